Background: an optimization exercise with open tools, aiming at small area and a short achievable clock period. Do not read the settings as production practice.
Function was checked by simulation only, so behaviour that the tests miss may differ from the original.
Order is by start time. A run may have started before the one above it ended, and the first run may already hold edits.
Not every run is shown, and edits may drop behaviour that the tests do not exercise.
No activity file was given, so power comes from the tool's default toggle rates.

<file path="design/flow/run.sh">
#!/bin/bash
# synth_recipe.tcl (not shown) runs the flow's synth.tcl, then flattens the netlist and writes it again
# the make line also repeats each setting of config.mk as NAME=value (left out here)
make -C /OpenROAD-flow-scripts/flow DESIGN_CONFIG=/design/flow/config.mk WORK_HOME=/design/flow/orfs CLKGATE_MAP_FILE= SYNTH_SCRIPT=/design/flow/synth_recipe.tcl finish
</file>
<file path="design/flow/design.v">
module frame_phase (
    input  wire        clk,
    input  wire        rst_n,         
    input  wire        cmd_valid,
    input  wire [2:0]  cmd_op,
    input  wire [2:0]  cmd_frame,
    input  wire [63:0] cmd_tick,      
    input  wire [63:0] cmd_data,
    output reg         r_valid,
    output reg  [47:0] r_acc,
    output reg  [47:0] r_phase
);
    localparam NF = 8;
    localparam OP_QUERY     = 3'd0;
    localparam OP_SET_FREQ  = 3'd1;    
    localparam OP_SHIFT     = 3'd2;    
    localparam OP_SET_PHASE = 3'd3;    
    localparam OP_PAULI     = 3'd4;    
    localparam OP_WR_PHASE  = 3'd5;    
    localparam OP_WR_ANCHOR = 3'd6;    
    localparam OP_WR_CTRL   = 3'd7;    
    reg [47:0] freq   [0:NF-1];
    reg [31:0] po     [0:NF-1];
    reg [47:0] anchor [0:NF-1];    
    reg        p_apply[0:NF-1];
    reg        p_x    [0:NF-1];
    reg        p_z    [0:NF-1];
    wire [47:0] f_freq   = freq[cmd_frame];
    wire [31:0] f_po     = po[cmd_frame];
    wire [47:0] f_anchor = anchor[cmd_frame];
    wire        f_apply  = p_apply[cmd_frame];
    wire        f_x      = p_x[cmd_frame];
    wire        f_z      = p_z[cmd_frame];
    wire [47:0] dt    = cmd_tick[47:0] - f_anchor;
    wire [47:0] c     = f_freq * dt;
    wire [47:0] o     = {f_po, 16'd0};
    wire [47:0] acc   = c + o;
    wire [47:0] p_rot = (f_apply && f_x) ? (c - o) : acc;
    wire [47:0] p_rf  = p_rot + {(f_apply && f_z), 47'd0};
    wire [1:0] x_op = cmd_data[1:0];
    wire [1:0] z_op = cmd_data[3:2];
    wire new_x = (x_op == 2'd0) ? f_x : (x_op == 2'd1) ? 1'b0 : (x_op == 2'd2) ? 1'b1 : ~f_x;
    wire new_z = (z_op == 2'd0) ? f_z : (z_op == 2'd1) ? 1'b0 : (z_op == 2'd2) ? 1'b1 : ~f_z;
    wire do_cmd = rst_n && cmd_valid;
    integer i;
    always @(posedge clk) begin
        if (!rst_n) begin
            for (i = 0; i < NF; i = i + 1) begin
                freq[i]    <= 48'd0;
                po[i]      <= 32'd0;
                anchor[i]  <= 48'd0;
                p_apply[i] <= 1'b0;
                p_x[i]     <= 1'b0;
                p_z[i]     <= 1'b0;
            end
        end else if (cmd_valid) begin
            case (cmd_op)
                OP_SET_FREQ: begin
                    freq[cmd_frame] <= cmd_data[47:0];
                    if (cmd_data[48]) begin
                        po[cmd_frame]     <= 32'd0;
                        anchor[cmd_frame] <= cmd_tick[47:0];
                    end
                end
                OP_SHIFT:     po[cmd_frame] <= f_po + cmd_data[31:0];
                OP_SET_PHASE: po[cmd_frame] <= cmd_data[31:0] - c[47:16];
                OP_PAULI: begin
                    p_x[cmd_frame] <= new_x;
                    p_z[cmd_frame] <= new_z;
                end
                OP_WR_PHASE:  po[cmd_frame]     <= cmd_data[31:0];
                OP_WR_ANCHOR: anchor[cmd_frame] <= cmd_data[47:0];
                OP_WR_CTRL: begin
                    p_apply[cmd_frame] <= cmd_data[8];
                    p_z[cmd_frame]     <= cmd_data[1];
                    p_x[cmd_frame]     <= cmd_data[0];
                end
                default: ;
            endcase
        end
    end
    always @(posedge clk) begin
        if (!rst_n) begin
            r_valid <= 1'b0;
            r_acc   <= 48'd0;
            r_phase <= 48'd0;
        end else begin
            r_valid <= do_cmd && (cmd_op == OP_QUERY);
            if (do_cmd && cmd_op == OP_QUERY) begin
                r_acc   <= acc;
                r_phase <= p_rf;
            end
        end
    end
endmodule
</file>
<file path="design/flow/constraint.sdc">
create_clock -name core_clock -period 18.0 [get_ports {clk}]
set_input_delay 3.6000 -clock core_clock [delete_from_list [all_inputs] [get_ports {clk}]]
set_output_delay 3.6000 -clock core_clock [all_outputs]
set_load 0.01 [all_outputs]
</file>
<file path="design/flow/config.mk">
export PLATFORM = sky130hd
export DESIGN_NAME = frame_phase
export DESIGN_NICKNAME = frame_phase
export VERILOG_FILES = /design/flow/design.v
export SDC_FILE = /design/flow/constraint.sdc
export NUM_CORES = 4
export LEC_CHECK = 0
export CAP_MARGIN = 20
export CORE_MARGIN = 2
export CORE_UTILIZATION = 40
export SLEW_MARGIN = 20
</file>
==> impl_metrics.env, run 1 <==
export IMPL_status="timing/DRC/antenna clean"
export IMPL_multiInputGateArea_um2=51500
export IMPL_core_area_um2=225000
export IMPL_grt_max_degree=94
export IMPL_gp_congestion=0.961
export IMPL_synth_nets=10400
export IMPL_drive_above_1_share=0.107
export IMPL_first_pass_iters=6
export IMPL_synth_seq_cells=1128
export IMPL_hold_violations=0
export IMPL_final_cells=12500
export IMPL_path_clk_slew_ns=0.06
export IMPL_die_y_um=479
export IMPL_start_util=0.402
export IMPL_drtAntennaViolNets=0
export IMPL_drt_total_wl_um=334000
export IMPL_critPathLaunchType="input pin"
export IMPL_hpwl_um=246000
export IMPL_clock_path_buffers=3
export IMPL_grt_pass1_wl_um=483000
export IMPL_yosys_warnings=1
export IMPL_synth_top_area_share=0.340
export IMPL_rows=174
export IMPL_layout_min_cycle_time_ns=17.45
export IMPL_cap_violations=0
export IMPL_worst_setup_path_type="in -> reg"
export IMPL_fin_util=0.464
export IMPL_end_kind="flop"
export IMPL_ys_types=98
export IMPL_cts_root_buf="clkbuf_16"
export IMPL_h_tree_depth=3
export IMPL_nets=10900
export IMPL_vias_per_cell=5.64
export IMPL_design_area_um2=104000
export IMPL_yosysMostFrequentCell="nor2_1"
export IMPL_grt_antenna_before_repair=12
export IMPL_ys_seq_area_frac=0.363
export IMPL_fin_skew_ns=0.0946
export IMPL_path_max_fanout=13
export IMPL_worst_skew_pair_late_latency_ns=0.81
export IMPL_rsz0062_at_grt="false"
export IMPL_regArea_um2=32800
export IMPL_cp_slowest_cell="xnor2_1"
export IMPL_hp_class="reg -> reg"
export IMPL_crit_arrival_ns=17.94
export IMPL_cts_sinks=1128
export IMPL_synth_top_cells_by_area="edfxtp_1 34%, fa_1 22%, nor2_1 5.4%"
export IMPL_maxSlewViolCount=0
export IMPL_setup_ws_ns=0.549
export IMPL_cp_common_cell="fa_1"
export IMPL_port_buffers=202
export IMPL_setup_viol=0
export IMPL_cts_tree="done"
export IMPL_area_growth_pct=15.2
export IMPL_grt_usage=0.287
export IMPL_numCtsBuffers=113
export IMPL_place_worst_setup_slack_ns=-0.0350
export IMPL_ios=234
export IMPL_slew_headroom=0.192
export IMPL_ys_top_cells_by_count="1,302 x nor2_1, 1,226 x inv_1, 1,024 x edfxtp_1"
export IMPL_synth_area_per_cell_um2=10.2
export IMPL_netlist_instances=8897
export IMPL_synth_edf_count=1024
export IMPL_cpPeakStageDelay_ns=0.55
export IMPL_synth_top_cell_by_area="edfxtp_1"
export IMPL_die_area_um2=230000
export IMPL_vias=70400
export IMPL_min_period_over_period=0.969
export IMPL_nFillCells=21000
export IMPL_max_freq_mhz=57.3
export IMPL_grt_pass1_vias=70800
export IMPL_drtIter0Drc=8089
export IMPL_syn_area_um2=90400
export IMPL_post_cts_setup_buffers=0
export IMPL_synthArstFlopShare=0
export IMPL_route_detailed_drc=0
export IMPL_worst_slew_pin_transition_ns=1.20
export IMPL_routedWlPerCell_um=26.7
export IMPL_placed_area_um2=100000
export IMPL_overflow=0
export IMPL_cts_resized=0
export IMPL_die_w_um=479
export IMPL_crit_required_ns=18.49
export IMPL_dpl_cell_count=12300
export IMPL_ctsHoldBuffers=0
export IMPL_synthFlopType="edfxtp_1"
## flip-flops by register name, indices dropped and copies added (netlist names)
signal	cells
r_valid	1
anchor	384
r_phase	31
p_apply	8
po	256
p_z	8
r_acc	48
p_x	8
freq	384
## final timing paths
| path | depth (start not counted) | to | from | slack, ns |
|---|---|---|---|---|
| worst max-delay path | 52 | po[2][31]$_SDFFCE_PN0P_ | cmd_frame[0] | 0.55 |
| worst min-delay path | 2 | r_phase[33]$_SDFFE_PN0P_ | r_phase[33]$_SDFFE_PN0P_ | 0.45 |
| worst max register to register | 50 | po[2][31]$_SDFFCE_PN0P_ | anchor[2][0]$_SDFFCE_PN0P_ | 4.14 |
| worst min register to register | 2 | r_phase[33]$_SDFFE_PN0P_ | r_phase[33]$_SDFFE_PN0P_ | 0.45 |
## area by class of cell
| class | count | area share |
|---|---|---|
| sequential | 1128 | 0.315 |
| timing repair buffer | 903 | 0.0737 |
| antenna | 4 | 0.0000961 |
| tap | 2992 | 0.0359 |
| clock buffer | 135 | 0.0279 |
| clock inverter | 69 | 0.00766 |
| multi-input combinational | 6029 | 0.495 |
| inverter | 1232 | 0.0444 |
## cell usage in the layout, fill, tap and decap left out, types with 50 or more instances in the layout
master	synthesis	layout
clkdlybuf4s50_1	0	197
fa_1	998	997
nand3_1	53	50
mux2i_1	98	98
o21ai_0	114	105
and4_1	80	76
nor3_1	60	59
dfxtp_1	104	104
o22ai_1	100	100
and2_1	447	447
a211oi_1	65	65
xor2_1	68	61
nand2_1	833	816
ha_1	379	378
clkbuf_16	0	113
buf_4	18	669
a21oi_1	219	217
xnor2_1	213	201
a21o_1	84	84
nand2b_1	61	61
inv_1	1226	1226
edfxtp_1	1024	1024
a22oi_1	358	358
nor2_1	1302	1284
## critical path, delay by kind of cell
| kind | cells | cell delay (ns) |
|---|---|---|
| muxes | 2 | 0.57 |
| xor gates and xnor gates | 14 | 4.06 |
| adders and majority gates | 10 | 4.69 |
| AOI/OAI and AO/OA | 8 | 1.41 |
| and+or+nand+nor | 10 | 2.18 |
| buffers and inverters | 8 | 1.40 |
## per-layer routing
layer / wire length [um] / GRT usage
met5: 37 / 0
met4: 12900 / 0.107
met3: 32400 / 0.0464
met2: 151000 / 0.453
met1: 137000 / 0.400
## through the flow
| step | TNS [ns] | hold slack, ns |
|---|---|---|
| CTS | 0 | 0.456 |
| global placement | 0 | 0.443 |
| floorplan | 0 | 0.434 |
| global route | 0 | 0.471 |
| finish | 0 | 0.454 |
| detailed placement | -0.202 | 0.448 |
## cell families (layout without fill, tap and decap cells)
| kind of cell | count (synthesis) | after routing | synth area share |
|---|---|---|---|
| simple gates | 3015 | 3015 | 0.151 |
| flops | 1128 | 1128 | 0.363 |
| compound gates | 1218 | 1218 | 0.0933 |
| other cells | 0 | 4 | 0 |
| buf+inv | 1740 | 2339 | 0.0732 |
| fa+ha+maj | 1377 | 1377 | 0.273 |
| xor+xnor | 300 | 300 | 0.0317 |
| mux | 119 | 119 | 0.0143 |
Power of run 1 is left out: the tool's default activity adds up to more than one toggle a clock period on the data nets, which glitch-free logic cannot reach.
==> run 2: too many edits to list; what changed since run 1 <==
design/flow/design.v: 95 -> 1960 lines; modules unchanged: 0
  frame_phase: edited, 95 -> 1960 lines, shown in part
==> module frame_phase, changes in run 2, first 49 of 2023 lines <==
@@ -10,36 +10,74 @@
     output reg  [47:0] r_acc,
-    output reg  [47:0] r_phase
+    output wire [47:0] r_phase
 );
-    localparam NF = 8;
     localparam OP_QUERY     = 3'd0;
-    localparam OP_SET_FREQ  = 3'd1;    
-    localparam OP_SHIFT     = 3'd2;    
-    localparam OP_SET_PHASE = 3'd3;    
-    localparam OP_PAULI     = 3'd4;    
-    localparam OP_WR_PHASE  = 3'd5;    
-    localparam OP_WR_ANCHOR = 3'd6;    
-    localparam OP_WR_CTRL   = 3'd7;    
-    reg [47:0] freq   [0:NF-1];
-    reg [31:0] po     [0:NF-1];
-    reg [47:0] anchor [0:NF-1];    
-    reg        p_apply[0:NF-1];
-    reg        p_x    [0:NF-1];
-    reg        p_z    [0:NF-1];
-    wire [47:0] f_freq   = freq[cmd_frame];
-    wire [31:0] f_po     = po[cmd_frame];
-    wire [47:0] f_anchor = anchor[cmd_frame];
-    wire        f_apply  = p_apply[cmd_frame];
-    wire        f_x      = p_x[cmd_frame];
-    wire        f_z      = p_z[cmd_frame];
-    wire [47:0] dt    = cmd_tick[47:0] - f_anchor;
-    wire [47:0] c     = f_freq * dt;
-    wire [47:0] o     = {f_po, 16'd0};
-    wire [47:0] acc   = c + o;
-    wire [47:0] p_rot = (f_apply && f_x) ? (c - o) : acc;
-    wire [47:0] p_rf  = p_rot + {(f_apply && f_z), 47'd0};
-    wire [1:0] x_op = cmd_data[1:0];
-    wire [1:0] z_op = cmd_data[3:2];
+    localparam OP_SET_FREQ  = 3'd1;
+    localparam OP_SHIFT     = 3'd2;
+    localparam OP_SET_PHASE = 3'd3;
+    localparam OP_PAULI     = 3'd4;
+    localparam OP_WR_PHASE  = 3'd5;
+    localparam OP_WR_ANCHOR = 3'd6;
+    localparam OP_WR_CTRL   = 3'd7;
+    reg        s0_v;
+    reg [2:0]  s0_op;
+    reg [2:0]  s0_f;
+    reg [47:0] s0_tick;      
+    reg [48:0] s0_data;
+    always @(posedge clk) begin
+        s0_v    <= rst_n & cmd_valid;
+        s0_op   <= cmd_op;
==> run 2 against run 1 <==
Still clean on timing, DRC and antenna; register-to-register slack improved by 6.7 ns; final cell count fell by 3.9%; critical path depth fell by 29; setup slack improved by 10 ns; non-clock buffer count fell by 517; clock skew fell by 0.040 ns; global-route usage fell by 3.6 points; sequential cell count rose by 404; critical endpoint is now po2[30]$_DFFE_PP_; largest cell class unchanged.
==> impl_metrics.env, run 2 <==
export IMPL_hold_slack_ns=0.310
export IMPL_crit_buf_inv=0
export IMPL_worst_setup_path_type="reg -> reg"
export IMPL_syn_area_um2=92300
export IMPL_grt_usage=0.252
export IMPL_grt_max_degree=168
export IMPL_grt_pass1_vias=67600
export IMPL_min_period_over_period=0.398
export IMPL_synth_edf_count=1024
export IMPL_drtAntennaViolNets=0
export IMPL_ys_types=85
export IMPL_ys_top_cells_by_count="1,024 x edfxtp_1, 788 x nand2_1, 736 x clkbuf_1"
export IMPL_worst_skew_pair_late_latency_ns=0.83
export IMPL_p_total_mw=8.08
export IMPL_dpl_cell_count=11700
export IMPL_synthFlopType="edfxtp_1"
export IMPL_synth_top_cell_by_area="edfxtp_1"
export IMPL_leakage_nw=34.2
export IMPL_drtIter0Drc=8649
export IMPL_cp_slowest_cell="a211oi_1"
export IMPL_path_max_fanout=8
export IMPL_die_y_um=484
export IMPL_cellPowerDensity_nw_per_um2=79.1
export IMPL_synth_top_cells_by_area="edfxtp_1 33%, dfxtp_1 11%, fa_1 10%"
export IMPL_netlist_instances=9183
export IMPL_h_tree_depth=4
export IMPL_worst_slew_pin_transition_ns=1.23
export IMPL_post_cts_setup_buffers=0
export IMPL_largest_reg_flops=49
export IMPL_place_worst_setup_slack_ns=10.74
export IMPL_ir_drop_mv=0.0886
export IMPL_numCtsBuffers=159
export IMPL_routedWlPerCell_um=25.5
export IMPL_vias=73300
export IMPL_crit_chain="ha_1 > a31oi_1 > a221oi_1 > a211oi_1 > nor2_1 > a21oi_1 > o21ai_0 > a21oi_1 > o21bai_1 > a21oi_1 > xor2_1 > o21ai_0 > ha_1 > o21ai_0 > nand2b_1 > a311o_1 > nand3_1 > nand3_1 > a311oi_1 > o21ai_0 > a21oi_1 > xnor2_1 > a221o_1"
export IMPL_core_area_um2=230000
export IMPL_setup_viol=0
export IMPL_route_detailed_drc=0
export IMPL_maxSlewViolCount=0
export IMPL_start_util=0.402
export IMPL_fin_tns_setup_ns=0
export IMPL_vias_per_cell=6.11
export IMPL_ios=234
export IMPL_final_common_cell="edfxtp_1"
export IMPL_hp_class="reg -> reg"
export IMPL_clock_path_buffers=3
export IMPL_fin_util=0.444
export IMPL_drt_total_wl_um=306000
export IMPL_hold_violations=0
export IMPL_nets=9642
export IMPL_synthArstFlopShare=0
export IMPL_grt_antenna_before_repair=19
export IMPL_final_cell_mix="1,024 x edfxtp_1, 788 x nand2_1, 686 x nor2_1, 680 x a21oi_1, 595 x o21ai_0"
export IMPL_first_pass_iters=9
export IMPL_placed_area_um2=96400
export IMPL_design_area_um2=102000
export IMPL_fin_skew_ns=0.0546
export IMPL_setup_ws_ns=10.83
export IMPL_overflow=0
export IMPL_cts_sinks=1532
export IMPL_final_cells=12000
export IMPL_synth_nets=9993
export IMPL_area_growth_pct=10.5
export IMPL_yosysMostFrequentCell="edfxtp_1"
export IMPL_grt_pass1_wl_um=446000
export IMPL_port_buffers=202
export IMPL_top_register="s0_data"
export IMPL_layout_min_cycle_time_ns=7.17
export IMPL_cts_resized=0
export IMPL_critPathLaunchType="flop"
export IMPL_rsz0062_at_grt="false"
export IMPL_max_freq_mhz=139
export IMPL_end_kind="flop"
export IMPL_path_delay_family="compound AO/OA/AOI/OAI gates"
export IMPL_die_w_um=484
export IMPL_synth_seq_cells=1532
export IMPL_rows=176
export IMPL_yosys_warnings=1
export IMPL_crit_arrival_ns=7.69
export IMPL_synth_top_area_share=0.333
export IMPL_cap_violations=0
export IMPL_crit_required_ns=18.51
export IMPL_drive_above_1_share=0.0753
export IMPL_reg2reg_slack_ns=10.83
export IMPL_ys_seq_area_frac=0.443
export IMPL_cpPeakStageDelay_ns=0.64
export IMPL_gp_congestion=0.935
export IMPL_path_clk_slew_ns=0.07
export IMPL_synth_area_per_cell_um2=10.1
export IMPL_status="timing/DRC/antenna clean"
export IMPL_die_area_um2=235000
export IMPL_ctsHoldBuffers=0
export IMPL_slew_headroom=0.181
export IMPL_cts_tree="done"
export IMPL_hpwl_um=204000
export IMPL_cts_root_buf="clkbuf_16"
## run 2: cell types whose count changed in the layout (fill, tap and decap cells not counted), moves of 463 or more
cell     before  now
a21oi_1     217  680
buf_4       669  182
fa_1        997  473
inv_1      1226  407
nor2_1     1284  686
o21ai_0     105  595
## run 2: final timing paths
kind,from,end,cells after the start
hold reg to reg,s1_data[9]$_DFF_P_,s2_data[9]$_DFF_P_,0
setup reg to reg,s2_S[2]$_DFF_P_,po2[30]$_DFFE_PP_,23
setup / recovery,s2_S[2]$_DFF_P_,po2[30]$_DFFE_PP_,23
hold / removal,s1_data[9]$_DFF_P_,s2_data[9]$_DFF_P_,0
## run 2: metal layers
layer | part of all wire | up-vias | GRT usage
met3 | 0.089 | 625 | 0.0407
met5 | 0.00091 | - | 0
met4 | 0.054 | 10 | 0.127
met1 | 0.41 | 36000 | 0.345
met2 | 0.44 | 3840 | 0.385
li1 | - | 32800 | -
## run 2: area by class of cell
cell class | count | area, um2
Antenna cell | 7 | 17.5
Fill cell | 21300 | 128000
Sequential cell | 1532 | 41000
Multi-Input combinational cell | 6333 | 46700
Clock buffer | 218 | 4670
Inverter | 420 | 1580
Tap cell | 3026 | 3790
Timing Repair Buffer | 386 | 3430
Clock inverter | 80 | 875
## run 2: where the power goes
group	internal (mW)	switching, mW	total, mW
combinational	0.245	0.519	0.764
clock	1.95	1.45	3.40
sequential	3.81	0.0995	3.91
total	6.01	2.07	8.08
## run 2: kinds of logic (layout without fill, tap and decap cells)
group,count (synthesis),in the layout,synth area share
xor+xnor,306,306,0.0290
simple gates,2103,2103,0.0996
buf+inv,1318,1104,0.0543
flops,1532,1532,0.443
other cells,0,7,0
mux,115,115,0.0136
compound gates,3015,3015,0.218
fa+ha+maj,794,794,0.143
## run 2: worst reg2reg max path, delay by kind of cell, from the launching register on
kind / cells / cell delay (ns)
adders and majority gates: 2 / 0.71
xor gates and xnor gates: 2 / 0.75
DFF: 1 / 0.30
AOI/OAI and AO/OA: 15 / 4.44
and+or+nand+nor: 4 / 0.70
## Run 3: large edit since run 2, in outline
design/flow/design.v: 1960 -> 1947 lines; modules unchanged: 0
  frame_phase: edited, 1960 -> 1947 lines, shown in part
==> module frame_phase, changes in run 3, first 42 of 2267 lines <==
@@ -20,13 +20,19 @@
     localparam OP_WR_CTRL   = 3'd7;
-    reg        s0_v;
-    reg [2:0]  s0_op;
-    reg [2:0]  s0_f;
-    reg [47:0] s0_tick;      
-    reg [48:0] s0_data;
+    wire acc_cmd = rst_n & cmd_valid;
+    reg  [7:0]  s0_sel;      
+    reg         s0_q, s0_setf, s0_sh, s0_sp, s0_pauli, s0_wp, s0_wa, s0_ctrl;
+    reg  [47:0] s0_tick;     
+    reg  [48:0] s0_data;
     always @(posedge clk) begin
-        s0_v    <= rst_n & cmd_valid;
-        s0_op   <= cmd_op;
-        s0_f    <= cmd_frame;
-        s0_tick <= cmd_tick[47:0];
-        s0_data <= cmd_data[48:0];
+        s0_sel   <= 8'd1 << cmd_frame;
+        s0_q     <= acc_cmd & (cmd_op == OP_QUERY);
+        s0_setf  <= acc_cmd & (cmd_op == OP_SET_FREQ);
+        s0_sh    <= acc_cmd & (cmd_op == OP_SHIFT);
+        s0_sp    <= acc_cmd & (cmd_op == OP_SET_PHASE);
+        s0_pauli <= acc_cmd & (cmd_op == OP_PAULI);
+        s0_wp    <= acc_cmd & (cmd_op == OP_WR_PHASE);
+        s0_wa    <= acc_cmd & (cmd_op == OP_WR_ANCHOR);
+        s0_ctrl  <= acc_cmd & (cmd_op == OP_WR_CTRL);
+        s0_tick  <= cmd_tick[47:0];
+        s0_data  <= {cmd_data[48:32], cmd_data[31:0] ^ {32{cmd_op == OP_SET_PHASE}}};
     end
@@ -36,4 +42,3 @@
     reg [7:0]  p_apply, p_x, p_z;
-    wire [7:0] s0_sel = 8'd1 << s0_f;
-    wire [7:0] s0_fsel = s0_sel & freq_ok;
+    wire [7:0] s0_fsel = s0_sel & freq_ok & {8{s0_q | s0_sp}};
     wire [7:0] s0_asel = s0_sel & anch_ok;
@@ -53,9 +58,6 @@
     wire [47:0] dt = s0_tick - f_anch;
-    wire s0_setf  = s0_v && s0_op == OP_SET_FREQ;
-    wire s0_wanch = s0_v && (s0_op == OP_WR_ANCHOR || (s0_op == OP_SET_FREQ && s0_data[48]));
-    wire s0_pauli = s0_v && s0_op == OP_PAULI;
-    wire s0_ctrl  = s0_v && s0_op == OP_WR_CTRL;
removed: design/flow/run.sh
==> design/flow/flow/run.sh (new file) <==
#!/bin/bash
set -euo pipefail
bash standard.sh SETUP_SLACK_MARGIN=13 finish > flow_make.log 2>&1
==> design/flow/standard.sh (new file) <==
#!/bin/bash
# synth_recipe.tcl (not shown) runs the flow's synth.tcl, then flattens the netlist and writes it again
# the make line also repeats each setting of config.mk as NAME=value (left out here)
make -C /OpenROAD-flow-scripts/flow DESIGN_CONFIG=/design/flow/config.mk WORK_HOME=/design/flow/orfs CLKGATE_MAP_FILE= SYNTH_SCRIPT=/design/flow/synth_recipe.tcl "${@:-finish}"
--- a/design/flow/config.mk
+++ b/design/flow/config.mk
@@ -7,2 +7,3 @@
 export LEC_CHECK = 0
+export ABC_AREA = 1
 export CAP_MARGIN = 20
==> run 3 against run 2 <==
Still clean on timing, DRC and antenna; clock skew up 0.031 ns; die area shrank 11%; count of clock-buffer cells in the layout shrank 5; sequential share of layout area grew 2.0 points; global-route usage is 1.5 points higher; fmax is 43% higher; synthesized area shrank 11%; largest cell class is now registers; highest routed layer unchanged.
==> impl_metrics.env, run 3 <==
export IMPL_cellPowerDensity_nw_per_um2=80.5
export IMPL_synth_top_cell_by_area="edfxtp_1"
export IMPL_ios=234
export IMPL_yosys_warnings=1
export IMPL_vias_per_cell=5.66
export IMPL_grt_pass1_vias=59500
export IMPL_slew_headroom=0.242
export IMPL_hold_violations=0
export IMPL_die_area_um2=210000
export IMPL_status="timing/DRC/antenna clean"
export IMPL_clock_path_buffers=3
export IMPL_synthArstFlopShare=0
export IMPL_synth_nets=8433
export IMPL_drtAntennaViolNets=0
export IMPL_hpwl_um=187000
export IMPL_cts_tree="done"
export IMPL_drtIter0Drc=7018
export IMPL_numCtsBuffers=155
export IMPL_gp_congestion=0.943
export IMPL_max_freq_mhz=199
export IMPL_h_tree_depth=4
export IMPL_rsz0062_at_grt="true"
export IMPL_cap_violations=0
export IMPL_ys_seq_area_frac=0.493
export IMPL_maxSlewViolCount=0
export IMPL_ir_drop_mv=0.0988
export IMPL_path_clk_slew_ns=0.06
export IMPL_synthFlopType="edfxtp_1"
export IMPL_worst_slew_pin_transition_ns=1.11
export IMPL_crit_arrival_ns=5.72
export IMPL_start_util=0.403
export IMPL_multiInputGateArea_um2=37900
export IMPL_port_buffers=202
export IMPL_ys_top_cells_by_count="1,148 x nand2_1, 1,024 x edfxtp_1, 931 x inv_1"
export IMPL_syn_area_um2=82500
export IMPL_ys_types=70
export IMPL_crit_required_ns=18.69
export IMPL_fin_tns_setup_ns=0
export IMPL_fin_util=0.472
export IMPL_final_cell_mix="1,113 x nand2_1, 1,024 x edfxtp_1, 888 x inv_1, 649 x xor2_1, 524 x o22ai_1"
export IMPL_synth_edf_count=1024
export IMPL_drive_above_1_share=0.134
export IMPL_core_area_um2=205000
export IMPL_rows=166
export IMPL_largest_reg_flops=49
export IMPL_critPathLaunchType="flop"
export IMPL_cts_sinks=1521
export IMPL_regArea_um2=40800
export IMPL_nets=8660
export IMPL_cts_root_buf="clkbuf_16"
export IMPL_final_common_cell="nand2_1"
export IMPL_setup_viol=0
export IMPL_area_growth_pct=17.3
export IMPL_die_w_um=458
export IMPL_layout_min_cycle_time_ns=5.03
export IMPL_ctsHoldBuffers=0
export IMPL_nFillCells=18500
export IMPL_hp_class="reg -> reg"
export IMPL_synth_top_area_share=0.373
export IMPL_yosysMostFrequentCell="nand2_1"
export IMPL_grt_max_degree=65
export IMPL_leakage_nw=36.1
export IMPL_path_max_fanout=7
export IMPL_die_y_um=458
export IMPL_routedWlPerCell_um=26.9
export IMPL_overflow=0
export IMPL_netlist_instances=7578
export IMPL_grt_pass1_wl_um=408000
export IMPL_grt_usage=0.266
export IMPL_vias=60200
export IMPL_worst_setup_path_type="reg -> reg"
export IMPL_min_period_over_period=0.280
export IMPL_fin_skew_ns=0.0855
export IMPL_top_register="s0_data"
export IMPL_drt_total_wl_um=286000
export IMPL_synth_seq_cells=1521
export IMPL_first_pass_iters=8
export IMPL_synth_area_per_cell_um2=10.9
export IMPL_worst_skew_pair_late_latency_ns=0.85
export IMPL_grt_antenna_before_repair=12
export IMPL_synth_top_cells_by_area="edfxtp_1 37%, fa_1 14%, dfxtp_1 12%"
export IMPL_end_kind="flop"
export IMPL_route_detailed_drc=0
-- run 3: cell types whose count changed after synthesis, sizes merged, moves of 107 or more --
cell	delta
clkbuf	-447
inv	+544
a22oi	-442
o22ai	+426
nand2	+375
xor2	+555
maj3	-121
o311a	-108
a211oi	-280
nor2b	-107
a21oi	-421
o21ai	-394
nor2	-419
xnor2	-128
-- run 3: kinds of logic (layout without fill, tap and decap cells) --
kind of cell,count (synthesis),after routing,share of synthesized area
mux,16,16,0.00218
fa+ha+maj,718,718,0.162
buf+inv,1397,1757,0.0655
xor+xnor,733,733,0.0782
other cells,0,12,0
flops,1521,1521,0.493
simple gates,1804,1804,0.0905
compound gates,1389,1389,0.109
-- run 3: final timing paths --
path	from	end	slack, ns	cells past startpoint
worst max register to register	s1_freq[8]$_DFF_P_	ch_[30]$_DFF_P_	12.97	15
worst max-delay path	s1_freq[8]$_DFF_P_	ch_[30]$_DFF_P_	12.97	15
worst min-delay path	s1_az$_DFF_P_	s2_az$_DFF_P_	0.32	0
worst min register to register	s1_az$_DFF_P_	s2_az$_DFF_P_	0.32	0
-- run 3: timing repair --
item                       in CTS  in global routing
resized for setup             610                293
pin swaps                      41                117
gates cloned                   22                 12
setup buffers                  55                 46
setup endpoints to repair     476                164
-- run 3: routing by layer --
layer / global-route usage / share of wire
met1: 0.332 / 0.38
met2: 0.434 / 0.47
met3: 0.0615 / 0.092
met4: 0.131 / 0.058
met5: 0 / 0.00015
-- run 3: critical path, cell delays in order, from the launching register on --
cell and delay [ns]:
dfxtp_1 0.49, nor2_4 0.08, nor2_4 0.20, clkinv_4 0.10, buf_12 0.16, buf_4 0.15
buf_6 0.13, o22ai_2 0.14, xor2_1 0.21, fa_1 0.48, fa_2 0.43, fa_1 0.52
fa_1 0.57, inv_2 0.05, fa_1 0.50, fa_2 0.68
-- run 3: through the flow --
stage               setup WS, ns  area (um2)  hold WS [ns]  instances  total power, mW
floorplan                  13.02       82500         0.310       7578             4.22
global placement           11.37       87500         0.313      10200             4.51
detailed placement         11.34       87500         0.312      10200             4.52
CTS                        12.77       95000         0.316      10600             7.80
global route               12.89       96700         0.322      10600             8.00
finish                     12.97       96800         0.321      10600             7.79
-- run 3: final cells by class --
| class | instances | area share |
|---|---|---|
| repair buffers | 477 | 0.0547 |
| clock inverters | 77 | 0.0103 |
| multi-input cells | 4660 | 0.392 |
| flip-flops and latches | 1521 | 0.422 |
| diodes | 12 | 0.000310 |
| inverters | 985 | 0.0403 |
| well taps | 2688 | 0.0348 |
| clock buffers | 213 | 0.0452 |
| repair inverters | 5 | 0.000504 |
-- run 3: power by group --
part / total [mW] / switching, mW / internal [mW] / leakage, nW
clock: 3.30 / 1.42 / 1.88 / 2.61
combinational: 0.629 / 0.463 / 0.165 / 20.1
sequential: 3.86 / 0.0706 / 3.79 / 13.4
total: 7.79 / 1.95 / 5.84 / 36.1
## Run 4: large edit since run 3, in outline
design/flow/design.v: 1947 -> 2350 lines; modules unchanged: 0
  frame_phase: edited, 1947 -> 2350 lines, shown in part
==> module frame_phase, changes in run 4, first 38 of 2915 lines <==
@@ -22,5 +22,5 @@
     reg  [7:0]  s0_sel;      
-    reg         s0_q, s0_setf, s0_sh, s0_sp, s0_pauli, s0_wp, s0_wa, s0_ctrl;
+    reg         s0_q, s0_clr, s0_sh, s0_sp, s0_pauli, s0_wp, s0_ctrl;
     reg  [47:0] s0_tick;     
-    reg  [48:0] s0_data;
+    reg  [31:0] s0_data;
     always @(posedge clk) begin
@@ -28,3 +28,3 @@
         s0_q     <= acc_cmd & (cmd_op == OP_QUERY);
-        s0_setf  <= acc_cmd & (cmd_op == OP_SET_FREQ);
+        s0_clr   <= acc_cmd & (cmd_op == OP_SET_FREQ) & cmd_data[48];
         s0_sh    <= acc_cmd & (cmd_op == OP_SHIFT);
@@ -33,6 +33,5 @@
         s0_wp    <= acc_cmd & (cmd_op == OP_WR_PHASE);
-        s0_wa    <= acc_cmd & (cmd_op == OP_WR_ANCHOR);
         s0_ctrl  <= acc_cmd & (cmd_op == OP_WR_CTRL);
         s0_tick  <= cmd_tick[47:0];
-        s0_data  <= {cmd_data[48:32], cmd_data[31:0] ^ {32{cmd_op == OP_SET_PHASE}}};
+        s0_data  <= cmd_data[31:0] ^ {32{cmd_op == OP_SET_PHASE}};
     end
@@ -41,2 +40,36 @@
     reg [7:0]  freq_ok, anch_ok;
+    wire [7:0] in_sel = 8'd1 << cmd_frame;
+    wire in_setf  = acc_cmd & (cmd_op == OP_SET_FREQ);
+    wire in_wa    = acc_cmd & (cmd_op == OP_WR_ANCHOR);
+    wire in_wanch = in_wa | (in_setf & cmd_data[48]);
+    wire [7:0] we_freq = {8{in_setf}} & in_sel;
+    wire [7:0] we_anch = {8{in_wanch}} & in_sel;
+    wire [47:0] anch_new = in_wa ? cmd_data[47:0] : cmd_tick[47:0];
+    always @(posedge clk) begin
+        if (we_freq[0]) freq0 <= cmd_data[47:0];
+        if (we_freq[1]) freq1 <= cmd_data[47:0];
+        if (we_freq[2]) freq2 <= cmd_data[47:0];
+        if (we_freq[3]) freq3 <= cmd_data[47:0];
+        if (we_freq[4]) freq4 <= cmd_data[47:0];
+        if (we_freq[5]) freq5 <= cmd_data[47:0];
+        if (we_freq[6]) freq6 <= cmd_data[47:0];
==> design/flow/flow/run.sh (replaced) <==
#!/bin/bash
set -euo pipefail
bash standard.sh SETUP_SLACK_MARGIN=13 "BUFFER_PORTS_ARGS=-buffer_cell sky130_fd_sc_hd__buf_2" finish > flow_make.log 2>&1
--- a/design/flow/config.mk
+++ b/design/flow/config.mk
@@ -10,3 +10,6 @@
 export CORE_MARGIN = 2
-export CORE_UTILIZATION = 40
+export CORE_UTILIZATION = 55
+export CTS_BUF_LIST = sky130_fd_sc_hd__clkbuf_16
+export CTS_CLUSTER_DIAMETER = 80
+export CTS_CLUSTER_SIZE = 25
 export SLEW_MARGIN = 20
==> run 4 against run 3 <==
Sequential power decreased by 2%; count of clock-buffer cells in the layout decreased by 131; core utilization increased by 14 points; clock skew decreased by 0.012 ns; synthesized area decreased by 2.6%; critical path type unchanged; global-route usage increased by 8.6 points; clock power decreased by 35%; final cell count decreased by 16%; still clean on timing, DRC and antenna; sequential cell count decreased by 3; register-to-register slack improved by 0.03 ns.
==> impl_metrics.env, run 4 <==
export IMPL_die_area_um2=149000
export IMPL_port_buffers=202
export IMPL_area_growth_pct=10.1
export IMPL_setup_ws_ns=13.00
export IMPL_synthArstFlopShare=0
export IMPL_cp_slowest_cell="fa_2"
export IMPL_leakage_nw=31.7
export IMPL_nets=7823
export IMPL_critPathLaunchType="flop"
export IMPL_start_util=0.552
export IMPL_vias_per_cell=6.16
export IMPL_first_pass_iters=7
export IMPL_worst_setup_path_type="reg -> reg"
export IMPL_ys_seq_area_frac=0.506
export IMPL_setup_viol=0
export IMPL_yosys_warnings=1
export IMPL_path_delay_family="adder cells"
export IMPL_ys_top_cells_by_count="1,024 x edfxtp_1, 934 x nand2_1, 711 x inv_1"
export IMPL_crit_end="ch_[30]$_DFF_P_"
export IMPL_routedWlPerCell_um=29.8
export IMPL_h_tree_depth=3
export IMPL_cap_violations=0
export IMPL_crit_cells=13
export IMPL_fin_tns_setup_ns=0
export IMPL_cellPowerDensity_nw_per_um2=73.0
export IMPL_placed_area_um2=83100
export IMPL_worst_skew_pair_late_latency_ns=0.76
export IMPL_route_detailed_drc=0
export IMPL_final_cell_mix="1,024 x edfxtp_1, 913 x nand2_1, 706 x inv_1, 680 x xor2_1, 629 x fa_1"
export IMPL_grt_antenna_before_repair=15
export IMPL_synth_top_cells_by_area="edfxtp_1 38%, fa_1 16%, dfxtp_1 12%"
export IMPL_cts_root_buf="clkbuf_16"
export IMPL_ctsHoldBuffers=0
export IMPL_regArea_um2=40700
export IMPL_drt_total_wl_um=265000
export IMPL_r2r_start="s1_dt[39]$_DFF_P_"
export IMPL_drive_above_1_share=0.121
export IMPL_nFillCells=11700
export IMPL_core_area_um2=145000
export IMPL_crit_chain="clkinvlp_4 > o22ai_1 > xor2_1 > fa_1 > fa_1 > fa_1 > fa_1 > fa_1 > inv_1 > fa_1 > inv_1 > fa_2 > inv_1"
export IMPL_hold_violations=0
export IMPL_grt_pass1_wl_um=375000
export IMPL_gp_congestion=0.969
export IMPL_crit_required_ns=18.60
export IMPL_die_y_um=386
export IMPL_grt_usage=0.352
export IMPL_end_kind="flop"
export IMPL_hpwl_um=170000
export IMPL_rows=140
export IMPL_holdCritStartpoint="s2_lo[7]$_DFF_P_"
export IMPL_synth_top_cell_by_area="edfxtp_1"
export IMPL_startpoint="s1_dt[39]$_DFF_P_"
export IMPL_rsz0062_at_grt="true"
export IMPL_crit_arrival_ns=5.60
export IMPL_reg2reg_depth=13
export IMPL_max_freq_mhz=200
export IMPL_p_total_mw=6.45
export IMPL_synth_nets=7729
export IMPL_synthFlopType="edfxtp_1"
export IMPL_worst_slew_pin_transition_ns=1.20
export IMPL_cp_common_cell="fa_1"
export IMPL_layout_min_cycle_time_ns=5.00
export IMPL_r2r_end="ch_[30]$_DFF_P_"
export IMPL_drtAntennaViolNets=0
export IMPL_ios=234
export IMPL_synth_area_per_cell_um2=11.8
export IMPL_reg2reg_slack_ns=13.00
export IMPL_vias=54800
export IMPL_min_period_over_period=0.278
export IMPL_path_clk_slew_ns=0.10
export IMPL_design_area_um2=88400
export IMPL_syn_area_um2=80300
export IMPL_status="timing/DRC/antenna clean"
export IMPL_slew_headroom=0.199
export IMPL_maxSlewViolCount=0
export IMPL_yosysMostFrequentCell="edfxtp_1"
export IMPL_fin_skew_ns=0.0730
export IMPL_hold_slack_ns=0.333
export IMPL_drtIter0Drc=6150
export IMPL_synth_edf_count=1024
export IMPL_place_worst_setup_slack_ns=11.21
export IMPL_synth_seq_cells=1518
export IMPL_ir_drop_mv=0.0985
export IMPL_grt_max_degree=60
export IMPL_crit_buf_inv=4
export IMPL_hp_class="reg -> reg"
export IMPL_final_common_cell="edfxtp_1"
export IMPL_overflow=0
export IMPL_die_w_um=386
export IMPL_netlist_instances=6819
export IMPL_grt_pass1_vias=53800
export IMPL_cpPeakStageDelay_ns=0.66
export IMPL_synth_top_area_share=0.383
export IMPL_multiInputGateArea_um2=35800
export IMPL_numCtsBuffers=81
export IMPL_ys_types=57
export IMPL_clock_path_buffers=3
export IMPL_cts_tree="done"
export IMPL_cts_sinks=1518
export IMPL_path_max_fanout=7
[run 4: worst min path at each step]
stage,depth (start not counted),end,slack [ns]
6_report,0,r_acc[7]$_DFF_P_,0.33
3_3_place_gp,0,r_acc[12]$_DFF_P_,0.31
3_5_place_dp,0,r_acc[8]$_DFF_P_,0.31
2_1_floorplan,0,r_acc[0]$_DFF_P_,0.31
5_1_grt,0,r_acc[7]$_DFF_P_,0.34
4_1_cts,0,r_acc[8]$_DFF_P_,0.33
[run 4: metal layers]
| layer | wire length [um] | vias up | share of wire | GRT usage |
|---|---|---|---|---|
| li1 | - | 23500 | - | - |
| met1 | 99500 | 27300 | 0.38 | 0.452 |
| met2 | 121000 | 3237 | 0.46 | 0.551 |
| met3 | 26100 | 785 | 0.099 | 0.0847 |
| met4 | 18100 | 12 | 0.068 | 0.199 |
| met5 | 152 | - | 0.00057 | 0 |
[run 4: cells by family (layout without fill, tap and decap cells)]
kind of cell | after synthesis | after routing | synth area share
buf+inv | 1179 | 1341 | 0.0583
compound gates | 1229 | 1229 | 0.103
other cells | 0 | 3 | 0
xor+xnor | 706 | 706 | 0.0770
flops | 1518 | 1518 | 0.506
simple gates | 1398 | 1399 | 0.0730
mux | 16 | 16 | 0.00224
fa+ha+maj | 773 | 773 | 0.180
[run 4: where the power goes]
group,switching [mW],internal [mW],total [mW]
clock network,1.20,0.945,2.15
logic,0.363,0.135,0.498
registers,0.0407,3.76,3.80
total,1.61,4.84,6.45
[run 4: layout make-up]
| cell class | count | area share |
|---|---|---|
| timing repair inverter | 6 | 0.000552 |
| tap | 1917 | 0.0271 |
| inverter | 782 | 0.0355 |
| timing repair buffer | 401 | 0.0402 |
| sequential | 1518 | 0.461 |
| clock buffer | 82 | 0.0232 |
| antenna | 3 | 0.0000849 |
| clock inverter | 70 | 0.00783 |
| multi-input combinational | 4123 | 0.405 |
[run 4: metrics by stage]
stage / utilization / cells
floorplan: - / 6819
global placement: 0.572 / 8669
detailed placement: 0.572 / 8670
CTS: 0.599 / 8854
global route: 0.608 / 8901
finish: 0.608 / 8902
[run 4: what timing repair did]
action | 4_1_cts | 5_1_grt
setup endpoints to repair | 1408 | 596
gates cloned | 5 | 9
gates resized for setup | 258 | 237
pin swaps | 8 | 25
setup buffers | 27 | 36
==> inputs of run 5 (changes only) <==
--- a/design/flow/design.v
+++ b/design/flow/design.v
@@ -41,4 +41,4 @@
     wire [7:0] in_sel = 8'd1 << cmd_frame;
-    wire in_setf  = acc_cmd & (cmd_op == OP_SET_FREQ);
-    wire in_wa    = acc_cmd & (cmd_op == OP_WR_ANCHOR);
+    wire in_setf  = cmd_valid & (cmd_op == OP_SET_FREQ);
+    wire in_wa    = cmd_valid & (cmd_op == OP_WR_ANCHOR);
     wire in_wanch = in_wa | (in_setf & cmd_data[48]);
@@ -1864,3 +1864,5 @@
     reg [3-1:0] s2_L;     
-    reg [7:0]  s2_rsel;      
+    reg [7:0]  po_ok;
+    wire [7:0] po_ok_nx;     
+    reg [7:0]  s2_psel;      
     reg [7:0]  s2_wsel;      
@@ -1873,3 +1875,3 @@
         s2_L    <= m_top_l;
-        s2_rsel <= s1_sel & {8{s1_q | s1_sh}};
+        s2_psel <= s1_sel & {8{s1_q | s1_sh}} & po_ok_nx;
         s2_wsel <= s1_sel & {8{rst_n & (s1_sh | s1_sp | s1_wp | s1_clr)}};
@@ -1881,4 +1883,2 @@
     reg [31:0] po0, po1, po2, po3, po4, po5, po6, po7;
-    reg [7:0]  po_ok;
-    wire [7:0] s2_psel = s2_rsel & po_ok;
     wire [31:0] po_m =
@@ -2336,8 +2336,5 @@
     end
-    always @(posedge clk) begin
-        if (!rst_n)
-            po_ok <= 8'd0;
-        else
-            po_ok <= po_ok | we_po;
-    end
+    assign po_ok_nx = {8{rst_n}} & (po_ok | we_po);
+    always @(posedge clk)
+        po_ok <= po_ok_nx;
     reg [31:0] r_ph_hi;
--- a/design/flow/config.mk
+++ b/design/flow/config.mk
@@ -10,3 +10,3 @@
 export CORE_MARGIN = 2
-export CORE_UTILIZATION = 55
+export CORE_UTILIZATION = 60
 export CTS_BUF_LIST = sky130_fd_sc_hd__clkbuf_16
==> run 5 against run 4 <==
Via count down 0.12%; clock skew down 0.038 ns; final cell count down 2.2%; sequential power about the same; largest cell class unchanged.
==> impl_metrics.env, run 5 <==
export IMPL_status="timing/DRC/antenna clean"
export IMPL_hp_class="reg -> reg"
export IMPL_crit_cells=1
export IMPL_worst_skew_pair_late_latency_ns=0.74
export IMPL_nets=7788
export IMPL_pwr_share_clk=0.328
export IMPL_cts_tree="done"
export IMPL_place_worst_setup_slack_ns=11.92
export IMPL_grt_max_degree=52
export IMPL_final_cells=8705
export IMPL_grt_usage=0.376
export IMPL_max_freq_mhz=200
export IMPL_synth_top_area_share=0.385
export IMPL_slew_headroom=0.210
export IMPL_dpl_cell_count=8456
export IMPL_end_kind="output port"
export IMPL_final_cell_mix="1,024 x edfxtp_1, 930 x nand2_1, 728 x inv_1, 686 x xor2_1, 628 x fa_1"
export IMPL_path_clk_slew_ns=0.10
export IMPL_yosys_warnings=1
export IMPL_pwr_share_seq=0.589
export IMPL_drtIter0Drc=6446
export IMPL_drtAntennaViolNets=0
export IMPL_ir_drop_mv=0.107
export IMPL_die_area_um2=136000
export IMPL_crit_arrival_ns=1.39
export IMPL_reg2reg_depth=11
export IMPL_cts_root_buf="clkbuf_16"
export IMPL_worst_slew_pin_transition_ns=1.18
export IMPL_overflow=0
export IMPL_syn_area_um2=79900
export IMPL_crit_required_ns=14.40
export IMPL_fin_skew_ns=0.0351
export IMPL_die_w_um=369
export IMPL_layout_min_cycle_time_ns=4.99
export IMPL_final_common_cell="edfxtp_1"
export IMPL_drive_above_1_share=0.120
export IMPL_cts_sinks=1518
export IMPL_synth_top_cell_by_area="edfxtp_1"
export IMPL_drt_total_wl_um=258000
export IMPL_setup_ws_ns=13.01
export IMPL_fin_tns_setup_ns=0
export IMPL_min_period_over_period=0.277
export IMPL_rsz0062_at_grt="true"
export IMPL_synth_nets=7675
export IMPL_numCtsBuffers=83
export IMPL_power_switching_mw=1.65
export IMPL_path_delay_family="flip-flops"
export IMPL_synth_top_cells_by_area="edfxtp_1 39%, fa_1 16%, dfxtp_1 12%"
export IMPL_cap_violations=0
export IMPL_h_tree_depth=3
export IMPL_cp_slowest_cell="dfxtp_1"
export IMPL_netlist_instances=6765
export IMPL_route_detailed_drc=0
export IMPL_synth_edf_count=1024
export IMPL_synthArstFlopShare=0
export IMPL_synthFlopType="edfxtp_1"
export IMPL_maxSlewViolCount=0
export IMPL_cellPowerDensity_nw_per_um2=74.0
export IMPL_ys_top_cells_by_count="1,024 x edfxtp_1, 942 x nand2_1, 735 x inv_1"
export IMPL_ios=234
export IMPL_hpwl_um=166000
export IMPL_worst_setup_path_type="reg -> out"
export IMPL_comb_power_share=0.083
export IMPL_swShare=0.254
export IMPL_die_y_um=369
export IMPL_vias=54700
export IMPL_grt_antenna_before_repair=16
export IMPL_ys_types=51
export IMPL_p_int_mw=4.85
export IMPL_grt_pass1_vias=53200
export IMPL_port_buffers=202
export IMPL_path_max_fanout=1
export IMPL_crit_buf_inv=1
export IMPL_first_pass_iters=9
export IMPL_critPathLaunchType="flop"
export IMPL_synth_area_per_cell_um2=11.8
export IMPL_hold_violations=0
export IMPL_cpPeakStageDelay_ns=0.47
export IMPL_gp_congestion=0.985
export IMPL_synth_seq_cells=1518
export IMPL_start_util=0.606
export IMPL_ys_seq_area_frac=0.509
export IMPL_leakage_nw=32.0
export IMPL_whs_path_depth=0
export IMPL_routedWlPerCell_um=29.6
export IMPL_core_area_um2=132000
export IMPL_grt_pass1_wl_um=367000
export IMPL_yosysMostFrequentCell="edfxtp_1"
export IMPL_vias_per_cell=6.29
export IMPL_clock_path_buffers=3
export IMPL_rows=133
export IMPL_setup_viol=0
export IMPL_crit_chain="buf_2"
export IMPL_area_growth_pct=9.96
## run 5: cell types whose count changed after synthesis, moves of 11 or more
cell	delta
nand3_1	-32
a21oi_1	-29
inv_1	+24
clkbuf_1	-14
buf_1	+24
a32o_1	-44
a221oi_2	-11
buf_6	-20
a221oi_1	+24
a22o_1	+14
nor2_1	-31
nor3_1	+17
xnor2_1	+14
nand4_1	+11
## run 5: routing by layer
metal,up-vias,track usage,wire length (um)
met3,793,0.0991,28800
met1,27100,0.487,93800
met5,-,0.00285,183
met2,3489,0.572,117000
li1,23300,-,-
met4,12,0.224,18400
## run 5: stage by stage
stage	hold slack, ns	area [um2]	util	power, mW
6_report	0.330	87800	0.666	6.49
5_1_grt	0.335	87800	0.666	6.67
4_1_cts	0.332	86600	0.657	6.48
3_5_place_dp	0.312	82700	0.627	4.38
3_3_place_gp	0.312	82700	0.627	4.37
2_1_floorplan	0.310	80000	-	4.15
## run 5: logic make-up after synthesis
family	after synthesis	synth area share
DFF	1518	0.509
and+or+nand+nor	1370	0.0727
buffers and inverters	1187	0.0571
AOI/OAI and AO/OA	1178	0.0986
adders and majority gates	773	0.181
xor gates and xnor gates	722	0.0792
muxes	17	0.00238
## run 5: cell type report
type | count | area (um2)
antenna | 9 | 22.5
clock buffer | 85 | 2130
clock inverter | 63 | 591
fill | 10000 | 44000
inverter | 798 | 3240
multi-input combinational | 4060 | 35500
sequential | 1518 | 40800
tap | 1755 | 2200
timing repair buffer | 410 | 3360
timing repair inverter | 7 | 52.6
## run 5: final timing paths
path,startpoint,end,slack (ns)
worst max register to register,s1_neg[5]$_DFF_P_,ch_[27]$_DFF_P_,13.03
worst min-delay path,s2_lo[8]$_DFF_P_,r_acc[8]$_DFF_P_,0.33
worst max-delay path,r_ph_hi[26]$_DFF_P_,r_phase[42],13.01
worst min register to register,s2_lo[8]$_DFF_P_,r_acc[8]$_DFF_P_,0.33
## run 5: power groups by stage
stage	Combinational [mW]	Clock [mW]	Sequential [mW]
detailed placement	0.484	0	3.90
global route	0.563	2.28	3.83
finish	0.541	2.13	3.82
floorplan	0.267	0	3.88
CTS	0.505	2.15	3.82
global placement	0.477	0	3.90
## run 5: what timing repair did
item	4_1_cts	5_1_grt
cloned	7	4
endpoints found under the setup margin	782	745
pin swaps	7	12
gates resized for setup	233	261
hold buffers	0	0
setup buffers	54	27
==> inputs of run 6 (changes only) <==
--- a/design/flow/design.v
+++ b/design/flow/design.v
@@ -1891,4 +1891,4 @@
     wire [31:0] ch_ = s2_C[47:16];
-    wire [31:0] a1x = po_m ^ sh_ ^ ch_;
-    wire [31:0] a1y = (po_m & sh_) | (ch_ & (po_m ^ sh_));
+    wire [31:0] a1x, a1y;
+    assign {a1y, a1x} = {po_m & sh_ | ch_ & (po_m ^ sh_), po_m ^ sh_ ^ ch_};
     wire [31:0] a1z = {a1y[30:0], c16};
@@ -2107,5 +2107,6 @@
     wire [31:0] a1 = ad1_s;
-    wire [31:0] a2x = po_m ^ ~sh_ ^ ~ch_;
-    wire [31:0] a2y = (po_m & ~sh_) | (~ch_ & (po_m ^ ~sh_));
-    wire [31:0] a2z = {a2y[30:0], 1'b0};
+    wire [31:0] npo = ~po_m;
+    wire [31:0] a2x, a2y;
+    assign {a2y, a2x} = {npo & sh_ | ch_ & (npo ^ sh_), npo ^ sh_ ^ ch_};
+    wire [31:0] a2z = {a2y[30:0], c16};
     wire [31:0] ad2_p, ad2_g, ad2_s;
@@ -2113,3 +2114,3 @@
     assign ad2_p[0] = a2x[0] ^ a2z[0];
-    assign ad2_g[0] = (a2x[0] & a2z[0]) | (ad2_p[0] & ~c16);
+    assign ad2_g[0] = (a2x[0] & a2z[0]) | (ad2_p[0] & 1'b1);
     assign ad2_p[1] = a2x[1] ^ a2z[1];
@@ -2289,3 +2290,3 @@
     wire ad2_P56 = ad2_p[30] & ad2_P41;
-    assign ad2_s[0] = ad2_p[0] ^ ~c16;
+    assign ad2_s[0] = ad2_p[0] ^ 1'b1;
     assign ad2_s[1] = ad2_p[1] ^ ad2_g[0];
@@ -2323,4 +2324,4 @@
     wire [31:0] a2 = ad2_s;
-    wire [31:0] ph_hi = (s2_ax ? ~a2 : a1) ^ {s2_az, 31'd0};
-    wire [31:0] po_new = s2_sp ? a2 : a1;
+    wire [31:0] ph_hi = (s2_ax ? a2 : a1) ^ {s2_az, 31'd0};
+    wire [31:0] po_new = a1 ^ {32{s2_sp}};
     wire [7:0] we_po = s2_wsel;
==> run 6 against run 5 <==
Still clean on timing, DRC and antenna; final cell count shrank 0.43%; combinational power is essentially flat; non-clock buffer count grew 1; final area grew 0.31%; critical path depth grew 5; register-to-register slack lost 0.02 ns; largest cell class unchanged; highest routed layer unchanged.
==> impl_metrics.env, run 6 <==
export IMPL_grt_pass1_vias=52900
export IMPL_ys_seq_area_frac=0.508
export IMPL_drtAntennaViolNets=0
export IMPL_layout_min_cycle_time_ns=5.00
export IMPL_final_common_cell="edfxtp_1"
export IMPL_leakage_nw=32.0
export IMPL_synth_top_cells_by_area="edfxtp_1 38%, fa_1 16%, dfxtp_1 12%"
export IMPL_reg2reg_slack_ns=13.01
export IMPL_clock_path_buffers=3
export IMPL_synth_compound_area_share=0.101
export IMPL_nets=7750
export IMPL_ys_top_cells_by_count="1,024 x edfxtp_1, 828 x nand2_1, 738 x inv_1"
export IMPL_synthAdderAreaFrac=0.181
export IMPL_grt_usage=0.374
export IMPL_cp_common_cell="nor2_4"
export IMPL_first_pass_iters=9
export IMPL_status="timing/DRC/antenna clean"
export IMPL_vias=54000
export IMPL_overflow=0
export IMPL_rows=133
export IMPL_cts_tree="done"
export IMPL_yosysMostFrequentCell="edfxtp_1"
export IMPL_wl_met2_um=118000
export IMPL_routedWlPerCell_um=29.6
export IMPL_ys_types=56
export IMPL_synth_top_area_share=0.384
export IMPL_die_w_um=369
export IMPL_setup_viol=0
export IMPL_synth_nets=7635
export IMPL_grt_max_degree=50
export IMPL_synthFlopType="edfxtp_1"
export IMPL_start_util=0.606
export IMPL_vias_per_cell=6.23
export IMPL_dpl_cell_count=8423
export IMPL_top_layer="met5"
export IMPL_worst_slew_pin_transition_ns=1.11
export IMPL_ctsHoldBuffers=0
export IMPL_dr_wl_met3_um=25800
export IMPL_crit_chain="buf_2 > inv_8 > nor2_4 > nand3_2 > nor2_4 > buf_4"
export IMPL_core_area_um2=132000
export IMPL_final_cells=8668
export IMPL_cts_sinks=1518
export IMPL_min_period_over_period=0.278
export IMPL_drtIter0Drc=6646
export IMPL_end_kind="flop"
export IMPL_rsz0062_at_grt="true"
export IMPL_drive_above_1_share=0.123
export IMPL_synth_comb_area_leader="adder cells"
export IMPL_hold_violations=0
export IMPL_h_tree_depth=3
export IMPL_grt_antenna_before_repair=16
export IMPL_cts_root_buf="clkbuf_16"
export IMPL_worst_setup_path_type="in -> reg"
export IMPL_die_area_um2=136000
export IMPL_yosys_area_share_simple=0.0672
export IMPL_area_growth_pct=10.1
export IMPL_synth_seq_cells=1518
export IMPL_path_max_fanout=25
export IMPL_port_buffers=202
export IMPL_hp_class="reg -> reg"
export IMPL_synth_edf_count=1024
export IMPL_max_freq_mhz=200
export IMPL_ir_drop_mv=0.0955
export IMPL_crit_arrival_ns=5.37
export IMPL_cpPeakStageDelay_ns=0.50
export IMPL_fin_skew_ns=0.0492
export IMPL_synth_top_cell_by_area="edfxtp_1"
export IMPL_ios=234
export IMPL_yosys_warnings=1
export IMPL_drt_total_wl_um=256000
export IMPL_synth_area_per_cell_um2=11.9
export IMPL_die_y_um=369
export IMPL_fin_util=0.668
export IMPL_fin_tns_setup_ns=0
export IMPL_synth_xor_area_frac=0.0816
export IMPL_slew_headroom=0.257
export IMPL_synthArstFlopShare=0
export IMPL_final_cell_mix="1,024 x edfxtp_1, 816 x nand2_1, 743 x inv_1, 664 x xor2_1, 630 x fa_1"
export IMPL_cap_violations=0
export IMPL_grt_pass1_wl_um=366000
export IMPL_muxShareOfSynthArea=0.00238
export IMPL_maxSlewViolCount=0
export IMPL_syn_area_um2=80000
export IMPL_gp_congestion=0.993
export IMPL_crit_required_ns=18.37
export IMPL_critPathLaunchType="input pin"
export IMPL_netlist_instances=6725
export IMPL_numCtsBuffers=83
export IMPL_cellPowerDensity_nw_per_um2=74.1
export IMPL_wl_met1_um=95300
export IMPL_hpwl_um=167000
export IMPL_route_detailed_drc=0
export IMPL_worst_skew_pair_late_latency_ns=0.74
export IMPL_path_clk_slew_ns=0.09
export IMPL_cp_slowest_cell="nand3_2"
==> run 6: cell count changes after synthesis, moves of 11 or more <==
cell and change:
a221oi_2 +14, nand2_1 -114, xor2_1 -11, inv_2 +11
xnor2_1 +34, nor2_1 +30, clkbuf_1 -14, buf_6 +16
==> run 6: area by class of cell <==
cell class	count	area [um2]
clock inverter	68	691
fill	9978	43900
inverter	812	3220
multi-input combinational	4010	35600
tap	1755	2200
sequential	1518	40700
antenna	4	10.0
timing repair inverter	4	30.0
timing repair buffer	411	3470
clock buffer	86	2150
==> run 6: what timing repair did <==
item	in CTS	in global routing
gates cloned	8	2
pin swaps	22	21
gates resized for setup	229	209
setup buffers	48	29
setup endpoints to repair	1119	647
==> run 6: worst max-delay path: cells and delay by family <==
family | cells | cell delay (ns)
buffers and inverters | 3 | 0.71
and+or+nand+nor | 3 | 1.00
==> run 6: path summary, 6_finish.rpt <==
kind | end | start | cells after the start
setup / recovery | freq1[0]$_DFFE_PP_ | cmd_op[0] | 6
hold / removal | r_acc[14]$_DFF_P_ | s2_lo[14]$_DFF_P_ | 0
setup reg to reg | s1_dt[47]$_DFF_P_ | s0_sel[5]$_DFF_P_ | 22
hold reg to reg | r_acc[14]$_DFF_P_ | s2_lo[14]$_DFF_P_ | 0
==> run 6: layer usage <==
| metal | up-vias | global-route usage |
|---|---|---|
| li1 | 23100 | - |
| met1 | 27000 | 0.487 |
| met2 | 3220 | 0.584 |
| met3 | 679 | 0.0847 |
| met4 | 8 | 0.204 |
| met5 | - | 0 |
==> run 6: cell families (layout without fill, tap and decap cells) <==
kind of cell | Yosys count | in the layout
AO/OA/AOI/OAI | 1196 | 1196
XOR/XNOR | 745 | 745
adder cells (fa/ha/maj) | 773 | 773
buffers and inverters | 1198 | 1381
flip-flops | 1518 | 1518
multiplexers | 17 | 17
other | 0 | 4
AND/OR/NAND/NOR | 1278 | 1279
==> run 6: power breakdown <==
group | total, mW | switching (mW) | internal [mW]
Combinational | 0.540 | 0.384 | 0.156
Sequential | 3.82 | 0.0402 | 3.78
Clock | 2.17 | 1.22 | 0.952
==> run 6: metrics by stage <==
stage	hold WS, ns	power, mW	setup WS [ns]	cell area, um2
5_1_grt	0.336	6.69	12.86	88100
3_5_place_dp	0.312	4.37	11.67	82700
2_1_floorplan	0.310	4.14	12.58	80200
6_report	0.332	6.52	13.00	88100
3_3_place_gp	0.311	4.36	11.70	82700
4_1_cts	0.333	6.50	13.00	87000
==> inputs of run 7 (changes only) <==
--- a/design/flow/design.v
+++ b/design/flow/design.v
@@ -35,3 +35,3 @@
         s0_tick  <= cmd_tick[47:0];
-        s0_data  <= cmd_data[31:0] ^ {32{cmd_op == OP_SET_PHASE}};
+        s0_data  <= cmd_data[31:0];
     end
@@ -519,3 +519,3 @@
         s1_dt   <= dt_s;
-        s1_y    <= s0_data[31:0] & {32{s0_sh | s0_sp | s0_wp}};
+        s1_y    <= (s0_data[31:0] ^ {32{s0_sp}}) & {32{s0_sh | s0_sp | s0_wp}};
         s1_sel  <= s0_sel;
@@ -1872,4 +1872,4 @@
         s2_c16  <= lo_co;
-        s2_S    <= m_S[47:16];
-        s2_C    <= m_C[47:16];
+        s2_S    <= ~m_S[47:16];      
+        s2_C    <= ~m_C[47:16];
         s2_L    <= m_top_l;
@@ -1889,4 +1889,4 @@
     wire        c16 = s2_c16;
-    wire [31:0] sh_ = {s2_S[47] ^ (^s2_L), s2_S[46:16]};
-    wire [31:0] ch_ = s2_C[47:16];
+    wire [31:0] sh_ = ~{s2_S[47] ^ (^s2_L), s2_S[46:16]};
+    wire [31:0] ch_ = ~s2_C[47:16];
     wire [31:0] a1x, a1y;
@@ -1896,66 +1896,66 @@
     wire ad1_co;
-    assign ad1_p[0] = a1x[0] ^ a1z[0];
-    assign ad1_g[0] = a1x[0] & a1z[0];
-    assign ad1_p[1] = a1x[1] ^ a1z[1];
-    assign ad1_g[1] = a1x[1] & a1z[1];
-    assign ad1_p[2] = a1x[2] ^ a1z[2];
-    assign ad1_g[2] = a1x[2] & a1z[2];
-    assign ad1_p[3] = a1x[3] ^ a1z[3];
-    assign ad1_g[3] = a1x[3] & a1z[3];
-    assign ad1_p[4] = a1x[4] ^ a1z[4];
-    assign ad1_g[4] = a1x[4] & a1z[4];
-    assign ad1_p[5] = a1x[5] ^ a1z[5];
-    assign ad1_g[5] = a1x[5] & a1z[5];
-    assign ad1_p[6] = a1x[6] ^ a1z[6];
-    assign ad1_g[6] = a1x[6] & a1z[6];
-    assign ad1_p[7] = a1x[7] ^ a1z[7];
-    assign ad1_g[7] = a1x[7] & a1z[7];
-    assign ad1_p[8] = a1x[8] ^ a1z[8];
-    assign ad1_g[8] = a1x[8] & a1z[8];
-    assign ad1_p[9] = a1x[9] ^ a1z[9];
-    assign ad1_g[9] = a1x[9] & a1z[9];
-    assign ad1_p[10] = a1x[10] ^ a1z[10];
-    assign ad1_g[10] = a1x[10] & a1z[10];
-    assign ad1_p[11] = a1x[11] ^ a1z[11];
-    assign ad1_g[11] = a1x[11] & a1z[11];
-    assign ad1_p[12] = a1x[12] ^ a1z[12];
-    assign ad1_g[12] = a1x[12] & a1z[12];
-    assign ad1_p[13] = a1x[13] ^ a1z[13];
-    assign ad1_g[13] = a1x[13] & a1z[13];
-    assign ad1_p[14] = a1x[14] ^ a1z[14];
-    assign ad1_g[14] = a1x[14] & a1z[14];
-    assign ad1_p[15] = a1x[15] ^ a1z[15];
-    assign ad1_g[15] = a1x[15] & a1z[15];
-    assign ad1_p[16] = a1x[16] ^ a1z[16];
-    assign ad1_g[16] = a1x[16] & a1z[16];
-    assign ad1_p[17] = a1x[17] ^ a1z[17];
-    assign ad1_g[17] = a1x[17] & a1z[17];
-    assign ad1_p[18] = a1x[18] ^ a1z[18];
-    assign ad1_g[18] = a1x[18] & a1z[18];
-    assign ad1_p[19] = a1x[19] ^ a1z[19];
-    assign ad1_g[19] = a1x[19] & a1z[19];
-    assign ad1_p[20] = a1x[20] ^ a1z[20];
-    assign ad1_g[20] = a1x[20] & a1z[20];
-    assign ad1_p[21] = a1x[21] ^ a1z[21];
-    assign ad1_g[21] = a1x[21] & a1z[21];
-    assign ad1_p[22] = a1x[22] ^ a1z[22];
-    assign ad1_g[22] = a1x[22] & a1z[22];
-    assign ad1_p[23] = a1x[23] ^ a1z[23];
-    assign ad1_g[23] = a1x[23] & a1z[23];
-    assign ad1_p[24] = a1x[24] ^ a1z[24];
-    assign ad1_g[24] = a1x[24] & a1z[24];
-    assign ad1_p[25] = a1x[25] ^ a1z[25];
-    assign ad1_g[25] = a1x[25] & a1z[25];
-    assign ad1_p[26] = a1x[26] ^ a1z[26];
-    assign ad1_g[26] = a1x[26] & a1z[26];
-    assign ad1_p[27] = a1x[27] ^ a1z[27];
-    assign ad1_g[27] = a1x[27] & a1z[27];
-    assign ad1_p[28] = a1x[28] ^ a1z[28];
-    assign ad1_g[28] = a1x[28] & a1z[28];
-    assign ad1_p[29] = a1x[29] ^ a1z[29];
-    assign ad1_g[29] = a1x[29] & a1z[29];
-    assign ad1_p[30] = a1x[30] ^ a1z[30];
-    assign ad1_g[30] = a1x[30] & a1z[30];
-    assign ad1_p[31] = a1x[31] ^ a1z[31];
-    assign ad1_g[31] = a1x[31] & a1z[31];
+    assign ad1_p[0] = ~a1x[0] ^ ~a1z[0];
+    assign ad1_g[0] = (~a1x[0] & ~a1z[0]) | (ad1_p[0] & 1'b1);
+    assign ad1_p[1] = ~a1x[1] ^ ~a1z[1];
+    assign ad1_g[1] = ~a1x[1] & ~a1z[1];
+    assign ad1_p[2] = ~a1x[2] ^ ~a1z[2];
+    assign ad1_g[2] = ~a1x[2] & ~a1z[2];
+    assign ad1_p[3] = ~a1x[3] ^ ~a1z[3];
+    assign ad1_g[3] = ~a1x[3] & ~a1z[3];
+    assign ad1_p[4] = ~a1x[4] ^ ~a1z[4];
+    assign ad1_g[4] = ~a1x[4] & ~a1z[4];
+    assign ad1_p[5] = ~a1x[5] ^ ~a1z[5];
+    assign ad1_g[5] = ~a1x[5] & ~a1z[5];
+    assign ad1_p[6] = ~a1x[6] ^ ~a1z[6];
+    assign ad1_g[6] = ~a1x[6] & ~a1z[6];
+    assign ad1_p[7] = ~a1x[7] ^ ~a1z[7];
+    assign ad1_g[7] = ~a1x[7] & ~a1z[7];
+    assign ad1_p[8] = ~a1x[8] ^ ~a1z[8];
+    assign ad1_g[8] = ~a1x[8] & ~a1z[8];
+    assign ad1_p[9] = ~a1x[9] ^ ~a1z[9];
+    assign ad1_g[9] = ~a1x[9] & ~a1z[9];
+    assign ad1_p[10] = ~a1x[10] ^ ~a1z[10];
+    assign ad1_g[10] = ~a1x[10] & ~a1z[10];
+    assign ad1_p[11] = ~a1x[11] ^ ~a1z[11];
+    assign ad1_g[11] = ~a1x[11] & ~a1z[11];
+    assign ad1_p[12] = ~a1x[12] ^ ~a1z[12];
+    assign ad1_g[12] = ~a1x[12] & ~a1z[12];
+    assign ad1_p[13] = ~a1x[13] ^ ~a1z[13];
+    assign ad1_g[13] = ~a1x[13] & ~a1z[13];
+    assign ad1_p[14] = ~a1x[14] ^ ~a1z[14];
+    assign ad1_g[14] = ~a1x[14] & ~a1z[14];
+    assign ad1_p[15] = ~a1x[15] ^ ~a1z[15];
+    assign ad1_g[15] = ~a1x[15] & ~a1z[15];
+    assign ad1_p[16] = ~a1x[16] ^ ~a1z[16];
+    assign ad1_g[16] = ~a1x[16] & ~a1z[16];
+    assign ad1_p[17] = ~a1x[17] ^ ~a1z[17];
+    assign ad1_g[17] = ~a1x[17] & ~a1z[17];
+    assign ad1_p[18] = ~a1x[18] ^ ~a1z[18];
+    assign ad1_g[18] = ~a1x[18] & ~a1z[18];
+    assign ad1_p[19] = ~a1x[19] ^ ~a1z[19];
+    assign ad1_g[19] = ~a1x[19] & ~a1z[19];
+    assign ad1_p[20] = ~a1x[20] ^ ~a1z[20];
+    assign ad1_g[20] = ~a1x[20] & ~a1z[20];
+    assign ad1_p[21] = ~a1x[21] ^ ~a1z[21];
+    assign ad1_g[21] = ~a1x[21] & ~a1z[21];
+    assign ad1_p[22] = ~a1x[22] ^ ~a1z[22];
+    assign ad1_g[22] = ~a1x[22] & ~a1z[22];
+    assign ad1_p[23] = ~a1x[23] ^ ~a1z[23];
+    assign ad1_g[23] = ~a1x[23] & ~a1z[23];
+    assign ad1_p[24] = ~a1x[24] ^ ~a1z[24];
+    assign ad1_g[24] = ~a1x[24] & ~a1z[24];
+    assign ad1_p[25] = ~a1x[25] ^ ~a1z[25];
+    assign ad1_g[25] = ~a1x[25] & ~a1z[25];
+    assign ad1_p[26] = ~a1x[26] ^ ~a1z[26];
+    assign ad1_g[26] = ~a1x[26] & ~a1z[26];
+    assign ad1_p[27] = ~a1x[27] ^ ~a1z[27];
+    assign ad1_g[27] = ~a1x[27] & ~a1z[27];
+    assign ad1_p[28] = ~a1x[28] ^ ~a1z[28];
+    assign ad1_g[28] = ~a1x[28] & ~a1z[28];
+    assign ad1_p[29] = ~a1x[29] ^ ~a1z[29];
+    assign ad1_g[29] = ~a1x[29] & ~a1z[29];
+    assign ad1_p[30] = ~a1x[30] ^ ~a1z[30];
+    assign ad1_g[30] = ~a1x[30] & ~a1z[30];
+    assign ad1_p[31] = ~a1x[31] ^ ~a1z[31];
+    assign ad1_g[31] = ~a1x[31] & ~a1z[31];
     wire ad1_G0 = ad1_g[1] | (ad1_p[1] & ad1_g[0]);
@@ -2073,3 +2073,3 @@
     wire ad1_P56 = ad1_p[30] & ad1_P41;
-    assign ad1_s[0] = ad1_p[0] ^ 1'b0;
+    assign ad1_s[0] = ad1_p[0] ^ 1'b1;
     assign ad1_s[1] = ad1_p[1] ^ ad1_g[0];
@@ -2106,3 +2106,3 @@
     assign ad1_co = ad1_G30;
-    wire [31:0] a1 = ad1_s;
+    wire [31:0] a1 = ~ad1_s;
     wire [31:0] npo = ~po_m;
@@ -2113,66 +2113,66 @@
     wire ad2_co;
-    assign ad2_p[0] = a2x[0] ^ a2z[0];
-    assign ad2_g[0] = (a2x[0] & a2z[0]) | (ad2_p[0] & 1'b1);
-    assign ad2_p[1] = a2x[1] ^ a2z[1];
-    assign ad2_g[1] = a2x[1] & a2z[1];
-    assign ad2_p[2] = a2x[2] ^ a2z[2];
-    assign ad2_g[2] = a2x[2] & a2z[2];
-    assign ad2_p[3] = a2x[3] ^ a2z[3];
-    assign ad2_g[3] = a2x[3] & a2z[3];
-    assign ad2_p[4] = a2x[4] ^ a2z[4];
-    assign ad2_g[4] = a2x[4] & a2z[4];
-    assign ad2_p[5] = a2x[5] ^ a2z[5];
-    assign ad2_g[5] = a2x[5] & a2z[5];
-    assign ad2_p[6] = a2x[6] ^ a2z[6];
-    assign ad2_g[6] = a2x[6] & a2z[6];
-    assign ad2_p[7] = a2x[7] ^ a2z[7];
-    assign ad2_g[7] = a2x[7] & a2z[7];
-    assign ad2_p[8] = a2x[8] ^ a2z[8];
-    assign ad2_g[8] = a2x[8] & a2z[8];
-    assign ad2_p[9] = a2x[9] ^ a2z[9];
-    assign ad2_g[9] = a2x[9] & a2z[9];
-    assign ad2_p[10] = a2x[10] ^ a2z[10];
-    assign ad2_g[10] = a2x[10] & a2z[10];
-    assign ad2_p[11] = a2x[11] ^ a2z[11];
-    assign ad2_g[11] = a2x[11] & a2z[11];
-    assign ad2_p[12] = a2x[12] ^ a2z[12];
-    assign ad2_g[12] = a2x[12] & a2z[12];
-    assign ad2_p[13] = a2x[13] ^ a2z[13];
-    assign ad2_g[13] = a2x[13] & a2z[13];
-    assign ad2_p[14] = a2x[14] ^ a2z[14];
-    assign ad2_g[14] = a2x[14] & a2z[14];
-    assign ad2_p[15] = a2x[15] ^ a2z[15];
-    assign ad2_g[15] = a2x[15] & a2z[15];
-    assign ad2_p[16] = a2x[16] ^ a2z[16];
-    assign ad2_g[16] = a2x[16] & a2z[16];
-    assign ad2_p[17] = a2x[17] ^ a2z[17];
-    assign ad2_g[17] = a2x[17] & a2z[17];
-    assign ad2_p[18] = a2x[18] ^ a2z[18];
-    assign ad2_g[18] = a2x[18] & a2z[18];
-    assign ad2_p[19] = a2x[19] ^ a2z[19];
-    assign ad2_g[19] = a2x[19] & a2z[19];
-    assign ad2_p[20] = a2x[20] ^ a2z[20];
-    assign ad2_g[20] = a2x[20] & a2z[20];
-    assign ad2_p[21] = a2x[21] ^ a2z[21];
-    assign ad2_g[21] = a2x[21] & a2z[21];
-    assign ad2_p[22] = a2x[22] ^ a2z[22];
-    assign ad2_g[22] = a2x[22] & a2z[22];
-    assign ad2_p[23] = a2x[23] ^ a2z[23];
-    assign ad2_g[23] = a2x[23] & a2z[23];
-    assign ad2_p[24] = a2x[24] ^ a2z[24];
-    assign ad2_g[24] = a2x[24] & a2z[24];
-    assign ad2_p[25] = a2x[25] ^ a2z[25];
-    assign ad2_g[25] = a2x[25] & a2z[25];
-    assign ad2_p[26] = a2x[26] ^ a2z[26];
-    assign ad2_g[26] = a2x[26] & a2z[26];
-    assign ad2_p[27] = a2x[27] ^ a2z[27];
-    assign ad2_g[27] = a2x[27] & a2z[27];
-    assign ad2_p[28] = a2x[28] ^ a2z[28];
-    assign ad2_g[28] = a2x[28] & a2z[28];
-    assign ad2_p[29] = a2x[29] ^ a2z[29];
-    assign ad2_g[29] = a2x[29] & a2z[29];
-    assign ad2_p[30] = a2x[30] ^ a2z[30];
-    assign ad2_g[30] = a2x[30] & a2z[30];
-    assign ad2_p[31] = a2x[31] ^ a2z[31];
-    assign ad2_g[31] = a2x[31] & a2z[31];
+    assign ad2_p[0] = ~a2x[0] ^ ~a2z[0];
+    assign ad2_g[0] = ~a2x[0] & ~a2z[0];
+    assign ad2_p[1] = ~a2x[1] ^ ~a2z[1];
+    assign ad2_g[1] = ~a2x[1] & ~a2z[1];
+    assign ad2_p[2] = ~a2x[2] ^ ~a2z[2];
+    assign ad2_g[2] = ~a2x[2] & ~a2z[2];
+    assign ad2_p[3] = ~a2x[3] ^ ~a2z[3];
+    assign ad2_g[3] = ~a2x[3] & ~a2z[3];
+    assign ad2_p[4] = ~a2x[4] ^ ~a2z[4];
+    assign ad2_g[4] = ~a2x[4] & ~a2z[4];
+    assign ad2_p[5] = ~a2x[5] ^ ~a2z[5];
+    assign ad2_g[5] = ~a2x[5] & ~a2z[5];
+    assign ad2_p[6] = ~a2x[6] ^ ~a2z[6];
+    assign ad2_g[6] = ~a2x[6] & ~a2z[6];
+    assign ad2_p[7] = ~a2x[7] ^ ~a2z[7];
+    assign ad2_g[7] = ~a2x[7] & ~a2z[7];
+    assign ad2_p[8] = ~a2x[8] ^ ~a2z[8];
+    assign ad2_g[8] = ~a2x[8] & ~a2z[8];
+    assign ad2_p[9] = ~a2x[9] ^ ~a2z[9];
+    assign ad2_g[9] = ~a2x[9] & ~a2z[9];
+    assign ad2_p[10] = ~a2x[10] ^ ~a2z[10];
+    assign ad2_g[10] = ~a2x[10] & ~a2z[10];
+    assign ad2_p[11] = ~a2x[11] ^ ~a2z[11];
+    assign ad2_g[11] = ~a2x[11] & ~a2z[11];
+    assign ad2_p[12] = ~a2x[12] ^ ~a2z[12];
+    assign ad2_g[12] = ~a2x[12] & ~a2z[12];
+    assign ad2_p[13] = ~a2x[13] ^ ~a2z[13];
+    assign ad2_g[13] = ~a2x[13] & ~a2z[13];
+    assign ad2_p[14] = ~a2x[14] ^ ~a2z[14];
+    assign ad2_g[14] = ~a2x[14] & ~a2z[14];
+    assign ad2_p[15] = ~a2x[15] ^ ~a2z[15];
+    assign ad2_g[15] = ~a2x[15] & ~a2z[15];
+    assign ad2_p[16] = ~a2x[16] ^ ~a2z[16];
+    assign ad2_g[16] = ~a2x[16] & ~a2z[16];
+    assign ad2_p[17] = ~a2x[17] ^ ~a2z[17];
+    assign ad2_g[17] = ~a2x[17] & ~a2z[17];
+    assign ad2_p[18] = ~a2x[18] ^ ~a2z[18];
+    assign ad2_g[18] = ~a2x[18] & ~a2z[18];
+    assign ad2_p[19] = ~a2x[19] ^ ~a2z[19];
+    assign ad2_g[19] = ~a2x[19] & ~a2z[19];
+    assign ad2_p[20] = ~a2x[20] ^ ~a2z[20];
+    assign ad2_g[20] = ~a2x[20] & ~a2z[20];
+    assign ad2_p[21] = ~a2x[21] ^ ~a2z[21];
+    assign ad2_g[21] = ~a2x[21] & ~a2z[21];
+    assign ad2_p[22] = ~a2x[22] ^ ~a2z[22];
+    assign ad2_g[22] = ~a2x[22] & ~a2z[22];
+    assign ad2_p[23] = ~a2x[23] ^ ~a2z[23];
+    assign ad2_g[23] = ~a2x[23] & ~a2z[23];
+    assign ad2_p[24] = ~a2x[24] ^ ~a2z[24];
+    assign ad2_g[24] = ~a2x[24] & ~a2z[24];
+    assign ad2_p[25] = ~a2x[25] ^ ~a2z[25];
+    assign ad2_g[25] = ~a2x[25] & ~a2z[25];
+    assign ad2_p[26] = ~a2x[26] ^ ~a2z[26];
+    assign ad2_g[26] = ~a2x[26] & ~a2z[26];
+    assign ad2_p[27] = ~a2x[27] ^ ~a2z[27];
+    assign ad2_g[27] = ~a2x[27] & ~a2z[27];
+    assign ad2_p[28] = ~a2x[28] ^ ~a2z[28];
+    assign ad2_g[28] = ~a2x[28] & ~a2z[28];
+    assign ad2_p[29] = ~a2x[29] ^ ~a2z[29];
+    assign ad2_g[29] = ~a2x[29] & ~a2z[29];
+    assign ad2_p[30] = ~a2x[30] ^ ~a2z[30];
+    assign ad2_g[30] = ~a2x[30] & ~a2z[30];
+    assign ad2_p[31] = ~a2x[31] ^ ~a2z[31];
+    assign ad2_g[31] = ~a2x[31] & ~a2z[31];
     wire ad2_G0 = ad2_g[1] | (ad2_p[1] & ad2_g[0]);
@@ -2290,3 +2290,3 @@
     wire ad2_P56 = ad2_p[30] & ad2_P41;
-    assign ad2_s[0] = ad2_p[0] ^ 1'b1;
+    assign ad2_s[0] = ad2_p[0] ^ 1'b0;
     assign ad2_s[1] = ad2_p[1] ^ ad2_g[0];
@@ -2323,3 +2323,3 @@
     assign ad2_co = ad2_G30;
-    wire [31:0] a2 = ad2_s;
+    wire [31:0] a2 = ~ad2_s;
     wire [31:0] ph_hi = (s2_ax ? a2 : a1) ^ {s2_az, 31'd0};
==> run 7 against run 6 <==
Highest routed layer unchanged; sequential power is essentially flat; sequential share of layout area grew 0.27 points; setup slack lost 0.040 ns; core utilization is essentially flat; still clean on timing, DRC and antenna; final area shrank 0.47%.
==> impl_metrics.env, run 7 <==
export IMPL_status="timing/DRC/antenna clean"
export IMPL_synth_nets=7444
export IMPL_path_max_fanout=21
export IMPL_yosys_warnings=1
export IMPL_first_pass_iters=8
export IMPL_synth_top_cells_by_area="edfxtp_1 39%, fa_1 16%, dfxtp_1 12%"
export IMPL_ios=234
export IMPL_design_area_um2=87700
export IMPL_worst_skew_pair_late_latency_ns=0.75
export IMPL_drt_total_wl_um=252000
export IMPL_die_w_um=367
export IMPL_maxSlewViolCount=0
export IMPL_fin_tns_setup_ns=0
export IMPL_start_util=0.603
export IMPL_fin_skew_ns=0.0414
export IMPL_route_detailed_drc=0
export IMPL_yosysMostFrequentCell="edfxtp_1"
export IMPL_synth_area_per_cell_um2=12.1
export IMPL_routedWlPerCell_um=29.6
export IMPL_crit_required_ns=18.43
export IMPL_area_growth_pct=10.7
export IMPL_grt_usage=0.372
export IMPL_grt_pass1_wl_um=363000
export IMPL_drtIter0Drc=6338
export IMPL_ir_drop_mv=0.106
export IMPL_dpl_cell_count=8229
export IMPL_netlist_instances=6534
export IMPL_end_kind="flop"
export IMPL_place_worst_setup_slack_ns=11.63
export IMPL_rsz0062_at_grt="true"
export IMPL_die_area_um2=135000
export IMPL_hp_class="reg -> reg"
export IMPL_hpwl_um=162000
export IMPL_port_buffers=202
export IMPL_die_y_um=367
export IMPL_reg2reg_slack_ns=13.00
export IMPL_synthArstFlopShare=0
export IMPL_cts_sinks=1518
export IMPL_holdCritStartpoint="s1_az$_DFF_P_"
export IMPL_gp_congestion=0.981
export IMPL_nets=7581
export IMPL_ctsHoldBuffers=0
export IMPL_final_cell_mix="1,024 x edfxtp_1, 884 x nand2_1, 652 x xor2_1, 605 x fa_1, 532 x o22ai_1"
export IMPL_drive_above_1_share=0.137
export IMPL_syn_area_um2=79200
export IMPL_grt_antenna_before_repair=22
export IMPL_synth_top_cell_by_area="edfxtp_1"
export IMPL_hold_violations=0
export IMPL_cts_root_buf="clkbuf_16"
export IMPL_cap_violations=0
export IMPL_setup_ws_ns=12.96
export IMPL_overflow=0
export IMPL_h_tree_depth=3
export IMPL_clock_path_buffers=3
export IMPL_numCtsBuffers=80
export IMPL_min_period_over_period=0.280
export IMPL_synth_top_area_share=0.388
export IMPL_startpoint="cmd_op[1]"
export IMPL_grt_pass1_vias=53100
export IMPL_vias_per_cell=6.31
export IMPL_r2r_start="s1_dt[10]$_DFF_P_"
export IMPL_final_common_cell="edfxtp_1"
export IMPL_worst_slew_pin_transition_ns=1.14
export IMPL_crit_arrival_ns=5.47
export IMPL_placed_area_um2=82000
export IMPL_synthFlopType="edfxtp_1"
export IMPL_grt_max_degree=50
export IMPL_drtAntennaViolNets=0
export IMPL_worst_setup_path_type="in -> reg"
export IMPL_synth_seq_cells=1518
export IMPL_ys_seq_area_frac=0.513
export IMPL_vias=53700
export IMPL_synth_edf_count=1024
export IMPL_path_clk_slew_ns=0.10
export IMPL_setup_viol=0
export IMPL_cellPowerDensity_nw_per_um2=73.8
export IMPL_slew_headroom=0.242
export IMPL_core_area_um2=131000
export IMPL_ys_types=52
export IMPL_max_freq_mhz=199
export IMPL_critPathLaunchType="input pin"
export IMPL_ys_top_cells_by_count="1,024 x edfxtp_1, 892 x nand2_1, 668 x xor2_1"
export IMPL_rows=133
export IMPL_final_cells=8501
export IMPL_leakage_nw=30.5
export IMPL_cts_tree="done"
export IMPL_layout_min_cycle_time_ns=5.04
run 7: cell types whose count changed in the layout (fill, tap and decap cells not counted), moves of 12 or more:
| cell | delta |
|---|---|
| nand2_1 | +68 |
| a22o_1 | -34 |
| buf_12 | +14 |
| buf_4 | +14 |
| fa_2 | +25 |
| nand3_1 | +32 |
| mux2_2 | +32 |
| o21ai_1 | -23 |
| xor2_1 | -12 |
| clkinvlp_4 | +15 |
| inv_1 | -255 |
| fa_1 | -25 |
| dfxtp_1 | -18 |
| a211oi_1 | +14 |
run 7: metal layers:
metal  global-route usage  up-vias  wire (um)  share of wire
met3               0.0904      766      26900           0.11
met1                0.484    26800      93100           0.37
li1                     -    22900          -              -
met5                    0        -         93        0.00037
met4                0.205       16      16300          0.065
met2                0.577     3260     115000           0.46
run 7: worst paths after layout:
kind / endpoint / cells past startpoint
worst max-delay path: anch5[12]$_DFFE_PP_ / 9
worst min-delay path: s2_az$_DFF_P_ / 0
worst max register to register: s2_C[46]$_DFF_P_ / 13
worst min register to register: s2_az$_DFF_P_ / 0
run 7: area by class of cell:
class                   instances  area [um2]
clock inverters                68         599
multi-input cells            4073       35800
inverters                     556        2300
flip-flops and latches       1518       40800
fillers                      9806       43600
well taps                    1755        2200
diodes                          7        17.5
clock buffers                  82        2050
repair buffers                436        3910
repair inverters                6        42.5
run 7: report_power, final:
| part | internal [mW] | total [mW] | switching [mW] |
|---|---|---|---|
| Clock | 0.894 | 2.09 | 1.20 |
| Combinational | 0.168 | 0.553 | 0.385 |
| Sequential | 3.78 | 3.83 | 0.0496 |
| Total | 4.84 | 6.47 | 1.63 |
run 7: what timing repair did:
| action | CTS | global route |
|---|---|---|
| cloned | 11 | 6 |
| gates resized for setup | 242 | 269 |
| pin swaps | 9 | 31 |
| setup endpoints to repair | 799 | 358 |
| setup buffers | 57 | 41 |
run 7: per-stage QoR:
stage / total power, mW / hold WS, ns / util
after floorplan: 4.14 / 0.310 / -
after global placement: 4.38 / 0.309 / 0.624
after detailed placement: 4.39 / 0.313 / 0.624
after CTS: 6.45 / 0.332 / 0.657
after global routing: 6.65 / 0.338 / 0.668
final: 6.47 / 0.332 / 0.668
run 7: kinds of logic (layout without fill, tap and decap cells):
kind of cell / count (synthesis) / count (layout) / share of synthesized area
AOI/OAI and AO/OA: 1154 / 1154 / 0.0974
muxes: 48 / 48 / 0.00682
DFF: 1518 / 1518 / 0.513
adders and majority gates: 773 / 773 / 0.183
and+or+nand+nor: 1362 / 1363 / 0.0719
buffers and inverters: 944 / 1148 / 0.0468
xor gates and xnor gates: 735 / 735 / 0.0813
other: 0 / 7 / 0
run 7: critical path, stage by stage:
cell	delay, ns
buf_2	0.19
inv_8	0.04
nor2_4	0.07
nand2_2	0.29
nand2_4	0.19
clkinvlp_4	0.11
buf_12	0.16
nor2_4	0.42
clkbuf_16	0.36
==> inputs of run 8 (changes only) <==
==> design/flow/flow/run.sh (replaced) <==
#!/bin/bash
set -euo pipefail
bash standard.sh SETUP_SLACK_MARGIN=13.1 "BUFFER_PORTS_ARGS=-buffer_cell sky130_fd_sc_hd__buf_2" finish > flow_make.log 2>&1
==> run 8 against run 7 <==
First-iteration DRC count grew 2.8%; worst hold slack lost 0.0017 ns; die area is the same; clock power shrank 5%; global-route usage shrank 0.053 points; register-to-register slack gained 0.10 ns; power shrank 1.5%; fmax grew 2.8%; sequential cell count is the same; non-clock buffer count grew 32; core utilization grew 0.45 points; highest routed layer unchanged; final area grew 0.67%.
==> impl_metrics.env, run 8 <==
export IMPL_comb_power_share=0.089
export IMPL_core_area_um2=131000
export IMPL_netlist_instances=6534
export IMPL_path_clk_slew_ns=0.09
export IMPL_grt_max_degree=60
export IMPL_cts_sinks=1518
export IMPL_setup_viol=0
export IMPL_routedWlPerCell_um=29.8
export IMPL_status="timing/DRC/antenna clean"
export IMPL_critPathLaunchType="flop"
export IMPL_rows=133
export IMPL_fin_tns_setup_ns=0
export IMPL_top_layer="met5"
export IMPL_route_detailed_drc=0
export IMPL_power_switching_mw=1.58
export IMPL_slew_headroom=0.203
export IMPL_clock_path_buffers=3
export IMPL_first_pass_iters=8
export IMPL_ys_types=52
export IMPL_grt_pass1_vias=52900
export IMPL_cts_tree="done"
export IMPL_final_common_cell="edfxtp_1"
export IMPL_cap_violations=0
export IMPL_ir_drop_mv=0.110
export IMPL_die_w_um=367
export IMPL_nFillCells=9738
export IMPL_drive_above_1_share=0.150
export IMPL_hp_class="reg -> reg"
export IMPL_overflow=0
export IMPL_start_util=0.603
export IMPL_yosys_warnings=1
export IMPL_grt_usage=0.371
export IMPL_wl_met2_um=116000
export IMPL_die_y_um=367
export IMPL_h_tree_depth=3
export IMPL_leakage_nw=30.7
export IMPL_worst_skew_pair_late_latency_ns=0.73
export IMPL_yosysMostFrequentCell="edfxtp_1"
export IMPL_vias=53900
export IMPL_cellPowerDensity_nw_per_um2=72.2
export IMPL_maxSlewViolCount=0
export IMPL_gp_congestion=0.987
export IMPL_synth_top_cell_by_area="edfxtp_1"
export IMPL_syn_area_um2=79200
export IMPL_grt_pass1_wl_um=362000
export IMPL_synth_seq_cells=1518
export IMPL_dr_wl_met3_um=27200
export IMPL_synth_nets=7444
export IMPL_ys_top_cells_by_count="1,024 x edfxtp_1, 892 x nand2_1, 668 x xor2_1"
export IMPL_nets=7611
export IMPL_synth_top_area_share=0.388
export IMPL_port_buffers=202
export IMPL_hold_violations=0
export IMPL_grt_antenna_before_repair=25
export IMPL_layout_min_cycle_time_ns=4.90
export IMPL_crit_required_ns=18.58
export IMPL_min_period_over_period=0.272
export IMPL_die_area_um2=135000
export IMPL_synthArstFlopShare=0
export IMPL_synth_area_per_cell_um2=12.1
export IMPL_cts_root_buf="clkbuf_16"
export IMPL_p_int_mw=4.79
export IMPL_synth_top_cells_by_area="edfxtp_1 39%, fa_1 16%, dfxtp_1 12%"
export IMPL_drtAntennaViolNets=0
export IMPL_ios=234
export IMPL_synthFlopType="edfxtp_1"
export IMPL_area_growth_pct=11.4
export IMPL_ys_seq_area_frac=0.513
export IMPL_rsz0062_at_grt="true"
export IMPL_worst_slew_pin_transition_ns=1.20
export IMPL_path_max_fanout=27
export IMPL_drt_total_wl_um=254000
export IMPL_crit_arrival_ns=5.48
export IMPL_numCtsBuffers=76
export IMPL_end_kind="flop"
export IMPL_synth_edf_count=1024
export IMPL_hpwl_um=162000
export IMPL_ctsHoldBuffers=0
export IMPL_drtIter0Drc=6515
export IMPL_hold_slack_ns=0.331
export IMPL_swShare=0.248
export IMPL_worst_setup_path_type="reg -> reg"
export IMPL_vias_per_cell=6.33
export IMPL_pwr_share_seq=0.601
export IMPL_max_freq_mhz=204
export IMPL_wl_met1_um=92800
export IMPL_final_cell_mix="1,024 x edfxtp_1, 883 x nand2_1, 646 x xor2_1, 578 x fa_1, 511 x o22ai_1"
export IMPL_fin_util=0.672
export IMPL_pwr_share_clk=0.311
export IMPL_fin_skew_ns=0.0302
export IMPL_p_total_mw=6.38
## run 8: logic make-up after synthesis
logic type / count (synthesis) / synth area share
AOI/OAI and AO/OA: 1154 / 0.0974
adders and majority gates: 773 / 0.183
DFF: 1518 / 0.513
muxes: 48 / 0.00682
xor gates and xnor gates: 735 / 0.0813
buffers and inverters: 944 / 0.0468
and+or+nand+nor: 1362 / 0.0719
## run 8: path summary, 6_finish.rpt
check	startpoint	endpoint	slack, ns	cells past startpoint
min reg2reg	s2_lo[13]$_DFF_P_	r_acc[13]$_DFF_P_	0.33	0
min	s2_lo[13]$_DFF_P_	r_acc[13]$_DFF_P_	0.33	0
max reg2reg	s1_dt[7]$_DFF_P_	s2_C[40]$_DFF_P_	13.10	12
max	s1_dt[7]$_DFF_P_	s2_C[40]$_DFF_P_	13.10	12
## run 8: area by class of cell
type / count / area [um2] / area share
Sequential cell: 1518 / 40800 / 0.462
Multi-Input combinational cell: 4072 / 36000 / 0.408
Clock buffer: 79 / 1980 / 0.0224
Inverter: 556 / 2320 / 0.0263
Clock inverter: 57 / 403 / 0.00456
Antenna cell: 5 / 12.5 / 0.000142
Tap cell: 1755 / 2200 / 0.0249
Timing Repair Buffer: 468 / 4500 / 0.0509
Timing Repair inverter: 9 / 60.1 / 0.000680
## run 8: layer usage
metal | GRT usage | vias to the layer above
met5 | 0.00356 | -
met4 | 0.199 | 20
met3 | 0.0912 | 827
met2 | 0.582 | 3175
met1 | 0.479 | 26900
li1 | - | 22900
## run 8: power by group through the flow
stage / Clock (mW) / Combinational (mW) / Sequential [mW]
floorplan: 0 / 0.252 / 3.89
global placement: 0 / 0.473 / 3.90
detailed placement: 0 / 0.480 / 3.90
CTS: 2.00 / 0.515 / 3.83
global route: 2.12 / 0.587 / 3.83
finish: 1.98 / 0.564 / 3.83
## run 8: worst max-delay path, stage by stage, from the launching register on
cell and delay (ns):
dfxtp_4 0.46, clkinvlp_4 0.12, buf_8 0.15, buf_8 0.18, o22ai_2 0.18, xor2_1 0.22, fa_1 0.47, fa_1 0.43
fa_1 0.49, fa_2 0.44, fa_1 0.45, fa_1 0.58, fa_2 0.51
## run 8: repair_timing
item | in CTS | in global routing
gates resized for setup | 310 | 295
pin swaps | 22 | 60
gates cloned | 15 | 13
endpoints found under the setup margin | 669 | 624
setup buffers | 60 | 58
## run 8: through the flow
step	setup slack [ns]	std cells	cell area, um2
5_1_grt	12.95	8517	88300
3_5_place_dp	11.65	8232	82000
2_1_floorplan	12.53	6534	79400
4_1_cts	13.03	8443	86300
6_report	13.10	8519	88300
3_3_place_gp	11.65	8232	82000
==> inputs of run 9 (changes only) <==
--- a/design/flow/design.v
+++ b/design/flow/design.v
@@ -65,14 +65,14 @@
     end
+    wire [7:0] freq_ok_nx = {8{rst_n}} & (freq_ok | we_freq);
+    wire [7:0] anch_ok_nx = {8{rst_n}} & (anch_ok | we_anch);
     always @(posedge clk) begin
-        if (!rst_n) begin
-            freq_ok <= 8'd0;
-            anch_ok <= 8'd0;
-        end else begin
-            freq_ok <= freq_ok | we_freq;
-            anch_ok <= anch_ok | we_anch;
-        end
+        freq_ok <= freq_ok_nx;
+        anch_ok <= anch_ok_nx;
+    end
+    reg [7:0] s0_fsel, s0_asel;
+    always @(posedge clk) begin
+        s0_fsel <= in_sel & {8{acc_cmd & (cmd_op == OP_QUERY || cmd_op == OP_SET_PHASE)}} & freq_ok_nx;
+        s0_asel <= in_sel & anch_ok_nx;
     end
     reg [7:0]  p_apply, p_x, p_z;
-    wire [7:0] s0_fsel = s0_sel & freq_ok & {8{s0_q | s0_sp}};
-    wire [7:0] s0_asel = s0_sel & anch_ok;
     wire [47:0] f_freq =
@@ -235,130 +235,210 @@
     wire dt_P23 = dt_p[47] & dt_p[46];
-    wire dt_G24 = dt_G1 | (dt_P1 & dt_G0);
-    wire dt_P24 = dt_P1 & dt_p[1];
-    wire dt_G25 = dt_G3 | (dt_P3 & dt_G2);
-    wire dt_P25 = dt_P3 & dt_P2;
-    wire dt_G26 = dt_G5 | (dt_P5 & dt_G4);
-    wire dt_P26 = dt_P5 & dt_P4;
-    wire dt_G27 = dt_G7 | (dt_P7 & dt_G6);
-    wire dt_P27 = dt_P7 & dt_P6;
-    wire dt_G28 = dt_G9 | (dt_P9 & dt_G8);
-    wire dt_P28 = dt_P9 & dt_P8;
-    wire dt_G29 = dt_G11 | (dt_P11 & dt_G10);
-    wire dt_P29 = dt_P11 & dt_P10;
-    wire dt_G30 = dt_G13 | (dt_P13 & dt_G12);
-    wire dt_P30 = dt_P13 & dt_P12;
-    wire dt_G31 = dt_G15 | (dt_P15 & dt_G14);
-    wire dt_P31 = dt_P15 & dt_P14;
-    wire dt_G32 = dt_G17 | (dt_P17 & dt_G16);
-    wire dt_P32 = dt_P17 & dt_P16;
-    wire dt_G33 = dt_G19 | (dt_P19 & dt_G18);
-    wire dt_P33 = dt_P19 & dt_P18;
-    wire dt_G34 = dt_G21 | (dt_P21 & dt_G20);
-    wire dt_P34 = dt_P21 & dt_P20;
-    wire dt_G35 = dt_G23 | (dt_P23 & dt_G22);
-    wire dt_P35 = dt_P23 & dt_P22;
-    wire dt_G36 = dt_G25 | (dt_P25 & dt_G24);
-    wire dt_P36 = dt_P25 & dt_P24;
-    wire dt_G37 = dt_G27 | (dt_P27 & dt_G26);
-    wire dt_P37 = dt_P27 & dt_P26;
-    wire dt_G38 = dt_G29 | (dt_P29 & dt_G28);
-    wire dt_P38 = dt_P29 & dt_P28;
-    wire dt_G39 = dt_G31 | (dt_P31 & dt_G30);
-    wire dt_P39 = dt_P31 & dt_P30;
-    wire dt_G40 = dt_G33 | (dt_P33 & dt_G32);
-    wire dt_P40 = dt_P33 & dt_P32;
-    wire dt_G41 = dt_G35 | (dt_P35 & dt_G34);
-    wire dt_P41 = dt_P35 & dt_P34;
-    wire dt_G42 = dt_G37 | (dt_P37 & dt_G36);
-    wire dt_P42 = dt_P37 & dt_P36;
-    wire dt_G43 = dt_G39 | (dt_P39 & dt_G38);
-    wire dt_P43 = dt_P39 & dt_P38;
-    wire dt_G44 = dt_G41 | (dt_P41 & dt_G40);
-    wire dt_P44 = dt_P41 & dt_P40;
-    wire dt_G45 = dt_G43 | (dt_P43 & dt_G42);
-    wire dt_P45 = dt_P43 & dt_P42;
-    wire dt_G46 = dt_G44 | (dt_P44 & dt_G45);
-    wire dt_P46 = dt_P44 & dt_P45;
-    wire dt_G47 = dt_G38 | (dt_P38 & dt_G42);
-    wire dt_P47 = dt_P38 & dt_P42;
-    wire dt_G48 = dt_G40 | (dt_P40 & dt_G45);
-    wire dt_P48 = dt_P40 & dt_P45;
-    wire dt_G49 = dt_G26 | (dt_P26 & dt_G36);
-    wire dt_P49 = dt_P26 & dt_P36;
-    wire dt_G50 = dt_G28 | (dt_P28 & dt_G42);
-    wire dt_P50 = dt_P28 & dt_P42;
-    wire dt_G51 = dt_G30 | (dt_P30 & dt_G47);
-    wire dt_P51 = dt_P30 & dt_P47;
-    wire dt_G52 = dt_G32 | (dt_P32 & dt_G45);
-    wire dt_P52 = dt_P32 & dt_P45;
-    wire dt_G53 = dt_G34 | (dt_P34 & dt_G48);
-    wire dt_P53 = dt_P34 & dt_P48;
-    wire dt_G54 = dt_G2 | (dt_P2 & dt_G24);
-    wire dt_P54 = dt_P2 & dt_P24;
-    wire dt_G55 = dt_G4 | (dt_P4 & dt_G36);
-    wire dt_P55 = dt_P4 & dt_P36;
-    wire dt_G56 = dt_G6 | (dt_P6 & dt_G49);
-    wire dt_P56 = dt_P6 & dt_P49;
-    wire dt_G57 = dt_G8 | (dt_P8 & dt_G42);
-    wire dt_P57 = dt_P8 & dt_P42;
-    wire dt_G58 = dt_G10 | (dt_P10 & dt_G50);
-    wire dt_P58 = dt_P10 & dt_P50;
-    wire dt_G59 = dt_G12 | (dt_P12 & dt_G47);
-    wire dt_P59 = dt_P12 & dt_P47;
-    wire dt_G60 = dt_G14 | (dt_P14 & dt_G51);
-    wire dt_P60 = dt_P14 & dt_P51;
-    wire dt_G61 = dt_G16 | (dt_P16 & dt_G45);
-    wire dt_P61 = dt_P16 & dt_P45;
-    wire dt_G62 = dt_G18 | (dt_P18 & dt_G52);
-    wire dt_P62 = dt_P18 & dt_P52;
-    wire dt_G63 = dt_G20 | (dt_P20 & dt_G48);
-    wire dt_P63 = dt_P20 & dt_P48;
-    wire dt_G64 = dt_G22 | (dt_P22 & dt_G53);
-    wire dt_P64 = dt_P22 & dt_P53;
-    wire dt_G65 = dt_g[2] | (dt_p[2] & dt_G0);
-    wire dt_P65 = dt_p[2] & dt_p[1];
-    wire dt_G66 = dt_g[4] | (dt_p[4] & dt_G24);
-    wire dt_P66 = dt_p[4] & dt_P24;
-    wire dt_G67 = dt_g[6] | (dt_p[6] & dt_G54);
-    wire dt_P67 = dt_p[6] & dt_P54;
-    wire dt_G68 = dt_g[8] | (dt_p[8] & dt_G36);
-    wire dt_P68 = dt_p[8] & dt_P36;
-    wire dt_G69 = dt_g[10] | (dt_p[10] & dt_G55);
-    wire dt_P69 = dt_p[10] & dt_P55;
-    wire dt_G70 = dt_g[12] | (dt_p[12] & dt_G49);
-    wire dt_P70 = dt_p[12] & dt_P49;
-    wire dt_G71 = dt_g[14] | (dt_p[14] & dt_G56);
-    wire dt_P71 = dt_p[14] & dt_P56;
-    wire dt_G72 = dt_g[16] | (dt_p[16] & dt_G42);
-    wire dt_P72 = dt_p[16] & dt_P42;
-    wire dt_G73 = dt_g[18] | (dt_p[18] & dt_G57);
-    wire dt_P73 = dt_p[18] & dt_P57;
-    wire dt_G74 = dt_g[20] | (dt_p[20] & dt_G50);
-    wire dt_P74 = dt_p[20] & dt_P50;
-    wire dt_G75 = dt_g[22] | (dt_p[22] & dt_G58);
-    wire dt_P75 = dt_p[22] & dt_P58;
-    wire dt_G76 = dt_g[24] | (dt_p[24] & dt_G47);
-    wire dt_P76 = dt_p[24] & dt_P47;
-    wire dt_G77 = dt_g[26] | (dt_p[26] & dt_G59);
-    wire dt_P77 = dt_p[26] & dt_P59;
-    wire dt_G78 = dt_g[28] | (dt_p[28] & dt_G51);
-    wire dt_P78 = dt_p[28] & dt_P51;
-    wire dt_G79 = dt_g[30] | (dt_p[30] & dt_G60);
-    wire dt_P79 = dt_p[30] & dt_P60;
-    wire dt_G80 = dt_g[32] | (dt_p[32] & dt_G45);
-    wire dt_P80 = dt_p[32] & dt_P45;
-    wire dt_G81 = dt_g[34] | (dt_p[34] & dt_G61);
-    wire dt_P81 = dt_p[34] & dt_P61;
-    wire dt_G82 = dt_g[36] | (dt_p[36] & dt_G52);
-    wire dt_P82 = dt_p[36] & dt_P52;
-    wire dt_G83 = dt_g[38] | (dt_p[38] & dt_G62);
-    wire dt_P83 = dt_p[38] & dt_P62;
-    wire dt_G84 = dt_g[40] | (dt_p[40] & dt_G48);
-    wire dt_P84 = dt_p[40] & dt_P48;
-    wire dt_G85 = dt_g[42] | (dt_p[42] & dt_G63);
-    wire dt_P85 = dt_p[42] & dt_P63;
-    wire dt_G86 = dt_g[44] | (dt_p[44] & dt_G53);
-    wire dt_P86 = dt_p[44] & dt_P53;
-    wire dt_G87 = dt_g[46] | (dt_p[46] & dt_G64);
-    wire dt_P87 = dt_p[46] & dt_P64;
+    wire dt_G24 = dt_g[2] | (dt_p[2] & dt_G0);
+    wire dt_P24 = dt_p[2] & dt_p[1];
+    wire dt_G25 = dt_G1 | (dt_P1 & dt_G0);
+    wire dt_P25 = dt_P1 & dt_p[1];
+    wire dt_G26 = dt_g[6] | (dt_p[6] & dt_G2);
+    wire dt_P26 = dt_p[6] & dt_P2;
+    wire dt_G27 = dt_G3 | (dt_P3 & dt_G2);
+    wire dt_P27 = dt_P3 & dt_P2;
+    wire dt_G28 = dt_g[10] | (dt_p[10] & dt_G4);
+    wire dt_P28 = dt_p[10] & dt_P4;
+    wire dt_G29 = dt_G5 | (dt_P5 & dt_G4);
+    wire dt_P29 = dt_P5 & dt_P4;
+    wire dt_G30 = dt_g[14] | (dt_p[14] & dt_G6);
+    wire dt_P30 = dt_p[14] & dt_P6;
+    wire dt_G31 = dt_G7 | (dt_P7 & dt_G6);
+    wire dt_P31 = dt_P7 & dt_P6;
+    wire dt_G32 = dt_g[18] | (dt_p[18] & dt_G8);
+    wire dt_P32 = dt_p[18] & dt_P8;
+    wire dt_G33 = dt_G9 | (dt_P9 & dt_G8);
+    wire dt_P33 = dt_P9 & dt_P8;
+    wire dt_G34 = dt_g[22] | (dt_p[22] & dt_G10);
+    wire dt_P34 = dt_p[22] & dt_P10;
+    wire dt_G35 = dt_G11 | (dt_P11 & dt_G10);
+    wire dt_P35 = dt_P11 & dt_P10;
+    wire dt_G36 = dt_g[26] | (dt_p[26] & dt_G12);
+    wire dt_P36 = dt_p[26] & dt_P12;
+    wire dt_G37 = dt_G13 | (dt_P13 & dt_G12);
+    wire dt_P37 = dt_P13 & dt_P12;
+    wire dt_G38 = dt_g[30] | (dt_p[30] & dt_G14);
+    wire dt_P38 = dt_p[30] & dt_P14;
+    wire dt_G39 = dt_G15 | (dt_P15 & dt_G14);
+    wire dt_P39 = dt_P15 & dt_P14;
+    wire dt_G40 = dt_g[34] | (dt_p[34] & dt_G16);
+    wire dt_P40 = dt_p[34] & dt_P16;
+    wire dt_G41 = dt_G17 | (dt_P17 & dt_G16);
+    wire dt_P41 = dt_P17 & dt_P16;
+    wire dt_G42 = dt_g[38] | (dt_p[38] & dt_G18);
+    wire dt_P42 = dt_p[38] & dt_P18;
+    wire dt_G43 = dt_G19 | (dt_P19 & dt_G18);
+    wire dt_P43 = dt_P19 & dt_P18;
+    wire dt_G44 = dt_g[42] | (dt_p[42] & dt_G20);
+    wire dt_P44 = dt_p[42] & dt_P20;
+    wire dt_G45 = dt_G21 | (dt_P21 & dt_G20);
+    wire dt_P45 = dt_P21 & dt_P20;
+    wire dt_G46 = dt_g[46] | (dt_p[46] & dt_G22);
+    wire dt_P46 = dt_p[46] & dt_P22;
+    wire dt_G47 = dt_G23 | (dt_P23 & dt_G22);
+    wire dt_P47 = dt_P23 & dt_P22;
+    wire dt_G48 = dt_g[4] | (dt_p[4] & dt_G25);
+    wire dt_P48 = dt_p[4] & dt_P25;
+    wire dt_G49 = dt_G2 | (dt_P2 & dt_G25);
+    wire dt_P49 = dt_P2 & dt_P25;
+    wire dt_G50 = dt_G26 | (dt_P26 & dt_G25);
+    wire dt_P50 = dt_P26 & dt_P25;
+    wire dt_G51 = dt_G27 | (dt_P27 & dt_G25);
+    wire dt_P51 = dt_P27 & dt_P25;
+    wire dt_G52 = dt_g[12] | (dt_p[12] & dt_G29);
+    wire dt_P52 = dt_p[12] & dt_P29;
+    wire dt_G53 = dt_G6 | (dt_P6 & dt_G29);
+    wire dt_P53 = dt_P6 & dt_P29;
+    wire dt_G54 = dt_G30 | (dt_P30 & dt_G29);
+    wire dt_P54 = dt_P30 & dt_P29;
+    wire dt_G55 = dt_G31 | (dt_P31 & dt_G29);
+    wire dt_P55 = dt_P31 & dt_P29;
+    wire dt_G56 = dt_g[20] | (dt_p[20] & dt_G33);
+    wire dt_P56 = dt_p[20] & dt_P33;
+    wire dt_G57 = dt_G10 | (dt_P10 & dt_G33);
+    wire dt_P57 = dt_P10 & dt_P33;
+    wire dt_G58 = dt_G34 | (dt_P34 & dt_G33);
+    wire dt_P58 = dt_P34 & dt_P33;
+    wire dt_G59 = dt_G35 | (dt_P35 & dt_G33);
+    wire dt_P59 = dt_P35 & dt_P33;
+    wire dt_G60 = dt_g[28] | (dt_p[28] & dt_G37);
+    wire dt_P60 = dt_p[28] & dt_P37;
+    wire dt_G61 = dt_G14 | (dt_P14 & dt_G37);
+    wire dt_P61 = dt_P14 & dt_P37;
+    wire dt_G62 = dt_G38 | (dt_P38 & dt_G37);
+    wire dt_P62 = dt_P38 & dt_P37;
+    wire dt_G63 = dt_G39 | (dt_P39 & dt_G37);
+    wire dt_P63 = dt_P39 & dt_P37;
+    wire dt_G64 = dt_g[36] | (dt_p[36] & dt_G41);
+    wire dt_P64 = dt_p[36] & dt_P41;
+    wire dt_G65 = dt_G18 | (dt_P18 & dt_G41);
+    wire dt_P65 = dt_P18 & dt_P41;
+    wire dt_G66 = dt_G42 | (dt_P42 & dt_G41);
+    wire dt_P66 = dt_P42 & dt_P41;
+    wire dt_G67 = dt_G43 | (dt_P43 & dt_G41);
+    wire dt_P67 = dt_P43 & dt_P41;
+    wire dt_G68 = dt_g[44] | (dt_p[44] & dt_G45);
+    wire dt_P68 = dt_p[44] & dt_P45;
+    wire dt_G69 = dt_G22 | (dt_P22 & dt_G45);
+    wire dt_P69 = dt_P22 & dt_P45;
+    wire dt_G70 = dt_G46 | (dt_P46 & dt_G45);
+    wire dt_P70 = dt_P46 & dt_P45;
+    wire dt_G71 = dt_G47 | (dt_P47 & dt_G45);
+    wire dt_P71 = dt_P47 & dt_P45;
+    wire dt_G72 = dt_g[8] | (dt_p[8] & dt_G51);
+    wire dt_P72 = dt_p[8] & dt_P51;
+    wire dt_G73 = dt_G4 | (dt_P4 & dt_G51);
+    wire dt_P73 = dt_P4 & dt_P51;
+    wire dt_G74 = dt_G28 | (dt_P28 & dt_G51);
+    wire dt_P74 = dt_P28 & dt_P51;
+    wire dt_G75 = dt_G29 | (dt_P29 & dt_G51);
+    wire dt_P75 = dt_P29 & dt_P51;
+    wire dt_G76 = dt_G52 | (dt_P52 & dt_G51);
+    wire dt_P76 = dt_P52 & dt_P51;
+    wire dt_G77 = dt_G53 | (dt_P53 & dt_G51);
+    wire dt_P77 = dt_P53 & dt_P51;
+    wire dt_G78 = dt_G54 | (dt_P54 & dt_G51);
+    wire dt_P78 = dt_P54 & dt_P51;
+    wire dt_G79 = dt_G55 | (dt_P55 & dt_G51);
+    wire dt_P79 = dt_P55 & dt_P51;
+    wire dt_G80 = dt_g[24] | (dt_p[24] & dt_G59);
+    wire dt_P80 = dt_p[24] & dt_P59;
+    wire dt_G81 = dt_G12 | (dt_P12 & dt_G59);
+    wire dt_P81 = dt_P12 & dt_P59;
+    wire dt_G82 = dt_G36 | (dt_P36 & dt_G59);
+    wire dt_P82 = dt_P36 & dt_P59;
+    wire dt_G83 = dt_G37 | (dt_P37 & dt_G59);
+    wire dt_P83 = dt_P37 & dt_P59;
+    wire dt_G84 = dt_G60 | (dt_P60 & dt_G59);
+    wire dt_P84 = dt_P60 & dt_P59;
+    wire dt_G85 = dt_G61 | (dt_P61 & dt_G59);
+    wire dt_P85 = dt_P61 & dt_P59;
+    wire dt_G86 = dt_G62 | (dt_P62 & dt_G59);
+    wire dt_P86 = dt_P62 & dt_P59;
+    wire dt_G87 = dt_G63 | (dt_P63 & dt_G59);
+    wire dt_P87 = dt_P63 & dt_P59;
+    wire dt_G88 = dt_g[40] | (dt_p[40] & dt_G67);
+    wire dt_P88 = dt_p[40] & dt_P67;
+    wire dt_G89 = dt_G20 | (dt_P20 & dt_G67);
+    wire dt_P89 = dt_P20 & dt_P67;
+    wire dt_G90 = dt_G44 | (dt_P44 & dt_G67);
+    wire dt_P90 = dt_P44 & dt_P67;
+    wire dt_G91 = dt_G45 | (dt_P45 & dt_G67);
+    wire dt_P91 = dt_P45 & dt_P67;
+    wire dt_G92 = dt_G68 | (dt_P68 & dt_G67);
+    wire dt_P92 = dt_P68 & dt_P67;
+    wire dt_G93 = dt_G69 | (dt_P69 & dt_G67);
+    wire dt_P93 = dt_P69 & dt_P67;
+    wire dt_G94 = dt_G70 | (dt_P70 & dt_G67);
+    wire dt_P94 = dt_P70 & dt_P67;
+    wire dt_G95 = dt_G71 | (dt_P71 & dt_G67);
+    wire dt_P95 = dt_P71 & dt_P67;
+    wire dt_G96 = dt_g[16] | (dt_p[16] & dt_G79);
+    wire dt_P96 = dt_p[16] & dt_P79;
+    wire dt_G97 = dt_G8 | (dt_P8 & dt_G79);
+    wire dt_P97 = dt_P8 & dt_P79;
+    wire dt_G98 = dt_G32 | (dt_P32 & dt_G79);
+    wire dt_P98 = dt_P32 & dt_P79;
+    wire dt_G99 = dt_G33 | (dt_P33 & dt_G79);
+    wire dt_P99 = dt_P33 & dt_P79;
+    wire dt_G100 = dt_G56 | (dt_P56 & dt_G79);
+    wire dt_P100 = dt_P56 & dt_P79;
+    wire dt_G101 = dt_G57 | (dt_P57 & dt_G79);
+    wire dt_P101 = dt_P57 & dt_P79;
+    wire dt_G102 = dt_G58 | (dt_P58 & dt_G79);
+    wire dt_P102 = dt_P58 & dt_P79;
+    wire dt_G103 = dt_G59 | (dt_P59 & dt_G79);
+    wire dt_P103 = dt_P59 & dt_P79;
+    wire dt_G104 = dt_G80 | (dt_P80 & dt_G79);
+    wire dt_P104 = dt_P80 & dt_P79;
+    wire dt_G105 = dt_G81 | (dt_P81 & dt_G79);
+    wire dt_P105 = dt_P81 & dt_P79;
+    wire dt_G106 = dt_G82 | (dt_P82 & dt_G79);
+    wire dt_P106 = dt_P82 & dt_P79;
+    wire dt_G107 = dt_G83 | (dt_P83 & dt_G79);
+    wire dt_P107 = dt_P83 & dt_P79;
+    wire dt_G108 = dt_G84 | (dt_P84 & dt_G79);
+    wire dt_P108 = dt_P84 & dt_P79;
+    wire dt_G109 = dt_G85 | (dt_P85 & dt_G79);
+    wire dt_P109 = dt_P85 & dt_P79;
+    wire dt_G110 = dt_G86 | (dt_P86 & dt_G79);
+    wire dt_P110 = dt_P86 & dt_P79;
+    wire dt_G111 = dt_G87 | (dt_P87 & dt_G79);
+    wire dt_P111 = dt_P87 & dt_P79;
+    wire dt_G112 = dt_g[32] | (dt_p[32] & dt_G111);
+    wire dt_P112 = dt_p[32] & dt_P111;
+    wire dt_G113 = dt_G16 | (dt_P16 & dt_G111);
+    wire dt_P113 = dt_P16 & dt_P111;
+    wire dt_G114 = dt_G40 | (dt_P40 & dt_G111);
+    wire dt_P114 = dt_P40 & dt_P111;
+    wire dt_G115 = dt_G41 | (dt_P41 & dt_G111);
+    wire dt_P115 = dt_P41 & dt_P111;
+    wire dt_G116 = dt_G64 | (dt_P64 & dt_G111);
+    wire dt_P116 = dt_P64 & dt_P111;
+    wire dt_G117 = dt_G65 | (dt_P65 & dt_G111);
+    wire dt_P117 = dt_P65 & dt_P111;
+    wire dt_G118 = dt_G66 | (dt_P66 & dt_G111);
+    wire dt_P118 = dt_P66 & dt_P111;
+    wire dt_G119 = dt_G67 | (dt_P67 & dt_G111);
+    wire dt_P119 = dt_P67 & dt_P111;
+    wire dt_G120 = dt_G88 | (dt_P88 & dt_G111);
+    wire dt_P120 = dt_P88 & dt_P111;
+    wire dt_G121 = dt_G89 | (dt_P89 & dt_G111);
+    wire dt_P121 = dt_P89 & dt_P111;
+    wire dt_G122 = dt_G90 | (dt_P90 & dt_G111);
+    wire dt_P122 = dt_P90 & dt_P111;
+    wire dt_G123 = dt_G91 | (dt_P91 & dt_G111);
+    wire dt_P123 = dt_P91 & dt_P111;
+    wire dt_G124 = dt_G92 | (dt_P92 & dt_G111);
+    wire dt_P124 = dt_P92 & dt_P111;
+    wire dt_G125 = dt_G93 | (dt_P93 & dt_G111);
+    wire dt_P125 = dt_P93 & dt_P111;
+    wire dt_G126 = dt_G94 | (dt_P94 & dt_G111);
+    wire dt_P126 = dt_P94 & dt_P111;
+    wire dt_G127 = dt_G95 | (dt_P95 & dt_G111);
+    wire dt_P127 = dt_P95 & dt_P111;
     assign dt_s[0] = dt_p[0] ^ 1'b1;
@@ -366,48 +446,48 @@
     assign dt_s[2] = dt_p[2] ^ dt_G0;
-    assign dt_s[3] = dt_p[3] ^ dt_G65;
-    assign dt_s[4] = dt_p[4] ^ dt_G24;
-    assign dt_s[5] = dt_p[5] ^ dt_G66;
-    assign dt_s[6] = dt_p[6] ^ dt_G54;
-    assign dt_s[7] = dt_p[7] ^ dt_G67;
-    assign dt_s[8] = dt_p[8] ^ dt_G36;
-    assign dt_s[9] = dt_p[9] ^ dt_G68;
-    assign dt_s[10] = dt_p[10] ^ dt_G55;
-    assign dt_s[11] = dt_p[11] ^ dt_G69;
-    assign dt_s[12] = dt_p[12] ^ dt_G49;
-    assign dt_s[13] = dt_p[13] ^ dt_G70;
-    assign dt_s[14] = dt_p[14] ^ dt_G56;
-    assign dt_s[15] = dt_p[15] ^ dt_G71;
-    assign dt_s[16] = dt_p[16] ^ dt_G42;
-    assign dt_s[17] = dt_p[17] ^ dt_G72;
-    assign dt_s[18] = dt_p[18] ^ dt_G57;
-    assign dt_s[19] = dt_p[19] ^ dt_G73;
-    assign dt_s[20] = dt_p[20] ^ dt_G50;
-    assign dt_s[21] = dt_p[21] ^ dt_G74;
-    assign dt_s[22] = dt_p[22] ^ dt_G58;
-    assign dt_s[23] = dt_p[23] ^ dt_G75;
-    assign dt_s[24] = dt_p[24] ^ dt_G47;
-    assign dt_s[25] = dt_p[25] ^ dt_G76;
-    assign dt_s[26] = dt_p[26] ^ dt_G59;
-    assign dt_s[27] = dt_p[27] ^ dt_G77;
-    assign dt_s[28] = dt_p[28] ^ dt_G51;
-    assign dt_s[29] = dt_p[29] ^ dt_G78;
-    assign dt_s[30] = dt_p[30] ^ dt_G60;
-    assign dt_s[31] = dt_p[31] ^ dt_G79;
-    assign dt_s[32] = dt_p[32] ^ dt_G45;
-    assign dt_s[33] = dt_p[33] ^ dt_G80;
-    assign dt_s[34] = dt_p[34] ^ dt_G61;
-    assign dt_s[35] = dt_p[35] ^ dt_G81;
-    assign dt_s[36] = dt_p[36] ^ dt_G52;
-    assign dt_s[37] = dt_p[37] ^ dt_G82;
-    assign dt_s[38] = dt_p[38] ^ dt_G62;
-    assign dt_s[39] = dt_p[39] ^ dt_G83;
-    assign dt_s[40] = dt_p[40] ^ dt_G48;
-    assign dt_s[41] = dt_p[41] ^ dt_G84;
-    assign dt_s[42] = dt_p[42] ^ dt_G63;
-    assign dt_s[43] = dt_p[43] ^ dt_G85;
-    assign dt_s[44] = dt_p[44] ^ dt_G53;
-    assign dt_s[45] = dt_p[45] ^ dt_G86;
-    assign dt_s[46] = dt_p[46] ^ dt_G64;
-    assign dt_s[47] = dt_p[47] ^ dt_G87;
-    assign dt_co = dt_G46;
+    assign dt_s[3] = dt_p[3] ^ dt_G24;
+    assign dt_s[4] = dt_p[4] ^ dt_G25;
+    assign dt_s[5] = dt_p[5] ^ dt_G48;
+    assign dt_s[6] = dt_p[6] ^ dt_G49;
+    assign dt_s[7] = dt_p[7] ^ dt_G50;
+    assign dt_s[8] = dt_p[8] ^ dt_G51;
+    assign dt_s[9] = dt_p[9] ^ dt_G72;
+    assign dt_s[10] = dt_p[10] ^ dt_G73;
+    assign dt_s[11] = dt_p[11] ^ dt_G74;
+    assign dt_s[12] = dt_p[12] ^ dt_G75;
+    assign dt_s[13] = dt_p[13] ^ dt_G76;
+    assign dt_s[14] = dt_p[14] ^ dt_G77;
+    assign dt_s[15] = dt_p[15] ^ dt_G78;
+    assign dt_s[16] = dt_p[16] ^ dt_G79;
+    assign dt_s[17] = dt_p[17] ^ dt_G96;
+    assign dt_s[18] = dt_p[18] ^ dt_G97;
+    assign dt_s[19] = dt_p[19] ^ dt_G98;
+    assign dt_s[20] = dt_p[20] ^ dt_G99;
+    assign dt_s[21] = dt_p[21] ^ dt_G100;
+    assign dt_s[22] = dt_p[22] ^ dt_G101;
+    assign dt_s[23] = dt_p[23] ^ dt_G102;
+    assign dt_s[24] = dt_p[24] ^ dt_G103;
+    assign dt_s[25] = dt_p[25] ^ dt_G104;
+    assign dt_s[26] = dt_p[26] ^ dt_G105;
+    assign dt_s[27] = dt_p[27] ^ dt_G106;
+    assign dt_s[28] = dt_p[28] ^ dt_G107;
+    assign dt_s[29] = dt_p[29] ^ dt_G108;
+    assign dt_s[30] = dt_p[30] ^ dt_G109;
+    assign dt_s[31] = dt_p[31] ^ dt_G110;
+    assign dt_s[32] = dt_p[32] ^ dt_G111;
+    assign dt_s[33] = dt_p[33] ^ dt_G112;
+    assign dt_s[34] = dt_p[34] ^ dt_G113;
+    assign dt_s[35] = dt_p[35] ^ dt_G114;
+    assign dt_s[36] = dt_p[36] ^ dt_G115;
+    assign dt_s[37] = dt_p[37] ^ dt_G116;
+    assign dt_s[38] = dt_p[38] ^ dt_G117;
+    assign dt_s[39] = dt_p[39] ^ dt_G118;
+    assign dt_s[40] = dt_p[40] ^ dt_G119;
+    assign dt_s[41] = dt_p[41] ^ dt_G120;
+    assign dt_s[42] = dt_p[42] ^ dt_G121;
+    assign dt_s[43] = dt_p[43] ^ dt_G122;
+    assign dt_s[44] = dt_p[44] ^ dt_G123;
+    assign dt_s[45] = dt_p[45] ^ dt_G124;
+    assign dt_s[46] = dt_p[46] ^ dt_G125;
+    assign dt_s[47] = dt_p[47] ^ dt_G126;
+    assign dt_co = dt_G127;
     wire [1:0] x_op = s0_data[1:0];
==> run 9 against run 8 <==
Still clean; count of clock-buffer cells in the layout grew 7; worst hold slack lost 0.0013 ns; clock skew grew 0.018 ns; sequential power is essentially flat; die area grew 0.74%; critical path type unchanged; largest power group unchanged.
==> impl_metrics.env, run 9 <==
export IMPL_status="timing/DRC/antenna clean"
export IMPL_netlist_instances=6622
export IMPL_drt_total_wl_um=255000
export IMPL_grt_antenna_before_repair=15
export IMPL_leakage_nw=30.9
export IMPL_cts_sinks=1534
export IMPL_path_clk_slew_ns=0.10
export IMPL_cts_root_buf="clkbuf_16"
export IMPL_grt_pass1_wl_um=364000
export IMPL_cp_slowest_cell="o211ai_1"
export IMPL_path_delay_family="adder cells"
export IMPL_vias_per_cell=6.35
export IMPL_core_area_um2=132000
export IMPL_critPathLaunchType="flop"
export IMPL_route_detailed_drc=0
export IMPL_rows=133
export IMPL_drtAntennaViolNets=0
export IMPL_synthArstFlopShare=0
export IMPL_synth_seq_cells=1534
export IMPL_nets=7620
export IMPL_ir_drop_mv=0.104
export IMPL_setup_viol=0
export IMPL_synth_nets=7515
export IMPL_maxSlewViolCount=0
export IMPL_syn_area_um2=79800
export IMPL_rsz0062_at_grt="true"
export IMPL_cts_tree="done"
export IMPL_ys_types=61
export IMPL_numCtsBuffers=83
export IMPL_port_buffers=202
export IMPL_synth_top_cell_by_area="edfxtp_1"
export IMPL_worst_skew_pair_late_latency_ns=0.75
export IMPL_h_tree_depth=3
export IMPL_ys_top_cells_by_count="1,024 x edfxtp_1, 972 x nand2_1, 668 x xor2_1"
export IMPL_synthFlopType="edfxtp_1"
export IMPL_fin_util=0.668
export IMPL_ys_seq_area_frac=0.513
export IMPL_fin_tns_setup_ns=0
export IMPL_final_cell_mix="1,024 x edfxtp_1, 966 x nand2_1, 661 x xor2_1, 594 x fa_1, 543 x o22ai_1"
export IMPL_fin_skew_ns=0.0481
export IMPL_synth_edf_count=1024
export IMPL_ios=234
export IMPL_placed_area_um2=82600
export IMPL_hpwl_um=159000
export IMPL_worst_setup_path_type="reg -> reg"
export IMPL_max_freq_mhz=203
export IMPL_cap_violations=0
export IMPL_synth_area_per_cell_um2=12.1
export IMPL_cpPeakStageDelay_ns=0.76
export IMPL_yosys_warnings=1
export IMPL_worst_slew_pin_transition_ns=1.16
export IMPL_crit_required_ns=18.54
export IMPL_ctsHoldBuffers=0
export IMPL_grt_max_degree=60
export IMPL_hold_violations=0
export IMPL_design_area_um2=88000
export IMPL_drtIter0Drc=6964
export IMPL_nFillCells=9910
export IMPL_overflow=0
export IMPL_clock_path_buffers=3
export IMPL_gp_congestion=0.939
export IMPL_cellPowerDensity_nw_per_um2=74.6
export IMPL_drive_above_1_share=0.135
export IMPL_start_util=0.605
export IMPL_crit_buf_inv=4
export IMPL_area_growth_pct=10.3
export IMPL_die_w_um=369
export IMPL_vias=54400
export IMPL_min_period_over_period=0.273
export IMPL_grt_usage=0.372
export IMPL_grt_pass1_vias=53200
export IMPL_path_max_fanout=11
export IMPL_end_kind="flop"
export IMPL_die_y_um=369
export IMPL_die_area_um2=136000
export IMPL_synth_top_cells_by_area="edfxtp_1 39%, fa_1 16%, dfxtp_1 13%"
export IMPL_first_pass_iters=7
export IMPL_routedWlPerCell_um=29.8
export IMPL_final_common_cell="edfxtp_1"
export IMPL_cp_common_cell="fa_1"
export IMPL_layout_min_cycle_time_ns=4.92
export IMPL_crit_chain="inv_4 > buf_12 > o22ai_1 > xor2_1 > fa_1 > inv_2 > fa_2 > fa_1 > fa_1 > inv_1 > ha_2 > ha_4 > nand2_1 > o211ai_1"
export IMPL_crit_arrival_ns=5.47
export IMPL_slew_headroom=0.219
export IMPL_synth_top_area_share=0.385
export IMPL_hp_class="reg -> reg"
export IMPL_yosysMostFrequentCell="edfxtp_1"
==> run 9: cell types whose count changed in the layout (fill, tap and decap cells not counted), sizes merged, moves of 17 or more <==
cell      previous run  this run
clkinvlp            42        25
nor4                34        79
inv                544       571
nand3              152       135
a211oi              22         5
buf                446       388
fa                 640       622
nor2               183       161
nand2              892       988
a22o               166       196
o21ai              155       110
==> run 9: cell families after synthesis <==
logic type,Yosys count,share of synthesized area
xor+xnor,743,0.0816
fa+ha+maj,756,0.177
compound gates,1118,0.0942
buf+inv,943,0.0462
simple gates,1478,0.0806
flops,1534,0.513
mux,50,0.00702
==> run 9: metal layers <==
layer  up-vias  track usage  share of wire
li1      23100            -              -
met1     27000        0.495           0.38
met2      3435        0.569           0.45
met4         8        0.183          0.061
met3       845       0.0996           0.11
met5         -            0        0.00021
==> run 9: area by class of cell <==
class,instances,area [um2],area share
flip-flops and latches,1534,41100,0.467
multi-input cells,4145,36000,0.409
repair buffers,407,3610,0.0410
inverters,551,2280,0.0259
well taps,1755,2200,0.0249
clock buffers,86,2150,0.0245
clock inverters,70,612,0.00695
repair inverters,5,38.8,0.000441
diodes,6,15.0,0.000171
==> run 9: metrics by stage <==
stage	setup slack, ns	total power [mW]	std cells	hold WS [ns]
2_1_floorplan	12.65	4.19	6622	0.310
3_3_place_gp	11.94	4.43	8313	0.311
3_5_place_dp	11.95	4.43	8314	0.313
4_1_cts	13.08	6.56	8515	0.330
5_1_grt	13.03	6.74	8554	0.333
6_report	13.08	6.56	8559	0.329
==> run 9: path summary, 6_finish.rpt <==
kind | slack [ns] | endpoint | start | cells past startpoint
worst max-delay path | 13.08 | s2_c16$_DFF_P_ | s1_one[1]$_DFF_P_ | 14
worst min-delay path | 0.33 | r_acc[7]$_DFF_P_ | s2_lo[7]$_DFF_P_ | 0
worst max register to register | 13.08 | s2_c16$_DFF_P_ | s1_one[1]$_DFF_P_ | 14
worst min register to register | 0.33 | r_acc[7]$_DFF_P_ | s2_lo[7]$_DFF_P_ | 0
==> run 9: power by group <==
| part | leakage [nW] | internal (mW) | switching (mW) | total [mW] |
|---|---|---|---|---|
| clock network | 1.47 | 0.928 | 1.23 | 2.15 |
| registers | 13.7 | 3.81 | 0.0439 | 3.86 |
| logic | 15.7 | 0.158 | 0.394 | 0.552 |
==> run 9: repair_timing <==
item,CTS,global route
endpoints found under the hold margin,0,0
pin swaps,6,35
gates resized for setup,272,148
gates cloned,13,6
setup endpoints to repair,658,451
setup buffers,32,31
==> run 9: worst register-to-register path: stages (launching register included) <==
cell and delay (ns):
dfxtp_2 0.38, inv_4 0.20, buf_12 0.22, o22ai_1 0.12
xor2_1 0.18, fa_1 0.53, inv_2 0.10, fa_2 0.46
fa_1 0.48, fa_1 0.53, inv_1 0.06, ha_2 0.35
ha_4 0.32, nand2_1 0.05, o211ai_1 0.76
==> inputs of run 10 (changes only) <==
--- a/design/flow/design.v
+++ b/design/flow/design.v
@@ -22,5 +22,5 @@
     reg  [7:0]  s0_sel;      
-    reg         s0_q, s0_clr, s0_sh, s0_sp, s0_pauli, s0_wp, s0_ctrl;
+    reg         s0_q, s0_clr, s0_sh, s0_sp, s0_pauli, s0_wp, s0_ctrl, s0_setf, s0_wa;
     reg  [47:0] s0_tick;     
-    reg  [31:0] s0_data;
+    reg  [48:0] s0_data;
     always @(posedge clk) begin
@@ -34,4 +34,6 @@
         s0_ctrl  <= acc_cmd & (cmd_op == OP_WR_CTRL);
+        s0_setf  <= acc_cmd & (cmd_op == OP_SET_FREQ);
+        s0_wa    <= acc_cmd & (cmd_op == OP_WR_ANCHOR);
         s0_tick  <= cmd_tick[47:0];
-        s0_data  <= cmd_data[31:0];
+        s0_data  <= cmd_data[48:0];
     end
@@ -41,17 +43,15 @@
     wire [7:0] in_sel = 8'd1 << cmd_frame;
-    wire in_setf  = cmd_valid & (cmd_op == OP_SET_FREQ);
-    wire in_wa    = cmd_valid & (cmd_op == OP_WR_ANCHOR);
-    wire in_wanch = in_wa | (in_setf & cmd_data[48]);
-    wire [7:0] we_freq = {8{in_setf}} & in_sel;
-    wire [7:0] we_anch = {8{in_wanch}} & in_sel;
-    wire [47:0] anch_new = in_wa ? cmd_data[47:0] : cmd_tick[47:0];
+    wire s0_wanch = s0_wa | (s0_setf & s0_data[48]);
+    wire [7:0] we_freq = {8{s0_setf}} & s0_sel;
+    wire [7:0] we_anch = {8{s0_wanch}} & s0_sel;
+    wire [47:0] anch_new = s0_wa ? s0_data[47:0] : s0_tick;
     always @(posedge clk) begin
-        if (we_freq[0]) freq0 <= cmd_data[47:0];
-        if (we_freq[1]) freq1 <= cmd_data[47:0];
-        if (we_freq[2]) freq2 <= cmd_data[47:0];
-        if (we_freq[3]) freq3 <= cmd_data[47:0];
-        if (we_freq[4]) freq4 <= cmd_data[47:0];
-        if (we_freq[5]) freq5 <= cmd_data[47:0];
-        if (we_freq[6]) freq6 <= cmd_data[47:0];
-        if (we_freq[7]) freq7 <= cmd_data[47:0];
+        if (we_freq[0]) freq0 <= s0_data[47:0];
+        if (we_freq[1]) freq1 <= s0_data[47:0];
+        if (we_freq[2]) freq2 <= s0_data[47:0];
+        if (we_freq[3]) freq3 <= s0_data[47:0];
+        if (we_freq[4]) freq4 <= s0_data[47:0];
+        if (we_freq[5]) freq5 <= s0_data[47:0];
+        if (we_freq[6]) freq6 <= s0_data[47:0];
+        if (we_freq[7]) freq7 <= s0_data[47:0];
         if (we_anch[0]) anch0 <= anch_new;
==> run 10 against run 9 <==
Register-to-register slack worse by 0.07 ns; sequential cell count up 19; first-iteration DRC count about the same; largest cell class unchanged; sequential share of layout area up 0.32 points; synthesized cell count up 2.2%; clock power down 2%; still clean on timing, DRC and antenna; power down 0.84%; critical path depth unchanged; count of clock-buffer cells in the layout down 3; worst hold slack worse by 0.020 ns; highest routed layer unchanged; final area up 0.26%; routed wire length up 0.25%.
==> impl_metrics.env, run 10 <==
export IMPL_grt_usage=0.371
export IMPL_synth_nets=7659
export IMPL_leakage_nw=30.8
export IMPL_hp_class="reg -> reg"
export IMPL_setup_viol=0
export IMPL_holdCritStartpoint="s2_lo[9]$_DFF_P_"
export IMPL_top_register="s0_data"
export IMPL_ys_top_cells_by_count="1,109 x nand2_1, 1,024 x edfxtp_1, 664 x xor2_1"
export IMPL_yosys_warnings=1
export IMPL_ios=234
export IMPL_synthArstFlopShare=0
export IMPL_core_area_um2=133000
export IMPL_ir_drop_mv=0.0992
export IMPL_min_period_over_period=0.277
export IMPL_crit_required_ns=18.54
export IMPL_grt_pass1_vias=53200
export IMPL_die_w_um=370
export IMPL_final_cell_mix="1,105 x nand2_1, 1,024 x edfxtp_1, 652 x xor2_1, 593 x fa_1, 535 x o22ai_1"
export IMPL_port_buffers=202
export IMPL_drtAntennaViolNets=0
export IMPL_crit_arrival_ns=5.54
export IMPL_p_total_mw=6.51
export IMPL_maxSlewViolCount=0
export IMPL_drive_above_1_share=0.129
export IMPL_vias=54500
export IMPL_worst_skew_pair_late_latency_ns=0.74
export IMPL_layout_min_cycle_time_ns=4.99
export IMPL_ys_types=62
export IMPL_area_growth_pct=9.78
export IMPL_end_kind="flop"
export IMPL_critPathLaunchType="flop"
export IMPL_synth_top_cells_by_area="edfxtp_1 38%, fa_1 15%, dfxtp_1 13%"
export IMPL_r2r_end="s2_c16$_DFF_P_"
export IMPL_reg2reg_depth=14
export IMPL_hpwl_um=162000
export IMPL_die_y_um=370
export IMPL_numCtsBuffers=82
export IMPL_path_clk_slew_ns=0.08
export IMPL_ctsHoldBuffers=0
export IMPL_fin_util=0.662
export IMPL_route_detailed_drc=0
export IMPL_synth_area_per_cell_um2=11.9
export IMPL_path_max_fanout=36
export IMPL_placed_area_um2=83100
export IMPL_rows=134
export IMPL_grt_max_degree=60
export IMPL_cts_root_buf="clkbuf_16"
export IMPL_gp_congestion=0.985
export IMPL_synth_edf_count=1024
export IMPL_grt_pass1_wl_um=366000
export IMPL_synthFlopType="edfxtp_1"
export IMPL_overflow=0
export IMPL_slew_headroom=0.241
export IMPL_final_common_cell="nand2_1"
export IMPL_drt_total_wl_um=256000
export IMPL_cap_violations=0
export IMPL_place_worst_setup_slack_ns=12.22
export IMPL_design_area_um2=88200
export IMPL_cellPowerDensity_nw_per_um2=73.8
export IMPL_max_freq_mhz=200
export IMPL_largest_reg_flops=49
export IMPL_drtIter0Drc=6970
export IMPL_yosysMostFrequentCell="nand2_1"
export IMPL_first_pass_iters=7
export IMPL_rsz0062_at_grt="true"
export IMPL_setup_ws_ns=13.01
export IMPL_worst_setup_path_type="reg -> reg"
export IMPL_die_area_um2=137000
export IMPL_r2r_start="s1_dt[11]$_DFF_P_"
export IMPL_whs_path_depth=0
export IMPL_hold_violations=0
export IMPL_fin_skew_ns=0.0526
export IMPL_grt_antenna_before_repair=7
export IMPL_ys_seq_area_frac=0.514
export IMPL_cts_sinks=1553
export IMPL_synth_seq_cells=1553
export IMPL_nets=7754
export IMPL_reg2reg_slack_ns=13.01
export IMPL_synth_top_area_share=0.383
export IMPL_worst_slew_pin_transition_ns=1.13
export IMPL_vias_per_cell=6.26
export IMPL_fin_tns_setup_ns=0
export IMPL_netlist_instances=6766
export IMPL_syn_area_um2=80400
export IMPL_holdPathEnd="r_acc[9]$_DFF_P_"
export IMPL_status="timing/DRC/antenna clean"
export IMPL_cts_tree="done"
export IMPL_synth_top_cell_by_area="edfxtp_1"
export IMPL_h_tree_depth=3
export IMPL_start_util=0.603
export IMPL_clock_path_buffers=3
export IMPL_routedWlPerCell_um=29.4
## run 10: cell types whose count changed after synthesis, moves of 10 or more
cell	change
a22o_1	-52
nor3_1	-14
nand3_1	+19
inv_1	+20
nor4_1	-13
buf_1	-13
dfxtp_1	+19
nand4_1	+10
nand2_1	+137
nor2_1	+19
buf_2	+12
## run 10: kinds of logic after synthesis
group,after synthesis,share of synthesized area
adder cells (fa/ha/maj),756,0.176
XOR/XNOR,740,0.0806
flip-flops,1553,0.514
AND/OR/NAND/NOR,1649,0.0882
multiplexers,47,0.00649
buffers and inverters,967,0.0471
AO/OA/AOI/OAI,1054,0.0875
## run 10: metrics by stage
stage / std cells / hold WS, ns
floorplan: 6766 / 0.310
global placement: 8477 / 0.311
detailed placement: 8477 / 0.313
CTS: 8669 / 0.318
global route: 8697 / 0.320
finish: 8702 / 0.309
## run 10: final cells by class
class                           instances  area (um2)
Clock inverter                         69         557
Timing Repair inverter                  4        28.8
Antenna cell                            5        12.5
Fill cell                           10100       45100
Inverter                              576        2360
Timing Repair Buffer                  398        3480
Sequential cell                      1553       41500
Multi-Input combinational cell       4246       36000
Clock buffer                           83        2080
Tap cell                             1768        2210
## run 10: what timing repair did
action | in CTS | in global routing
resized for setup | 226 | 208
setup buffers | 34 | 20
pin swaps | 8 | 28
gates cloned | 6 | 8
endpoints found under the setup margin | 152 | 110
## run 10: critical path: stages, from the launching register on
cell	delay, ns
dfxtp_1	0.34
inv_2	0.07
buf_8	0.29
o22ai_2	0.15
xor2_1	0.18
fa_1	0.51
inv_1	0.12
fa_2	0.47
fa_1	0.49
fa_1	0.52
inv_1	0.06
ha_4	0.26
ha_4	0.30
nand2_1	0.05
o211ai_1	0.89
## run 10: where the power goes
group | switching (mW) | total, mW | internal [mW]
registers | 0.0776 | 3.92 | 3.85
logic | 0.338 | 0.485 | 0.147
clock network | 1.20 | 2.10 | 0.896
total | 1.62 | 6.51 | 4.89
## run 10: per-layer routing
metal,GRT usage,vias up,wire length (um)
met2,0.572,3308,116000
met3,0.0955,761,27700
met1,0.487,27000,95700
met4,0.194,4,16200
met5,0.000699,-,78
li1,-,23400,-
## run 10: how the worst max path moves through the flow
stage,end,cells after the start,from
floorplan,s2_C[45]$_DFF_P_,12,s1_one[4]$_DFF_P_
global placement,po1[31]$_DFFE_PP_,20,s2_psel[1]$_DFF_P_
detailed placement,po6[31]$_DFFE_PP_,19,s2_psel[0]$_DFF_P_
CTS,r_acc[15],1,r_acc[15]$_DFF_P_
global route,r_ph_hi[31]$_DFF_P_,24,s2_psel[6]$_DFF_P_
finish,s2_c16$_DFF_P_,14,s1_dt[11]$_DFF_P_
==> inputs of run 11 (changes only) <==
--- a/design/flow/design.v
+++ b/design/flow/design.v
@@ -22,5 +22,5 @@
     reg  [7:0]  s0_sel;      
-    reg         s0_q, s0_clr, s0_sh, s0_sp, s0_pauli, s0_wp, s0_ctrl, s0_setf, s0_wa;
+    reg         s0_q, s0_clr, s0_sh, s0_sp, s0_pauli, s0_wp, s0_ctrl;
     reg  [47:0] s0_tick;     
-    reg  [48:0] s0_data;
+    reg  [31:0] s0_data;
     always @(posedge clk) begin
@@ -34,6 +34,4 @@
         s0_ctrl  <= acc_cmd & (cmd_op == OP_WR_CTRL);
-        s0_setf  <= acc_cmd & (cmd_op == OP_SET_FREQ);
-        s0_wa    <= acc_cmd & (cmd_op == OP_WR_ANCHOR);
         s0_tick  <= cmd_tick[47:0];
-        s0_data  <= cmd_data[48:0];
+        s0_data  <= cmd_data[31:0];
     end
@@ -43,15 +41,17 @@
     wire [7:0] in_sel = 8'd1 << cmd_frame;
-    wire s0_wanch = s0_wa | (s0_setf & s0_data[48]);
-    wire [7:0] we_freq = {8{s0_setf}} & s0_sel;
-    wire [7:0] we_anch = {8{s0_wanch}} & s0_sel;
-    wire [47:0] anch_new = s0_wa ? s0_data[47:0] : s0_tick;
+    wire in_setf  = cmd_valid & (cmd_op == OP_SET_FREQ);
+    wire in_wa    = cmd_valid & (cmd_op == OP_WR_ANCHOR);
+    wire in_wanch = in_wa | (in_setf & cmd_data[48]);
+    wire [7:0] we_freq = {8{in_setf}} & in_sel;
+    wire [7:0] we_anch = {8{in_wanch}} & in_sel;
+    wire [47:0] anch_new = in_wa ? cmd_data[47:0] : cmd_tick[47:0];
     always @(posedge clk) begin
-        if (we_freq[0]) freq0 <= s0_data[47:0];
-        if (we_freq[1]) freq1 <= s0_data[47:0];
-        if (we_freq[2]) freq2 <= s0_data[47:0];
-        if (we_freq[3]) freq3 <= s0_data[47:0];
-        if (we_freq[4]) freq4 <= s0_data[47:0];
-        if (we_freq[5]) freq5 <= s0_data[47:0];
-        if (we_freq[6]) freq6 <= s0_data[47:0];
-        if (we_freq[7]) freq7 <= s0_data[47:0];
+        if (we_freq[0]) freq0 <= cmd_data[47:0];
+        if (we_freq[1]) freq1 <= cmd_data[47:0];
+        if (we_freq[2]) freq2 <= cmd_data[47:0];
+        if (we_freq[3]) freq3 <= cmd_data[47:0];
+        if (we_freq[4]) freq4 <= cmd_data[47:0];
+        if (we_freq[5]) freq5 <= cmd_data[47:0];
+        if (we_freq[6]) freq6 <= cmd_data[47:0];
+        if (we_freq[7]) freq7 <= cmd_data[47:0];
         if (we_anch[0]) anch0 <= anch_new;
==> design/flow/flow/run.sh (replaced) <==
#!/bin/bash
set -euo pipefail
bash standard.sh SETUP_SLACK_MARGIN=13.2 "BUFFER_PORTS_ARGS=-buffer_cell sky130_fd_sc_hd__buf_2" finish > flow_make.log 2>&1
==> run 11 against run 10 <==
Die area is 0.72% lower; global-route usage is 0.62 points higher; clock power barely moved; core utilization is 1.4 points higher; setup slack improved by 0.15 ns; still clean on timing, DRC and antenna; critical path depth is the same; via count grew 0.62%; critical path type unchanged; highest routed layer unchanged.
==> impl_metrics.env, run 11 <==
export IMPL_status="timing/DRC/antenna clean"
export IMPL_r2r_start="s1_dt[11]$_DFF_P_"
export IMPL_crit_buf_inv=4
export IMPL_synth_top_cell_by_area="edfxtp_1"
export IMPL_grt_usage=0.377
export IMPL_die_y_um=369
export IMPL_h_tree_depth=3
export IMPL_ys_top_cells_by_count="1,024 x edfxtp_1, 972 x nand2_1, 668 x xor2_1"
export IMPL_worst_slew_pin_transition_ns=1.20
export IMPL_ys_types=61
export IMPL_synth_seq_cells=1534
export IMPL_cp_common_cell="fa_1"
export IMPL_leakage_nw=31.2
export IMPL_cts_sinks=1534
export IMPL_crit_cells=14
export IMPL_synth_nets=7515
export IMPL_nets=7641
export IMPL_reg2reg_depth=14
export IMPL_start_util=0.605
export IMPL_cpPeakStageDelay_ns=0.79
export IMPL_min_period_over_period=0.269
export IMPL_swShare=0.254
export IMPL_yosys_warnings=1
export IMPL_path_max_fanout=36
export IMPL_path_delay_family="adder cells"
export IMPL_core_area_um2=132000
export IMPL_setup_ws_ns=13.16
export IMPL_grt_max_degree=54
export IMPL_synth_top_cells_by_area="edfxtp_1 39%, fa_1 16%, dfxtp_1 13%"
export IMPL_pwr_share_seq=0.588
export IMPL_hp_class="reg -> reg"
export IMPL_drtAntennaViolNets=0
export IMPL_crit_chain="inv_2 > buf_8 > o22ai_1 > xor2_1 > fa_1 > inv_2 > fa_2 > fa_1 > fa_1 > inv_1 > ha_4 > ha_4 > nand2_1 > o211ai_1"
export IMPL_cap_violations=0
export IMPL_ios=234
export IMPL_design_area_um2=89000
export IMPL_die_w_um=369
export IMPL_ctsHoldBuffers=0
export IMPL_drt_total_wl_um=260000
export IMPL_critPathLaunchType="flop"
export IMPL_rows=133
export IMPL_yosysMostFrequentCell="edfxtp_1"
export IMPL_ir_drop_mv=0.101
export IMPL_comb_power_share=0.087
export IMPL_startpoint="s1_dt[11]$_DFF_P_"
export IMPL_cellPowerDensity_nw_per_um2=73.7
export IMPL_setup_viol=0
export IMPL_routedWlPerCell_um=30.3
export IMPL_place_worst_setup_slack_ns=12.02
export IMPL_route_detailed_drc=0
export IMPL_worst_setup_path_type="reg -> reg"
export IMPL_rsz0062_at_grt="true"
export IMPL_overflow=0
export IMPL_final_common_cell="edfxtp_1"
export IMPL_hpwl_um=159000
export IMPL_first_pass_iters=7
export IMPL_synthArstFlopShare=0
export IMPL_clock_path_buffers=3
export IMPL_vias=54800
export IMPL_cts_tree="done"
export IMPL_pwr_share_clk=0.325
export IMPL_max_freq_mhz=207
export IMPL_layout_min_cycle_time_ns=4.84
export IMPL_synthFlopType="edfxtp_1"
export IMPL_dpl_cell_count=8311
export IMPL_netlist_instances=6622
export IMPL_cp_slowest_cell="o211ai_1"
export IMPL_syn_area_um2=79800
export IMPL_final_cells=8578
export IMPL_crit_required_ns=18.54
export IMPL_whs_path_depth=0
export IMPL_gp_congestion=0.957
export IMPL_power_switching_mw=1.67
export IMPL_synth_area_per_cell_um2=12.1
export IMPL_ys_seq_area_frac=0.513
export IMPL_crit_arrival_ns=5.38
export IMPL_worst_skew_pair_late_latency_ns=0.75
export IMPL_path_clk_slew_ns=0.09
export IMPL_area_growth_pct=11.6
export IMPL_cts_root_buf="clkbuf_16"
export IMPL_maxSlewViolCount=0
export IMPL_drive_above_1_share=0.149
export IMPL_vias_per_cell=6.39
export IMPL_synth_edf_count=1024
export IMPL_numCtsBuffers=83
export IMPL_drtIter0Drc=6932
export IMPL_die_area_um2=136000
export IMPL_port_buffers=202
export IMPL_placed_area_um2=82600
export IMPL_final_cell_mix="1,024 x edfxtp_1, 964 x nand2_1, 655 x xor2_1, 577 x fa_1, 538 x o22ai_1"
export IMPL_holdCritStartpoint="s2_lo[2]$_DFF_P_"
export IMPL_end_kind="flop"
export IMPL_grt_antenna_before_repair=15
export IMPL_hold_violations=0
export IMPL_p_int_mw=4.90
export IMPL_slew_headroom=0.194
export IMPL_grt_pass1_vias=53600
export IMPL_synth_top_area_share=0.385
export IMPL_grt_pass1_wl_um=369000
export IMPL_fin_skew_ns=0.0736
export IMPL_fin_tns_setup_ns=0
run 11: cell types whose count changed after synthesis, sizes merged, moves of 7 or more:
cell,delta
a21oi,+11
a22o,+52
dfxtp,-19
inv,-23
mux2,+7
nand2,-136
nand3,-20
nand4,-11
nor2,-21
nor3,+13
nor3b,-9
nor4,+14
run 11: stage by stage:
step	power, mW	hold WS (ns)	util
after floorplan	4.19	0.310	-
after global placement	4.42	0.310	0.627
after detailed placement	4.43	0.313	0.627
after CTS	6.55	0.329	0.665
after global routing	6.72	0.330	0.676
final	6.56	0.327	0.676
run 11: cell families (layout without fill, tap and decap cells):
group,after synthesis,in the layout,share of synthesized area
flip-flops,1534,1534,0.513
other,0,5,0
multiplexers,50,50,0.00702
adder cells (fa/ha/maj),756,756,0.177
buffers and inverters,943,1139,0.0462
AND/OR/NAND/NOR,1478,1478,0.0806
AO/OA/AOI/OAI,1118,1118,0.0942
XOR/XNOR,743,743,0.0816
run 11: timing repair:
| action | 4_1_cts | 5_1_grt |
|---|---|---|
| hold endpoints to repair | 0 | 0 |
| endpoints found under the setup margin | 1006 | 810 |
| setup buffers | 54 | 31 |
| gates cloned | 11 | 10 |
| resized for setup | 383 | 221 |
| pin swaps | 11 | 58 |
run 11: final cells by class:
cell class,count,area [um2]
Tap cell,1755,2200
Timing Repair inverter,2,16.3
Antenna cell,5,12.5
Sequential cell,1534,41200
Inverter,551,2360
Multi-Input combinational cell,4145,36200
Clock buffer,85,2130
Timing Repair Buffer,431,4330
Clock inverter,70,612
Fill cell,9813,42700
run 11: worst paths after layout:
| path | end | slack, ns |
|---|---|---|
| min reg2reg | r_acc[2]$_DFF_P_ | 0.33 |
| min | r_acc[2]$_DFF_P_ | 0.33 |
| max | s2_c16$_DFF_P_ | 13.16 |
| max reg2reg | s2_c16$_DFF_P_ | 13.16 |
run 11: layer usage:
layer | GRT usage | vias up | share of wire | wire length, um
met5 | 0 | - | 0.00050 | 129
met4 | 0.195 | 12 | 0.068 | 17700
met3 | 0.104 | 932 | 0.12 | 30100
met2 | 0.576 | 3645 | 0.45 | 116000
met1 | 0.497 | 27100 | 0.37 | 96500
li1 | - | 23200 | - | -
run 11: power groups by stage:
stage	sequential (mW)	clock, mW	combinational, mW
2_1_floorplan	3.92	0	0.267
3_3_place_gp	3.93	0	0.490
3_5_place_dp	3.93	0	0.496
4_1_cts	3.86	2.16	0.535
5_1_grt	3.86	2.27	0.591
6_report	3.86	2.13	0.571
==> inputs of run 12 (changes only) <==
==> design/flow/flow/run.sh (replaced) <==
#!/bin/bash
set -euo pipefail
bash standard.sh SETUP_SLACK_MARGIN=13.3 "BUFFER_PORTS_ARGS=-buffer_cell sky130_fd_sc_hd__buf_2" finish > flow_make.log 2>&1
==> run 12 against run 11 <==
Still clean on timing, DRC and antenna; sequential share of layout area shrank 0.59 points; die area unchanged; first-iteration DRC count up 2.0%; sequential power about the same; count of clock-buffer cells in the layout stayed put; final area is 1.3% higher; sequential cell count unchanged; worst hold slack worse by 0.00073 ns; register-to-register slack improved by 0.02 ns; via count is 1.0% higher; critical path type is now reg -> out; critical endpoint is now r_phase[16]; largest power group unchanged; highest routed layer unchanged.
==> impl_metrics.env, run 12 <==
export IMPL_synthArstFlopShare=0
export IMPL_multiInputGateArea_um2=36600
export IMPL_route_detailed_drc=0
export IMPL_cap_violations=0
export IMPL_final_cells=8631
export IMPL_grt_pass1_vias=54000
export IMPL_p_int_mw=4.91
export IMPL_cpPeakStageDelay_ns=0.38
export IMPL_routedWlPerCell_um=30.7
export IMPL_ys_types=61
export IMPL_netlist_instances=6622
export IMPL_drt_total_wl_um=265000
export IMPL_rsz0062_at_grt="true"
export IMPL_slew_headroom=0.212
export IMPL_synth_nets=7515
export IMPL_dpl_cell_count=8311
export IMPL_yosys_warnings=1
export IMPL_syn_area_um2=79800
export IMPL_cts_root_buf="clkbuf_16"
export IMPL_status="timing/DRC/antenna clean"
export IMPL_numCtsBuffers=83
export IMPL_clock_path_buffers=3
export IMPL_grt_max_degree=54
export IMPL_hold_slack_ns=0.327
export IMPL_worst_setup_path_type="reg -> out"
export IMPL_crit_arrival_ns=1.24
export IMPL_end_kind="output port"
export IMPL_pwr_share_seq=0.585
export IMPL_grt_antenna_before_repair=15
export IMPL_fin_skew_ns=0.0686
export IMPL_layout_min_cycle_time_ns=4.84
export IMPL_rows=133
export IMPL_grt_usage=0.382
export IMPL_yosysMostFrequentCell="edfxtp_1"
export IMPL_vias=55400
export IMPL_ctsHoldBuffers=0
export IMPL_ys_seq_area_frac=0.513
export IMPL_die_w_um=369
export IMPL_max_freq_mhz=206
export IMPL_final_common_cell="edfxtp_1"
export IMPL_ir_drop_mv=0.101
export IMPL_ys_top_cells_by_count="1,024 x edfxtp_1, 972 x nand2_1, 668 x xor2_1"
export IMPL_fin_tns_setup_ns=0
export IMPL_synth_area_per_cell_um2=12.1
export IMPL_core_area_um2=132000
export IMPL_drtIter0Drc=7074
export IMPL_setup_ws_ns=13.16
export IMPL_cp_slowest_cell="dfxtp_4"
export IMPL_regArea_um2=41200
export IMPL_start_util=0.605
export IMPL_crit_cells=1
export IMPL_path_delay_family="flip-flops"
export IMPL_path_max_fanout=1
export IMPL_synth_top_area_share=0.385
export IMPL_hp_class="reg -> reg"
export IMPL_maxSlewViolCount=0
export IMPL_nFillCells=9663
export IMPL_comb_power_share=0.091
export IMPL_worst_slew_pin_transition_ns=1.18
export IMPL_final_cell_mix="1,024 x edfxtp_1, 959 x nand2_1, 651 x xor2_1, 548 x fa_1, 527 x o22ai_1"
export IMPL_synth_edf_count=1024
export IMPL_drive_above_1_share=0.167
export IMPL_synth_top_cell_by_area="edfxtp_1"
export IMPL_setup_viol=0
export IMPL_critPathLaunchType="flop"
export IMPL_port_buffers=202
export IMPL_leakage_nw=31.6
export IMPL_hold_violations=0
export IMPL_synthFlopType="edfxtp_1"
export IMPL_reg2reg_depth=12
export IMPL_nets=7696
export IMPL_gp_congestion=0.957
export IMPL_crit_chain="buf_6"
export IMPL_pwr_share_clk=0.324
export IMPL_min_period_over_period=0.269
export IMPL_path_clk_slew_ns=0.09
export IMPL_cts_tree="done"
export IMPL_overflow=0
export IMPL_swShare=0.255
export IMPL_worst_skew_pair_late_latency_ns=0.75
export IMPL_area_growth_pct=13.1
export IMPL_die_y_um=369
export IMPL_power_switching_mw=1.68
export IMPL_place_worst_setup_slack_ns=12.02
export IMPL_crit_buf_inv=1
export IMPL_whs_path_depth=0
export IMPL_synth_top_cells_by_area="edfxtp_1 39%, fa_1 16%, dfxtp_1 13%"
export IMPL_first_pass_iters=9
export IMPL_cts_sinks=1534
export IMPL_grt_pass1_wl_um=372000
export IMPL_die_area_um2=136000
export IMPL_h_tree_depth=3
export IMPL_drtAntennaViolNets=0
export IMPL_crit_required_ns=14.40
export IMPL_synth_seq_cells=1534
export IMPL_vias_per_cell=6.42
export IMPL_hpwl_um=159000
export IMPL_ios=234
export IMPL_cellPowerDensity_nw_per_um2=73.1
run 12: cell count changes in the layout (fill, tap and decap cells not counted), sizes merged:
cell    previous run  this run
bufinv             1         0
buf              409       462
clkinv            35        36
clkbuf            98        94
inv              560       561
diode              5         3
bufbuf             9        14
run 12: final timing paths:
kind                                         start          endpoint  slack, ns
worst max register to register   s1_neg[6]$_DFF_P_  s2_C[46]$_DFF_P_      13.18
worst min-delay path              s2_lo[2]$_DFF_P_  r_acc[2]$_DFF_P_       0.33
worst min register to register    s2_lo[2]$_DFF_P_  r_acc[2]$_DFF_P_       0.33
worst max-delay path            r_ph_hi[0]$_DFF_P_       r_phase[16]      13.16
run 12: area by class of cell:
type | instances | share of cell area
antenna | 3 | 0.0000832
clock buffer | 85 | 0.0236
clock inverter | 70 | 0.00678
inverter | 551 | 0.0264
multi-input combinational | 4145 | 0.405
sequential | 1534 | 0.457
tap | 1755 | 0.0243
timing repair buffer | 485 | 0.0569
timing repair inverter | 3 | 0.000263
run 12: cell families (layout without fill, tap and decap cells):
kind of cell | count (synthesis) | in the layout | synth area share
other | 0 | 3 | 0
XOR/XNOR | 743 | 743 | 0.0816
AO/OA/AOI/OAI | 1118 | 1118 | 0.0942
buffers and inverters | 943 | 1194 | 0.0462
flip-flops | 1534 | 1534 | 0.513
multiplexers | 50 | 50 | 0.00702
AND/OR/NAND/NOR | 1478 | 1478 | 0.0806
adder cells (fa/ha/maj) | 756 | 756 | 0.177
run 12: layer usage:
metal	share of wire	vias to the layer above	track usage
li1	-	23300	-
met1	0.37	27600	0.502
met2	0.45	3612	0.585
met3	0.11	935	0.105
met4	0.070	10	0.197
met5	0.00025	-	0
run 12: power groups by stage:
stage / combinational (mW) / sequential (mW) / clock, mW
finish: 0.599 / 3.86 / 2.14
floorplan: 0.267 / 3.92 / 0
global placement: 0.490 / 3.93 / 0
global route: 0.618 / 3.86 / 2.27
detailed placement: 0.496 / 3.93 / 0
CTS: 0.544 / 3.86 / 2.16
run 12: stage by stage:
stage,util,power (mW),cell area [um2]
CTS,0.671,6.56,88500
detailed placement,0.627,4.43,82600
global route,0.685,6.75,90200
finish,0.685,6.60,90200
floorplan,-,4.19,80000
global placement,0.627,4.42,82600
run 12: timing repair:
action / CTS / global route
setup endpoints to repair: 1390 / 870
resized for setup: 493 / 234
cloned: 17 / 14
pin swaps: 44 / 98
setup buffers: 74 / 56
==> inputs of run 13 (changes only) <==
--- a/design/flow/design.v
+++ b/design/flow/design.v
@@ -1887,38 +1887,50 @@
     wire lo_P7 = lo_p[15] & lo_p[14];
-    wire lo_G8 = lo_G1 | (lo_P1 & lo_G0);
-    wire lo_P8 = lo_P1 & lo_p[1];
-    wire lo_G9 = lo_G3 | (lo_P3 & lo_G2);
-    wire lo_P9 = lo_P3 & lo_P2;
-    wire lo_G10 = lo_G5 | (lo_P5 & lo_G4);
-    wire lo_P10 = lo_P5 & lo_P4;
-    wire lo_G11 = lo_G7 | (lo_P7 & lo_G6);
-    wire lo_P11 = lo_P7 & lo_P6;
-    wire lo_G12 = lo_G9 | (lo_P9 & lo_G8);
-    wire lo_P12 = lo_P9 & lo_P8;
-    wire lo_G13 = lo_G11 | (lo_P11 & lo_G10);
-    wire lo_P13 = lo_P11 & lo_P10;
-    wire lo_G14 = lo_G13 | (lo_P13 & lo_G12);
-    wire lo_P14 = lo_P13 & lo_P12;
-    wire lo_G15 = lo_G10 | (lo_P10 & lo_G12);
-    wire lo_P15 = lo_P10 & lo_P12;
-    wire lo_G16 = lo_G2 | (lo_P2 & lo_G8);
-    wire lo_P16 = lo_P2 & lo_P8;
-    wire lo_G17 = lo_G4 | (lo_P4 & lo_G12);
-    wire lo_P17 = lo_P4 & lo_P12;
-    wire lo_G18 = lo_G6 | (lo_P6 & lo_G15);
-    wire lo_P18 = lo_P6 & lo_P15;
-    wire lo_G19 = lo_g[2] | (lo_p[2] & lo_G0);
-    wire lo_P19 = lo_p[2] & lo_p[1];
-    wire lo_G20 = lo_g[4] | (lo_p[4] & lo_G8);
-    wire lo_P20 = lo_p[4] & lo_P8;
-    wire lo_G21 = lo_g[6] | (lo_p[6] & lo_G16);
-    wire lo_P21 = lo_p[6] & lo_P16;
-    wire lo_G22 = lo_g[8] | (lo_p[8] & lo_G12);
-    wire lo_P22 = lo_p[8] & lo_P12;
-    wire lo_G23 = lo_g[10] | (lo_p[10] & lo_G17);
-    wire lo_P23 = lo_p[10] & lo_P17;
-    wire lo_G24 = lo_g[12] | (lo_p[12] & lo_G15);
-    wire lo_P24 = lo_p[12] & lo_P15;
-    wire lo_G25 = lo_g[14] | (lo_p[14] & lo_G18);
-    wire lo_P25 = lo_p[14] & lo_P18;
+    wire lo_G8 = lo_g[2] | (lo_p[2] & lo_G0);
+    wire lo_P8 = lo_p[2] & lo_p[1];
+    wire lo_G9 = lo_G1 | (lo_P1 & lo_G0);
+    wire lo_P9 = lo_P1 & lo_p[1];
+    wire lo_G10 = lo_g[6] | (lo_p[6] & lo_G2);
+    wire lo_P10 = lo_p[6] & lo_P2;
+    wire lo_G11 = lo_G3 | (lo_P3 & lo_G2);
+    wire lo_P11 = lo_P3 & lo_P2;
+    wire lo_G12 = lo_g[10] | (lo_p[10] & lo_G4);
+    wire lo_P12 = lo_p[10] & lo_P4;
+    wire lo_G13 = lo_G5 | (lo_P5 & lo_G4);
+    wire lo_P13 = lo_P5 & lo_P4;
+    wire lo_G14 = lo_g[14] | (lo_p[14] & lo_G6);
+    wire lo_P14 = lo_p[14] & lo_P6;
+    wire lo_G15 = lo_G7 | (lo_P7 & lo_G6);
+    wire lo_P15 = lo_P7 & lo_P6;
+    wire lo_G16 = lo_g[4] | (lo_p[4] & lo_G9);
+    wire lo_P16 = lo_p[4] & lo_P9;
+    wire lo_G17 = lo_G2 | (lo_P2 & lo_G9);
+    wire lo_P17 = lo_P2 & lo_P9;
+    wire lo_G18 = lo_G10 | (lo_P10 & lo_G9);
+    wire lo_P18 = lo_P10 & lo_P9;
+    wire lo_G19 = lo_G11 | (lo_P11 & lo_G9);
+    wire lo_P19 = lo_P11 & lo_P9;
+    wire lo_G20 = lo_g[12] | (lo_p[12] & lo_G13);
+    wire lo_P20 = lo_p[12] & lo_P13;
+    wire lo_G21 = lo_G6 | (lo_P6 & lo_G13);
+    wire lo_P21 = lo_P6 & lo_P13;
+    wire lo_G22 = lo_G14 | (lo_P14 & lo_G13);
+    wire lo_P22 = lo_P14 & lo_P13;
+    wire lo_G23 = lo_G15 | (lo_P15 & lo_G13);
+    wire lo_P23 = lo_P15 & lo_P13;
+    wire lo_G24 = lo_g[8] | (lo_p[8] & lo_G19);
+    wire lo_P24 = lo_p[8] & lo_P19;
+    wire lo_G25 = lo_G4 | (lo_P4 & lo_G19);
+    wire lo_P25 = lo_P4 & lo_P19;
+    wire lo_G26 = lo_G12 | (lo_P12 & lo_G19);
+    wire lo_P26 = lo_P12 & lo_P19;
+    wire lo_G27 = lo_G13 | (lo_P13 & lo_G19);
+    wire lo_P27 = lo_P13 & lo_P19;
+    wire lo_G28 = lo_G20 | (lo_P20 & lo_G19);
+    wire lo_P28 = lo_P20 & lo_P19;
+    wire lo_G29 = lo_G21 | (lo_P21 & lo_G19);
+    wire lo_P29 = lo_P21 & lo_P19;
+    wire lo_G30 = lo_G22 | (lo_P22 & lo_G19);
+    wire lo_P30 = lo_P22 & lo_P19;
+    wire lo_G31 = lo_G23 | (lo_P23 & lo_G19);
+    wire lo_P31 = lo_P23 & lo_P19;
     assign lo_s[0] = lo_p[0] ^ 1'b0;
@@ -1926,16 +1938,16 @@
     assign lo_s[2] = lo_p[2] ^ lo_G0;
-    assign lo_s[3] = lo_p[3] ^ lo_G19;
-    assign lo_s[4] = lo_p[4] ^ lo_G8;
-    assign lo_s[5] = lo_p[5] ^ lo_G20;
-    assign lo_s[6] = lo_p[6] ^ lo_G16;
-    assign lo_s[7] = lo_p[7] ^ lo_G21;
-    assign lo_s[8] = lo_p[8] ^ lo_G12;
-    assign lo_s[9] = lo_p[9] ^ lo_G22;
-    assign lo_s[10] = lo_p[10] ^ lo_G17;
-    assign lo_s[11] = lo_p[11] ^ lo_G23;
-    assign lo_s[12] = lo_p[12] ^ lo_G15;
-    assign lo_s[13] = lo_p[13] ^ lo_G24;
-    assign lo_s[14] = lo_p[14] ^ lo_G18;
-    assign lo_s[15] = lo_p[15] ^ lo_G25;
-    assign lo_co = lo_G14;
+    assign lo_s[3] = lo_p[3] ^ lo_G8;
+    assign lo_s[4] = lo_p[4] ^ lo_G9;
+    assign lo_s[5] = lo_p[5] ^ lo_G16;
+    assign lo_s[6] = lo_p[6] ^ lo_G17;
+    assign lo_s[7] = lo_p[7] ^ lo_G18;
+    assign lo_s[8] = lo_p[8] ^ lo_G19;
+    assign lo_s[9] = lo_p[9] ^ lo_G24;
+    assign lo_s[10] = lo_p[10] ^ lo_G25;
+    assign lo_s[11] = lo_p[11] ^ lo_G26;
+    assign lo_s[12] = lo_p[12] ^ lo_G27;
+    assign lo_s[13] = lo_p[13] ^ lo_G28;
+    assign lo_s[14] = lo_p[14] ^ lo_G29;
+    assign lo_s[15] = lo_p[15] ^ lo_G30;
+    assign lo_co = lo_G31;
     reg [15:0] s2_lo;
==> design/flow/flow/run.sh (replaced) <==
#!/bin/bash
set -euo pipefail
bash standard.sh SETUP_SLACK_MARGIN=13.2 "BUFFER_PORTS_ARGS=-buffer_cell sky130_fd_sc_hd__buf_2" finish > flow_make.log 2>&1
==> run 13 against run 12 <==
Still clean on timing, DRC and antenna; routed wire length shrank 4.1%; via count shrank 2.2%; critical path depth grew 12; non-clock buffer count shrank 50; worst hold slack is essentially flat; first-iteration DRC count shrank 10%.
==> impl_metrics.env, run 13 <==
export IMPL_layout_min_cycle_time_ns=4.87
export IMPL_end_kind="flop"
export IMPL_grt_pass1_wl_um=363000
export IMPL_ios=234
export IMPL_worst_skew_pair_late_latency_ns=0.76
export IMPL_grt_usage=0.371
export IMPL_fin_util=0.675
export IMPL_first_pass_iters=8
export IMPL_overflow=0
export IMPL_ys_top_cells_by_count="1,024 x edfxtp_1, 946 x nand2_1, 672 x xor2_1"
export IMPL_path_max_fanout=23
export IMPL_nets=7613
export IMPL_max_freq_mhz=205
export IMPL_clock_path_buffers=3
export IMPL_crit_arrival_ns=5.49
export IMPL_fin_skew_ns=0.0485
export IMPL_swShare=0.251
export IMPL_hpwl_um=159000
export IMPL_place_worst_setup_slack_ns=11.70
export IMPL_reg2reg_depth=13
export IMPL_synth_top_area_share=0.385
export IMPL_die_area_um2=136000
export IMPL_start_util=0.606
export IMPL_comb_power_share=0.088
export IMPL_synth_edf_count=1024
export IMPL_maxSlewViolCount=0
export IMPL_vias_per_cell=6.33
export IMPL_fin_tns_setup_ns=0
export IMPL_p_total_mw=6.51
export IMPL_vias=54200
export IMPL_setup_ws_ns=13.13
export IMPL_routedWlPerCell_um=29.7
export IMPL_pwr_share_seq=0.593
export IMPL_cellPowerDensity_nw_per_um2=73.2
export IMPL_critPathLaunchType="flop"
export IMPL_core_area_um2=132000
export IMPL_synth_area_per_cell_um2=12.1
export IMPL_synth_seq_cells=1534
export IMPL_area_growth_pct=11.4
export IMPL_setup_viol=0
export IMPL_final_cell_mix="1,024 x edfxtp_1, 940 x nand2_1, 655 x xor2_1, 569 x fa_1, 535 x o22ai_1"
export IMPL_crit_required_ns=18.62
export IMPL_numCtsBuffers=82
export IMPL_cts_sinks=1534
export IMPL_path_delay_family="adder cells"
export IMPL_synthFlopType="edfxtp_1"
export IMPL_worst_setup_path_type="reg -> reg"
export IMPL_power_switching_mw=1.64
export IMPL_synth_top_cells_by_area="edfxtp_1 39%, fa_1 15%, dfxtp_1 13%"
export IMPL_hold_violations=0
export IMPL_crit_chain="inv_1 > buf_4 > o22ai_1 > xor2_1 > fa_1 > fa_1 > fa_1 > fa_2 > fa_1 > inv_1 > fa_1 > fa_2 > inv_1"
export IMPL_synthArstFlopShare=0
export IMPL_cts_root_buf="clkbuf_16"
export IMPL_drive_above_1_share=0.150
export IMPL_ys_seq_area_frac=0.513
export IMPL_final_common_cell="edfxtp_1"
export IMPL_worst_slew_pin_transition_ns=1.17
export IMPL_cpPeakStageDelay_ns=0.71
export IMPL_status="timing/DRC/antenna clean"
export IMPL_drtIter0Drc=6357
export IMPL_ir_drop_mv=0.114
export IMPL_gp_congestion=1.02
export IMPL_netlist_instances=6596
export IMPL_yosysMostFrequentCell="edfxtp_1"
export IMPL_die_y_um=369
export IMPL_p_int_mw=4.88
export IMPL_yosys_warnings=1
export IMPL_rows=133
export IMPL_syn_area_um2=79800
export IMPL_port_buffers=202
export IMPL_grt_antenna_before_repair=22
export IMPL_grt_pass1_vias=53000
export IMPL_synth_top_cell_by_area="edfxtp_1"
export IMPL_die_w_um=369
export IMPL_synth_nets=7485
export IMPL_grt_max_degree=60
export IMPL_reg2reg_slack_ns=13.13
export IMPL_crit_buf_inv=4
export IMPL_path_clk_slew_ns=0.09
export IMPL_leakage_nw=31.0
export IMPL_pwr_share_clk=0.319
export IMPL_drt_total_wl_um=254000
export IMPL_whs_path_depth=0
export IMPL_crit_cells=13
export IMPL_hp_class="reg -> reg"
export IMPL_rsz0062_at_grt="true"
export IMPL_h_tree_depth=3
export IMPL_cp_common_cell="fa_1"
export IMPL_slew_headroom=0.219
export IMPL_min_period_over_period=0.271
export IMPL_ctsHoldBuffers=0
export IMPL_drtAntennaViolNets=0
export IMPL_ys_types=56
export IMPL_cp_slowest_cell="fa_2"
export IMPL_cts_tree="done"
export IMPL_route_detailed_drc=0
export IMPL_cap_violations=0
==> run 13: cell types whose count changed in the layout (fill, tap and decap cells not counted), sizes merged, moves of 8 or more <==
cell    delta
nand3     +18
a221oi     -8
nor4       -8
buf       -45
diode      +8
a21oi     +21
inv       -29
nand2     -27
==> run 13: what timing repair did <==
item,in CTS,in global routing
gates resized for setup,388,233
cloned,12,7
setup buffers,45,45
pin swaps,29,46
setup endpoints to repair,766,652
==> run 13: path summary, 6_finish.rpt <==
| kind | to | startpoint |
|---|---|---|
| setup / recovery | s2_C[46]$_DFF_P_ | s1_two[12]$_DFF_P_ |
| setup reg to reg | s2_C[46]$_DFF_P_ | s1_two[12]$_DFF_P_ |
| hold / removal | r_acc[10]$_DFF_P_ | s2_lo[10]$_DFF_P_ |
| hold reg to reg | r_acc[10]$_DFF_P_ | s2_lo[10]$_DFF_P_ |
==> run 13: power by group through the flow <==
stage / Clock (mW) / Sequential [mW] / Combinational [mW]
floorplan: 0 / 3.92 / 0.267
global placement: 0 / 3.93 / 0.488
detailed placement: 0 / 3.93 / 0.495
CTS: 2.10 / 3.86 / 0.531
global route: 2.23 / 3.86 / 0.595
finish: 2.08 / 3.86 / 0.573
==> run 13: worst register-to-register path, cell delays in order, from the launching register on <==
cell and delay, ns:
dfxtp_1 0.31, inv_1 0.04, buf_4 0.40, o22ai_1 0.24, xor2_1 0.19, fa_1 0.44, fa_1 0.58, fa_1 0.47
fa_2 0.38, fa_1 0.43, inv_1 0.10, fa_1 0.42, fa_2 0.71, inv_1 0.07
==> run 13: routing by layer <==
layer	track usage	vias up	wire length [um]
met5	0	-	62
li1	-	23100	-
met1	0.480	27000	94400
met2	0.583	3301	117000
met4	0.188	6	15900
met3	0.0927	778	27600
==> run 13: kinds of logic after synthesis <==
| kind of cell | count (synthesis) | share of synthesized area |
|---|---|---|
| fa+ha+maj | 752 | 0.176 |
| compound gates | 1126 | 0.0943 |
| flops | 1534 | 0.513 |
| xor+xnor | 753 | 0.0826 |
| simple gates | 1466 | 0.0817 |
| mux | 52 | 0.00727 |
| buf+inv | 913 | 0.0450 |
==> run 13: final cells by class <==
class / instances / area (um2)
fillers: 9711 / 42900
flip-flops and latches: 1534 / 41200
multi-input cells: 4149 / 36300
repair buffers: 435 / 4410
well taps: 1755 / 2200
inverters: 521 / 2180
clock buffers: 84 / 2100
clock inverters: 70 / 532
diodes: 11 / 27.5
repair inverters: 1 / 7.51
==> run 13: per-stage QoR <==
stage | instance area [um2] | instances | hold WS (ns)
floorplan | 80000 | 6596 | 0.310
global placement | 82600 | 8286 | 0.312
detailed placement | 82600 | 8286 | 0.312
CTS | 87500 | 8497 | 0.328
global route | 88900 | 8554 | 0.331
finish | 88900 | 8560 | 0.327
==> inputs of run 14 (changes only) <==
--- a/design/flow/design.v
+++ b/design/flow/design.v
@@ -22,5 +22,5 @@
     reg  [7:0]  s0_sel;      
-    reg         s0_q, s0_clr, s0_sh, s0_sp, s0_pauli, s0_wp, s0_ctrl;
+    reg         s0_q, s0_clr, s0_sh, s0_sp, s0_pauli, s0_wp, s0_ctrl, s0_setf, s0_wa;
     reg  [47:0] s0_tick;     
-    reg  [31:0] s0_data;
+    reg  [48:0] s0_data;
     always @(posedge clk) begin
@@ -34,4 +34,6 @@
         s0_ctrl  <= acc_cmd & (cmd_op == OP_WR_CTRL);
+        s0_setf  <= acc_cmd & (cmd_op == OP_SET_FREQ);
+        s0_wa    <= acc_cmd & (cmd_op == OP_WR_ANCHOR);
         s0_tick  <= cmd_tick[47:0];
-        s0_data  <= cmd_data[31:0];
+        s0_data  <= cmd_data[48:0];
     end
@@ -41,17 +43,15 @@
     wire [7:0] in_sel = 8'd1 << cmd_frame;
-    wire in_setf  = cmd_valid & (cmd_op == OP_SET_FREQ);
-    wire in_wa    = cmd_valid & (cmd_op == OP_WR_ANCHOR);
-    wire in_wanch = in_wa | (in_setf & cmd_data[48]);
-    wire [7:0] we_freq = {8{in_setf}} & in_sel;
-    wire [7:0] we_anch = {8{in_wanch}} & in_sel;
-    wire [47:0] anch_new = in_wa ? cmd_data[47:0] : cmd_tick[47:0];
+    wire s0_wanch = s0_wa | (s0_setf & s0_data[48]);
+    wire [7:0] we_freq = {8{s0_setf}} & s0_sel;
+    wire [7:0] we_anch = {8{s0_wanch}} & s0_sel;
+    wire [47:0] anch_new = s0_wa ? s0_data[47:0] : s0_tick;
     always @(posedge clk) begin
-        if (we_freq[0]) freq0 <= cmd_data[47:0];
-        if (we_freq[1]) freq1 <= cmd_data[47:0];
-        if (we_freq[2]) freq2 <= cmd_data[47:0];
-        if (we_freq[3]) freq3 <= cmd_data[47:0];
-        if (we_freq[4]) freq4 <= cmd_data[47:0];
-        if (we_freq[5]) freq5 <= cmd_data[47:0];
-        if (we_freq[6]) freq6 <= cmd_data[47:0];
-        if (we_freq[7]) freq7 <= cmd_data[47:0];
+        if (we_freq[0]) freq0 <= s0_data[47:0];
+        if (we_freq[1]) freq1 <= s0_data[47:0];
+        if (we_freq[2]) freq2 <= s0_data[47:0];
+        if (we_freq[3]) freq3 <= s0_data[47:0];
+        if (we_freq[4]) freq4 <= s0_data[47:0];
+        if (we_freq[5]) freq5 <= s0_data[47:0];
+        if (we_freq[6]) freq6 <= s0_data[47:0];
+        if (we_freq[7]) freq7 <= s0_data[47:0];
         if (we_anch[0]) anch0 <= anch_new;
==> run 14 against run 13 <==
Via count up 2.6%; die area grew 0.67%; final area up 1.1%; global-route usage grew 1.3 points; fmax up 0.71%; first-iteration DRC count up 16%; synthesized area increased by 0.68%; sequential cell count rose by 19; clock power rose by 2%; clock skew shrank 0.0025 ns; critical path type is now reg -> out; critical endpoint is now r_phase[18]; highest routed layer unchanged.
==> impl_metrics.env, run 14 <==
export IMPL_ys_types=58
export IMPL_hpwl_um=160000
export IMPL_clock_path_buffers=3
export IMPL_synth_seq_cells=1553
export IMPL_worst_skew_pair_late_latency_ns=0.75
export IMPL_min_period_over_period=0.269
export IMPL_dpl_cell_count=8413
export IMPL_grt_max_degree=59
export IMPL_cts_sinks=1553
export IMPL_first_pass_iters=10
export IMPL_crit_required_ns=14.40
export IMPL_synth_area_per_cell_um2=12.0
export IMPL_largest_reg_flops=49
export IMPL_crit_arrival_ns=1.24
export IMPL_rows=134
export IMPL_synth_edf_count=1024
export IMPL_path_clk_slew_ns=0.09
export IMPL_h_tree_depth=3
export IMPL_crit_cells=1
export IMPL_port_buffers=202
export IMPL_grt_usage=0.384
export IMPL_final_cell_mix="1,024 x edfxtp_1, 1,015 x nand2_1, 650 x xor2_1, 577 x fa_1, 518 x o22ai_1"
export IMPL_grt_antenna_before_repair=8
export IMPL_routedWlPerCell_um=30.6
export IMPL_ios=234
export IMPL_area_growth_pct=11.8
export IMPL_ir_drop_mv=0.0826
export IMPL_swShare=0.250
export IMPL_numCtsBuffers=82
export IMPL_die_area_um2=137000
export IMPL_worst_setup_path_type="reg -> out"
export IMPL_overflow=0
export IMPL_gp_congestion=0.997
export IMPL_p_total_mw=6.58
export IMPL_route_detailed_drc=0
export IMPL_start_util=0.603
export IMPL_cts_root_buf="clkbuf_16"
export IMPL_ys_seq_area_frac=0.514
export IMPL_cellPowerDensity_nw_per_um2=73.2
export IMPL_pwr_share_seq=0.597
export IMPL_path_max_fanout=1
export IMPL_vias=55600
export IMPL_drtAntennaViolNets=0
export IMPL_pwr_share_clk=0.322
export IMPL_drive_above_1_share=0.151
export IMPL_crit_buf_inv=1
export IMPL_nets=7743
export IMPL_cap_violations=0
export IMPL_whs_path_depth=0
export IMPL_ys_top_cells_by_count="1,025 x nand2_1, 1,024 x edfxtp_1, 669 x xor2_1"
export IMPL_reg2reg_depth=11
export IMPL_vias_per_cell=6.39
export IMPL_layout_min_cycle_time_ns=4.84
export IMPL_core_area_um2=133000
export IMPL_end_kind="output port"
export IMPL_grt_pass1_wl_um=375000
export IMPL_top_register="s0_data"
export IMPL_yosys_warnings=1
export IMPL_comb_power_share=0.081
export IMPL_synth_top_cell_by_area="edfxtp_1"
export IMPL_leakage_nw=31.5
export IMPL_worst_slew_pin_transition_ns=1.09
export IMPL_die_y_um=370
export IMPL_final_common_cell="edfxtp_1"
export IMPL_rsz0062_at_grt="true"
export IMPL_place_worst_setup_slack_ns=12.18
export IMPL_drt_total_wl_um=266000
export IMPL_synthFlopType="edfxtp_1"
export IMPL_cts_tree="done"
export IMPL_nFillCells=9824
export IMPL_synth_nets=7594
export IMPL_hp_class="reg -> reg"
export IMPL_synthArstFlopShare=0
export IMPL_die_w_um=370
export IMPL_critPathLaunchType="flop"
export IMPL_ctsHoldBuffers=0
export IMPL_fin_tns_setup_ns=0
export IMPL_cpPeakStageDelay_ns=0.37
export IMPL_slew_headroom=0.275
export IMPL_drtIter0Drc=7356
export IMPL_maxSlewViolCount=0
export IMPL_syn_area_um2=80400
export IMPL_max_freq_mhz=207
export IMPL_setup_viol=0
export IMPL_status="timing/DRC/antenna clean"
export IMPL_fin_util=0.674
export IMPL_synth_top_area_share=0.383
export IMPL_crit_chain="buf_6"
export IMPL_setup_ws_ns=13.16
export IMPL_netlist_instances=6705
export IMPL_synth_top_cells_by_area="edfxtp_1 38%, fa_1 15%, dfxtp_1 13%"
export IMPL_grt_pass1_vias=54000
export IMPL_path_delay_family="flip-flops"
export IMPL_cp_slowest_cell="dfxtp_4"
export IMPL_hold_violations=0
export IMPL_yosysMostFrequentCell="nand2_1"
export IMPL_p_int_mw=4.93
export IMPL_final_cells=8699
export IMPL_fin_skew_ns=0.0460
export IMPL_power_switching_mw=1.65
[run 14: changes by cell type after synthesis, sizes merged, moves of 13 or more]
cell    change
inv        +51
a221oi     +13
a22o       -22
dfxtp      +19
nand2      +81
[run 14: layout make-up]
class	count	area, um2	share of cell area
diodes	8	20.0	0.000223
clock buffers	84	2100	0.0234
clock inverters	69	569	0.00633
inverters	569	2370	0.0264
multi-input cells	4190	36300	0.404
flip-flops and latches	1553	41600	0.463
well taps	1768	2210	0.0246
repair buffers	457	4670	0.0520
repair inverters	1	7.51	0.0000835
[run 14: what timing repair did]
action                     4_1_cts  5_1_grt
setup endpoints to repair      288      210
gates resized for setup        399      221
gates cloned                    15       10
pin swaps                       18       59
setup buffers                   52       47
[run 14: kinds of logic (layout without fill, tap and decap cells)]
family                     Yosys count  in the layout  synth area share
DFF                               1553           1553             0.514
and+or+nand+nor                   1538           1538            0.0837
xor gates and xnor gates           746            746            0.0813
other                                0              8                 0
buffers and inverters              962           1180            0.0471
adders and majority gates          752            752             0.175
AOI/OAI and AO/OA                 1109           1109            0.0926
muxes                               45             45           0.00626
[run 14: path summary, 6_finish.rpt]
kind	to	slack [ns]	startpoint
worst max-delay path	r_phase[18]	13.16	r_ph_hi[2]$_DFF_P_
worst min-delay path	r_acc[8]$_DFF_P_	0.33	s2_lo[8]$_DFF_P_
worst max register to register	s2_C[44]$_DFF_P_	13.19	s1_dt[33]$_DFF_P_
worst min register to register	r_acc[8]$_DFF_P_	0.33	s2_lo[8]$_DFF_P_
[run 14: power groups by stage]
stage / Combinational, mW / Clock [mW] / Sequential (mW)
4_1_cts: 0.481 / 2.14 / 3.92
3_3_place_gp: 0.430 / 0 / 4.00
5_1_grt: 0.543 / 2.26 / 3.93
6_report: 0.531 / 2.12 / 3.93
3_5_place_dp: 0.435 / 0 / 4.00
2_1_floorplan: 0.244 / 0 / 3.96
[run 14: routing by layer]
metal | share of wire | GRT usage | routed length [um]
met5 | 0.00069 | 0 | 184
met4 | 0.070 | 0.198 | 18600
met3 | 0.12 | 0.110 | 31500
met2 | 0.44 | 0.585 | 118000
met1 | 0.37 | 0.502 | 97600
[run 14: through the flow]
| stage | area [um2] | hold slack [ns] |
|---|---|---|
| final | 89900 | 0.325 |
| after global routing | 89900 | 0.328 |
| after CTS | 88200 | 0.326 |
| after detailed placement | 83100 | 0.312 |
| after global placement | 83000 | 0.309 |
| after floorplan | 80400 | 0.310 |

-- static timing again, ports no longer ideal --
In the flow no input, the clock included, has a driving cell. The finished layouts below were timed again as built, in two steps.
Step 1: set_driving_cell puts a clkbuf_16 on clk and a buf_2 on each other input, an assumption about the parent block.
Step 2 also shifts input and output timing later by t, the mid clock arrival at the registers, as if the neighbouring blocks saw the same clock.
Slacks: ideal / step 1 / step 2; pairs: ideal / step 1.
run	shift t [ns]	setup slack, ns	hold WS [ns]	worst setup path at the end
run 1	0.840	0.549 / 0.603 / -0.237	0.454 / 0.454 / 0.454	input to register
run 2	0.899	10.828 / 10.828 / 10.828	0.310 / 0.310 / 0.310	register to register
run 3	0.897	12.969 / 12.927 / 12.397	0.321 / 0.321 / 0.321	input to register
run 4	0.809	13.002 / 12.956 / 12.255	0.333 / 0.333 / 0.333	input to register
run 5	0.797	13.010 / 12.892 / 12.095	0.330 / 0.330 / 0.330	input to register
run 6	0.797	13.003 / 13.002 / 12.236	0.332 / 0.332 / 0.332	input to register
run 7	0.818	12.963 / 12.973 / 12.201	0.332 / 0.332 / 0.332	input to register
run 8	0.807	13.101 / 13.048 / 12.438	0.331 / 0.331 / 0.331	input to register
run 9	0.813	13.077 / 13.054 / 12.444	0.329 / 0.329 / 0.329	input to register
run 10	0.804	13.005 / 13.005 / 12.526	0.309 / 0.309 / 0.309	input to register
run 11	0.797	13.160 / 13.084 / 12.498	0.327 / 0.327 / 0.327	input to register
run 12	0.801	13.155 / 13.074 / 12.514	0.327 / 0.327 / 0.327	input to register
run 13	0.822	13.129 / 13.091 / 12.414	0.327 / 0.327 / 0.327	input to register
run 14	0.807	13.164 / 13.085 / 12.684	0.325 / 0.325 / 0.325	input to register
With both steps, setup timing fails in run 1, where it was met with ideal ports. The setup slack of run 5, which loses most, moves by -0.118 ns with the drivers and by -0.915 ns with both steps.
